From an optimization exercise on the open Yosys and OpenROAD flow, aimed at small area, a short achievable clock period and few clock cycles per item; shortcuts taken in it are not production practice.
RTL that was checked went through simulation tests only; none was proved equivalent to the original.
The runs stand in the order in which they began. Some may have run side by side, so a run need not build on the results above it, and the first need not be the original design.
Some runs may be left out. An edit can pass the tests and still lose a function that they never use.
For runs 2 and 3, only the layout was checked, not whether the RTL still works.
Power figures rest on the tool's default switching activity, not on a simulated workload.

==> run.sh <==
#!/bin/bash
# synth_recipe.tcl (not shown) runs the flow's synth.tcl, then flattens the netlist and writes it again
# the make line also repeats each setting of config.mk as NAME=value (left out here)
make -C /OpenROAD-flow-scripts/flow DESIGN_CONFIG=/design/flow/config.mk WORK_HOME=/design/flow/orfs CLKGATE_MAP_FILE= SYNTH_SCRIPT=/design/flow/synth_recipe.tcl finish
==> config.mk <==
export PLATFORM = sky130hd
export DESIGN_NAME = whorl_xu
export DESIGN_NICKNAME = whorl_xu
export VERILOG_FILES = /design/flow/design.v
export SDC_FILE = /design/flow/constraint.sdc
export NUM_CORES = 4
export LEC_CHECK = 0
export CAP_MARGIN = 20
export CORE_MARGIN = 2
export CORE_UTILIZATION = 40
export PLACE_DENSITY = 0.6
export SLEW_MARGIN = 20
==> constraint.sdc <==
create_clock -name core_clock -period 24.0 [get_ports {clk}]
set_input_delay 4.8000 -clock core_clock [delete_from_list [all_inputs] [get_ports {clk}]]
set_output_delay 4.8000 -clock core_clock [all_outputs]
set_load 0.01 [all_outputs]
==> design.v <==
module whorl_xu (
    input             clk,
    input             rst,           
    input             in_valid,
    output            in_ready,
    input      [5:0]  in_op,
    input      [1:0]  in_acc,        
    input      [15:0] in_imm,
    input      [31:0] in_a,
    input      [31:0] in_b,
    input      [31:0] in_d,          
    output reg        out_valid,
    output reg [31:0] out_res,
    output reg [47:0] out_acc,
    output reg        out_sat,
    output reg        out_illegal
);
    localparam [5:0] OP_NOP  = 6'h00, OP_ADD  = 6'h01, OP_SUB  = 6'h02,
                     OP_ADDW = 6'h03, OP_SUBW = 6'h04, OP_NEG  = 6'h05,
                     OP_ABS  = 6'h06, OP_MIN  = 6'h07, OP_MAX  = 6'h08,
                     OP_CLMP = 6'h09, OP_AND  = 6'h0A, OP_OR   = 6'h0B,
                     OP_XOR  = 6'h0C, OP_SHL  = 6'h0D, OP_SAR  = 6'h0E,
                     OP_SHR  = 6'h0F, OP_LIH  = 6'h10, OP_LIL  = 6'h11,
                     OP_ADDI = 6'h12, OP_SLT  = 6'h13, OP_CMOV = 6'h14,
                     OP_MUL  = 6'h18, OP_MAC  = 6'h19, OP_MSU  = 6'h1A,
                     OP_ALD  = 6'h1B, OP_ARD  = 6'h1C, OP_ACLP = 6'h1D;
    localparam signed [65:0] MAX32 = 66'sd2147483647;
    localparam signed [65:0] MIN32 = -66'sd2147483648;
    localparam signed [65:0] MAX48 = 66'sd140737488355327;
    localparam signed [65:0] MIN48 = -66'sd140737488355328;
    assign in_ready = 1'b1;
    reg signed [47:0] acc [0:3];
    wire signed [31:0] a   = in_a;
    wire signed [31:0] b   = in_b;
    wire signed [65:0] a_w = {{34{in_a[31]}}, in_a};
    wire signed [65:0] b_w = {{34{in_b[31]}}, in_b};
    wire signed [65:0] imm_sx = {{50{in_imm[15]}}, in_imm};
    wire        [4:0]  k   = in_imm[4:0];
    wire signed [47:0] acc_old = acc[in_acc];
    wire signed [65:0] acc_w   = {{18{acc_old[47]}}, acc_old};
    wire signed [63:0] prod   = a * b;
    wire signed [65:0] prod_w = {{2{prod[63]}}, prod};
    wire        [65:0] prod_mag = prod_w[65] ? -prod_w : prod_w;
    wire        [65:0] prod_r29 = (prod_mag + (66'd1 << 28)) >> 29;
    wire        [65:0] prod_r17 = (prod_mag + (66'd1 << 16)) >> 17;
    wire signed [65:0] mul_rnd  = prod_w[65] ? -prod_r29 : prod_r29;
    wire signed [65:0] mac_term = prod_w[65] ? -prod_r17 : prod_r17;
    wire        [65:0] acc_mag  = acc_w[65] ? -acc_w : acc_w;
    wire        [65:0] acc_r12  = (acc_mag + (66'd1 << 11)) >> 12;
    wire signed [65:0] ard_rnd  = acc_w[65] ? -acc_r12 : acc_r12;
    reg signed [65:0] wide;        
    reg signed [65:0] m;           
    reg        [31:0] res;
    reg signed [47:0] acc_new;
    reg               sat;
    reg               illegal;
    reg               acc_we;
    always @* begin
        wide    = 66'sd0;
        m       = 66'sd0;
        res     = 32'd0;
        acc_new = acc_old;
        sat     = 1'b0;
        illegal = 1'b0;
        acc_we  = 1'b0;
        case (in_op)
            OP_NOP: ;
            OP_ADD, OP_SUB, OP_NEG, OP_ABS, OP_ADDI, OP_SHL, OP_MUL, OP_ARD: begin
                case (in_op)
                    OP_ADD:  wide = a_w + b_w;
                    OP_SUB:  wide = a_w - b_w;
                    OP_NEG:  wide = -a_w;
                    OP_ABS:  wide = a_w[65] ? -a_w : a_w;
                    OP_ADDI: wide = a_w + imm_sx;
                    OP_SHL:  wide = a_w <<< k;
                    OP_MUL:  wide = mul_rnd;
                    default: wide = ard_rnd;       
                endcase
                if (wide > MAX32) begin
                    res = MAX32[31:0];
                    sat = 1'b1;
                end else if (wide < MIN32) begin
                    res = MIN32[31:0];
                    sat = 1'b1;
                end else begin
                    res = wide[31:0];
                end
            end
            OP_ADDW: res = a + b;
            OP_SUBW: res = a - b;
            OP_MIN:  res = (a < b) ? a : b;
            OP_MAX:  res = (a > b) ? a : b;
            OP_CLMP: begin
                m = b_w[65] ? -b_w : b_w;
                if (m > MAX32) begin
                    m   = MAX32;
                    sat = 1'b1;
                end
                if (a_w > m)
                    res = m[31:0];
                else if (a_w < -m)
                    res = -m[31:0];
                else
                    res = a;
            end
            OP_AND:  res = a & b;
            OP_OR:   res = a | b;
            OP_XOR:  res = a ^ b;
            OP_SAR:  res = a >>> k;
            OP_SHR:  res = in_a >> k;
            OP_LIH:  res = {in_imm, 16'h0000};
            OP_LIL:  res = {in_d[31:16], in_imm};
            OP_SLT:  res = (a < b) ? 32'd1 : 32'd0;
            OP_CMOV: res = (in_b != 32'd0) ? in_a : in_d;
            OP_MAC, OP_MSU: begin
                acc_we = 1'b1;
                wide   = (in_op == OP_MAC) ? acc_w + mac_term : acc_w - mac_term;
                if (wide > MAX48) begin
                    acc_new = MAX48[47:0];
                    sat     = 1'b1;
                end else if (wide < MIN48) begin
                    acc_new = MIN48[47:0];
                    sat     = 1'b1;
                end else begin
                    acc_new = wide[47:0];
                end
            end
            OP_ALD: begin
                acc_we  = 1'b1;
                acc_new = {{4{in_a[31]}}, in_a, 12'h000};
            end
            OP_ACLP: begin
                acc_we = 1'b1;
                m      = (a_w[65] ? -a_w : a_w) <<< 12;
                if (acc_w > m)
                    acc_new = m[47:0];
                else if (acc_w < -m)
                    acc_new = -m[47:0];
            end
            default: illegal = 1'b1;
        endcase
    end
    integer i;
    always @(posedge clk) begin
        if (rst) begin
            out_valid <= 1'b0;
            for (i = 0; i < 4; i = i + 1)
                acc[i] <= 48'sd0;
        end else begin
            out_valid <= in_valid;
            if (in_valid && acc_we)
                acc[in_acc] <= acc_new;
        end
        out_res     <= res;
        out_acc     <= acc_new;
        out_sat     <= sat;
        out_illegal <= illegal;
    end
endmodule
==> results of run 1 <==
[metrics by stage]
| stage | instance area [µm²] | utilization (%) | std cells | hold slack, ns | setup WS [ns] |
|---|---|---|---|---|---|
| 2_1_floorplan | 89180 | - | 11260 | 0.7294 | 0.01025 |
| 3_5_place_dp | 96730 | 43.94 | 14310 | 0.8155 | 0.1215 |
| 4_1_cts | 97850 | 44.44 | 14370 | 0.8412 | 0.6863 |
| 3_3_place_gp | 96720 | 43.93 | 14310 | 0.8050 | 0.1959 |
| 5_1_grt | 97980 | 44.50 | 14380 | 0.8701 | 0.04901 |
| 6_report | 98000 | 44.51 | 14390 | 0.8395 | 0.5668 |
[layout make-up]
cell class	count	area share (%)
Antenna cell	13	0.03319
Clock buffer	37	0.8554
Clock inverter	19	0.2860
Inverter	1343	5.162
Multi-Input combinational cell	8931	75.47
Sequential cell	275	7.579
Tap cell	2958	3.777
Timing Repair Buffer	810	6.837
[synth_stat cells (27+ instances only)]
library cell  count  area, µm²
or3_1            89      556.8
a311oi_1         28      245.2
o221ai_1         62      543.0
a21oi_1         850       4254
and3_1           93      581.8
o21a_1           63      473.0
and2_1           68      425.4
inv_1          1310       4917
mux4_2           48       1081
xor2_1          164       1436
nand3_1         198      991.0
buf_1           140      525.5
a22o_1           34      297.8
mux2i_1         217       2172
a22oi_1          55      412.9
nor2b_1          88      550.5
o22ai_1         111      694.4
a21o_1          150       1126
or2_2            36      225.2
nor4_1           75      469.2
nand4_1         128      800.8
or4_1            29      217.7
a211oi_1         99      743.2
nand2_1        1032       3874
a221o_1          34      340.3
nor2_1         1243       4666
a2111oi_0        30      262.8
xnor2_1         479       4195
buf_2            44      220.2
nor3_1          211       1056
o21bai_1         52      390.4
ha_1            664       8308
clkbuf_1        507       1903
a31oi_1         101      631.9
o211ai_1         81      608.1
fa_1           1086      21740
a221oi_1         53      464.2
nand2b_1         82      513.0
dfxtp_1          83       1662
o31ai_1          51      382.9
nand3_2          27      270.3
edfxtp_1        192       5766
mux2_2           35      394.1
o21ai_0         466       2332
[layer usage]
layer / wire (µm) / track usage, %
met4: 41480 / 28.72
met5: 217 / 0
met3: 50160 / 10.03
met1: 195900 / 56.26
met2: 209200 / 64.30
[registers in the layout, indices dropped and copies added, names as in the netlist]
register	cells
out_valid	1
out_res	32
out_illegal	1
out_acc	48
out_sat	1
acc	192
[cell families (layout without fill, tap and decap cells)]
family,Yosys count,after routing,share of synthesized area [%]
other,1,49,0.004225
buffers and inverters,2055,2209,8.900
AND/OR/NAND/NOR,3567,3567,18.91
multiplexers,301,301,4.122
XOR/XNOR,644,644,6.363
adder cells (fa/ha/maj),1750,1750,33.85
AO/OA/AOI/OAI,2633,2633,19.48
flip-flops,275,275,8.367
[what timing repair did]
item,in CTS,in global routing
setup buffers,0,4
endpoints found under the setup margin,0,241
gates resized for setup,0,14
[critical path: cells and delay by family]
| kind | cells | cell delay [ns] |
|---|---|---|
| mux | 2 | 0.42 |
| buf+inv | 7 | 2.01 |
| compound gates | 15 | 3.97 |
| simple gates | 18 | 4.96 |
| fa+ha+maj | 11 | 5.60 |
| xor+xnor | 5 | 1.93 |
[layout by cell type (no fill, tap or decap), types with 62 or more instances in the layout]
cell type	synthesis	layout
inv_1	1310	1300
nor2_1	1243	1233
fa_1	1086	1084
nand2_1	1032	1023
a21oi_1	850	848
ha_1	664	664
buf_4	10	584
xnor2_1	479	478
o21ai_0	466	459
mux2i_1	217	216
nor3_1	211	209
nand3_1	198	197
edfxtp_1	192	192
xor2_1	164	164
clkdlybuf4s50_1	0	164
a21o_1	150	150
nand4_1	128	128
o22ai_1	111	111
a31oi_1	101	99
a211oi_1	99	97
and3_1	93	93
or3_1	89	88
nor2b_1	88	84
dfxtp_1	83	83
o211ai_1	81	81
nand2b_1	82	79
nor4_1	75	69
and2_1	68	68
o21a_1	63	63
o221ai_1	62	62
[worst max-delay path by stage]
stage	endpoint	slack [ns]	startpoint
detailed placement	acc[1][27]	0.12	in_b[2]
floorplan	acc[0][44]	0.01	in_a[31]
CTS	acc[3][28]	0.69	in_b[5]
finish	acc[0][29]	0.57	in_a[4]
global placement	acc[3][12]	0.20	in_b[5]
global route	acc[2][29]	0.05	in_b[2]
==> run_results.csv, run 1 <==
group,metric,value,unit
clock_tree,cts_hold_buf,0,
global_routing,antenna_found_initial,46,
synthesis,ys.warnings.count,1,
job,max_cap_viol_count,0,
synthesis,synthCells,11230,
synthesis,syn-mean-instance-area,7.907,µm²
clock_tree,cts.sink_count,275,
sta,tightest_slew,1.258,ns
setup_path,r2r_cells,23,
global_routing,grt_pass1_wl,693.5,mm
cells_and_area,syn_to_final_growth,10.41,%
global_routing,grt_max_degree,97,
synthesis,synth-seq-area-share,8.367,%
clock_tree,root_buffer,"clkbuf_16",
synthesis,synth_cell_type_count,131,
sta,fin_skew,0.05938,ns
setup_path,path_common_cell,"fa_1",
drt,wirelength,496.9,mm
hold_path,hp-class,"reg2reg",
cells_and_area,num-nets-final,13260,
global_routing,grt_pass1_vias,89470,
floorplanning,die_h,475.1,µm
drt,avgViaCountPerCell,6.371,
clock_tree,tritoncts,"built",
synthesis,synth-main-ff-cell,"edfxtp_1",
setup_path,critPathKind,"in2reg",
global_routing,grt.overflow.total,0,
setup_path,critPathArrivalTime,23.77,ns
sta,relSlewSlack,16.03,%
synthesis,async_flop_share,0,%
sta,period_share,97.64,%
placement,dpl.hpwl,398.2,mm
floorplanning,die_x,475.1,µm
floorplanning,coreArea,220200,µm²
clock_tree,cts_buffer_depth,3,
floorplanning,die_area,225700,µm²
clock_tree,cts_max_level,1,
cells_and_area,register_area,7427,µm²
clock_tree,clk_pin_slew,0.06,ns
drt,route.detailed.drc,0,
setup_path,start_kind,"primary input",
cells_and_area,n_fill_cell,22120,
sta,hold_viol,0,
setup_path,r2r-end,"out_res[29]",
cells_and_area,multi_input_area,73960,µm²
global_routing,grtUsageTotal,43.38,%
sta,finalSetupViolations,0,
setup_path,worstPathRequired,24.34,ns
cells_and_area,drive_above_1_share,9.356,%
placement,gp_congestion,1.090,
drt,vias,91660,
setup_path,cpPeakStageDelay,0.71,ns
synthesis,synth-edff-count,192,
drt,firstDrtPassIters,6,
hold_path,hold-path-endpoint,"out_acc[5]",
synthesis,synth_area,88760,µm²
drt,post_drt_wl_per_cell,34.54,µm
drt,ant_nets,0,
hold_path,hp-start,"acc[0][5]",
setup_path,crit_fanout,21,
floorplanning,rows,172,
floorplanning,start_util,40.32,%
clock_tree,numCtsBuffers,30,
setup_path,end_kind,"register",
sta,timing.setup.tns,0,ns
setup_path,slowest_stage,"fa_1",
run_status,status,"complete, no violations",
hold_path,hold_path_depth,3,
sta,fin_crit,23.43,ns
sta,rsz0062_at_grt,"false",
setup_path,rr_startpoint,"acc[3][0]",
placement,numPortBuffers,205,
sta,slew_violations,0,
clock_tree,clock_latency,0.67,ns
drt,drt-initial-drc-count,11350,
setup_path,r2r_setup_slack,12.94,ns
sta,max_freq,42.67,MHz
floorplanning,io_pins,207,
synthesis,ys_seq_elements,275,
Testbench counts, summed over its fixed seeds: cycles 64,016, items 64,000.
Power of run 1 is not shown: default switching activity piles up to over one toggle a cycle in this logic, so the estimate is an artifact.
==> run 2: too many edits to list; what changed since run 1 <==
design.v: 159 -> 1823 lines; modules unchanged: 0
  whorl_xu: edited, 159 -> 195 lines
  whorl_xu_mul: new, 1628 lines, shown in part
==> module whorl_xu as of run 2 <==
module whorl_xu (
    input             clk,
    input             rst,           
    input             in_valid,
    output            in_ready,
    input      [5:0]  in_op,
    input      [1:0]  in_acc,        
    input      [15:0] in_imm,
    input      [31:0] in_a,
    input      [31:0] in_b,
    input      [31:0] in_d,          
    output reg        out_valid,
    output reg [31:0] out_res,
    output reg [47:0] out_acc,
    output reg        out_sat,
    output reg        out_illegal
);
    localparam [5:0] OP_NOP  = 6'h00, OP_ADD  = 6'h01, OP_SUB  = 6'h02,
                     OP_ADDW = 6'h03, OP_SUBW = 6'h04, OP_NEG  = 6'h05,
                     OP_ABS  = 6'h06, OP_MIN  = 6'h07, OP_MAX  = 6'h08,
                     OP_CLMP = 6'h09, OP_AND  = 6'h0A, OP_OR   = 6'h0B,
                     OP_XOR  = 6'h0C, OP_SHL  = 6'h0D, OP_SAR  = 6'h0E,
                     OP_SHR  = 6'h0F, OP_LIH  = 6'h10, OP_LIL  = 6'h11,
                     OP_ADDI = 6'h12, OP_SLT  = 6'h13, OP_CMOV = 6'h14,
                     OP_MUL  = 6'h18, OP_MAC  = 6'h19, OP_MSU  = 6'h1A,
                     OP_ALD  = 6'h1B, OP_ARD  = 6'h1C, OP_ACLP = 6'h1D;
    localparam [31:0] MAX32 = 32'h7FFF_FFFF, MIN32 = 32'h8000_0000;
    localparam [47:0] MAX48 = 48'h7FFF_FFFF_FFFF, MIN48 = 48'h8000_0000_0000;
    assign in_ready = 1'b1;
    wire in_ald  = (in_op == OP_ALD);
    wire in_aclp = (in_op == OP_ACLP);
    reg        v0;
    reg [5:0]  op0;
    reg [1:0]  ai0;
    reg [15:0] imm0;
    reg [31:0] a0, b0, d0;
    always @(posedge clk) begin
        v0   <= rst ? 1'b0 : in_valid;
        op0  <= in_op;
        ai0  <= in_acc;
        imm0 <= in_imm;
        a0   <= in_a;
        b0   <= in_aclp ? (in_a[31] ? 32'hE000_0000 : 32'h2000_0000) :
                in_ald  ? 32'h2000_0000 : in_b;
        d0   <= in_d;
    end
    wire is_add  = op0 == OP_ADD,  is_sub  = op0 == OP_SUB,  is_addw = op0 == OP_ADDW;
    wire is_subw = op0 == OP_SUBW, is_neg  = op0 == OP_NEG,  is_abs  = op0 == OP_ABS;
    wire is_min  = op0 == OP_MIN,  is_max  = op0 == OP_MAX,  is_clmp = op0 == OP_CLMP;
    wire is_and  = op0 == OP_AND,  is_or   = op0 == OP_OR,   is_xor  = op0 == OP_XOR;
    wire is_shl  = op0 == OP_SHL,  is_sar  = op0 == OP_SAR,  is_shr  = op0 == OP_SHR;
    wire is_lih  = op0 == OP_LIH,  is_lil  = op0 == OP_LIL,  is_addi = op0 == OP_ADDI;
    wire is_slt  = op0 == OP_SLT,  is_cmov = op0 == OP_CMOV, is_mul  = op0 == OP_MUL;
    wire is_mac  = op0 == OP_MAC,  is_msu  = op0 == OP_MSU,  is_ald  = op0 == OP_ALD;
    wire is_ard  = op0 == OP_ARD,  is_aclp = op0 == OP_ACLP;
    wire legal   = (op0 <= OP_CMOV) || (op0 >= OP_MUL && op0 <= OP_ACLP);
    wire [63:17] ms, mc;
    wire         mc17;
    whorl_xu_mul mul (
        .a(a0), .b(b0), .rmul(is_mul), .nsgn(~(a0[31] ^ b0[31])),
        .s_o(ms), .c_o(mc), .c17(mc17)
    );
    wire [31:0] simm   = {{16{imm0[15]}}, imm0};
    wire        neg_a  = is_neg | is_abs;
    wire        neg_b  = is_clmp;
    wire        inv_b  = is_sub | is_subw | is_min | is_max | is_slt;
    wire [31:0] ax     = (neg_a | neg_b) ? 32'd0 : a0;
    wire [31:0] ay     = is_addi ? simm : neg_a ? ~a0 : (neg_b | inv_b) ? ~b0 : b0;
    wire        acin   = neg_a | neg_b | inv_b;
    wire [32:0] asum   = {ax[31], ax} + {ay[31], ay} + {32'd0, acin};
    wire        aovf   = asum[32] ^ asum[31];
    wire [31:0] asat   = aovf ? (asum[32] ? MIN32 : MAX32) : asum[31:0];
    wire        lt     = asum[32];                
    wire        bmin   = aovf;                    
    wire [31:0] cm     = b0[31] ? (bmin ? MAX32 : asum[31:0]) : b0;
    wire [31:0] cnm    = b0[31] ? (bmin ? 32'h8000_0001 : b0) : asum[31:0];
    wire        c_hi   = $signed(a0) > $signed(cm);
    wire        c_lo   = $signed(a0) < $signed(cnm);
    wire [31:0] clmp   = c_hi ? cm : c_lo ? cnm : a0;
    reg  [31:0] a_rev;
    integer     ri;
    always @* for (ri = 0; ri < 32; ri = ri + 1) a_rev[ri] = a0[31-ri];
    wire [4:0]  k      = imm0[4:0];
    wire [31:0] sh_in  = is_shl ? a_rev : a0;
    wire        sh_fill = is_sar & a0[31];
    wire [63:0] sh_ext = {{32{sh_fill}}, sh_in};
    wire [31:0] sh_out = sh_ext >> k;
    reg  [31:0] sh_rev;
    always @* for (ri = 0; ri < 32; ri = ri + 1) sh_rev[ri] = sh_out[31-ri];
    wire [30:0] sdiff  = a0[30:0] ^ {31{a0[31]}};
    reg  [30:0] smask;
    always @* for (ri = 0; ri < 31; ri = ri + 1) smask[ri] = ({1'b0, k} + ri) >= 31;
    wire        shl_ovf = |(sdiff & smask);
    wire [31:0] shl_res = shl_ovf ? (a0[31] ? MIN32 : MAX32) : sh_rev;
    reg [31:0] res1_d;
    reg        sat1_d;
    always @* begin
        res1_d = 32'd0;
        sat1_d = 1'b0;
        case (op0)
            OP_ADD, OP_SUB, OP_ADDI: begin res1_d = asat; sat1_d = aovf; end
            OP_ADDW, OP_SUBW:        res1_d = asum[31:0];
            OP_NEG:                  begin res1_d = asat; sat1_d = aovf; end
            OP_ABS:  begin res1_d = a0[31] ? asat : a0; sat1_d = a0[31] & aovf; end
            OP_MIN:  res1_d = lt ? a0 : b0;
            OP_MAX:  res1_d = lt ? b0 : a0;
            OP_CLMP: begin res1_d = clmp; sat1_d = bmin; end
            OP_AND:  res1_d = a0 & b0;
            OP_OR:   res1_d = a0 | b0;
            OP_XOR:  res1_d = a0 ^ b0;
            OP_SHL:  begin res1_d = shl_res; sat1_d = shl_ovf; end
            OP_SAR, OP_SHR: res1_d = sh_out;
            OP_LIH:  res1_d = {imm0, 16'h0000};
            OP_LIL:  res1_d = {d0[31:16], imm0};
            OP_SLT:  res1_d = {31'd0, lt};
            OP_CMOV: res1_d = (b0 != 32'd0) ? a0 : d0;
            default: ;
        endcase
    end
    reg         v1;
    reg [1:0]   ai1;
    reg         mul1, msu1, macmsu1, ald1, aclp1, ard1, ill1;
    reg [31:0]  res1;
    reg         sat1;
    reg [63:17] ms1, mc1;
    reg         mc17_1;
    always @(posedge clk) begin
        v1      <= rst ? 1'b0 : v0;
        ai1     <= ai0;
        mul1    <= is_mul;
        msu1    <= is_msu;
        macmsu1 <= is_mac | is_msu;
        ald1    <= is_ald;
        aclp1   <= is_aclp;
        ard1    <= is_ard;
        ill1    <= ~legal;
        res1    <= res1_d;
        sat1    <= sat1_d;
        ms1     <= ms;
        mc1     <= mc;
        mc17_1  <= mc17;
    end
    wire [46:0] t      = ms1 + mc1 + {46'd0, mc17_1};
    wire        mfit   = (t[46:43] == {4{t[43]}});
    wire [31:0] mulres = mfit ? t[43:12] : (t[46] ? MIN32 : MAX32);
    reg         v2;
    reg [1:0]   ai2;
    reg         msu2, macmsu2, ald2, aclp2, ard2, ill2;
    reg [46:0]  tx2;             
    reg [31:0]  res2;
    reg         sat2;
    always @(posedge clk) begin
        v2      <= rst ? 1'b0 : v1;
        ai2     <= ai1;
        msu2    <= msu1;
        macmsu2 <= macmsu1;
        ald2    <= ald1;
        aclp2   <= aclp1;
        ard2    <= ard1;
        ill2    <= ill1;
        tx2     <= msu1 ? ~t : t;
        res2    <= mul1 ? mulres : res1;
        sat2    <= mul1 ? ~mfit : sat1;
    end
    reg  [47:0] acc [0:3];
    wire [47:0] acc_old = acc[ai2];
    wire [47:0] tx      = {tx2[46], tx2};
    wire [48:0] sum     = {acc_old[47], acc_old} + {tx[47], tx} + {48'd0, msu2};
    wire        sovf    = sum[48] ^ sum[47];
    wire [47:0] macv    = sovf ? (sum[48] ? MIN48 : MAX48) : sum[47:0];
    wire        cl_hi   = $signed(acc_old) > $signed(tx);
    wire        cl_lo   = sum[48];                  
    wire [47:0] negm    = {-tx[47:12], 12'h000};
    wire [47:0] aclpv   = cl_hi ? tx : cl_lo ? negm : acc_old;
    wire        ard_up  = acc_old[11] & (~acc_old[47] | (|acc_old[10:0]));
    wire [36:0] ardw    = {acc_old[47], acc_old[47:12]} + {36'd0, ard_up};
    wire        ardfit  = (ardw[36:31] == {6{ardw[31]}});
    wire [31:0] ardres  = ardfit ? ardw[31:0] : (ardw[36] ? MIN32 : MAX32);
    wire [47:0] acc_new = macmsu2 ? macv : ald2 ? tx : aclp2 ? aclpv : acc_old;
    wire        acc_we  = v2 & (macmsu2 | ald2 | aclp2);
    integer i;
    always @(posedge clk) begin
        if (rst) begin
            for (i = 0; i < 4; i = i + 1)
                acc[i] <= 48'd0;
        end else if (acc_we) begin
            acc[ai2] <= acc_new;
        end
        out_valid   <= rst ? 1'b0 : v2;
        out_res     <= ard2 ? ardres : res2;
        out_acc     <= acc_new;
        out_sat     <= (macmsu2 & sovf) | (ard2 & ~ardfit) | sat2;
        out_illegal <= ill2;
    end
endmodule
==> module whorl_xu_mul as of run 2, first 36 of 1628 lines <==
module whorl_xu_mul (
    input  [31:0] a,
    input  [31:0] b,
    input         rmul,    
    input         nsgn,    
    output [63:17] s_o,
    output [63:17] c_o,
    output        c17
);
    wire [32:0] bx = {b, 1'b0};
    wire [32:0] ax = {a[31], a};
    wire one0 = bx[1] ^ bx[0];
    wire two0 = (bx[2] & ~bx[1] & ~bx[0]) | (~bx[2] & bx[1] & bx[0]);
    wire neg0 = bx[2];
    wire [32:0] pp0;
    assign pp0[0] = ((one0 & ax[0]) | (two0 & 1'b0)) ^ neg0;
    assign pp0[1] = ((one0 & ax[1]) | (two0 & ax[0])) ^ neg0;
    assign pp0[2] = ((one0 & ax[2]) | (two0 & ax[1])) ^ neg0;
    assign pp0[3] = ((one0 & ax[3]) | (two0 & ax[2])) ^ neg0;
    assign pp0[4] = ((one0 & ax[4]) | (two0 & ax[3])) ^ neg0;
    assign pp0[5] = ((one0 & ax[5]) | (two0 & ax[4])) ^ neg0;
    assign pp0[6] = ((one0 & ax[6]) | (two0 & ax[5])) ^ neg0;
    assign pp0[7] = ((one0 & ax[7]) | (two0 & ax[6])) ^ neg0;
    assign pp0[8] = ((one0 & ax[8]) | (two0 & ax[7])) ^ neg0;
    assign pp0[9] = ((one0 & ax[9]) | (two0 & ax[8])) ^ neg0;
    assign pp0[10] = ((one0 & ax[10]) | (two0 & ax[9])) ^ neg0;
    assign pp0[11] = ((one0 & ax[11]) | (two0 & ax[10])) ^ neg0;
    assign pp0[12] = ((one0 & ax[12]) | (two0 & ax[11])) ^ neg0;
    assign pp0[13] = ((one0 & ax[13]) | (two0 & ax[12])) ^ neg0;
    assign pp0[14] = ((one0 & ax[14]) | (two0 & ax[13])) ^ neg0;
    assign pp0[15] = ((one0 & ax[15]) | (two0 & ax[14])) ^ neg0;
    assign pp0[16] = ((one0 & ax[16]) | (two0 & ax[15])) ^ neg0;
    assign pp0[17] = ((one0 & ax[17]) | (two0 & ax[16])) ^ neg0;
    assign pp0[18] = ((one0 & ax[18]) | (two0 & ax[17])) ^ neg0;
    assign pp0[19] = ((one0 & ax[19]) | (two0 & ax[18])) ^ neg0;
    assign pp0[20] = ((one0 & ax[20]) | (two0 & ax[19])) ^ neg0;
--- a/config.mk
+++ b/config.mk
@@ -7,6 +7,7 @@
 export LEC_CHECK = 0
+export ABC_AREA = 1
 export CAP_MARGIN = 20
 export CORE_MARGIN = 2
-export CORE_UTILIZATION = 40
-export PLACE_DENSITY = 0.6
+export CORE_UTILIZATION = 50
+export PLACE_DENSITY = 0.65
 export SLEW_MARGIN = 20
==> run 2 against run 1 <==
Effect of this change: first-iteration DRC count decreased by 12%; global-route usage increased by 2.5 points; count of clock-buffer cells in the layout increased by 51; sequential cell count increased by 346; critical path depth decreased by 13; register-to-register slack improved by 0.62 ns; routed wire length decreased by 35%; non-clock buffer count decreased by 398; via count decreased by 24%; area after synthesis decreased by 25%; die area decreased by 39%; setup slack improved by 13 ns.
==> run_results.csv, run 2 <==
group,metric,value,unit
clock_tree,numCtsBuffers,68,
setup_path,slowest_stage,"clkinv_1",
cells_and_area,largest_reg_flops,192,
job,max_cap_viol_count,0,
cells_and_area,syn_to_final_growth,8.777,%
synthesis,async_flop_share,0,%
setup_path,critical_path_buf_inv_count,11,
floorplanning,coreArea,133100,µm²
synthesis,ys_seq_elements,621,
global_routing,grtUsageTotal,45.87,%
clock_tree,tritoncts,"built",
clock_tree,clk_pin_slew,0.07,ns
global_routing,antenna_found_initial,21,
sta,whs,0.3228,ns
synthesis,post-synth-top-count-cell,"nand2_1",
setup_path,start_kind,"register",
synthesis,synthMuxAreaShare,0.07853,%
sta,hold_viol,0,
run_status,status,"complete, no violations",
clock_tree,postCtsSetupBuffers,0,
hold_path,hp-class,"reg2reg",
global_routing,grt.overflow.total,0,
setup_path,crit_fanout,80,
placement,dp.cells,11040,
floorplanning,start_util,50.27,%
floorplanning,die_x,369.8,µm
synthesis,synth_cell_type_count,68,
cells_and_area,largest_register,"acc",
drt,vias,69960,
cells_and_area,top_regs,"acc (192), out_acc (48), tx2 (47)",
floorplanning,die_h,369.8,µm
cells_and_area,final_cell_mix,"nand2_1, inv_1, nor2_1",
global_routing,grt_pass1_vias,67310,
setup_path,worstPathRequired,24.56,ns
sta,tightest_slew,1.355,ns
synthesis,synth_area,66920,µm²
clock_tree,clock_latency,0.71,ns
clock_tree,cts_max_level,3,
sta,finalSetupViolations,0,
setup_path,path_common_cell,"nand2_1",
power_and_ir_drop,share_clk_of_total_power,11.1,%
floorplanning,die_area,136800,µm²
synthesis,synthAdderAreaFrac,20.41,%
synthesis,synth-seq-area-share,21.45,%
power_and_ir_drop,ir_drop,0.2168,mV
drt,drt-initial-drc-count,9990,
clock_tree,root_buffer,"clkbuf_16",
setup_path,critPathKind,"reg2reg",
power_and_ir_drop,switchingPower,5.493,mW
clock_tree,cts_hold_buf,0,
sta,period_share,43.49,%
setup_path,critPathArrivalTime,10.99,ns
drt,route.detailed.drc,0,
power_and_ir_drop,p_leak,34.13,nW
synthesis,synth-simple-area-share,22.80,%
drt,avgViaCountPerCell,6.259,
drt,ant_nets,0,
floorplanning,io_pins,207,
clock_tree,cts_buffer_depth,3,
cells_and_area,fin_cells,11180,
synthesis,ys_top_cells_by_area,"fa_1, dfxtp_1, nand2_1",
drt,post_drt_wl_per_cell,28.82,µm
synthesis,synth-main-ff-cell,"dfxtp_1",
setup_path,crit_family,"simple AND/OR/NAND/NOR gates",
cells_and_area,drive_above_1_share,4.969,%
drt,wirelength,322.2,mm
setup_path,cpPeakStageDelay,0.62,ns
global_routing,grt_max_degree,91,
power_and_ir_drop,power.internal,4.287,mW
sta,slew_violations,0,
placement,numPortBuffers,205,
power_and_ir_drop,switching_share,56.16,%
floorplanning,rows,134,
synthesis,synthCells,9464,
power_and_ir_drop,combPwrFrac,73.3,%
synthesis,synth.top_cells.by_count,"nand2_1, inv_1, nor2_1",
synthesis,synth_xor_area_share,9.542,%
sta,relSlewSlack,9.357,%
placement,dpl.hpwl,228.7,mm
placement,gp_congestion,1.084,
sta,max_freq,95.80,MHz
setup_path,end_kind,"register",
sta,rsz0062_at_grt,"false",
cells_and_area,num-nets-final,10290,
synthesis,synth-edff-count,192,
cells_and_area,finish.instance_area,72790,µm²
synthesis,yosys.area.top_type,"fa_1",
sta,fin_skew,0.04424,ns
synthesis,synth_compound_area_share,15.19,%
power_and_ir_drop,power_density,134.4,nW/µm²
power_and_ir_drop,seqPwrFrac,15.5,%
clock_tree,cts.sink_count,621,
sta,timing.setup.tns,0,ns
sta,fin_crit,10.44,ns
synthesis,yosysTopAreaCellShare,13.28,%
clock_tree,cts_resized,0,
global_routing,grt_pass1_wl,459.0,mm
synthesis,synth_comb_area_leader,"simple AND/OR/NAND/NOR gates",
drt,firstDrtPassIters,10,
synthesis,ys.warnings.count,1,
synthesis,syn-mean-instance-area,7.071,µm²
placement,place_area,70450,µm²
cells_and_area,mostFrequentLayoutCell,"nand2_1",
-- run 2: cell types whose count changed after synthesis, sizes merged, moves of 137 or more --
cell    previous run  this run
a21oi            851       487
clkbuf           507       370
dfxtp             83       429
fa              1086       444
ha               664       381
mux2i            217         3
nand2           1033      2060
nand3            226       618
nor2            1246       827
nor3             236        72
o22ai            111       590
xnor2            480        34
xor2             164       695
-- run 2: power groups by stage --
stage	clock, mW	sequential, mW	combinational [mW]
after detailed placement	0	1.53	6.75
after global routing	1.14	1.53	7.67
final	1.09	1.52	7.17
after floorplan	0	1.48	3.96
after CTS	1.10	1.51	6.78
after global placement	0	1.53	6.67
-- run 2: kinds of logic after synthesis --
| group | count (synthesis) |
|---|---|
| AO/OA/AOI/OAI | 1764 |
| XOR/XNOR | 729 |
| adder cells (fa/ha/maj) | 825 |
| buffers and inverters | 1822 |
| flip-flops | 621 |
| multiplexers | 5 |
| other | 1 |
| AND/OR/NAND/NOR | 3697 |
-- run 2: worst paths after layout --
path	start	endpoint	slack (ns)	cells after the start
setup / recovery	op0[0]	res1[10]	13.56	45
hold / removal	ald1	ald2	0.32	0
setup reg to reg	op0[0]	res1[10]	13.56	45
hold reg to reg	ald1	ald2	0.32	0
-- run 2: worst register-to-register path, delay by kind of cell (launching register included) --
| family | cells | cell delay [ns] |
|---|---|---|
| buffers and inverters | 11 | 3.52 |
| flip-flops | 1 | 0.40 |
| adder cells (fa/ha/maj) | 4 | 1.90 |
| AND/OR/NAND/NOR | 26 | 3.67 |
| AO/OA/AOI/OAI | 4 | 0.81 |
-- run 2: metal layers --
layer | share of wire [%] | GRT usage [%] | routed length [µm]
met1 | 36 | 54.68 | 115200
met5 | 0.060 | 0.3497 | 193
met3 | 13 | 16.01 | 42130
met2 | 42 | 67.90 | 134600
met4 | 9.3 | 34.55 | 30030
-- run 2: area by class of cell --
| cell class | instances | area [µm²] |
|---|---|---|
| Timing Repair Buffer | 412 | 3606 |
| Inverter | 1221 | 4588 |
| Tap cell | 1768 | 2212 |
| Clock buffer | 88 | 1849 |
| Antenna cell | 12 | 30.03 |
| Fill cell | 13110 | 60330 |
| Clock inverter | 35 | 451.7 |
| Multi-Input combinational cell | 7021 | 45680 |
| Sequential cell | 621 | 14370 |
-- run 2: metrics by stage --
step	util, %	power, mW	worst slack, ns
after global routing	54.66	10.34	12.92
after detailed placement	52.92	8.285	13.96
after floorplan	-	5.438	16.80
final	54.68	9.780	13.56
after global placement	52.92	8.207	14.05
after CTS	54.65	9.393	13.91
==> run 3, diff against run 2 <==
--- a/design.v
+++ b/design.v
@@ -46,11 +46,4 @@
     end
-    wire is_add  = op0 == OP_ADD,  is_sub  = op0 == OP_SUB,  is_addw = op0 == OP_ADDW;
-    wire is_subw = op0 == OP_SUBW, is_neg  = op0 == OP_NEG,  is_abs  = op0 == OP_ABS;
-    wire is_min  = op0 == OP_MIN,  is_max  = op0 == OP_MAX,  is_clmp = op0 == OP_CLMP;
-    wire is_and  = op0 == OP_AND,  is_or   = op0 == OP_OR,   is_xor  = op0 == OP_XOR;
-    wire is_shl  = op0 == OP_SHL,  is_sar  = op0 == OP_SAR,  is_shr  = op0 == OP_SHR;
-    wire is_lih  = op0 == OP_LIH,  is_lil  = op0 == OP_LIL,  is_addi = op0 == OP_ADDI;
-    wire is_slt  = op0 == OP_SLT,  is_cmov = op0 == OP_CMOV, is_mul  = op0 == OP_MUL;
-    wire is_mac  = op0 == OP_MAC,  is_msu  = op0 == OP_MSU,  is_ald  = op0 == OP_ALD;
-    wire is_ard  = op0 == OP_ARD,  is_aclp = op0 == OP_ACLP;
+    wire is_mul  = op0 == OP_MUL,  is_mac  = op0 == OP_MAC,  is_msu  = op0 == OP_MSU;
+    wire is_ald  = op0 == OP_ALD,  is_ard  = op0 == OP_ARD,  is_aclp = op0 == OP_ACLP;
     wire legal   = (op0 <= OP_CMOV) || (op0 >= OP_MUL && op0 <= OP_ACLP);
@@ -62,59 +55,8 @@
     );
-    wire [31:0] simm   = {{16{imm0[15]}}, imm0};
-    wire        neg_a  = is_neg | is_abs;
-    wire        neg_b  = is_clmp;
-    wire        inv_b  = is_sub | is_subw | is_min | is_max | is_slt;
-    wire [31:0] ax     = (neg_a | neg_b) ? 32'd0 : a0;
-    wire [31:0] ay     = is_addi ? simm : neg_a ? ~a0 : (neg_b | inv_b) ? ~b0 : b0;
-    wire        acin   = neg_a | neg_b | inv_b;
-    wire [32:0] asum   = {ax[31], ax} + {ay[31], ay} + {32'd0, acin};
-    wire        aovf   = asum[32] ^ asum[31];
-    wire [31:0] asat   = aovf ? (asum[32] ? MIN32 : MAX32) : asum[31:0];
-    wire        lt     = asum[32];                
-    wire        bmin   = aovf;                    
-    wire [31:0] cm     = b0[31] ? (bmin ? MAX32 : asum[31:0]) : b0;
-    wire [31:0] cnm    = b0[31] ? (bmin ? 32'h8000_0001 : b0) : asum[31:0];
-    wire        c_hi   = $signed(a0) > $signed(cm);
-    wire        c_lo   = $signed(a0) < $signed(cnm);
-    wire [31:0] clmp   = c_hi ? cm : c_lo ? cnm : a0;
-    reg  [31:0] a_rev;
-    integer     ri;
-    always @* for (ri = 0; ri < 32; ri = ri + 1) a_rev[ri] = a0[31-ri];
-    wire [4:0]  k      = imm0[4:0];
-    wire [31:0] sh_in  = is_shl ? a_rev : a0;
-    wire        sh_fill = is_sar & a0[31];
-    wire [63:0] sh_ext = {{32{sh_fill}}, sh_in};
-    wire [31:0] sh_out = sh_ext >> k;
-    reg  [31:0] sh_rev;
-    always @* for (ri = 0; ri < 32; ri = ri + 1) sh_rev[ri] = sh_out[31-ri];
-    wire [30:0] sdiff  = a0[30:0] ^ {31{a0[31]}};
-    reg  [30:0] smask;
-    always @* for (ri = 0; ri < 31; ri = ri + 1) smask[ri] = ({1'b0, k} + ri) >= 31;
-    wire        shl_ovf = |(sdiff & smask);
-    wire [31:0] shl_res = shl_ovf ? (a0[31] ? MIN32 : MAX32) : sh_rev;
-    reg [31:0] res1_d;
-    reg        sat1_d;
-    always @* begin
-        res1_d = 32'd0;
-        sat1_d = 1'b0;
-        case (op0)
-            OP_ADD, OP_SUB, OP_ADDI: begin res1_d = asat; sat1_d = aovf; end
-            OP_ADDW, OP_SUBW:        res1_d = asum[31:0];
-            OP_NEG:                  begin res1_d = asat; sat1_d = aovf; end
-            OP_ABS:  begin res1_d = a0[31] ? asat : a0; sat1_d = a0[31] & aovf; end
-            OP_MIN:  res1_d = lt ? a0 : b0;
-            OP_MAX:  res1_d = lt ? b0 : a0;
-            OP_CLMP: begin res1_d = clmp; sat1_d = bmin; end
-            OP_AND:  res1_d = a0 & b0;
-            OP_OR:   res1_d = a0 | b0;
-            OP_XOR:  res1_d = a0 ^ b0;
-            OP_SHL:  begin res1_d = shl_res; sat1_d = shl_ovf; end
-            OP_SAR, OP_SHR: res1_d = sh_out;
-            OP_LIH:  res1_d = {imm0, 16'h0000};
-            OP_LIL:  res1_d = {d0[31:16], imm0};
-            OP_SLT:  res1_d = {31'd0, lt};
-            OP_CMOV: res1_d = (b0 != 32'd0) ? a0 : d0;
-            default: ;
-        endcase
-    end
+    wire [31:0] alu_res;
+    wire        alu_rep, alu_sgn, alu_sat;
+    whorl_xu_alu alu (
+        .op(op0), .a(a0), .b(b0), .d(d0), .imm(imm0),
+        .res(alu_res), .rep(alu_rep), .sgn(alu_sgn), .sat(alu_sat)
+    );
     reg         v1;
@@ -123,3 +65,3 @@
     reg [31:0]  res1;
-    reg         sat1;
+    reg         rep1, sgn1, sat1;
     reg [63:17] ms1, mc1;
@@ -136,4 +78,6 @@
         ill1    <= ~legal;
-        res1    <= res1_d;
-        sat1    <= sat1_d;
+        res1    <= alu_res;
+        rep1    <= alu_rep;
+        sgn1    <= alu_sgn;
+        sat1    <= alu_sat;
         ms1     <= ms;
@@ -144,8 +88,10 @@
     wire        mfit   = (t[46:43] == {4{t[43]}});
-    wire [31:0] mulres = mfit ? t[43:12] : (t[46] ? MIN32 : MAX32);
+    wire        rep    = mul1 ? ~mfit : rep1;
+    wire        sgn    = mul1 ? t[46] : sgn1;
+    wire [31:0] res_v  = mul1 ? t[43:12] : res1;
     reg         v2;
-    reg [1:0]   ai2;
+    reg [3:0]   sel2, we2;       
     reg         msu2, macmsu2, ald2, aclp2, ard2, ill2;
     reg [46:0]  tx2;             
-    reg [31:0]  res2;
+    reg [31:0]  res2;            
     reg         sat2;
@@ -153,3 +99,4 @@
         v2      <= rst ? 1'b0 : v1;
-        ai2     <= ai1;
+        sel2    <= 4'b0001 << ai1;
+        we2     <= (v1 & (macmsu1 | ald1 | aclp1)) ? (4'b0001 << ai1) : 4'b0000;
         msu2    <= msu1;
@@ -161,3 +108,3 @@
         tx2     <= msu1 ? ~t : t;
-        res2    <= mul1 ? mulres : res1;
+        res2    <= rep ? (sgn ? MIN32 : MAX32) : res_v;
         sat2    <= mul1 ? ~mfit : sat1;
@@ -165,3 +112,4 @@
     reg  [47:0] acc [0:3];
-    wire [47:0] acc_old = acc[ai2];
+    wire [47:0] acc_old = ({48{sel2[0]}} & acc[0]) | ({48{sel2[1]}} & acc[1]) |
+                          ({48{sel2[2]}} & acc[2]) | ({48{sel2[3]}} & acc[3]);
     wire [47:0] tx      = {tx2[46], tx2};
@@ -172,3 +120,3 @@
     wire        cl_lo   = sum[48];                  
-    wire [47:0] negm    = {-tx[47:12], 12'h000};
+    wire [47:0] negm    = {{4{res2[31]}}, res2, 12'h000};    
     wire [47:0] aclpv   = cl_hi ? tx : cl_lo ? negm : acc_old;
@@ -179,13 +127,11 @@
     wire [47:0] acc_new = macmsu2 ? macv : ald2 ? tx : aclp2 ? aclpv : acc_old;
-    wire        acc_we  = v2 & (macmsu2 | ald2 | aclp2);
     integer i;
     always @(posedge clk) begin
-        if (rst) begin
-            for (i = 0; i < 4; i = i + 1)
+        for (i = 0; i < 4; i = i + 1)
+            if (rst)
                 acc[i] <= 48'd0;
-        end else if (acc_we) begin
-            acc[ai2] <= acc_new;
-        end
+            else if (we2[i])
+                acc[i] <= acc_new;
         out_valid   <= rst ? 1'b0 : v2;
-        out_res     <= ard2 ? ardres : res2;
+        out_res     <= ard2 ? ardres : aclp2 ? 32'd0 : res2;
         out_acc     <= acc_new;
@@ -195,2 +141,82 @@
 endmodule
+module whorl_xu_alu (
+    input      [5:0]  op,
+    input      [31:0] a,
+    input      [31:0] b,
+    input      [31:0] d,
+    input      [15:0] imm,
+    output     [31:0] res,
+    output            rep,       
+    output            sgn,       
+    output            sat        
+);
+    wire is_add  = op == 6'h01, is_sub  = op == 6'h02, is_addw = op == 6'h03;
+    wire is_subw = op == 6'h04, is_neg  = op == 6'h05, is_abs  = op == 6'h06;
+    wire is_min  = op == 6'h07, is_max  = op == 6'h08, is_clmp = op == 6'h09;
+    wire is_and  = op == 6'h0A, is_or   = op == 6'h0B, is_xor  = op == 6'h0C;
+    wire is_shl  = op == 6'h0D, is_sar  = op == 6'h0E, is_shr  = op == 6'h0F;
+    wire is_lih  = op == 6'h10, is_lil  = op == 6'h11, is_addi = op == 6'h12;
+    wire is_slt  = op == 6'h13, is_cmov = op == 6'h14, is_aclp = op == 6'h1D;
+    wire        sub_b = is_sub | is_subw;
+    wire [31:0] y     = is_addi ? {{16{imm[15]}}, imm} : (sub_b ? ~b : b);
+    wire [32:0] s     = {a[31], a} + {y[31], y} + {32'd0, sub_b};
+    wire        s_ovf = s[32] ^ s[31];
+    wire [31:0] nx    = is_clmp ? b : a;
+    wire [31:0] n     = ~nx + 32'd1;
+    wire        n_ovf = nx[31] & ~(|nx[30:0]);    
+    wire        lt    = $signed(a) < $signed(b);
+    wire        eq    = a == b;
+    wire        bneg  = b[31];
+    wire        bmin  = n_ovf;                    
+    wire        s_pos = ~s[32] & (|s[31:0]);      
+    wire        c_hi  = bneg ? s_pos : ~lt & ~eq;
+    wire        c_lo  = bneg ? (bmin ? eq : lt) : s[32];
+    wire        c_n   = (c_hi & bneg & ~bmin) | (c_lo & ~bneg);
+    wire        c_b   = (c_hi & ~bneg) | (c_lo & bneg & ~bmin);
+    wire        c_m1  = c_lo & bmin;
+    wire [4:0]  k = imm[4:0];
+    reg  [31:0] a_rev, sh_rev;
+    integer     i;
+    always @* for (i = 0; i < 32; i = i + 1) a_rev[i] = a[31-i];
+    wire        fill  = is_sar & a[31];
+    wire [31:0] sh0   = is_shl ? a_rev : a;
+    wire [31:0] sh1   = k[0] ? {fill, sh0[31:1]}         : sh0;
+    wire [31:0] sh2   = k[1] ? {{2{fill}}, sh1[31:2]}    : sh1;
+    wire [31:0] sh3   = k[2] ? {{4{fill}}, sh2[31:4]}    : sh2;
+    wire [31:0] sh4   = k[3] ? {{8{fill}}, sh3[31:8]}    : sh3;
+    wire [31:0] sh5   = k[4] ? {{16{fill}}, sh4[31:16]}  : sh4;
+    always @* for (i = 0; i < 32; i = i + 1) sh_rev[i] = sh5[31-i];
+    wire [30:0] sdiff = a[30:0] ^ {31{a[31]}};
+    reg  [30:0] smask;
+    always @* for (i = 0; i < 31; i = i + 1) smask[i] = (k >= 5'd31 - i);
+    wire        shl_ovf = |(sdiff & smask);
+    wire        bnz   = |b;
+    wire sel_s  = is_add | is_sub | is_addw | is_subw | is_addi;
+    wire sel_n  = is_neg | (is_abs & a[31]) | (is_clmp & c_n) | (is_aclp & ~a[31]);
+    wire sel_a  = (is_abs & ~a[31]) | (is_min & lt) | (is_max & ~lt) |
+                  (is_clmp & ~c_hi & ~c_lo) | (is_cmov & bnz) |
+                  (is_aclp & a[31]);
+    wire sel_b  = (is_min & ~lt) | (is_max & lt) | (is_clmp & c_b);
+    wire sel_d  = is_cmov & ~bnz;
+    wire sel_sh = is_shl | is_sar | is_shr;
+    wire sel_ab = is_and | is_or;
+    wire sel_ax = is_or | is_xor;
+    assign res = ({32{sel_s}}  & s[31:0]) |
+                 ({32{sel_n}}  & n) |
+                 ({32{sel_a}}  & a) |
+                 ({32{sel_b}}  & b) |
+                 ({32{sel_d}}  & d) |
+                 ({32{sel_ab}} & (a & b)) |
+                 ({32{sel_ax}} & (a ^ b)) |
+                 ({32{is_shl}} & sh_rev) |
+                 ({32{is_sar | is_shr}} & sh5) |
+                 {is_lih ? imm : is_lil ? d[31:16] : 16'h0000,
+                  is_lil ? imm : 16'h0000} |
+                 {is_clmp & c_m1, 30'd0, (is_clmp & c_m1) | (is_slt & lt)};
+    assign rep = ((is_add | is_sub | is_addi) & s_ovf) |
+                 ((is_neg | (is_abs & a[31])) & n_ovf) |
+                 (is_shl & shl_ovf);
+    assign sgn = is_shl ? a[31] : (is_add | is_sub | is_addi) ? s[32] : 1'b0;
+    assign sat = rep | (is_clmp & bmin);
+endmodule
 module whorl_xu_mul (
==> run 3 against run 2 <==
Effect of this change: setup slack improved by 3.7 ns; sequential cell count up 8; worst hold slack improved by 0.0052 ns; fmax is 56% higher; critical path type is now reg2out.
==> run_results.csv, run 3 <==
group,metric,value,unit
placement,dpl.hpwl,208.7,mm
synthesis,synth.top_cells.by_count,"nand2_1, inv_1, nor2_1",
drt,ant_nets,0,
global_routing,grt_max_degree,90,
floorplanning,die_h,360.1,µm
drt,top_layer,"met5",
setup_path,end_kind,"output pin",
synthesis,yosys.area.top_type,"dfxtp_1",
cells_and_area,num-nets-final,9995,
floorplanning,rows,130,
setup_path,crit_path_cell_trace,"clkdlybuf4s50_1",
synthesis,ys_seq_elements,629,
sta,slew_violations,0,
setup_path,crit_fanout,1,
power_and_ir_drop,p_leak,33.88,nW
setup_path,start_kind,"register",
placement,place_area,66670,µm²
hold_path,hp-class,"reg2reg",
cells_and_area,final_cell_mix,"nand2_1, inv_1, nor2_1",
floorplanning,io_pins,207,
power_and_ir_drop,ir_drop,0.1955,mV
sta,tightest_slew,1.304,ns
global_routing,antenna_found_initial,15,
synthesis,ys.warnings.count,3,
drt,vias,65120,
setup_path,critPathArrivalTime,1.89,ns
placement,gp_congestion,1.058,
sta,finalSetupViolations,0,
synthesis,syn-mean-instance-area,6.893,µm²
placement,dp.cells,10680,
drt,wl_met3,31.70,mm
clock_tree,cts.sink_count,629,
synthesis,ys_top_cells_by_area,"dfxtp_1, fa_1, nand2_1",
cells_and_area,fin_util,55.01,%
setup_path,cpPeakStageDelay,0.61,ns
clock_tree,cts_hold_buf,0,
cells_and_area,top_regs,"acc (192), out_acc (48), tx2 (47)",
clock_tree,cts_max_level,3,
cells_and_area,fin_cells,10820,
clock_tree,numCtsBuffers,70,
power_and_ir_drop,power.total,8.436,mW
cells_and_area,drive_above_1_share,4.913,%
setup_path,critical_path_buf_inv_count,1,
cells_and_area,largest_register,"acc",
sta,hold_viol,0,
drt,drt-initial-drc-count,7496,
drt,wl_met2,124.6,mm
placement,numPortBuffers,205,
floorplanning,coreArea,125700,µm²
clock_tree,clk_pin_slew,0.06,ns
synthesis,synthCells,9197,
setup_path,crit_family,"buffers and inverters",
sta,relSlewSlack,12.96,%
drt,post_drt_wl_per_cell,26.33,µm
floorplanning,die_x,360.1,µm
job,max_cap_viol_count,0,
sta,rsz0062_at_grt,"false",
global_routing,grt_pass1_wl,414.6,mm
run_status,status,"complete, no violations",
cells_and_area,mostFrequentLayoutCell,"nand2_1",
drt,wl_met1,104.0,mm
clock_tree,tritoncts,"built",
power_and_ir_drop,power_density,122.0,nW/µm²
synthesis,yosysTopAreaCellShare,19.86,%
clock_tree,cts_resized,0,
sta,max_freq,149.5,MHz
cells_and_area,syn_to_final_growth,9.108,%
floorplanning,die_area,129700,µm²
drt,wirelength,284.8,mm
floorplanning,start_util,50.42,%
sta,timing.setup.tns,0,ns
cells_and_area,finish.instance_area,69170,µm²
synthesis,async_flop_share,0,%
cells_and_area,largest_reg_flops,192,
setup_path,slowest_stage,"clkdlybuf4s50_1",
sta,period_share,27.87,%
drt,avgViaCountPerCell,6.019,
synthesis,synth-seq-area-share,19.86,%
sta,fin_crit,6.690,ns
drt,firstDrtPassIters,7,
global_routing,grt_pass1_vias,63410,
clock_tree,cts_buffer_depth,3,
setup_path,worstPathRequired,19.20,ns
synthesis,post-synth-top-count-cell,"nand2_1",
drt,route.detailed.drc,0,
setup_path,critPathKind,"reg2out",
clock_tree,root_buffer,"clkbuf_16",
clock_tree,postCtsSetupBuffers,0,
synthesis,synth-main-ff-cell,"dfxtp_1",
sta,fin_skew,0.06126,ns
global_routing,grt.overflow.total,0,
synthesis,synth_cell_type_count,61,
synthesis,synth-edff-count,0,
global_routing,grtUsageTotal,42.79,%
synthesis,synth_area,63400,µm²
clock_tree,clock_latency,0.72,ns
[run 3: logic make-up (layout without fill, tap and decap cells)]
kind of cell               after synthesis  after routing  synth area share (%)
DFF                                    629            629                 19.86
AOI/OAI and AO/OA                     1515           1515                 14.40
muxes                                    3              3               0.04934
and+or+nand+nor                       3706           3706                 24.20
adders and majority gates              768            768                 20.42
other                                    1             11              0.005915
xor gates and xnor gates               701            701                 9.685
buffers and inverters                 1874           1836                 11.39
[run 3: path summary, 6_finish.rpt]
kind                                  start     endpoint  cells after the start  slack, ns
worst min-delay path                 ai0[1]       ai1[1]                      0       0.33
worst max register to register      sel2[0]   acc[1][35]                     21      17.65
worst min register to register       ai0[1]       ai1[1]                      0       0.33
worst max-delay path            out_acc[30]  out_acc[30]                      1      17.31
[run 3: routing by layer]
| metal | vias up | track usage (%) |
|---|---|---|
| li1 | 29220 | - |
| met2 | 4203 | 66.91 |
| met3 | 1218 | 11.51 |
| met5 | - | 0 |
| met4 | 12 | 30.75 |
| met1 | 30470 | 50.74 |
[run 3: area by class of cell]
class,instances,area (µm²)
Clock buffer,92,1944
Tap cell,1650,2064
Inverter,1349,5065
Antenna cell,10,25.02
Clock inverter,35,500.5
Timing Repair Buffer,360,3233
Fill cell,12480,56560
Sequential cell,629,12600
Multi-Input combinational cell,6694,43730
[run 3: power breakdown]
group	switching (mW)	internal (mW)
sequential	0.160	1.33
combinational	3.84	1.98
clock	0.494	0.640
[run 3: through the flow]
step | hold slack, ns | setup slack (ns)
after floorplan | 0.3096 | 18.30
after global placement | 0.3101 | 17.04
after detailed placement | 0.3150 | 16.98
after CTS | 0.3287 | 17.28
after global routing | 0.3356 | 17.30
final | 0.3279 | 17.31
==> run 4: too many edits to list; what changed since run 3 <==
design.v: 1849 -> 2400 lines; modules unchanged: 0
  whorl_xu: edited, 141 -> 151 lines
  whorl_xu_alu: edited, 80 -> 88 lines
  whorl_xu_mul: edited, 1628 -> 1628 lines, shown in part
  whorl_xu_add17: new, 52 lines
  whorl_xu_add32: new, 97 lines
  whorl_xu_add36: new, 107 lines
  whorl_xu_add47: new, 134 lines
  whorl_xu_add48: new, 143 lines
==> module whorl_xu, changes in run 4 <==
@@ -29,4 +29,5 @@
     assign in_ready = 1'b1;
-    wire in_ald  = (in_op == OP_ALD);
-    wire in_aclp = (in_op == OP_ACLP);
+    wire in_bk   = in_op[4] & in_op[3] & (in_op[2] | (in_op[1] & in_op[0]));   
+    wire in_bneg = in_op[2] & in_a[31];                                      
+    wire in_dlo  = in_op[4] & in_op[2];                                      
     reg        v0;
@@ -34,3 +35,2 @@
     reg [1:0]  ai0;
-    reg [15:0] imm0;
     reg [31:0] a0, b0, d0;
@@ -40,7 +40,5 @@
         ai0  <= in_acc;
-        imm0 <= in_imm;
         a0   <= in_a;
-        b0   <= in_aclp ? (in_a[31] ? 32'hE000_0000 : 32'h2000_0000) :
-                in_ald  ? 32'h2000_0000 : in_b;
-        d0   <= in_d;
+        b0   <= in_bk ? {in_bneg, in_bneg, 1'b1, 29'd0} : in_b;
+        d0   <= {in_d[31:16], in_dlo ? in_d[15:0] : in_imm};
     end
@@ -58,3 +56,3 @@
     whorl_xu_alu alu (
-        .op(op0), .a(a0), .b(b0), .d(d0), .imm(imm0),
+        .op(op0), .a(a0), .b(b0), .d(d0),
         .res(alu_res), .rep(alu_rep), .sgn(alu_sgn), .sat(alu_sat)
@@ -86,3 +84,5 @@
     end
-    wire [46:0] t      = ms1 + mc1 + {46'd0, mc17_1};
+    wire [46:0] t;
+    wire        t_co;
+    whorl_xu_add47 add_t (.a(ms1), .b(mc1), .ci(mc17_1), .s(t), .co(t_co));
     wire        mfit   = (t[46:43] == {4{t[43]}});
@@ -115,6 +115,13 @@
     wire [47:0] tx      = {tx2[46], tx2};
-    wire [48:0] sum     = {acc_old[47], acc_old} + {tx[47], tx} + {48'd0, msu2};
+    wire [47:0] sum_lo;
+    wire        sum_co;
+    whorl_xu_add48 add_acc (.a(acc_old), .b(tx), .ci(msu2), .s(sum_lo), .co(sum_co));
+    wire [48:0] sum     = {acc_old[47] ^ tx[47] ^ sum_co, sum_lo};
     wire        sovf    = sum[48] ^ sum[47];
     wire [47:0] macv    = sovf ? (sum[48] ? MIN48 : MAX48) : sum[47:0];
-    wire        cl_hi   = $signed(acc_old) > $signed(tx);
+    wire [47:0] cl_s;
+    wire        cl_co;
+    whorl_xu_add48 add_cl (.a({~tx[47], tx[46:0]}), .b({acc_old[47], ~acc_old[46:0]}), .ci(1'b1),
+                           .s(cl_s), .co(cl_co));
+    wire        cl_hi   = ~cl_co;
     wire        cl_lo   = sum[48];                  
@@ -123,3 +130,6 @@
     wire        ard_up  = acc_old[11] & (~acc_old[47] | (|acc_old[10:0]));
-    wire [36:0] ardw    = {acc_old[47], acc_old[47:12]} + {36'd0, ard_up};
+    wire [35:0] ard_s;
+    wire        ard_co;
+    whorl_xu_add36 add_ard (.a(acc_old[47:12]), .b(36'd0), .ci(ard_up), .s(ard_s), .co(ard_co));
+    wire [36:0] ardw    = {acc_old[47] ^ ard_co, ard_s};
     wire        ardfit  = (ardw[36:31] == {6{ardw[31]}});
==> module whorl_xu_alu, changes in run 4 <==
@@ -4,4 +4,3 @@
     input      [31:0] b,
-    input      [31:0] d,
-    input      [15:0] imm,
+    input      [31:0] d,         
     output     [31:0] res,
@@ -18,10 +17,20 @@
     wire is_slt  = op == 6'h13, is_cmov = op == 6'h14, is_aclp = op == 6'h1D;
+    wire [15:0] imm   = d[15:0];
     wire        sub_b = is_sub | is_subw;
     wire [31:0] y     = is_addi ? {{16{imm[15]}}, imm} : (sub_b ? ~b : b);
-    wire [32:0] s     = {a[31], a} + {y[31], y} + {32'd0, sub_b};
+    wire [31:0] s_lo;
+    wire        s_co;
+    whorl_xu_add32 add_s (.a(a), .b(y), .ci(sub_b), .s(s_lo), .co(s_co));
+    wire [32:0] s     = {a[31] ^ y[31] ^ s_co, s_lo};
     wire        s_ovf = s[32] ^ s[31];
     wire [31:0] nx    = is_clmp ? b : a;
-    wire [31:0] n     = ~nx + 32'd1;
+    wire [31:0] n;
+    wire        n_co;
+    whorl_xu_add32 add_n (.a(~nx), .b(32'd0), .ci(1'b1), .s(n), .co(n_co));
     wire        n_ovf = nx[31] & ~(|nx[30:0]);    
-    wire        lt    = $signed(a) < $signed(b);
+    wire [31:0] lt_s;
+    wire        lt_co;
+    whorl_xu_add32 add_lt (.a({~a[31], a[30:0]}), .b({b[31], ~b[30:0]}), .ci(1'b1),
+                           .s(lt_s), .co(lt_co));
+    wire        lt    = ~lt_co;
     wire        eq    = a == b;
@@ -48,6 +57,4 @@
     wire [30:0] sdiff = a[30:0] ^ {31{a[31]}};
-    reg  [30:0] smask;
-    always @* for (i = 0; i < 31; i = i + 1) smask[i] = (k >= 5'd31 - i);
+    wire [30:0] smask = ~(31'h7FFF_FFFF >> k);
     wire        shl_ovf = |(sdiff & smask);
-    wire        bnz   = |b;
     wire sel_s  = is_add | is_sub | is_addw | is_subw | is_addi;
@@ -57,2 +64,3 @@
                   (is_aclp & a[31]);
+    wire bnz    = |b;
     wire sel_b  = (is_min & ~lt) | (is_max & lt) | (is_clmp & c_b);
==> module whorl_xu_mul as of run 4, first 34 of 1628 lines <==
module whorl_xu_mul (
    input  [31:0] a,
    input  [31:0] b,
    input         rmul,    
    input         nsgn,    
    output [63:17] s_o,
    output [63:17] c_o,
    output        c17
);
    wire [32:0] bx = {b, 1'b0};
    wire [32:0] ax = {a[31], a};
    wire one0 = bx[1] ^ bx[0];
    wire two0 = (bx[2] & ~bx[1] & ~bx[0]) | (~bx[2] & bx[1] & bx[0]);
    wire [32:0] pp0;
    wire neg0 = bx[2];
    assign pp0[0] = ((two0 ? 1'b0 : ax[0]) & (one0 | two0)) ^ neg0;
    assign pp0[1] = ((two0 ? ax[0] : ax[1]) & (one0 | two0)) ^ neg0;
    assign pp0[2] = ((two0 ? ax[1] : ax[2]) & (one0 | two0)) ^ neg0;
    assign pp0[3] = ((two0 ? ax[2] : ax[3]) & (one0 | two0)) ^ neg0;
    assign pp0[4] = ((two0 ? ax[3] : ax[4]) & (one0 | two0)) ^ neg0;
    assign pp0[5] = ((two0 ? ax[4] : ax[5]) & (one0 | two0)) ^ neg0;
    assign pp0[6] = ((two0 ? ax[5] : ax[6]) & (one0 | two0)) ^ neg0;
    assign pp0[7] = ((two0 ? ax[6] : ax[7]) & (one0 | two0)) ^ neg0;
    assign pp0[8] = ((two0 ? ax[7] : ax[8]) & (one0 | two0)) ^ neg0;
    assign pp0[9] = ((two0 ? ax[8] : ax[9]) & (one0 | two0)) ^ neg0;
    assign pp0[10] = ((two0 ? ax[9] : ax[10]) & (one0 | two0)) ^ neg0;
    assign pp0[11] = ((two0 ? ax[10] : ax[11]) & (one0 | two0)) ^ neg0;
    assign pp0[12] = ((two0 ? ax[11] : ax[12]) & (one0 | two0)) ^ neg0;
    assign pp0[13] = ((two0 ? ax[12] : ax[13]) & (one0 | two0)) ^ neg0;
    assign pp0[14] = ((two0 ? ax[13] : ax[14]) & (one0 | two0)) ^ neg0;
    assign pp0[15] = ((two0 ? ax[14] : ax[15]) & (one0 | two0)) ^ neg0;
    assign pp0[16] = ((two0 ? ax[15] : ax[16]) & (one0 | two0)) ^ neg0;
    assign pp0[17] = ((two0 ? ax[16] : ax[17]) & (one0 | two0)) ^ neg0;
    assign pp0[18] = ((two0 ? ax[17] : ax[18]) & (one0 | two0)) ^ neg0;
==> module whorl_xu_add17 as of run 4 <==
module whorl_xu_add17 (
    input  [16:0] a,
    input  [16:0] b,
    input         ci,
    output [16:0] s,
    output        co
);
    wire [16:0] p = a ^ b;
    wire [16:0] g = a & b;
    wire g0c = g[0] | (p[0] & ci);
    wire G1_0 = g[1] | (p[1] & g0c);
    wire G3_2 = g[3] | (p[3] & g[2]);
    wire P3_2 = p[3] & p[2];
    wire G5_4 = g[5] | (p[5] & g[4]);
    wire P5_4 = p[5] & p[4];
    wire G7_6 = g[7] | (p[7] & g[6]);
    wire P7_6 = p[7] & p[6];
    wire G9_8 = g[9] | (p[9] & g[8]);
    wire P9_8 = p[9] & p[8];
    wire G11_10 = g[11] | (p[11] & g[10]);
    wire P11_10 = p[11] & p[10];
    wire G13_12 = g[13] | (p[13] & g[12]);
    wire P13_12 = p[13] & p[12];
    wire G15_14 = g[15] | (p[15] & g[14]);
    wire P15_14 = p[15] & p[14];
    wire G3_0 = G3_2 | (P3_2 & G1_0);
    wire G7_4 = G7_6 | (P7_6 & G5_4);
    wire P7_4 = P7_6 & P5_4;
    wire G11_8 = G11_10 | (P11_10 & G9_8);
    wire P11_8 = P11_10 & P9_8;
    wire G15_12 = G15_14 | (P15_14 & G13_12);
    wire P15_12 = P15_14 & P13_12;
    wire G7_0 = G7_4 | (P7_4 & G3_0);
    wire G15_8 = G15_12 | (P15_12 & G11_8);
    wire P15_8 = P15_12 & P11_8;
    wire G15_0 = G15_8 | (P15_8 & G7_0);
    wire G11_0 = G11_8 | (P11_8 & G7_0);
    wire G5_0 = G5_4 | (P5_4 & G3_0);
    wire G9_0 = G9_8 | (P9_8 & G7_0);
    wire G13_0 = G13_12 | (P13_12 & G11_0);
    wire G2_0 = g[2] | (p[2] & G1_0);
    wire G4_0 = g[4] | (p[4] & G3_0);
    wire G6_0 = g[6] | (p[6] & G5_0);
    wire G8_0 = g[8] | (p[8] & G7_0);
    wire G10_0 = g[10] | (p[10] & G9_0);
    wire G12_0 = g[12] | (p[12] & G11_0);
    wire G14_0 = g[14] | (p[14] & G13_0);
    wire G16_0 = g[16] | (p[16] & G15_0);
    wire [17:0] c = {G16_0, G15_0, G14_0, G13_0, G12_0, G11_0, G10_0, G9_0, G8_0, G7_0, G6_0, G5_0, G4_0, G3_0, G2_0, G1_0, g0c, ci};
    assign s  = p ^ c[16:0];
    assign co = c[17];
endmodule
==> module whorl_xu_add32 as of run 4 <==
module whorl_xu_add32 (
    input  [31:0] a,
    input  [31:0] b,
    input         ci,
    output [31:0] s,
    output        co
);
    wire [31:0] p = a ^ b;
    wire [31:0] g = a & b;
    wire g0c = g[0] | (p[0] & ci);
    wire G1_0 = g[1] | (p[1] & g0c);
    wire G3_2 = g[3] | (p[3] & g[2]);
    wire P3_2 = p[3] & p[2];
    wire G5_4 = g[5] | (p[5] & g[4]);
    wire P5_4 = p[5] & p[4];
    wire G7_6 = g[7] | (p[7] & g[6]);
    wire P7_6 = p[7] & p[6];
    wire G9_8 = g[9] | (p[9] & g[8]);
    wire P9_8 = p[9] & p[8];
    wire G11_10 = g[11] | (p[11] & g[10]);
    wire P11_10 = p[11] & p[10];
    wire G13_12 = g[13] | (p[13] & g[12]);
    wire P13_12 = p[13] & p[12];
    wire G15_14 = g[15] | (p[15] & g[14]);
    wire P15_14 = p[15] & p[14];
    wire G17_16 = g[17] | (p[17] & g[16]);
    wire P17_16 = p[17] & p[16];
    wire G19_18 = g[19] | (p[19] & g[18]);
    wire P19_18 = p[19] & p[18];
    wire G21_20 = g[21] | (p[21] & g[20]);
    wire P21_20 = p[21] & p[20];
    wire G23_22 = g[23] | (p[23] & g[22]);
    wire P23_22 = p[23] & p[22];
    wire G25_24 = g[25] | (p[25] & g[24]);
    wire P25_24 = p[25] & p[24];
    wire G27_26 = g[27] | (p[27] & g[26]);
    wire P27_26 = p[27] & p[26];
    wire G29_28 = g[29] | (p[29] & g[28]);
    wire P29_28 = p[29] & p[28];
    wire G31_30 = g[31] | (p[31] & g[30]);
    wire P31_30 = p[31] & p[30];
    wire G3_0 = G3_2 | (P3_2 & G1_0);
    wire G7_4 = G7_6 | (P7_6 & G5_4);
    wire P7_4 = P7_6 & P5_4;
    wire G11_8 = G11_10 | (P11_10 & G9_8);
    wire P11_8 = P11_10 & P9_8;
    wire G15_12 = G15_14 | (P15_14 & G13_12);
    wire P15_12 = P15_14 & P13_12;
    wire G19_16 = G19_18 | (P19_18 & G17_16);
    wire P19_16 = P19_18 & P17_16;
    wire G23_20 = G23_22 | (P23_22 & G21_20);
    wire P23_20 = P23_22 & P21_20;
    wire G27_24 = G27_26 | (P27_26 & G25_24);
    wire P27_24 = P27_26 & P25_24;
    wire G31_28 = G31_30 | (P31_30 & G29_28);
    wire P31_28 = P31_30 & P29_28;
    wire G7_0 = G7_4 | (P7_4 & G3_0);
    wire G15_8 = G15_12 | (P15_12 & G11_8);
    wire P15_8 = P15_12 & P11_8;
    wire G23_16 = G23_20 | (P23_20 & G19_16);
    wire P23_16 = P23_20 & P19_16;
    wire G31_24 = G31_28 | (P31_28 & G27_24);
    wire P31_24 = P31_28 & P27_24;
    wire G15_0 = G15_8 | (P15_8 & G7_0);
    wire G31_16 = G31_24 | (P31_24 & G23_16);
    wire P31_16 = P31_24 & P23_16;
    wire G31_0 = G31_16 | (P31_16 & G15_0);
    wire G23_0 = G23_16 | (P23_16 & G15_0);
    wire G11_0 = G11_8 | (P11_8 & G7_0);
    wire G19_0 = G19_16 | (P19_16 & G15_0);
    wire G27_0 = G27_24 | (P27_24 & G23_0);
    wire G5_0 = G5_4 | (P5_4 & G3_0);
    wire G9_0 = G9_8 | (P9_8 & G7_0);
    wire G13_0 = G13_12 | (P13_12 & G11_0);
    wire G17_0 = G17_16 | (P17_16 & G15_0);
    wire G21_0 = G21_20 | (P21_20 & G19_0);
    wire G25_0 = G25_24 | (P25_24 & G23_0);
    wire G29_0 = G29_28 | (P29_28 & G27_0);
    wire G2_0 = g[2] | (p[2] & G1_0);
    wire G4_0 = g[4] | (p[4] & G3_0);
    wire G6_0 = g[6] | (p[6] & G5_0);
    wire G8_0 = g[8] | (p[8] & G7_0);
    wire G10_0 = g[10] | (p[10] & G9_0);
    wire G12_0 = g[12] | (p[12] & G11_0);
    wire G14_0 = g[14] | (p[14] & G13_0);
    wire G16_0 = g[16] | (p[16] & G15_0);
    wire G18_0 = g[18] | (p[18] & G17_0);
    wire G20_0 = g[20] | (p[20] & G19_0);
    wire G22_0 = g[22] | (p[22] & G21_0);
    wire G24_0 = g[24] | (p[24] & G23_0);
    wire G26_0 = g[26] | (p[26] & G25_0);
    wire G28_0 = g[28] | (p[28] & G27_0);
    wire G30_0 = g[30] | (p[30] & G29_0);
    wire [32:0] c = {G31_0, G30_0, G29_0, G28_0, G27_0, G26_0, G25_0, G24_0, G23_0, G22_0, G21_0, G20_0, G19_0, G18_0, G17_0, G16_0, G15_0, G14_0, G13_0, G12_0, G11_0, G10_0, G9_0, G8_0, G7_0, G6_0, G5_0, G4_0, G3_0, G2_0, G1_0, g0c, ci};
    assign s  = p ^ c[31:0];
    assign co = c[32];
endmodule
==> module whorl_xu_add36 as of run 4 <==
module whorl_xu_add36 (
    input  [35:0] a,
    input  [35:0] b,
    input         ci,
    output [35:0] s,
    output        co
);
    wire [35:0] p = a ^ b;
    wire [35:0] g = a & b;
    wire g0c = g[0] | (p[0] & ci);
    wire G1_0 = g[1] | (p[1] & g0c);
    wire G3_2 = g[3] | (p[3] & g[2]);
    wire P3_2 = p[3] & p[2];
    wire G5_4 = g[5] | (p[5] & g[4]);
    wire P5_4 = p[5] & p[4];
    wire G7_6 = g[7] | (p[7] & g[6]);
    wire P7_6 = p[7] & p[6];
    wire G9_8 = g[9] | (p[9] & g[8]);
    wire P9_8 = p[9] & p[8];
    wire G11_10 = g[11] | (p[11] & g[10]);
    wire P11_10 = p[11] & p[10];
    wire G13_12 = g[13] | (p[13] & g[12]);
    wire P13_12 = p[13] & p[12];
    wire G15_14 = g[15] | (p[15] & g[14]);
    wire P15_14 = p[15] & p[14];
    wire G17_16 = g[17] | (p[17] & g[16]);
    wire P17_16 = p[17] & p[16];
    wire G19_18 = g[19] | (p[19] & g[18]);
    wire P19_18 = p[19] & p[18];
    wire G21_20 = g[21] | (p[21] & g[20]);
    wire P21_20 = p[21] & p[20];
    wire G23_22 = g[23] | (p[23] & g[22]);
    wire P23_22 = p[23] & p[22];
    wire G25_24 = g[25] | (p[25] & g[24]);
    wire P25_24 = p[25] & p[24];
    wire G27_26 = g[27] | (p[27] & g[26]);
    wire P27_26 = p[27] & p[26];
    wire G29_28 = g[29] | (p[29] & g[28]);
    wire P29_28 = p[29] & p[28];
    wire G31_30 = g[31] | (p[31] & g[30]);
    wire P31_30 = p[31] & p[30];
    wire G33_32 = g[33] | (p[33] & g[32]);
    wire P33_32 = p[33] & p[32];
    wire G35_34 = g[35] | (p[35] & g[34]);
    wire P35_34 = p[35] & p[34];
    wire G3_0 = G3_2 | (P3_2 & G1_0);
    wire G7_4 = G7_6 | (P7_6 & G5_4);
    wire P7_4 = P7_6 & P5_4;
    wire G11_8 = G11_10 | (P11_10 & G9_8);
    wire P11_8 = P11_10 & P9_8;
    wire G15_12 = G15_14 | (P15_14 & G13_12);
    wire P15_12 = P15_14 & P13_12;
    wire G19_16 = G19_18 | (P19_18 & G17_16);
    wire P19_16 = P19_18 & P17_16;
    wire G23_20 = G23_22 | (P23_22 & G21_20);
    wire P23_20 = P23_22 & P21_20;
    wire G27_24 = G27_26 | (P27_26 & G25_24);
    wire P27_24 = P27_26 & P25_24;
    wire G31_28 = G31_30 | (P31_30 & G29_28);
    wire P31_28 = P31_30 & P29_28;
    wire G35_32 = G35_34 | (P35_34 & G33_32);
    wire P35_32 = P35_34 & P33_32;
    wire G7_0 = G7_4 | (P7_4 & G3_0);
    wire G15_8 = G15_12 | (P15_12 & G11_8);
    wire P15_8 = P15_12 & P11_8;
    wire G23_16 = G23_20 | (P23_20 & G19_16);
    wire P23_16 = P23_20 & P19_16;
    wire G31_24 = G31_28 | (P31_28 & G27_24);
    wire P31_24 = P31_28 & P27_24;
    wire G15_0 = G15_8 | (P15_8 & G7_0);
    wire G31_16 = G31_24 | (P31_24 & G23_16);
    wire P31_16 = P31_24 & P23_16;
    wire G31_0 = G31_16 | (P31_16 & G15_0);
    wire G23_0 = G23_16 | (P23_16 & G15_0);
    wire G11_0 = G11_8 | (P11_8 & G7_0);
    wire G19_0 = G19_16 | (P19_16 & G15_0);
    wire G27_0 = G27_24 | (P27_24 & G23_0);
    wire G35_0 = G35_32 | (P35_32 & G31_0);
    wire G5_0 = G5_4 | (P5_4 & G3_0);
    wire G9_0 = G9_8 | (P9_8 & G7_0);
    wire G13_0 = G13_12 | (P13_12 & G11_0);
    wire G17_0 = G17_16 | (P17_16 & G15_0);
    wire G21_0 = G21_20 | (P21_20 & G19_0);
    wire G25_0 = G25_24 | (P25_24 & G23_0);
    wire G29_0 = G29_28 | (P29_28 & G27_0);
    wire G33_0 = G33_32 | (P33_32 & G31_0);
    wire G2_0 = g[2] | (p[2] & G1_0);
    wire G4_0 = g[4] | (p[4] & G3_0);
    wire G6_0 = g[6] | (p[6] & G5_0);
    wire G8_0 = g[8] | (p[8] & G7_0);
    wire G10_0 = g[10] | (p[10] & G9_0);
    wire G12_0 = g[12] | (p[12] & G11_0);
    wire G14_0 = g[14] | (p[14] & G13_0);
    wire G16_0 = g[16] | (p[16] & G15_0);
    wire G18_0 = g[18] | (p[18] & G17_0);
    wire G20_0 = g[20] | (p[20] & G19_0);
    wire G22_0 = g[22] | (p[22] & G21_0);
    wire G24_0 = g[24] | (p[24] & G23_0);
    wire G26_0 = g[26] | (p[26] & G25_0);
    wire G28_0 = g[28] | (p[28] & G27_0);
    wire G30_0 = g[30] | (p[30] & G29_0);
    wire G32_0 = g[32] | (p[32] & G31_0);
    wire G34_0 = g[34] | (p[34] & G33_0);
    wire [36:0] c = {G35_0, G34_0, G33_0, G32_0, G31_0, G30_0, G29_0, G28_0, G27_0, G26_0, G25_0, G24_0, G23_0, G22_0, G21_0, G20_0, G19_0, G18_0, G17_0, G16_0, G15_0, G14_0, G13_0, G12_0, G11_0, G10_0, G9_0, G8_0, G7_0, G6_0, G5_0, G4_0, G3_0, G2_0, G1_0, g0c, ci};
    assign s  = p ^ c[35:0];
    assign co = c[36];
endmodule
==> module whorl_xu_add47 as of run 4 <==
module whorl_xu_add47 (
    input  [46:0] a,
    input  [46:0] b,
    input         ci,
    output [46:0] s,
    output        co
);
    wire [46:0] p = a ^ b;
    wire [46:0] g = a & b;
    wire g0c = g[0] | (p[0] & ci);
    wire G1_0 = g[1] | (p[1] & g0c);
    wire G3_2 = g[3] | (p[3] & g[2]);
    wire P3_2 = p[3] & p[2];
    wire G5_4 = g[5] | (p[5] & g[4]);
    wire P5_4 = p[5] & p[4];
    wire G7_6 = g[7] | (p[7] & g[6]);
    wire P7_6 = p[7] & p[6];
    wire G9_8 = g[9] | (p[9] & g[8]);
    wire P9_8 = p[9] & p[8];
    wire G11_10 = g[11] | (p[11] & g[10]);
    wire P11_10 = p[11] & p[10];
    wire G13_12 = g[13] | (p[13] & g[12]);
    wire P13_12 = p[13] & p[12];
    wire G15_14 = g[15] | (p[15] & g[14]);
    wire P15_14 = p[15] & p[14];
    wire G17_16 = g[17] | (p[17] & g[16]);
    wire P17_16 = p[17] & p[16];
    wire G19_18 = g[19] | (p[19] & g[18]);
    wire P19_18 = p[19] & p[18];
    wire G21_20 = g[21] | (p[21] & g[20]);
    wire P21_20 = p[21] & p[20];
    wire G23_22 = g[23] | (p[23] & g[22]);
    wire P23_22 = p[23] & p[22];
    wire G25_24 = g[25] | (p[25] & g[24]);
    wire P25_24 = p[25] & p[24];
    wire G27_26 = g[27] | (p[27] & g[26]);
    wire P27_26 = p[27] & p[26];
    wire G29_28 = g[29] | (p[29] & g[28]);
    wire P29_28 = p[29] & p[28];
    wire G31_30 = g[31] | (p[31] & g[30]);
    wire P31_30 = p[31] & p[30];
    wire G33_32 = g[33] | (p[33] & g[32]);
    wire P33_32 = p[33] & p[32];
    wire G35_34 = g[35] | (p[35] & g[34]);
    wire P35_34 = p[35] & p[34];
    wire G37_36 = g[37] | (p[37] & g[36]);
    wire P37_36 = p[37] & p[36];
    wire G39_38 = g[39] | (p[39] & g[38]);
    wire P39_38 = p[39] & p[38];
    wire G41_40 = g[41] | (p[41] & g[40]);
    wire P41_40 = p[41] & p[40];
    wire G43_42 = g[43] | (p[43] & g[42]);
    wire P43_42 = p[43] & p[42];
    wire G45_44 = g[45] | (p[45] & g[44]);
    wire P45_44 = p[45] & p[44];
    wire G3_0 = G3_2 | (P3_2 & G1_0);
    wire G7_4 = G7_6 | (P7_6 & G5_4);
    wire P7_4 = P7_6 & P5_4;
    wire G11_8 = G11_10 | (P11_10 & G9_8);
    wire P11_8 = P11_10 & P9_8;
    wire G15_12 = G15_14 | (P15_14 & G13_12);
    wire P15_12 = P15_14 & P13_12;
    wire G19_16 = G19_18 | (P19_18 & G17_16);
    wire P19_16 = P19_18 & P17_16;
    wire G23_20 = G23_22 | (P23_22 & G21_20);
    wire P23_20 = P23_22 & P21_20;
    wire G27_24 = G27_26 | (P27_26 & G25_24);
    wire P27_24 = P27_26 & P25_24;
    wire G31_28 = G31_30 | (P31_30 & G29_28);
    wire P31_28 = P31_30 & P29_28;
    wire G35_32 = G35_34 | (P35_34 & G33_32);
    wire P35_32 = P35_34 & P33_32;
    wire G39_36 = G39_38 | (P39_38 & G37_36);
    wire P39_36 = P39_38 & P37_36;
    wire G43_40 = G43_42 | (P43_42 & G41_40);
    wire P43_40 = P43_42 & P41_40;
    wire G7_0 = G7_4 | (P7_4 & G3_0);
    wire G15_8 = G15_12 | (P15_12 & G11_8);
    wire P15_8 = P15_12 & P11_8;
    wire G23_16 = G23_20 | (P23_20 & G19_16);
    wire P23_16 = P23_20 & P19_16;
    wire G31_24 = G31_28 | (P31_28 & G27_24);
    wire P31_24 = P31_28 & P27_24;
    wire G39_32 = G39_36 | (P39_36 & G35_32);
    wire P39_32 = P39_36 & P35_32;
    wire G15_0 = G15_8 | (P15_8 & G7_0);
    wire G31_16 = G31_24 | (P31_24 & G23_16);
    wire P31_16 = P31_24 & P23_16;
    wire G31_0 = G31_16 | (P31_16 & G15_0);
    wire G23_0 = G23_16 | (P23_16 & G15_0);
    wire G39_0 = G39_32 | (P39_32 & G31_0);
    wire G11_0 = G11_8 | (P11_8 & G7_0);
    wire G19_0 = G19_16 | (P19_16 & G15_0);
    wire G27_0 = G27_24 | (P27_24 & G23_0);
    wire G35_0 = G35_32 | (P35_32 & G31_0);
    wire G43_0 = G43_40 | (P43_40 & G39_0);
    wire G5_0 = G5_4 | (P5_4 & G3_0);
    wire G9_0 = G9_8 | (P9_8 & G7_0);
    wire G13_0 = G13_12 | (P13_12 & G11_0);
    wire G17_0 = G17_16 | (P17_16 & G15_0);
    wire G21_0 = G21_20 | (P21_20 & G19_0);
    wire G25_0 = G25_24 | (P25_24 & G23_0);
    wire G29_0 = G29_28 | (P29_28 & G27_0);
    wire G33_0 = G33_32 | (P33_32 & G31_0);
    wire G37_0 = G37_36 | (P37_36 & G35_0);
    wire G41_0 = G41_40 | (P41_40 & G39_0);
    wire G45_0 = G45_44 | (P45_44 & G43_0);
    wire G2_0 = g[2] | (p[2] & G1_0);
    wire G4_0 = g[4] | (p[4] & G3_0);
    wire G6_0 = g[6] | (p[6] & G5_0);
    wire G8_0 = g[8] | (p[8] & G7_0);
    wire G10_0 = g[10] | (p[10] & G9_0);
    wire G12_0 = g[12] | (p[12] & G11_0);
    wire G14_0 = g[14] | (p[14] & G13_0);
    wire G16_0 = g[16] | (p[16] & G15_0);
    wire G18_0 = g[18] | (p[18] & G17_0);
    wire G20_0 = g[20] | (p[20] & G19_0);
    wire G22_0 = g[22] | (p[22] & G21_0);
    wire G24_0 = g[24] | (p[24] & G23_0);
    wire G26_0 = g[26] | (p[26] & G25_0);
    wire G28_0 = g[28] | (p[28] & G27_0);
    wire G30_0 = g[30] | (p[30] & G29_0);
    wire G32_0 = g[32] | (p[32] & G31_0);
    wire G34_0 = g[34] | (p[34] & G33_0);
    wire G36_0 = g[36] | (p[36] & G35_0);
    wire G38_0 = g[38] | (p[38] & G37_0);
    wire G40_0 = g[40] | (p[40] & G39_0);
    wire G42_0 = g[42] | (p[42] & G41_0);
    wire G44_0 = g[44] | (p[44] & G43_0);
    wire G46_0 = g[46] | (p[46] & G45_0);
    wire [47:0] c = {G46_0, G45_0, G44_0, G43_0, G42_0, G41_0, G40_0, G39_0, G38_0, G37_0, G36_0, G35_0, G34_0, G33_0, G32_0, G31_0, G30_0, G29_0, G28_0, G27_0, G26_0, G25_0, G24_0, G23_0, G22_0, G21_0, G20_0, G19_0, G18_0, G17_0, G16_0, G15_0, G14_0, G13_0, G12_0, G11_0, G10_0, G9_0, G8_0, G7_0, G6_0, G5_0, G4_0, G3_0, G2_0, G1_0, g0c, ci};
    assign s  = p ^ c[46:0];
    assign co = c[47];
endmodule
==> module whorl_xu_add48 as of run 4 <==
module whorl_xu_add48 (
    input  [47:0] a,
    input  [47:0] b,
    input         ci,
    output [47:0] s,
    output        co
);
    wire [47:0] p = a ^ b;
    wire [47:0] g = a & b;
    wire g0c = g[0] | (p[0] & ci);
    wire G1_0 = g[1] | (p[1] & g0c);
    wire G3_2 = g[3] | (p[3] & g[2]);
    wire P3_2 = p[3] & p[2];
    wire G5_4 = g[5] | (p[5] & g[4]);
    wire P5_4 = p[5] & p[4];
    wire G7_6 = g[7] | (p[7] & g[6]);
    wire P7_6 = p[7] & p[6];
    wire G9_8 = g[9] | (p[9] & g[8]);
    wire P9_8 = p[9] & p[8];
    wire G11_10 = g[11] | (p[11] & g[10]);
    wire P11_10 = p[11] & p[10];
    wire G13_12 = g[13] | (p[13] & g[12]);
    wire P13_12 = p[13] & p[12];
    wire G15_14 = g[15] | (p[15] & g[14]);
    wire P15_14 = p[15] & p[14];
    wire G17_16 = g[17] | (p[17] & g[16]);
    wire P17_16 = p[17] & p[16];
    wire G19_18 = g[19] | (p[19] & g[18]);
    wire P19_18 = p[19] & p[18];
    wire G21_20 = g[21] | (p[21] & g[20]);
    wire P21_20 = p[21] & p[20];
    wire G23_22 = g[23] | (p[23] & g[22]);
    wire P23_22 = p[23] & p[22];
    wire G25_24 = g[25] | (p[25] & g[24]);
    wire P25_24 = p[25] & p[24];
    wire G27_26 = g[27] | (p[27] & g[26]);
    wire P27_26 = p[27] & p[26];
    wire G29_28 = g[29] | (p[29] & g[28]);
    wire P29_28 = p[29] & p[28];
    wire G31_30 = g[31] | (p[31] & g[30]);
    wire P31_30 = p[31] & p[30];
    wire G33_32 = g[33] | (p[33] & g[32]);
    wire P33_32 = p[33] & p[32];
    wire G35_34 = g[35] | (p[35] & g[34]);
    wire P35_34 = p[35] & p[34];
    wire G37_36 = g[37] | (p[37] & g[36]);
    wire P37_36 = p[37] & p[36];
    wire G39_38 = g[39] | (p[39] & g[38]);
    wire P39_38 = p[39] & p[38];
    wire G41_40 = g[41] | (p[41] & g[40]);
    wire P41_40 = p[41] & p[40];
    wire G43_42 = g[43] | (p[43] & g[42]);
    wire P43_42 = p[43] & p[42];
    wire G45_44 = g[45] | (p[45] & g[44]);
    wire P45_44 = p[45] & p[44];
    wire G47_46 = g[47] | (p[47] & g[46]);
    wire P47_46 = p[47] & p[46];
    wire G3_0 = G3_2 | (P3_2 & G1_0);
    wire G7_4 = G7_6 | (P7_6 & G5_4);
    wire P7_4 = P7_6 & P5_4;
    wire G11_8 = G11_10 | (P11_10 & G9_8);
    wire P11_8 = P11_10 & P9_8;
    wire G15_12 = G15_14 | (P15_14 & G13_12);
    wire P15_12 = P15_14 & P13_12;
    wire G19_16 = G19_18 | (P19_18 & G17_16);
    wire P19_16 = P19_18 & P17_16;
    wire G23_20 = G23_22 | (P23_22 & G21_20);
    wire P23_20 = P23_22 & P21_20;
    wire G27_24 = G27_26 | (P27_26 & G25_24);
    wire P27_24 = P27_26 & P25_24;
    wire G31_28 = G31_30 | (P31_30 & G29_28);
    wire P31_28 = P31_30 & P29_28;
    wire G35_32 = G35_34 | (P35_34 & G33_32);
    wire P35_32 = P35_34 & P33_32;
    wire G39_36 = G39_38 | (P39_38 & G37_36);
    wire P39_36 = P39_38 & P37_36;
    wire G43_40 = G43_42 | (P43_42 & G41_40);
    wire P43_40 = P43_42 & P41_40;
    wire G47_44 = G47_46 | (P47_46 & G45_44);
    wire P47_44 = P47_46 & P45_44;
    wire G7_0 = G7_4 | (P7_4 & G3_0);
    wire G15_8 = G15_12 | (P15_12 & G11_8);
    wire P15_8 = P15_12 & P11_8;
    wire G23_16 = G23_20 | (P23_20 & G19_16);
    wire P23_16 = P23_20 & P19_16;
    wire G31_24 = G31_28 | (P31_28 & G27_24);
    wire P31_24 = P31_28 & P27_24;
    wire G39_32 = G39_36 | (P39_36 & G35_32);
    wire P39_32 = P39_36 & P35_32;
    wire G47_40 = G47_44 | (P47_44 & G43_40);
    wire P47_40 = P47_44 & P43_40;
    wire G15_0 = G15_8 | (P15_8 & G7_0);
    wire G31_16 = G31_24 | (P31_24 & G23_16);
    wire P31_16 = P31_24 & P23_16;
    wire G47_32 = G47_40 | (P47_40 & G39_32);
    wire P47_32 = P47_40 & P39_32;
    wire G31_0 = G31_16 | (P31_16 & G15_0);
    wire G47_0 = G47_32 | (P47_32 & G31_0);
    wire G23_0 = G23_16 | (P23_16 & G15_0);
    wire G39_0 = G39_32 | (P39_32 & G31_0);
    wire G11_0 = G11_8 | (P11_8 & G7_0);
    wire G19_0 = G19_16 | (P19_16 & G15_0);
    wire G27_0 = G27_24 | (P27_24 & G23_0);
    wire G35_0 = G35_32 | (P35_32 & G31_0);
    wire G43_0 = G43_40 | (P43_40 & G39_0);
    wire G5_0 = G5_4 | (P5_4 & G3_0);
    wire G9_0 = G9_8 | (P9_8 & G7_0);
    wire G13_0 = G13_12 | (P13_12 & G11_0);
    wire G17_0 = G17_16 | (P17_16 & G15_0);
    wire G21_0 = G21_20 | (P21_20 & G19_0);
    wire G25_0 = G25_24 | (P25_24 & G23_0);
    wire G29_0 = G29_28 | (P29_28 & G27_0);
    wire G33_0 = G33_32 | (P33_32 & G31_0);
    wire G37_0 = G37_36 | (P37_36 & G35_0);
    wire G41_0 = G41_40 | (P41_40 & G39_0);
    wire G45_0 = G45_44 | (P45_44 & G43_0);
    wire G2_0 = g[2] | (p[2] & G1_0);
    wire G4_0 = g[4] | (p[4] & G3_0);
    wire G6_0 = g[6] | (p[6] & G5_0);
    wire G8_0 = g[8] | (p[8] & G7_0);
    wire G10_0 = g[10] | (p[10] & G9_0);
    wire G12_0 = g[12] | (p[12] & G11_0);
    wire G14_0 = g[14] | (p[14] & G13_0);
    wire G16_0 = g[16] | (p[16] & G15_0);
    wire G18_0 = g[18] | (p[18] & G17_0);
    wire G20_0 = g[20] | (p[20] & G19_0);
    wire G22_0 = g[22] | (p[22] & G21_0);
    wire G24_0 = g[24] | (p[24] & G23_0);
    wire G26_0 = g[26] | (p[26] & G25_0);
    wire G28_0 = g[28] | (p[28] & G27_0);
    wire G30_0 = g[30] | (p[30] & G29_0);
    wire G32_0 = g[32] | (p[32] & G31_0);
    wire G34_0 = g[34] | (p[34] & G33_0);
    wire G36_0 = g[36] | (p[36] & G35_0);
    wire G38_0 = g[38] | (p[38] & G37_0);
    wire G40_0 = g[40] | (p[40] & G39_0);
    wire G42_0 = g[42] | (p[42] & G41_0);
    wire G44_0 = g[44] | (p[44] & G43_0);
    wire G46_0 = g[46] | (p[46] & G45_0);
    wire [48:0] c = {G47_0, G46_0, G45_0, G44_0, G43_0, G42_0, G41_0, G40_0, G39_0, G38_0, G37_0, G36_0, G35_0, G34_0, G33_0, G32_0, G31_0, G30_0, G29_0, G28_0, G27_0, G26_0, G25_0, G24_0, G23_0, G22_0, G21_0, G20_0, G19_0, G18_0, G17_0, G16_0, G15_0, G14_0, G13_0, G12_0, G11_0, G10_0, G9_0, G8_0, G7_0, G6_0, G5_0, G4_0, G3_0, G2_0, G1_0, g0c, ci};
    assign s  = p ^ c[47:0];
    assign co = c[48];
endmodule
==> run 4 against run 3 <==
Effect of this change: sequential power barely moved; clock skew fell by 0.0094 ns; sequential share of layout area rose by 0.76 points; non-clock buffer count rose by 16; cell area fell by 6.4%; combinational power fell by 12%; area after synthesis fell by 7.1%; power fell by 8.3%; critical path depth rose by 36; global-route usage fell by 3.8 points; utilization rose by 0.55 points; critical path type is now reg2reg; critical endpoint is now res1[12]; largest cell class unchanged; largest power group unchanged; highest routed layer unchanged.
==> run_results.csv, run 4 <==
group,metric,value,unit
sta,fin_skew,0.05186,ns
cells_and_area,syn_to_final_growth,9.906,%
setup_path,path_common_cell,"nand2_1",
placement,gp_congestion,1.018,
synthesis,synth_area,58910,µm²
drt,route.detailed.drc,0,
synthesis,ys_top_cells_by_area,"dfxtp_1, fa_1, nand2_1",
synthesis,post-synth-top-count-cell,"nand2_1",
synthesis,yosysTopAreaCellShare,20.83,%
synthesis,synth-seq-area-share,20.83,%
setup_path,crit_fanout,38,
synthesis,synth-edff-count,0,
sta,fin_crit,7.627,ns
synthesis,ys.warnings.count,3,
sta,tightest_slew,1.131,ns
cells_and_area,largest_reg_flops,192,
sta,fin_ws,16.37,ns
cells_and_area,top_regs,"acc (192), out_acc (48), tx2 (47)",
global_routing,grt_max_degree,127,
floorplanning,coreArea,116500,µm²
setup_path,worstPathRequired,24.55,ns
drt,avgViaCountPerCell,5.978,
synthesis,synth.top_cells.by_count,"nand2_1, inv_1, dfxtp_1",
setup_path,rr_startpoint,"op0[5]",
global_routing,antenna_found_initial,7,
floorplanning,rows,125,
sta,finalSetupViolations,0,
global_routing,grt_pass1_vias,55560,
setup_path,r2r_cells,37,
setup_path,cpPeakStageDelay,0.70,ns
sta,timing.setup.tns,0,ns
clock_tree,postCtsSetupBuffers,0,
drt,ant_nets,0,
drt,firstDrtPassIters,6,
power_and_ir_drop,power_density,119.4,nW/µm²
clock_tree,cts_resized,0,
run_status,status,"complete, no violations",
power_and_ir_drop,p_leak,31.77,nW
synthesis,synth-main-ff-cell,"dfxtp_1",
synthesis,yosys.area.top_type,"dfxtp_1",
placement,numPortBuffers,205,
floorplanning,die_h,347.3,µm
cells_and_area,mostFrequentLayoutCell,"nand2_1",
floorplanning,die_x,347.3,µm
setup_path,end_kind,"register",
cells_and_area,largest_register,"acc",
cells_and_area,num-nets-final,8944,
drt,post_drt_wl_per_cell,24.94,µm
setup_path,endpoint,"res1[12]",
setup_path,crit_path_start,"op0[5]",
global_routing,grt_pass1_wl,355.2,mm
synthesis,synthCells,8038,
global_routing,grtUsageTotal,38.96,%
clock_tree,cts_max_level,3,
sta,relSlewSlack,24.34,%
synthesis,async_flop_share,0,%
sta,rsz0062_at_grt,"false",
job,max_cap_viol_count,0,
drt,vias,57090,
clock_tree,cts_hold_buf,0,
clock_tree,clock_latency,0.68,ns
sta,slew_violations,0,
clock_tree,tritoncts,"built",
synthesis,synth_cell_type_count,69,
synthesis,ys_seq_elements,613,
floorplanning,start_util,50.56,%
hold_path,hp-class,"reg2reg",
placement,dpl.hpwl,167.0,mm
sta,max_freq,131.1,MHz
setup_path,critPathArrivalTime,8.18,ns
clock_tree,cts.sink_count,613,
sta,period_share,31.78,%
floorplanning,die_area,120600,µm²
cells_and_area,drive_above_1_share,5.125,%
setup_path,start_kind,"register",
clock_tree,numCtsBuffers,72,
setup_path,critPathKind,"reg2reg",
drt,wirelength,238.2,mm
placement,place_ws,16.57,ns
clock_tree,clk_pin_slew,0.06,ns
synthesis,syn-mean-instance-area,7.329,µm²
setup_path,r2r_setup_slack,16.37,ns
global_routing,grt.overflow.total,0,
setup_path,r2r-end,"res1[12]",
clock_tree,cts_buffer_depth,3,
sta,hold_viol,0,
power_and_ir_drop,ir_drop,0.1540,mV
cells_and_area,final_cell_mix,"nand2_1, inv_1, dfxtp_1",
drt,drt-initial-drc-count,6550,
setup_path,slowest_stage,"inv_1",
floorplanning,io_pins,207,
hold_path,hold_path_depth,0,
clock_tree,root_buffer,"clkbuf_16",
[run 4: cell count changes after synthesis, sizes merged, moves of 42 or more]
cell	before	now
nand3	667	529
nand4	72	30
nor2	767	445
a21oi	464	392
fa	444	504
xor2	642	574
o21ai	328	398
nand2	2089	1488
[run 4: how the worst min path moves through the flow]
stage                 from      to
finish                ard1    ard2
global placement      ard1    ard2
global route          ard1    ard2
CTS                   ard1    ard2
detailed placement    ill1    ill2
floorplan           ai0[0]  ai1[0]
[run 4: worst max-delay path, delay by kind of cell (launching register included)]
family	cells	cell delay, ns
and+or+nand+nor	19	2.57
AOI/OAI and AO/OA	8	1.74
buffers and inverters	6	1.48
adders and majority gates	3	1.00
DFF	1	0.37
xor gates and xnor gates	1	0.31
[run 4: kinds of logic (layout without fill, tap and decap cells)]
group / Yosys count / count (layout) / synth area share [%]
XOR/XNOR: 637 / 637 / 9.470
buffers and inverters: 1843 / 1824 / 11.93
flip-flops: 613 / 613 / 20.83
AND/OR/NAND/NOR: 2563 / 2563 / 17.94
other: 1 / 7 / 0.006365
adder cells (fa/ha/maj): 858 / 858 / 24.65
AO/OA/AOI/OAI: 1515 / 1515 / 15.04
multiplexers: 8 / 8 / 0.1402
[run 4: cell type report]
| class | count | area [µm²] |
|---|---|---|
| flip-flops and latches | 613 | 12290 |
| multi-input cells | 5582 | 39710 |
| repair buffers | 376 | 3344 |
| clock buffers | 102 | 2085 |
| well taps | 1524 | 1907 |
| diodes | 6 | 15.01 |
| clock inverters | 28 | 450.4 |
| fillers | 11170 | 51770 |
| inverters | 1318 | 4947 |
[run 4: report_power, final]
group	switching, mW	leakage, nW	internal, mW	total, mW
sequential	0.167	5.07	1.31	1.48
clock	0.489	1.23	0.680	1.17
combinational	3.16	25.5	1.93	5.09
[run 4: metal layers]
layer  wire [µm]  GRT usage, %  share of wire [%]
met5          23             0             0.0097
met4       17220         23.58                7.2
met3       26530         9.847                 11
met2      102100         59.51                 43
met1       92320         49.56                 39
[run 4: metrics by stage]
| step | hold WS (ns) | cells | util, % | instance area, µm² | power, mW |
|---|---|---|---|---|---|
| 5_1_grt | 0.3297 | 9543 | 55.56 | 64730 | 8.425 |
| 6_report | 0.3251 | 9549 | 55.57 | 64750 | 7.734 |
| 3_3_place_gp | 0.3113 | 9412 | 53.37 | 62180 | 6.338 |
| 4_1_cts | 0.3264 | 9542 | 55.54 | 64720 | 7.662 |
| 3_5_place_dp | 0.3143 | 9412 | 53.37 | 62180 | 6.485 |
| 2_1_floorplan | 0.3096 | 8038 | - | 58910 | 4.595 |
Testbench counts for the RTL of run 4, summed over its fixed seeds: cycles 64,040, items 64,000.
==> run 5, diff against run 4 <==
==> flow/run.sh (new file) <==
#!/bin/bash
set -euo pipefail
bash standard.sh "BUFFER_PORTS_ARGS=-buffer_cell sky130_fd_sc_hd__buf_4" \
    SETUP_SLACK_MARGIN=18 finish > flow_standard.log 2>&1
==> standard.sh (new file) <==
#!/bin/bash
# synth_recipe.tcl (not shown) runs the flow's synth.tcl, then flattens the netlist and writes it again
# the make line also repeats each setting of config.mk as NAME=value (left out here)
make -C /OpenROAD-flow-scripts/flow DESIGN_CONFIG=/design/flow/config.mk WORK_HOME=/design/flow/orfs CLKGATE_MAP_FILE= SYNTH_SCRIPT=/design/flow/synth_recipe.tcl "${@:-finish}"
removed: run.sh
==> run 5 against run 4 <==
Effect of this change: largest power group unchanged; first-iteration DRC count is 0.58% lower; the layout now fails its checks (capacitance limit, slew limit); final cell count is 0.29% higher; largest cell class unchanged; cell area is 0.47% higher; count of clock-buffer cells in the layout is 6 lower; sequential cell count stayed put; clock power is 3% higher; routed wire length is 5.0% higher; synthesized cell count stayed put.
==> run_results.csv, run 5 <==
group,metric,value,unit
cells_and_area,n_fill_cell,11150,
cells_and_area,syn_to_final_growth,10.42,%
power_and_ir_drop,ir_drop,0.1275,mV
power_and_ir_drop,power_density,118.8,nW/µm²
cells_and_area,mostFrequentLayoutCell,"nand2_1",
cells_and_area,largest_reg_flops,192,
cells_and_area,final_cell_mix,"nand2_1, inv_1, xor2_1",
clock_tree,tritoncts,"built",
synthesis,synth.top_cells.by_count,"nand2_1, inv_1, dfxtp_1",
floorplanning,die_area,120600,µm²
placement,numPortBuffers,205,
global_routing,grt_max_degree,118,
global_routing,grt.overflow.total,0,
cells_and_area,register_area,12360,µm²
setup_path,critPathArrivalTime,1.20,ns
setup_path,crit_family,"flip-flops",
setup_path,slowest_stage,"dfxtp_4",
floorplanning,coreArea,116500,µm²
drt,vias,57750,
drt,ant_nets,0,
synthesis,syn-mean-instance-area,7.329,µm²
synthesis,post-synth-top-count-cell,"nand2_1",
sta,rsz0062_at_grt,"true",
cells_and_area,multi_input_area,40020,µm²
setup_path,critical_path_buf_inv_count,1,
sta,period_share,24.99,%
synthesis,ys.warnings.count,3,
placement,place_area,61670,µm²
global_routing,grt_pass1_vias,55830,
sta,relSlewSlack,-3.421,%
run_status,status,"complete, but fails checks",
drt,firstDrtPassIters,6,
floorplanning,die_h,347.3,µm
placement,dpl.hpwl,171.7,mm
synthesis,async_flop_share,0,%
clock_tree,clk_pin_slew,0.07,ns
cells_and_area,largest_register,"acc",
clock_tree,cts_max_level,3,
drt,post_drt_wl_per_cell,26.12,µm
floorplanning,rows,125,
placement,gp_congestion,1.005,
power_and_ir_drop,p_leak,32.34,nW
synthesis,synth_cell_type_count,69,
sta,tightest_slew,1.551,ns
run_status,so.violations,"capacitance limit, slew limit",
global_routing,grtUsageTotal,40.58,%
synthesis,synth-main-ff-cell,"dfxtp_1",
synthesis,synthCells,8038,
drt,wirelength,250.2,mm
synthesis,ys_top_cells_by_area,"dfxtp_1, fa_1, nand2_1",
clock_tree,root_buffer,"clkbuf_16",
clock_tree,numCtsBuffers,74,
cells_and_area,drive_above_1_share,9.032,%
setup_path,crit_fanout,1,
setup_path,start_kind,"register",
drt,route.detailed.drc,0,
setup_path,crit_path_cell_trace,"buf_6",
drt,drt-initial-drc-count,6512,
floorplanning,io_pins,207,
sta,hold_viol,0,
synthesis,synth_area,58910,µm²
drt,avgViaCountPerCell,6.030,
sta,fin_skew,0.04220,ns
synthesis,synth-seq-area-share,20.83,%
sta,finalSetupViolations,0,
synthesis,synth-edff-count,0,
setup_path,end_kind,"output pin",
floorplanning,start_util,50.56,%
setup_path,cpPeakStageDelay,0.39,ns
global_routing,grt_pass1_wl,365.7,mm
clock_tree,cts.sink_count,613,
synthesis,ys_seq_elements,613,
cells_and_area,num-nets-final,8971,
synthesis,yosysTopAreaCellShare,20.83,%
sta,max_freq,166.8,MHz
synthesis,yosys.area.top_type,"dfxtp_1",
sta,timing.setup.tns,0,ns
job,max_cap_viol_count,1,
cells_and_area,top_regs,"acc (192), out_acc (48), tx2 (47)",
setup_path,critPathKind,"reg2out",
global_routing,antenna_found_initial,14,
setup_path,worstPathRequired,19.20,ns
hold_path,hp-class,"reg2reg",
sta,slew_violations,16,
cells_and_area,finish.instance_area,65050,µm²
clock_tree,clock_latency,0.71,ns
floorplanning,die_x,347.3,µm
clock_tree,cts_buffer_depth,3,
sta,fin_crit,5.997,ns
-- run 5: cell type report --
class	count	share of cell area, %
clock inverter	39	0.8540
tap	1524	2.931
multi-input combinational	5588	61.53
inverter	1318	7.644
antenna	4	0.01539
clock buffer	96	3.193
timing repair buffer	394	4.832
timing repair inverter	1	0.007694
sequential	613	19.00
-- run 5: routing by layer --
| layer | up-vias | wire length (µm) | GRT usage [%] | part of all wire, % |
|---|---|---|---|---|
| li1 | 25590 | - | - | - |
| met1 | 27360 | 95620 | 51.59 | 38 |
| met2 | 3779 | 106500 | 61.37 | 43 |
| met3 | 1015 | 29470 | 10.80 | 12 |
| met4 | 10 | 18490 | 25.11 | 7.4 |
| met5 | - | 79 | 0 | 0.032 |
-- run 5: final timing paths --
| kind | endpoint | depth (start not counted) | slack [ns] | start |
|---|---|---|---|---|
| worst min-delay path | ill2 | 0 | 0.33 | ill1 |
| worst max-delay path | out_res[24] | 1 | 18.00 | out_res[24] |
| worst min register to register | ill2 | 0 | 0.33 | ill1 |
| worst max register to register | mc1[15] | 17 | 18.06 | b0[23] |
-- run 5: where the power goes --
part | internal, mW | switching [mW]
Clock | 0.708 | 0.506
Combinational | 1.89 | 3.15
Sequential | 1.31 | 0.160
Total | 3.91 | 3.81
-- run 5: repair_timing --
item,in CTS,in global routing
pin swaps,3,10
hold buffers,0,0
resized for setup,81,65
hold endpoints to repair,0,0
setup endpoints to repair,328,331
gates cloned,2,7
setup buffers,5,13
-- run 5: cell families (layout without fill, tap and decap cells) --
logic type | Yosys count | after routing | synth area share [%]
AND/OR/NAND/NOR | 2563 | 2568 | 17.94
buffers and inverters | 1843 | 1848 | 11.93
AO/OA/AOI/OAI | 1515 | 1516 | 15.04
adder cells (fa/ha/maj) | 858 | 858 | 24.65
XOR/XNOR | 637 | 637 | 9.470
flip-flops | 613 | 613 | 20.83
multiplexers | 8 | 8 | 0.1402
other | 1 | 5 | 0.006365
-- run 5: per-stage QoR --
step | cells | hold slack, ns | worst slack [ns] | power, mW | utilization [%]
detailed placement | 9410 | 0.3128 | 16.20 | 6.386 | 52.93
floorplan | 8038 | 0.3096 | 18.13 | 4.595 | -
global placement | 9410 | 0.3116 | 16.23 | 6.270 | 52.93
finish | 9577 | 0.3253 | 18.00 | 7.725 | 55.83
CTS | 9552 | 0.3259 | 17.95 | 7.637 | 55.46
global route | 9573 | 0.3341 | 17.98 | 8.395 | 55.82
==> run 6, diff against run 5 <==
--- a/design.v
+++ b/design.v
@@ -189,4 +189,10 @@
     wire        bmin  = n_ovf;                    
-    wire        s_pos = ~s[32] & (|s[31:0]);      
-    wire        c_hi  = bneg ? s_pos : ~lt & ~eq;
+    wire [32:0] p1_x  = ~({a[31], a} ^ {b[31], b});
+    wire [32:0] p1_y  = {{a[31], a[31:0]} | {b[31], b[31:0]}};
+    wire [31:0] p1_s;
+    wire        p1_co;
+    whorl_xu_add32 add_p1 (.a(p1_x[31:0]), .b({p1_y[30:0], 1'b0}), .ci(1'b0),
+                           .s(p1_s), .co(p1_co));
+    wire        s_pos = ~(p1_x[32] ^ p1_y[31] ^ p1_co);
+    wire        c_hi  = bneg ? s_pos & ~bmin : ~lt & ~eq;
     wire        c_lo  = bneg ? (bmin ? eq : lt) : s[32];
==> flow/run.sh (replaced) <==
#!/bin/bash
set -euo pipefail
bash standard.sh "BUFFER_PORTS_ARGS=-buffer_cell sky130_fd_sc_hd__buf_4" \
    SETUP_SLACK_MARGIN=18 SKIP_GATE_CLONING=1 finish > flow_standard.log 2>&1
==> run 6 against run 5 <==
Effect of this change: now clean on timing, DRC and antenna; worst hold slack lost 0.0014 ns; count of clock-buffer cells in the layout shrank 2; critical path depth did not move; critical path type unchanged.
==> run_results.csv, run 6 <==
group,metric,value,unit
global_routing,antenna_found_initial,7,
synthesis,synthMuxAreaShare,0.05197,%
power_and_ir_drop,combPwrFrac,65.5,%
global_routing,grt.overflow.total,0,
floorplanning,coreArea,119700,µm²
cells_and_area,mostFrequentLayoutCell,"nand2_1",
synthesis,synth-main-ff-cell,"dfxtp_1",
setup_path,critPathKind,"reg2out",
sta,hold_viol,0,
placement,dpl.hpwl,167.0,mm
floorplanning,rows,127,
setup_path,r2r_cells,15,
setup_path,endpoint,"out_res[22]",
floorplanning,die_x,351.0,µm
synthesis,synth_comb_area_leader,"adder cells",
setup_path,slowest_stage,"dfxtp_4",
job,max_cap_viol_count,0,
synthesis,synth_cell_type_count,61,
clock_tree,tritoncts,"built",
synthesis,synth_area,60190,µm²
synthesis,syn-mean-instance-area,7.295,µm²
synthesis,synth_xor_area_share,9.371,%
clock_tree,cts_max_level,3,
drt,firstDrtPassIters,9,
power_and_ir_drop,p_leak,33.06,nW
power_and_ir_drop,power_density,115.5,nW/µm²
setup_path,worstPathRequired,19.20,ns
sta,relSlewSlack,31.04,%
setup_path,crit_fanout,1,
drt,wirelength,238.9,mm
synthesis,synth.top_cells.by_count,"nand2_1, inv_1, dfxtp_1",
sta,slew_violations,0,
sta,tightest_slew,1.032,ns
global_routing,grt_pass1_vias,56540,
floorplanning,start_util,50.31,%
synthesis,yosysTopAreaCellShare,20.39,%
setup_path,end_kind,"output pin",
setup_path,crit_path_start,"out_res[22]",
sta,fin_crit,5.997,ns
clock_tree,cts_buffer_depth,3,
placement,numPortBuffers,205,
placement,place_ws,16.87,ns
global_routing,grt_pass1_wl,357.0,mm
sta,rsz0062_at_grt,"true",
floorplanning,die_h,351.0,µm
power_and_ir_drop,share_clk_of_total_power,15.1,%
global_routing,grt_max_degree,97,
synthesis,yosys.area.top_type,"dfxtp_1",
setup_path,cp.depth,1,
sta,period_share,24.99,%
sta,finalSetupViolations,0,
setup_path,crit_family,"flip-flops",
setup_path,r2r-end,"mc1[15]",
synthesis,synth_compound_area_share,14.63,%
setup_path,critPathArrivalTime,1.20,ns
power_and_ir_drop,power.internal,3.889,mW
synthesis,ys_top_cells_by_area,"dfxtp_1, fa_1, nand2_1",
drt,vias,58090,
clock_tree,cts_hold_buf,0,
run_status,status,"complete, no violations",
setup_path,cpPeakStageDelay,0.37,ns
setup_path,rr_startpoint,"b0[15]",
synthesis,synth-edff-count,0,
synthesis,ys_seq_elements,613,
sta,fin_skew,0.06741,ns
cells_and_area,largest_register,"acc",
setup_path,critical_path_buf_inv_count,1,
clock_tree,clock_latency,0.74,ns
sta,fin_ws,18.00,ns
cells_and_area,top_regs,"acc (192), out_acc (48), tx2 (47)",
setup_path,r2r_setup_slack,18.25,ns
cells_and_area,fin_util,55.12,%
drt,wl_met3,27.99,mm
setup_path,start_kind,"register",
clock_tree,root_buffer,"clkbuf_16",
drt,drt-initial-drc-count,6553,
clock_tree,clk_pin_slew,0.07,ns
setup_path,crit_path_cell_trace,"buf_6",
power_and_ir_drop,switchingPower,3.728,mW
placement,place_area,63100,µm²
synthesis,post-synth-top-count-cell,"nand2_1",
cells_and_area,finish.instance_area,65950,µm²
drt,route.detailed.drc,0,
cells_and_area,num-nets-final,9220,
drt,avgViaCountPerCell,5.898,
floorplanning,io_pins,207,
sta,max_freq,166.8,MHz
drt,wl_met1,91.44,mm
clock_tree,cts.sink_count,613,
power_and_ir_drop,switching_share,48.94,%
global_routing,grtUsageTotal,38.47,%
cells_and_area,final_cell_mix,"nand2_1, inv_1, dfxtp_1",
floorplanning,die_area,123200,µm²
drt,top_layer,"met5",
power_and_ir_drop,power.total,7.617,mW
cells_and_area,fin_cells,9849,
synthesis,synth-simple-area-share,18.04,%
cells_and_area,drive_above_1_share,7.847,%
power_and_ir_drop,ir_drop,0.1167,mV
cells_and_area,syn_to_final_growth,9.562,%
clock_tree,numCtsBuffers,72,
hold_path,hp-class,"reg2reg",
sta,timing.setup.tns,0,ns
sta,whs,0.3239,ns
synthesis,ys.warnings.count,3,
synthesis,synthAdderAreaFrac,25.39,%
synthesis,synthCells,8251,
placement,gp_congestion,1.008,
synthesis,synth-seq-area-share,20.39,%
power_and_ir_drop,seqPwrFrac,19.4,%
placement,dp.cells,9709,
drt,post_drt_wl_per_cell,24.26,µm
cells_and_area,largest_reg_flops,192,
drt,wl_met2,103.2,mm
synthesis,async_flop_share,0,%
drt,ant_nets,0,
## run 6: cell count changes after synthesis, moves of 12 or more
cell,change
a21oi_2,-19
nand3_1,+19
o21ai_0,-21
nand2_1,+83
a21oi_1,+25
clkbuf_1,+12
ha_1,+61
inv_1,+67
a31oi_1,-13
o21ai_1,+19
nor2_1,-30
buf_1,-12
clkinv_1,+14
## run 6: metal layers
metal | vias up | GRT usage [%]
met3 | 1009 | 10.15
met4 | 6 | 22.21
met5 | - | 0
li1 | 26140 | -
met1 | 27290 | 48.50
met2 | 3654 | 59.43
## run 6: timing repair
action                     in CTS  in global routing
setup endpoints to repair     335                324
setup buffers                   3                  2
gates resized for setup        70                 29
pin swaps                       0                  1
## run 6: worst min-delay path by stage
stage / from / end / slack [ns] / cells past startpoint
2_1_floorplan: ai0[0] / ai1[0] / 0.31 / 0
3_3_place_gp: ill1 / ill2 / 0.31 / 0
3_5_place_dp: ard1 / ard2 / 0.31 / 0
4_1_cts: ai0[1] / ai1[1] / 0.33 / 0
5_1_grt: ard1 / ard2 / 0.33 / 0
6_report: ai0[1] / ai1[1] / 0.32 / 0
## run 6: cell type report
class / count / area [µm²]
timing repair buffer: 381 / 3024
sequential: 613 / 12360
clock buffer: 94 / 2004
antenna: 5 / 12.51
clock inverter: 34 / 471.7
fill: 11680 / 53710
multi-input combinational: 5718 / 40830
inverter: 1392 / 5238
tap: 1612 / 2017
## run 6: cell families after synthesis
group,after synthesis
xor+xnor,644
other cells,1
simple gates,2636
flops,613
mux,3
fa+ha+maj,919
buf+inv,1920
compound gates,1515
## run 6: power by group through the flow
stage	sequential, mW	combinational (mW)	clock (mW)
after floorplan	1.42	3.28	0
after global placement	1.49	4.77	0
after detailed placement	1.49	4.89	0
after CTS	1.47	4.92	1.17
after global routing	1.49	5.64	1.21
final	1.48	4.99	1.15
Testbench counts for the RTL of run 6, summed over its fixed seeds: cycles 64,040, items 64,000.
==> run 7, diff against run 6 <==
--- a/design.v
+++ b/design.v
@@ -140,6 +140,4 @@
         for (i = 0; i < 4; i = i + 1)
-            if (rst)
-                acc[i] <= 48'd0;
-            else if (we2[i])
-                acc[i] <= acc_new;
+            if (rst | we2[i])
+                acc[i] <= acc_new & {48{~rst}};
         out_valid   <= rst ? 1'b0 : v2;
@@ -169,3 +167,4 @@
     wire [15:0] imm   = d[15:0];
-    wire        sub_b = is_sub | is_subw;
+    wire        bneg  = b[31];
+    wire        sub_b = is_sub | is_subw | is_min | is_max | is_slt | (is_clmp & bneg);
     wire [31:0] y     = is_addi ? {{16{imm[15]}}, imm} : (sub_b ? ~b : b);
@@ -176,2 +175,3 @@
     wire        s_ovf = s[32] ^ s[31];
+    wire        lt    = s[32];                    
     wire [31:0] nx    = is_clmp ? b : a;
@@ -181,19 +181,13 @@
     wire        n_ovf = nx[31] & ~(|nx[30:0]);    
-    wire [31:0] lt_s;
-    wire        lt_co;
-    whorl_xu_add32 add_lt (.a({~a[31], a[30:0]}), .b({b[31], ~b[30:0]}), .ci(1'b1),
-                           .s(lt_s), .co(lt_co));
-    wire        lt    = ~lt_co;
-    wire        eq    = a == b;
-    wire        bneg  = b[31];
     wire        bmin  = n_ovf;                    
-    wire [32:0] p1_x  = ~({a[31], a} ^ {b[31], b});
-    wire [32:0] p1_y  = {{a[31], a[31:0]} | {b[31], b[31:0]}};
-    wire [31:0] p1_s;
-    wire        p1_co;
-    whorl_xu_add32 add_p1 (.a(p1_x[31:0]), .b({p1_y[30:0], 1'b0}), .ci(1'b0),
-                           .s(p1_s), .co(p1_co));
-    wire        s_pos = ~(p1_x[32] ^ p1_y[31] ^ p1_co);
-    wire        c_hi  = bneg ? s_pos & ~bmin : ~lt & ~eq;
-    wire        c_lo  = bneg ? (bmin ? eq : lt) : s[32];
+    wire        amin  = a[31] & ~(|a[30:0]);
+    wire [32:0] ax    = {a[31], a};
+    wire [32:0] bx    = {b[31], b};
+    wire [32:0] hx    = ~(ax ^ bx);
+    wire [32:0] hy    = bneg ? (ax | bx) : (ax & ~bx);
+    wire [31:0] h_s;
+    wire        h_co;
+    whorl_xu_add32 add_h (.a(hx[31:0]), .b({hy[30:0], 1'b0}), .ci(1'b0), .s(h_s), .co(h_co));
+    wire        c_hi  = (hx[32] ^ hy[31] ^ h_co) == 1'b0 && !bmin;
+    wire        c_lo  = bmin ? amin : s[32];
     wire        c_n   = (c_hi & bneg & ~bmin) | (c_lo & ~bneg);
==> flow/run.sh (replaced) <==
#!/bin/bash
set -euo pipefail
bash standard.sh "BUFFER_PORTS_ARGS=-buffer_cell sky130_fd_sc_hd__buf_2" \
    SETUP_SLACK_MARGIN=18.1 SKIP_GATE_CLONING=1 finish > flow_standard.log 2>&1
==> run 7 against run 6 <==
Effect of this change: still clean on timing, DRC and antenna; register-to-register slack lost 0.16 ns; combinational power grew 12%; first-iteration DRC count grew 5.8%; die area shrank 1.9%; count of clock-buffer cells in the layout grew 4; clock power grew 4%; sequential share of layout area grew 3.4 points; worst hold slack gained 0.0019 ns; non-clock buffer count grew 14; critical path depth is the same; setup slack gained 0.030 ns; routed wire length grew 3.4%; highest routed layer unchanged.
==> run_results.csv, run 7 <==
group,metric,value,unit
synthesis,synth-seq-area-share,24.04,%
placement,gp_congestion,1.043,
power_and_ir_drop,ir_drop,0.1919,mV
sta,slew_violations,0,
setup_path,r2r-end,"mc1[14]",
sta,tightest_slew,1.243,ns
sta,relSlewSlack,16.95,%
clock_tree,cts_buffer_depth,3,
clock_tree,cts_hold_buf,0,
hold_path,hp-class,"reg2reg",
cells_and_area,largest_reg_flops,192,
cells_and_area,largest_register,"acc",
setup_path,r2r_cells,18,
cells_and_area,num-nets-final,8445,
setup_path,critPathKind,"reg2out",
sta,whs,0.3258,ns
sta,period_share,24.86,%
sta,finalSetupViolations,0,
synthesis,async_flop_share,0,%
power_and_ir_drop,power_density,130.0,nW/µm²
cells_and_area,fin_util,54.93,%
floorplanning,coreArea,117600,µm²
synthesis,synth.top_cells.by_count,"nand2_1, inv_1, xor2_1",
drt,avgViaCountPerCell,6.133,
cells_and_area,syn_to_final_growth,9.438,%
sta,rsz0062_at_grt,"true",
global_routing,grtUsageTotal,40.27,%
setup_path,slowest_stage,"dfxtp_4",
drt,route.detailed.drc,0,
setup_path,cpPeakStageDelay,0.37,ns
floorplanning,die_h,347.6,µm
sta,fin_skew,0.03014,ns
run_status,status,"complete, no violations",
floorplanning,rows,126,
sta,fin_crit,5.967,ns
sta,hold_viol,0,
setup_path,crit_path_start,"out_acc[21]",
setup_path,endpoint,"out_acc[21]",
synthesis,yosys.area.top_type,"fa_1",
placement,dpl.hpwl,167.1,mm
drt,post_drt_wl_per_cell,27.20,µm
sta,fin_ws,18.03,ns
setup_path,crit_family,"flip-flops",
clock_tree,numCtsBuffers,74,
cells_and_area,final_cell_mix,"nand2_1, inv_1, xor2_1",
job,max_cap_viol_count,0,
floorplanning,die_x,347.6,µm
global_routing,grt_pass1_wl,358.7,mm
synthesis,post-synth-top-count-cell,"nand2_1",
synthesis,ys.warnings.count,3,
power_and_ir_drop,p_leak,31.46,nW
clock_tree,cts.sink_count,613,
power_and_ir_drop,power.total,8.398,mW
drt,wirelength,246.9,mm
drt,ant_nets,0,
synthesis,syn-mean-instance-area,7.865,µm²
global_routing,grt_max_degree,69,
setup_path,r2r_setup_slack,18.09,ns
cells_and_area,top_regs,"acc (192), out_acc (48), tx2 (47)",
clock_tree,root_buffer,"clkbuf_16",
setup_path,rr_startpoint,"b0[19]",
setup_path,crit_path_cell_trace,"buf_6",
drt,drt-initial-drc-count,6935,
synthesis,ys_seq_elements,613,
cells_and_area,finish.instance_area,64610,µm²
sta,max_freq,167.6,MHz
setup_path,crit_fanout,1,
clock_tree,tritoncts,"built",
placement,place_ws,17.36,ns
setup_path,start_kind,"register",
synthesis,ys_top_cells_by_area,"fa_1, dfxtp_1, edfxtp_1",
floorplanning,start_util,50.20,%
setup_path,worstPathRequired,19.20,ns
clock_tree,clk_pin_slew,0.06,ns
synthesis,synth-main-ff-cell,"dfxtp_1",
placement,place_area,61360,µm²
setup_path,end_kind,"output pin",
cells_and_area,fin_cells,9079,
synthesis,synth_area,59040,µm²
clock_tree,clock_latency,0.69,ns
synthesis,synthCells,7506,
placement,dp.cells,8918,
sta,timing.setup.tns,0,ns
floorplanning,die_area,120800,µm²
global_routing,grt.overflow.total,0,
floorplanning,io_pins,207,
placement,numPortBuffers,205,
cells_and_area,drive_above_1_share,9.977,%
setup_path,cp.depth,1,
synthesis,synth-edff-count,192,
setup_path,critPathArrivalTime,1.17,ns
synthesis,yosysTopAreaCellShare,17.09,%
synthesis,synth_cell_type_count,65,
clock_tree,cts_max_level,3,
setup_path,critical_path_buf_inv_count,1,
global_routing,antenna_found_initial,19,
drt,firstDrtPassIters,6,
drt,vias,55680,
cells_and_area,mostFrequentLayoutCell,"nand2_1",
global_routing,grt_pass1_vias,53810,
-- run 7: cell count changes in the layout (fill, tap and decap cells not counted), sizes merged, moves of 82 or more --
| cell | previous run | this run |
|---|---|---|
| a21oi | 398 | 296 |
| a22o | 5 | 87 |
| dfxtp | 613 | 421 |
| edfxtp | 0 | 192 |
| inv | 1360 | 1049 |
| o21ai | 405 | 255 |
| o22ai | 526 | 437 |
-- run 7: cell type report --
cell class,instances,area (µm²)
Antenna cell,16,40.04
Clock buffer,98,2093
Clock inverter,40,509.2
Fill cell,11100,53000
Inverter,1069,4031
Multi-Input combinational cell,5312,38900
Sequential cell,613,14290
Tap cell,1536,1922
Timing Repair Buffer,395,2813
-- run 7: report_power, final --
part / internal, mW / switching, mW / leakage (nW) / total [mW]
logic: 2.09 / 3.47 / 24.7 / 5.57
clock network: 0.691 / 0.504 / 1.25 / 1.20
registers: 1.42 / 0.214 / 5.52 / 1.64
total: 4.21 / 4.19 / 31.5 / 8.40
-- run 7: cell families (layout without fill, tap and decap cells) --
kind of cell	Yosys count	count (layout)	synth area share [%]
DFF	613	613	24.04
adders and majority gates	857	857	24.57
xor gates and xnor gates	640	640	9.495
AOI/OAI and AO/OA	1242	1242	12.91
and+or+nand+nor	2570	2570	18.50
other	1	17	0.006352
buffers and inverters	1581	1602	10.44
muxes	2	2	0.03815
-- run 7: how the worst min path moves through the flow --
stage                start     endpoint  slack (ns)  cells after the start
floorplan           ai0[0]       ai1[0]        0.31                      0
global placement      ill1         ill2        0.31                      0
detailed placement    ill2  out_illegal        0.31                      0
CTS                   ill2  out_illegal        0.33                      0
global route          ill1         ill2        0.33                      0
finish                ill2  out_illegal        0.33                      0
-- run 7: per-layer routing --
layer | vias up | track usage, % | wire length (µm)
met5 | - | 0.1601 | 75
met4 | 10 | 28.87 | 21830
met3 | 1245 | 13.31 | 32910
met2 | 4135 | 59.17 | 102700
met1 | 26030 | 49.56 | 89420
li1 | 24260 | - | -
-- run 7: repair_timing --
action / in CTS / in global routing
setup endpoints to repair: 382 / 373
endpoints found under the hold margin: 0 / 0
resized for setup: 86 / 64
pin swaps: 2 / 1
setup buffers: 5 / 2
Testbench counts for the RTL of run 7, summed over its fixed seeds: cycles 64,040, items 64,000.
--- run 8: outline of the changes from run 7 ---
design.v: 2400 -> 2400 lines; modules unchanged: 7
  whorl_xu_mul: edited, 1628 -> 1628 lines, shown in part
==> module whorl_xu_mul, changes in run 8, first 36 of 1926 lines <==
@@ -607,88 +607,88 @@
     wire c4 = pp0[23] & pp10[3];
-    wire s5 = neg12 ^ pp0[24] ^ pp10[4];
-    wire c6 = (neg12 & pp0[24]) | (neg12 & pp10[4]) | (pp0[24] & pp10[4]);
+    wire s5, c6;
+    assign {c6, s5} = {1'b0, neg12} + {1'b0, pp0[24]} + {1'b0, pp10[4]};
     wire s7 = pp11[2] ^ pp12[0];
     wire c8 = pp11[2] & pp12[0];
-    wire s9 = pp0[25] ^ pp10[5] ^ pp11[3];
-    wire c10 = (pp0[25] & pp10[5]) | (pp0[25] & pp11[3]) | (pp10[5] & pp11[3]);
+    wire s9, c10;
+    assign {c10, s9} = {1'b0, pp0[25]} + {1'b0, pp10[5]} + {1'b0, pp11[3]};
     wire s11 = pp12[1] ^ pp1[23];
     wire c12 = pp12[1] & pp1[23];
-    wire s13 = neg13 ^ pp0[26] ^ pp10[6];
-    wire c14 = (neg13 & pp0[26]) | (neg13 & pp10[6]) | (pp0[26] & pp10[6]);
-    wire s15 = pp11[4] ^ pp12[2] ^ pp13[0];
-    wire c16 = (pp11[4] & pp12[2]) | (pp11[4] & pp13[0]) | (pp12[2] & pp13[0]);
+    wire s13, c14;
+    assign {c14, s13} = {1'b0, neg13} + {1'b0, pp0[26]} + {1'b0, pp10[6]};
+    wire s15, c16;
+    assign {c16, s15} = {1'b0, pp11[4]} + {1'b0, pp12[2]} + {1'b0, pp13[0]};
     wire s17 = pp1[24] ^ pp2[22];
     wire c18 = pp1[24] & pp2[22];
-    wire s19 = pp0[27] ^ pp10[7] ^ pp11[5];
-    wire c20 = (pp0[27] & pp10[7]) | (pp0[27] & pp11[5]) | (pp10[7] & pp11[5]);
-    wire s21 = pp12[3] ^ pp13[1] ^ pp1[25];
-    wire c22 = (pp12[3] & pp13[1]) | (pp12[3] & pp1[25]) | (pp13[1] & pp1[25]);
+    wire s19, c20;
+    assign {c20, s19} = {1'b0, pp0[27]} + {1'b0, pp10[7]} + {1'b0, pp11[5]};
+    wire s21, c22;
+    assign {c22, s21} = {1'b0, pp12[3]} + {1'b0, pp13[1]} + {1'b0, pp1[25]};
     wire s23 = pp2[23] ^ pp3[21];
     wire c24 = pp2[23] & pp3[21];
-    wire s25 = neg14 ^ pp0[28] ^ pp10[8];
-    wire c26 = (neg14 & pp0[28]) | (neg14 & pp10[8]) | (pp0[28] & pp10[8]);
==> run 8 against run 7 <==
Effect of this change: still clean on timing, DRC and antenna; setup slack better by 0.0099 ns; synthesized cell count shrank 4.9%; worst hold slack hardly changed; power rose by 5.4%; final cell count is 4.4% lower; critical path depth is the same; sequential share of layout area grew 0.46 points; non-clock buffer count is 12 higher; critical endpoint is now out_res[18]; largest cell class unchanged; highest routed layer unchanged.
==> run_results.csv, run 8 <==
group,metric,value,unit
cells_and_area,mostFrequentLayoutCell,"nand2_1",
synthesis,ys_seq_elements,613,
power_and_ir_drop,ir_drop,0.1867,mV
cells_and_area,syn_to_final_growth,10.03,%
global_routing,grtUsageTotal,41.40,%
power_and_ir_drop,switchingPower,4.410,mW
setup_path,crit_family,"flip-flops",
setup_path,cpPeakStageDelay,0.38,ns
sta,period_share,24.82,%
hold_path,hp-class,"reg2reg",
drt,drt-initial-drc-count,6060,
placement,dp.cells,8524,
placement,dpl.hpwl,170.5,mm
job,max_cap_viol_count,0,
sta,fin_skew,0.07890,ns
run_status,status,"complete, no violations",
global_routing,grt_max_degree,71,
power_and_ir_drop,power.internal,4.444,mW
power_and_ir_drop,seqPwrFrac,18.3,%
power_and_ir_drop,power_density,139.8,nW/µm²
placement,numPortBuffers,205,
sta,tightest_slew,1.142,ns
synthesis,synthCells,7140,
drt,route.detailed.drc,0,
cells_and_area,top_regs,"acc (192), out_acc (48), tx2 (47)",
synthesis,yosysTopAreaCellShare,17.53,%
synthesis,synth-edff-count,192,
sta,hold_viol,0,
setup_path,worstPathRequired,19.20,ns
setup_path,crit_path_cell_trace,"buf_6",
global_routing,grt_pass1_vias,53230,
clock_tree,clk_pin_slew,0.06,ns
global_routing,grt.overflow.total,0,
setup_path,crit_fanout,1,
setup_path,r2r_cells,25,
clock_tree,tritoncts,"built",
sta,relSlewSlack,23.18,%
setup_path,slowest_stage,"dfxtp_4",
clock_tree,root_buffer,"clkbuf_16",
cells_and_area,largest_reg_flops,192,
cells_and_area,final_cell_mix,"nand2_1, inv_1, xor2_1",
drt,ant_nets,0,
drt,vias,54160,
global_routing,grt_pass1_wl,355.7,mm
power_and_ir_drop,combPwrFrac,68.6,%
setup_path,r2r-end,"acc[0][45]",
cells_and_area,fin_util,55.40,%
floorplanning,rows,124,
sta,rsz0062_at_grt,"true",
synthesis,ys.warnings.count,3,
floorplanning,start_util,50.35,%
floorplanning,io_pins,207,
setup_path,r2r_setup_slack,18.22,ns
synthesis,synth-seq-area-share,24.65,%
clock_tree,numCtsBuffers,72,
synthesis,post-synth-top-count-cell,"nand2_1",
setup_path,rr_startpoint,"sel2[2]",
setup_path,start_kind,"register",
clock_tree,cts_max_level,3,
cells_and_area,drive_above_1_share,10.68,%
floorplanning,die_h,343.3,µm
drt,avgViaCountPerCell,6.238,
drt,firstDrtPassIters,8,
hold_path,hold_path_depth,0,
hold_path,hp-start,"ill2",
hold_path,hold-path-endpoint,"out_illegal",
sta,fin_crit,5.957,ns
cells_and_area,multi_input_area,38530,µm²
setup_path,critPathKind,"reg2out",
synthesis,synth-main-ff-cell,"dfxtp_1",
drt,post_drt_wl_per_cell,28.35,µm
power_and_ir_drop,p_leak,29.72,nW
global_routing,antenna_found_initial,22,
sta,slew_violations,0,
floorplanning,die_x,343.3,µm
cells_and_area,largest_register,"acc",
setup_path,critPathArrivalTime,1.16,ns
placement,gp_congestion,1.055,
drt,wirelength,246.1,mm
sta,finalSetupViolations,0,
cells_and_area,num-nets-final,8077,
sta,max_freq,167.9,MHz
synthesis,synth_area,57570,µm²
synthesis,async_flop_share,0,%
floorplanning,coreArea,114300,µm²
power_and_ir_drop,switching_share,49.81,%
power_and_ir_drop,share_clk_of_total_power,13.0,%
sta,timing.setup.tns,0,ns
setup_path,end_kind,"output pin",
synthesis,ys_top_cells_by_area,"fa_1, dfxtp_1, edfxtp_1",
floorplanning,die_area,117900,µm²
cells_and_area,register_area,14310,µm²
clock_tree,clock_latency,0.72,ns
cells_and_area,n_fill_cell,10740,
clock_tree,cts_buffer_depth,3,
cells_and_area,fin_cells,8683,
clock_tree,cts.sink_count,613,
synthesis,synth_cell_type_count,63,
synthesis,yosys.area.top_type,"fa_1",
synthesis,syn-mean-instance-area,8.063,µm²
synthesis,synth.top_cells.by_count,"nand2_1, inv_1, xor2_1",
setup_path,critical_path_buf_inv_count,1,
-- run 8: changes by cell type in the layout (fill, tap and decap cells not counted), moves of 12 or more --
cell      previous run  this run
a21oi_1            285       270
a221oi_1             1        19
buf_6               54        73
dfxtp_1            361       349
dfxtp_2             50        62
inv_1             1020       761
nand2_1           1502      1458
nand2_2             24        12
nand3_1            525       416
nor2_1             313       270
o21ai_0            222       296
-- run 8: repair_timing --
action                                  4_1_cts  5_1_grt
hold buffers                                  0        0
cloned                                        0        0
setup buffers                                 7        4
endpoints found under the setup margin      446      417
gates resized for setup                     100       90
pin swaps                                     0        2
-- run 8: final cells by class --
cell class | count | share of cell area, %
Antenna cell | 19 | 0.07506
Clock buffer | 95 | 3.247
Clock inverter | 34 | 0.6894
Inverter | 809 | 4.816
Multi-Input combinational cell | 5194 | 60.83
Sequential cell | 613 | 22.59
Tap cell | 1512 | 2.987
Timing Repair Buffer | 407 | 4.766
-- run 8: through the flow --
stage / worst slack [ns] / total power [mW] / instance area, µm² / hold WS (ns)
floorplan: 17.90 / 5.367 / 57570 / 0.3096
global placement: 17.34 / 7.384 / 59980 / 0.3107
detailed placement: 17.36 / 7.495 / 59990 / 0.3121
CTS: 18.01 / 8.705 / 62920 / 0.3253
global route: 17.99 / 9.577 / 63310 / 0.3382
finish: 18.04 / 8.854 / 63340 / 0.3255
-- run 8: logic make-up after synthesis --
group,after synthesis,share of synthesized area (%)
AND/OR/NAND/NOR,2363,17.20
AO/OA/AOI/OAI,1333,14.21
buffers and inverters,1333,8.989
adder cells (fa/ha/maj),857,25.20
XOR/XNOR,636,9.676
flip-flops,613,24.65
multiplexers,4,0.07389
other,1,0.006514
-- run 8: power by group through the flow --
stage | Clock, mW | Sequential [mW] | Combinational, mW
5_1_grt | 1.21 | 1.64 | 6.73
6_report | 1.15 | 1.62 | 6.08
3_3_place_gp | 0 | 1.63 | 5.76
3_5_place_dp | 0 | 1.63 | 5.87
2_1_floorplan | 0 | 1.56 | 3.81
4_1_cts | 1.17 | 1.62 | 5.92
-- run 8: worst max-delay path by stage --
stage | slack, ns | to | cells past startpoint | start
floorplan | 17.90 | acc[0][0] | 2 | rst
global placement | 17.34 | acc[3][1] | 4 | rst
detailed placement | 17.36 | acc[3][1] | 4 | rst
CTS | 18.01 | out_res[1] | 1 | out_res[1]
global route | 17.99 | res1[31] | 36 | op0[4]
finish | 18.04 | out_res[18] | 1 | out_res[18]
-- run 8: layer usage --
metal,routed length (µm),global-route usage (%),vias up
met3,29460,12.65,1244
met2,106800,63.60,3942
met1,88920,49.80,25520
met5,69,0,-
met4,20880,28.58,10
li1,-,-,23440
Testbench counts for the RTL of run 8, summed over its fixed seeds: cycles 64,040, items 64,000.
==> run 9, diff against run 8 <==
--- a/design.v
+++ b/design.v
@@ -29,5 +29,17 @@
     assign in_ready = 1'b1;
-    wire in_bk   = in_op[4] & in_op[3] & (in_op[2] | (in_op[1] & in_op[0]));   
-    wire in_bneg = in_op[2] & in_a[31];                                      
-    wire in_dlo  = in_op[4] & in_op[2];                                      
+    wire [5:0] o = in_op;
+    wire in_bk   = o[4] & o[3] & (o[2] | (o[1] & o[0]));               
+    wire in_bneg = o[2] & in_a[31];                                    
+    wire in_dhi  = o[4] & ~o[3] & (o[2] | ~o[1]);                      
+    wire in_ihi  = o[4] & ~o[3] & ~o[2] & ~o[1] & ~o[0];               
+    wire in_ilo  = (~o[4] & o[3] & o[2] & (o[1] | o[0])) |             
+                   (o[4] & ~o[3] & ~o[2] & ~(o[1] & o[0]));            
+    wire in_dlo  = o[4] & ~o[3] & o[2];                                
+    wire in_bhi  = ~(in_bk | in_dhi);
+    wire in_blo  = ~(in_bk | in_ilo | in_dlo);
+    wire [31:0] b_in =
+        {{16{in_bhi}} & in_b[31:16], {16{in_blo}} & in_b[15:0]} |
+        {{16{in_dhi & ~in_ihi}} & in_d[31:16], {16{in_dlo}} & in_d[15:0]} |
+        {{16{in_ihi}} & in_imm, {16{in_ilo}} & in_imm} |
+        {in_bk & in_bneg, in_bk & in_bneg, in_bk, 29'd0};
     reg        v0;
@@ -35,3 +47,4 @@
     reg [1:0]  ai0;
-    reg [31:0] a0, b0, d0;
+    reg [31:0] a0, b0;
+    reg        bnz0;
     always @(posedge clk) begin
@@ -41,4 +54,4 @@
         a0   <= in_a;
-        b0   <= in_bk ? {in_bneg, in_bneg, 1'b1, 29'd0} : in_b;
-        d0   <= {in_d[31:16], in_dlo ? in_d[15:0] : in_imm};
+        b0   <= b_in;
+        bnz0 <= |in_b;
     end
@@ -56,3 +69,3 @@
     whorl_xu_alu alu (
-        .op(op0), .a(a0), .b(b0), .d(d0),
+        .op(op0), .a(a0), .b(b0), .bnz(bnz0),
         .res(alu_res), .rep(alu_rep), .sgn(alu_sgn), .sat(alu_sat)
@@ -153,3 +166,3 @@
     input      [31:0] b,
-    input      [31:0] d,         
+    input             bnz,       
     output     [31:0] res,
@@ -166,3 +179,3 @@
     wire is_slt  = op == 6'h13, is_cmov = op == 6'h14, is_aclp = op == 6'h1D;
-    wire [15:0] imm   = d[15:0];
+    wire [15:0] imm   = b[15:0];          
     wire        bneg  = b[31];
@@ -215,5 +228,4 @@
                   (is_aclp & a[31]);
-    wire bnz    = |b;
     wire sel_b  = (is_min & ~lt) | (is_max & lt) | (is_clmp & c_b);
-    wire sel_d  = is_cmov & ~bnz;
+    wire sel_d  = (is_cmov & ~bnz) | is_lil;
     wire sel_sh = is_shl | is_sar | is_shr;
@@ -225,3 +237,3 @@
                  ({32{sel_b}}  & b) |
-                 ({32{sel_d}}  & d) |
+                 ({32{sel_d}}  & b) |
                  ({32{sel_ab}} & (a & b)) |
@@ -230,4 +242,3 @@
                  ({32{is_sar | is_shr}} & sh5) |
-                 {is_lih ? imm : is_lil ? d[31:16] : 16'h0000,
-                  is_lil ? imm : 16'h0000} |
+                 {{16{is_lih}} & b[31:16], 16'h0000} |
                  {is_clmp & c_m1, 30'd0, (is_clmp & c_m1) | (is_slt & lt)};
==> run 9 against run 8 <==
Effect of this change: still clean; synthesized cell count down 0.29%; clock power down 7%; utilization down 0.30 points; global-route usage down 3.8 points; combinational power up 16%; setup slack worse by 0.017 ns; die area down 0.98%; worst hold slack about the same; sequential share of layout area down 0.59 points; cell area down 1.9%.
==> run_results.csv, run 9 <==
group,metric,value,unit
power_and_ir_drop,share_clk_of_total_power,11.0,%
placement,place_area,59210,µm²
synthesis,synth.top_cells.by_count,"nand2_1, inv_1, xor2_1",
clock_tree,root_buffer,"clkbuf_16",
cells_and_area,mostFrequentLayoutCell,"nand2_1",
global_routing,grtUsageTotal,37.57,%
synthesis,synth-main-ff-cell,"dfxtp_1",
cells_and_area,fin_cells,8598,
drt,firstDrtPassIters,7,
cells_and_area,drive_above_1_share,9.473,%
setup_path,crit_family,"flip-flops",
setup_path,slowest_stage,"dfxtp_4",
sta,finalSetupViolations,0,
global_routing,grt_pass1_wl,329.6,mm
drt,avgViaCountPerCell,6.083,
job,max_cap_viol_count,0,
cells_and_area,largest_reg_flops,192,
global_routing,antenna_found_initial,13,
power_and_ir_drop,switchingPower,4.760,mW
placement,gp_congestion,1.063,
synthesis,ys_top_cells_by_area,"fa_1, dfxtp_1, edfxtp_1",
synthesis,ys.warnings.count,3,
cells_and_area,final_cell_mix,"nand2_1, inv_1, xor2_1",
setup_path,end_kind,"output pin",
synthesis,synth-edff-count,192,
sta,tightest_slew,1.142,ns
synthesis,post-synth-top-count-cell,"nand2_1",
synthesis,yosys.area.top_type,"fa_1",
setup_path,critPathKind,"reg2out",
cells_and_area,syn_to_final_growth,9.041,%
power_and_ir_drop,seqPwrFrac,16.5,%
power_and_ir_drop,combPwrFrac,72.5,%
floorplanning,die_area,116700,µm²
clock_tree,cts_buffer_depth,3,
cells_and_area,top_regs,"acc (192), out_acc (48), tx2 (47)",
setup_path,worstPathRequired,19.20,ns
placement,dp.cells,8462,
clock_tree,tritoncts,"built",
sta,fin_skew,0.04184,ns
sta,fin_ws,18.03,ns
setup_path,critical_path_buf_inv_count,1,
floorplanning,io_pins,207,
clock_tree,clk_pin_slew,0.06,ns
hold_path,hp-class,"reg2reg",
drt,post_drt_wl_per_cell,25.83,µm
drt,vias,52300,
placement,numPortBuffers,205,
drt,wirelength,222.1,mm
synthesis,synth_cell_type_count,61,
cells_and_area,num-nets-final,8025,
global_routing,grt_pass1_vias,51860,
sta,fin_crit,5.974,ns
floorplanning,die_x,341.6,µm
placement,place_ws,17.28,ns
setup_path,start_kind,"register",
setup_path,crit_path_cell_trace,"buf_6",
run_status,status,"complete, no violations",
global_routing,grt.overflow.total,0,
synthesis,async_flop_share,0,%
power_and_ir_drop,power_density,156.7,nW/µm²
floorplanning,rows,123,
power_and_ir_drop,switching_share,48.88,%
synthesis,synth-seq-area-share,23.81,%
setup_path,cpPeakStageDelay,0.39,ns
clock_tree,numCtsBuffers,69,
cells_and_area,finish.instance_area,62150,µm²
sta,slew_violations,0,
clock_tree,cts_hold_buf,0,
drt,ant_nets,0,
synthesis,ys_seq_elements,582,
floorplanning,coreArea,112800,µm²
global_routing,grt_max_degree,75,
sta,timing.setup.tns,0,ns
setup_path,critPathArrivalTime,1.17,ns
floorplanning,die_h,341.6,µm
setup_path,crit_fanout,1,
sta,hold_viol,0,
sta,max_freq,167.4,MHz
sta,period_share,24.89,%
clock_tree,cts.sink_count,582,
sta,relSlewSlack,23.57,%
clock_tree,cts_max_level,3,
drt,drt-initial-drc-count,5920,
synthesis,yosysTopAreaCellShare,17.70,%
power_and_ir_drop,power.internal,4.977,mW
synthesis,synthCells,7119,
power_and_ir_drop,power.total,9.737,mW
synthesis,synth_area,57000,µm²
power_and_ir_drop,ir_drop,0.1406,mV
synthesis,syn-mean-instance-area,8.007,µm²
floorplanning,start_util,50.53,%
drt,route.detailed.drc,0,
power_and_ir_drop,p_leak,29.35,nW
clock_tree,clock_latency,0.68,ns
placement,dpl.hpwl,156.1,mm
sta,rsz0062_at_grt,"true",
cells_and_area,largest_register,"acc",
==> run 9: through the flow <==
step                      util [%]  hold WS (ns)
after floorplan                  -        0.3096
after global placement       52.49        0.3104
after detailed placement     52.49        0.3121
after CTS                    54.84        0.3263
after global routing         55.09        0.3329
final                        55.10        0.3257
==> run 9: layer usage <==
metal	wire [µm]	vias to the layer above	track usage [%]	share of wire (%)
met5	86	-	0	0.039
met2	98130	3345	58.72	44
met4	16250	14	23.62	7.3
li1	-	23270	-	-
met3	25040	883	9.961	11
met1	82560	24790	46.14	37
==> run 9: power groups by stage <==
stage	Sequential (mW)	Combinational [mW]	Clock, mW
2_1_floorplan	1.55	5.11	0
3_3_place_gp	1.60	6.79	0
3_5_place_dp	1.61	7.01	0
4_1_cts	1.59	7.05	1.09
5_1_grt	1.62	8.10	1.13
6_report	1.60	7.06	1.07
==> run 9: final cells by class <==
cell class / count / area (µm²)
antenna: 4 / 10.01
clock buffer: 90 / 1939
clock inverter: 34 / 345.3
fill: 10510 / 50650
inverter: 771 / 2923
multi-input combinational: 5241 / 38680
sequential: 582 / 13670
tap: 1500 / 1877
timing repair buffer: 376 / 2713
==> run 9: worst register-to-register path: cells and delay by family (launching register included) <==
family,cells,cell delay [ns]
adders and majority gates,6,3.17
buffers and inverters,5,1.08
AOI/OAI and AO/OA,2,0.51
and+or+nand+nor,1,0.48
DFF,1,0.29
xor gates and xnor gates,1,0.20
==> run 9: worst paths after layout <==
kind / endpoint / start / cells past startpoint / slack (ns)
worst min register to register: ill2 / ill1 / 0 / 0.33
worst max register to register: mc1[10] / b0[19] / 15 / 18.17
worst max-delay path: out_res[11] / out_res[11] / 1 / 18.03
worst min-delay path: ill2 / ill1 / 0 / 0.33
==> run 9: logic make-up after synthesis <==
family          after synthesis  share of synthesized area, %
xor+xnor                    669                         10.28
flops                       582                         23.81
mux                           4                       0.07463
fa+ha+maj                   861                         25.54
simple gates               2533                         18.61
other cells                   1                      0.006579
compound gates             1173                         12.86
buf+inv                    1296                         8.818
==> run 9: timing repair <==
item / CTS / global route
gates resized for setup: 102 / 53
pin swaps: 1 / 4
setup endpoints to repair: 510 / 550
setup buffers: 1 / 6
Testbench counts for the RTL of run 9, summed over its fixed seeds: cycles 64,040, items 64,000.
==> run 10, diff against run 9 <==
--- a/design.v
+++ b/design.v
@@ -29,17 +29,5 @@
     assign in_ready = 1'b1;
-    wire [5:0] o = in_op;
-    wire in_bk   = o[4] & o[3] & (o[2] | (o[1] & o[0]));               
-    wire in_bneg = o[2] & in_a[31];                                    
-    wire in_dhi  = o[4] & ~o[3] & (o[2] | ~o[1]);                      
-    wire in_ihi  = o[4] & ~o[3] & ~o[2] & ~o[1] & ~o[0];               
-    wire in_ilo  = (~o[4] & o[3] & o[2] & (o[1] | o[0])) |             
-                   (o[4] & ~o[3] & ~o[2] & ~(o[1] & o[0]));            
-    wire in_dlo  = o[4] & ~o[3] & o[2];                                
-    wire in_bhi  = ~(in_bk | in_dhi);
-    wire in_blo  = ~(in_bk | in_ilo | in_dlo);
-    wire [31:0] b_in =
-        {{16{in_bhi}} & in_b[31:16], {16{in_blo}} & in_b[15:0]} |
-        {{16{in_dhi & ~in_ihi}} & in_d[31:16], {16{in_dlo}} & in_d[15:0]} |
-        {{16{in_ihi}} & in_imm, {16{in_ilo}} & in_imm} |
-        {in_bk & in_bneg, in_bk & in_bneg, in_bk, 29'd0};
+    wire in_bk   = in_op[4] & in_op[3] & (in_op[2] | (in_op[1] & in_op[0]));   
+    wire in_bneg = in_op[2] & in_a[31];                                      
+    wire in_dlo  = in_op[4] & in_op[2];                                      
     reg        v0;
@@ -47,4 +35,3 @@
     reg [1:0]  ai0;
-    reg [31:0] a0, b0;
-    reg        bnz0;
+    reg [31:0] a0, b0, d0;
     always @(posedge clk) begin
@@ -54,4 +41,4 @@
         a0   <= in_a;
-        b0   <= b_in;
-        bnz0 <= |in_b;
+        b0   <= in_bk ? {in_bneg, in_bneg, 1'b1, 29'd0} : in_b;
+        d0   <= {in_d[31:16], in_dlo ? in_d[15:0] : in_imm};
     end
@@ -69,3 +56,3 @@
     whorl_xu_alu alu (
-        .op(op0), .a(a0), .b(b0), .bnz(bnz0),
+        .op(op0), .a(a0), .b(b0), .d(d0),
         .res(alu_res), .rep(alu_rep), .sgn(alu_sgn), .sat(alu_sat)
@@ -134,7 +121,7 @@
     wire [47:0] macv    = sovf ? (sum[48] ? MIN48 : MAX48) : sum[47:0];
-    wire [47:0] cl_s;
+    wire [35:0] cl_s;
     wire        cl_co;
-    whorl_xu_add48 add_cl (.a({~tx[47], tx[46:0]}), .b({acc_old[47], ~acc_old[46:0]}), .ci(1'b1),
-                           .s(cl_s), .co(cl_co));
-    wire        cl_hi   = ~cl_co;
+    whorl_xu_add36 add_cl (.a({~acc_old[47], acc_old[46:12]}), .b({tx[47], ~tx[46:12]}),
+                           .ci(|acc_old[11:0]), .s(cl_s), .co(cl_co));
+    wire        cl_hi   = cl_co;
     wire        cl_lo   = sum[48];                  
@@ -166,3 +153,3 @@
     input      [31:0] b,
-    input             bnz,       
+    input      [31:0] d,         
     output     [31:0] res,
@@ -179,3 +166,3 @@
     wire is_slt  = op == 6'h13, is_cmov = op == 6'h14, is_aclp = op == 6'h1D;
-    wire [15:0] imm   = b[15:0];          
+    wire [15:0] imm   = d[15:0];
     wire        bneg  = b[31];
@@ -228,4 +215,5 @@
                   (is_aclp & a[31]);
+    wire bnz    = |b;
     wire sel_b  = (is_min & ~lt) | (is_max & lt) | (is_clmp & c_b);
-    wire sel_d  = (is_cmov & ~bnz) | is_lil;
+    wire sel_d  = is_cmov & ~bnz;
     wire sel_sh = is_shl | is_sar | is_shr;
@@ -237,3 +225,3 @@
                  ({32{sel_b}}  & b) |
-                 ({32{sel_d}}  & b) |
+                 ({32{sel_d}}  & d) |
                  ({32{sel_ab}} & (a & b)) |
@@ -242,3 +230,4 @@
                  ({32{is_sar | is_shr}} & sh5) |
-                 {{16{is_lih}} & b[31:16], 16'h0000} |
+                 {is_lih ? imm : is_lil ? d[31:16] : 16'h0000,
+                  is_lil ? imm : 16'h0000} |
                  {is_clmp & c_m1, 30'd0, (is_clmp & c_m1) | (is_slt & lt)};
==> flow/run.sh (replaced) <==
#!/bin/bash
set -euo pipefail
bash standard.sh "BUFFER_PORTS_ARGS=-buffer_cell sky130_fd_sc_hd__buf_2" \
    SETUP_SLACK_MARGIN=18.3 SKIP_GATE_CLONING=1 finish > flow_standard.log 2>&1
--- a/config.mk
+++ b/config.mk
@@ -10,4 +10,4 @@
 export CORE_MARGIN = 2
-export CORE_UTILIZATION = 50
-export PLACE_DENSITY = 0.65
+export CORE_UTILIZATION = 60
+export PLACE_DENSITY = 0.78
 export SLEW_MARGIN = 20
==> run 10 against run 9 <==
Effect of this change: critical path type unchanged; still clean on timing, DRC and antenna; clock power up 9%; register-to-register slack better by 0.08 ns; non-clock buffer count up 30; critical endpoint is now out_acc[0]; synthesized cell count down 3.3%; utilization up 11 points; highest routed layer unchanged.
==> run_results.csv, run 10 <==
group,metric,value,unit
sta,whs,0.3215,ns
floorplanning,die_x,311.6,µm
clock_tree,clk_pin_slew,0.06,ns
setup_path,critPathArrivalTime,1.11,ns
clock_tree,root_buffer,"clkbuf_16",
sta,finalSetupViolations,0,
global_routing,use_met3,18.67,%
global_routing,antenna_found_initial,23,
setup_path,crit_family,"flip-flops",
setup_path,end_kind,"output pin",
clock_tree,cts_buffer_depth,3,
global_routing,met2_usage,67.51,%
synthesis,synth_cell_type_count,74,
cells_and_area,drive_above_1_share,11.69,%
drt,wirelength,229.1,mm
hold_path,hp-class,"reg2reg",
sta,period_share,24.63,%
synthesis,async_flop_share,0,%
floorplanning,coreArea,93610,µm²
setup_path,r2r_setup_slack,18.25,ns
cells_and_area,syn_to_final_growth,9.222,%
run_status,status,"complete, no violations",
placement,dpl.hpwl,151.9,mm
synthesis,yosys.area.top_type,"fa_1",
job,max_cap_viol_count,0,
global_routing,grt_pass1_vias,52750,
cells_and_area,largest_reg_flops,192,
clock_tree,tritoncts,"built",
synthesis,ys_top_cells_by_area,"fa_1, dfxtp_1, edfxtp_1",
cells_and_area,top_regs,"acc (192), out_acc (48), tx2 (47)",
floorplanning,rows,112,
sta,timing.setup.tns,0,ns
power_and_ir_drop,power_density,136.1,nW/µm²
floorplanning,io_pins,207,
synthesis,ys_seq_elements,613,
floorplanning,start_util,60.64,%
global_routing,grt_pass1_wl,334.4,mm
drt,post_drt_wl_per_cell,28.03,µm
setup_path,cpPeakStageDelay,0.35,ns
drt,firstDrtPassIters,10,
sta,relSlewSlack,18.20,%
clock_tree,cts.sink_count,613,
setup_path,crit_path_cell_trace,"buf_6",
drt,ant_nets,0,
sta,fin_skew,0.03675,ns
drt,route.detailed.drc,0,
sta,rsz0062_at_grt,"true",
setup_path,worstPathRequired,19.20,ns
floorplanning,die_area,97090,µm²
sta,slew_violations,0,
setup_path,crit_fanout,1,
power_and_ir_drop,power.total,8.440,mW
placement,gp_congestion,1.096,
setup_path,critPathKind,"reg2out",
cells_and_area,num-nets-final,7794,
sta,max_freq,169.2,MHz
placement,place_area,58450,µm²
setup_path,slowest_stage,"dfxtp_2",
clock_tree,clock_latency,0.67,ns
sta,tightest_slew,1.214,ns
synthesis,synth-edff-count,192,
drt,vias,54190,
drt,avgViaCountPerCell,6.630,
synthesis,synthCells,6885,
global_routing,busiest_layer,"met2",
synthesis,post-synth-top-count-cell,"nand2_1",
placement,numPortBuffers,205,
cells_and_area,n_fill_cell,7809,
synthesis,synth-seq-area-share,25.00,%
clock_tree,cts_max_level,3,
synthesis,synth_area,56760,µm²
cells_and_area,mostFrequentLayoutCell,"nand2_1",
drt,drt-initial-drc-count,8286,
global_routing,met1_usage,54.17,%
clock_tree,numCtsBuffers,68,
synthesis,synth.top_cells.by_count,"nand2_1, inv_1, xor2_1",
cells_and_area,finish.instance_area,62000,µm²
clock_tree,cts_hold_buf,0,
floorplanning,die_h,311.6,µm
sta,hold_viol,0,
synthesis,ys.warnings.count,3,
cells_and_area,fin_util,66.23,%
cells_and_area,largest_register,"acc",
global_routing,grt.overflow.total,0,
synthesis,yosysTopAreaCellShare,17.77,%
synthesis,syn-mean-instance-area,8.245,µm²
setup_path,critical_path_buf_inv_count,1,
synthesis,synth-main-ff-cell,"dfxtp_1",
global_routing,grtUsageTotal,46.24,%
power_and_ir_drop,ir_drop,0.1234,mV
power_and_ir_drop,p_leak,28.61,nW
global_routing,grt_max_degree,78,
setup_path,start_kind,"register",
sta,fin_crit,5.911,ns
cells_and_area,final_cell_mix,"nand2_1, inv_1, xor2_1",
==> run 10: changes by cell type in the layout (fill, tap and decap cells not counted), sizes merged, moves of 25 or more <==
cell,previous run,this run
nand2,1515,1387
buf,374,405
nand3,528,262
xor2,614,571
ha,357,318
nor2,346,308
dfxtp,390,421
o21ai,231,388
a21oi,229,294
xnor2,55,80
==> run 10: what timing repair did <==
item,in CTS,in global routing
setup endpoints to repair,634,436
resized for setup,69,91
setup buffers,18,17
pin swaps,5,9
==> run 10: kinds of logic after synthesis <==
group | count (synthesis) | synth area share, %
buffers and inverters | 1285 | 9.205
xor gates and xnor gates | 651 | 10.08
muxes | 12 | 0.2160
and+or+nand+nor | 2110 | 15.80
DFF | 613 | 25.00
adders and majority gates | 822 | 24.78
AOI/OAI and AO/OA | 1391 | 14.91
other | 1 | 0.006606
==> run 10: metal layers <==
metal | vias up | routed length [µm]
li1 | 22640 | -
met1 | 25070 | 75710
met2 | 4817 | 93800
met3 | 1645 | 35860
met4 | 20 | 23540
met5 | - | 217
==> run 10: path summary, 6_finish.rpt <==
| path | startpoint | endpoint | cells after the start |
|---|---|---|---|
| worst min register to register | ai0[1] | ai1[1] | 0 |
| worst min-delay path | ai0[1] | ai1[1] | 0 |
| worst max register to register | b0[17] | mc1[23] | 13 |
| worst max-delay path | out_acc[0] | out_acc[0] | 1 |
==> run 10: power breakdown <==
group          switching [mW]  internal, mW
Clock                   0.469         0.698
Combinational            3.46          2.22
Sequential              0.171          1.42
Total                    4.10          4.34
==> run 10: layout make-up <==
cell class	instances	area (µm²)	area share, %
Antenna cell	14	35.03	0.05651
Clock buffer	84	1854	2.991
Clock inverter	42	651.9	1.051
Inverter	773	2943	4.747
Multi-Input combinational cell	4987	37760	60.90
Sequential cell	613	14240	22.97
Tap cell	1254	1569	2.531
Timing Repair Buffer	406	2945	4.751
==> run 10: stage by stage <==
step,std cells,worst slack (ns)
final,8173,18.09
after global routing,8162,18.07
after CTS,8141,18.06
after detailed placement,7997,17.14
after global placement,7997,17.16
after floorplan,6885,18.28
Testbench counts for the RTL of run 10, summed over its fixed seeds: cycles 64,040, items 64,000.
==> run 11, diff against run 10 <==
--- a/design.v
+++ b/design.v
@@ -29,5 +29,17 @@
     assign in_ready = 1'b1;
-    wire in_bk   = in_op[4] & in_op[3] & (in_op[2] | (in_op[1] & in_op[0]));   
-    wire in_bneg = in_op[2] & in_a[31];                                      
-    wire in_dlo  = in_op[4] & in_op[2];                                      
+    wire [5:0] o = in_op;
+    wire in_bk   = o[4] & o[3] & (o[2] | (o[1] & o[0]));               
+    wire in_bneg = o[2] & in_a[31];                                    
+    wire in_dhi  = o[4] & ~o[3] & (o[2] | ~o[1]);                      
+    wire in_ihi  = o[4] & ~o[3] & ~o[2] & ~o[1] & ~o[0];               
+    wire in_ilo  = (~o[4] & o[3] & o[2] & (o[1] | o[0])) |             
+                   (o[4] & ~o[3] & ~o[2] & ~(o[1] & o[0]));            
+    wire in_dlo  = o[4] & ~o[3] & o[2];                                
+    wire in_bhi  = ~(in_bk | in_dhi);
+    wire in_blo  = ~(in_bk | in_ilo | in_dlo);
+    wire [31:0] b_in =
+        {{16{in_bhi}} & in_b[31:16], {16{in_blo}} & in_b[15:0]} |
+        {{16{in_dhi & ~in_ihi}} & in_d[31:16], {16{in_dlo}} & in_d[15:0]} |
+        {{16{in_ihi}} & in_imm, {16{in_ilo}} & in_imm} |
+        {in_bk & in_bneg, in_bk & in_bneg, in_bk, 29'd0};
     reg        v0;
@@ -35,3 +47,4 @@
     reg [1:0]  ai0;
-    reg [31:0] a0, b0, d0;
+    reg [31:0] a0, b0;
+    reg        bnz0;
     always @(posedge clk) begin
@@ -41,4 +54,4 @@
         a0   <= in_a;
-        b0   <= in_bk ? {in_bneg, in_bneg, 1'b1, 29'd0} : in_b;
-        d0   <= {in_d[31:16], in_dlo ? in_d[15:0] : in_imm};
+        b0   <= b_in;
+        bnz0 <= |in_b;
     end
@@ -56,3 +69,3 @@
     whorl_xu_alu alu (
-        .op(op0), .a(a0), .b(b0), .d(d0),
+        .op(op0), .a(a0), .b(b0), .bnz(bnz0),
         .res(alu_res), .rep(alu_rep), .sgn(alu_sgn), .sat(alu_sat)
@@ -153,3 +166,3 @@
     input      [31:0] b,
-    input      [31:0] d,         
+    input             bnz,       
     output     [31:0] res,
@@ -166,3 +179,3 @@
     wire is_slt  = op == 6'h13, is_cmov = op == 6'h14, is_aclp = op == 6'h1D;
-    wire [15:0] imm   = d[15:0];
+    wire [15:0] imm   = b[15:0];          
     wire        bneg  = b[31];
@@ -215,5 +228,4 @@
                   (is_aclp & a[31]);
-    wire bnz    = |b;
     wire sel_b  = (is_min & ~lt) | (is_max & lt) | (is_clmp & c_b);
-    wire sel_d  = is_cmov & ~bnz;
+    wire sel_d  = (is_cmov & ~bnz) | is_lil;
     wire sel_sh = is_shl | is_sar | is_shr;
@@ -225,3 +237,3 @@
                  ({32{sel_b}}  & b) |
-                 ({32{sel_d}}  & d) |
+                 ({32{sel_d}}  & b) |
                  ({32{sel_ab}} & (a & b)) |
@@ -230,4 +242,3 @@
                  ({32{is_sar | is_shr}} & sh5) |
-                 {is_lih ? imm : is_lil ? d[31:16] : 16'h0000,
-                  is_lil ? imm : 16'h0000} |
+                 {{16{is_lih}} & b[31:16], 16'h0000} |
                  {is_clmp & c_m1, 30'd0, (is_clmp & c_m1) | (is_slt & lt)};
==> run 11 against run 10 <==
Effect of this change: cell area fell by 2.5%; synthesized cell count fell by 1.9%; die area fell by 2.6%; clock skew rose by 0.039 ns; critical path type unchanged; global-route usage fell by 1.9 points; worst hold slack improved by 0.0043 ns; routed wire length fell by 6.7%; critical endpoint is now out_res[4]; non-clock buffer count fell by 14; register-to-register slack improved by 0.11 ns; highest routed layer unchanged; via count fell by 3.2%; first-iteration DRC count fell by 7.0%.
==> run_results.csv, run 11 <==
group,metric,value,unit
run_status,status,"complete, no violations",
setup_path,r2r_setup_slack,18.36,ns
placement,dpl.hpwl,143.8,mm
synthesis,ys.warnings.count,3,
setup_path,crit_family,"flip-flops",
setup_path,slowest_stage,"dfxtp_4",
sta,max_freq,166.6,MHz
clock_tree,cts_max_level,2,
job,max_cap_viol_count,0,
setup_path,crit_path_cell_trace,"buf_6",
synthesis,synth_cell_type_count,65,
synthesis,synth-edff-count,192,
drt,ant_nets,0,
setup_path,start_kind,"register",
synthesis,synth-main-ff-cell,"dfxtp_1",
cells_and_area,num-nets-final,7656,
drt,drt-initial-drc-count,7703,
sta,relSlewSlack,23.29,%
cells_and_area,top_regs,"acc (192), out_acc (48), tx2 (47)",
setup_path,cpPeakStageDelay,0.36,ns
sta,fin_crit,6.003,ns
setup_path,critical_path_buf_inv_count,1,
synthesis,synth.top_cells.by_count,"nand2_1, inv_1, xor2_1",
setup_path,worstPathRequired,19.20,ns
global_routing,antenna_found_initial,8,
synthesis,ys_top_cells_by_area,"fa_1, dfxtp_1, edfxtp_1",
cells_and_area,largest_register,"acc",
setup_path,crit_fanout,1,
global_routing,grt_max_degree,71,
synthesis,synth_area,55270,µm²
floorplanning,coreArea,91520,µm²
sta,fin_ws,18.00,ns
sta,rsz0062_at_grt,"true",
cells_and_area,largest_reg_flops,192,
setup_path,end_kind,"output pin",
cells_and_area,n_fill_cell,7587,
placement,place_ws,17.31,ns
synthesis,synthCells,6757,
drt,route.detailed.drc,0,
cells_and_area,fin_util,66.07,%
setup_path,critPathArrivalTime,1.20,ns
floorplanning,die_area,94570,µm²
floorplanning,die_x,307.5,µm
floorplanning,io_pins,207,
clock_tree,clock_latency,0.73,ns
global_routing,grt.overflow.total,0,
sta,hold_viol,0,
synthesis,synth-seq-area-share,24.56,%
sta,slew_violations,0,
hold_path,hp-start,"ill1",
clock_tree,tritoncts,"built",
sta,timing.setup.tns,0,ns
synthesis,yosys.area.top_type,"fa_1",
clock_tree,root_buffer,"clkbuf_16",
drt,vias,52450,
cells_and_area,syn_to_final_growth,9.398,%
synthesis,ys_seq_elements,582,
setup_path,rr_startpoint,"a0[21]",
synthesis,syn-mean-instance-area,8.180,µm²
clock_tree,cts.sink_count,582,
clock_tree,clk_pin_slew,0.06,ns
floorplanning,rows,111,
floorplanning,start_util,60.39,%
drt,wirelength,213.9,mm
placement,numPortBuffers,205,
drt,post_drt_wl_per_cell,26.90,µm
drt,avgViaCountPerCell,6.597,
clock_tree,numCtsBuffers,61,
hold_path,hp-class,"reg2reg",
global_routing,grtUsageTotal,44.36,%
synthesis,post-synth-top-count-cell,"nand2_1",
global_routing,grt_pass1_vias,51020,
floorplanning,die_h,307.5,µm
drt,firstDrtPassIters,10,
placement,gp_congestion,1.028,
setup_path,crit_path_start,"out_res[4]",
cells_and_area,drive_above_1_share,10.80,%
cells_and_area,final_cell_mix,"nand2_1, inv_1, xor2_1",
clock_tree,cts_buffer_depth,3,
sta,tightest_slew,1.146,ns
setup_path,critPathKind,"reg2out",
cells_and_area,mostFrequentLayoutCell,"nand2_1",
global_routing,grt_pass1_wl,315.0,mm
sta,period_share,25.01,%
synthesis,yosysTopAreaCellShare,18.25,%
sta,finalSetupViolations,0,
clock_tree,cts_hold_buf,0,
sta,fin_skew,0.07551,ns
synthesis,async_flop_share,0,%
## run 11: through the flow
| step | hold WS [ns] | instances | cell area, µm² |
|---|---|---|---|
| 3_3_place_gp | 0.3140 | 7802 | 57140 |
| 4_1_cts | 0.3265 | 7930 | 59880 |
| 2_1_floorplan | 0.3096 | 6757 | 55420 |
| 6_report | 0.3258 | 7950 | 60470 |
| 3_5_place_dp | 0.3136 | 7802 | 57140 |
| 5_1_grt | 0.3322 | 7946 | 60460 |
## run 11: layer usage
| metal | GRT usage, % | share of wire [%] | vias up |
|---|---|---|---|
| met1 | 54.43 | 34 | 24500 |
| met5 | 0.8269 | 0.068 | - |
| li1 | - | - | 22250 |
| met3 | 13.98 | 14 | 1311 |
| met4 | 31.74 | 9.0 | 8 |
| met2 | 66.07 | 42 | 4384 |
## run 11: cells by family after synthesis
logic type	Yosys count	share of synthesized area (%)
and+or+nand+nor	2100	15.77
AOI/OAI and AO/OA	1325	14.67
buffers and inverters	1255	8.846
adders and majority gates	826	25.54
xor gates and xnor gates	660	10.46
DFF	582	24.56
muxes	8	0.1494
other	1	0.006784
## run 11: final cells by class
class                   count  area [µm²]  area share (%)
diodes                      6       15.01         0.02483
clock buffers              79        1727           2.855
clock inverters            35       280.3          0.4635
inverters                 750        2850           4.714
multi-input cells        4920       37190           61.51
flip-flops and latches    582       13700           22.66
well taps                1186        1484           2.454
repair buffers            392        3222           5.328
## run 11: timing repair
item,in CTS,in global routing
pin swaps,7,3
setup buffers,14,12
gates resized for setup,146,90
setup endpoints to repair,661,474
## run 11: final timing paths
check | to | cells after the start
max reg2reg | mc1[17] | 12
min reg2reg | ill2 | 0
max | out_res[4] | 1
min | ill2 | 0
Testbench counts for the RTL of run 11, summed over its fixed seeds: cycles 64,040, items 64,000.
Power of run 11 is not shown: the default activity estimate is doubtful for this run.
==> run 12, diff against run 11 <==
==> flow/run.sh (replaced) <==
#!/bin/bash
set -euo pipefail
bash standard.sh "BUFFER_PORTS_ARGS=-buffer_cell sky130_fd_sc_hd__buf_2" \
    SETUP_SLACK_MARGIN=18.2 SKIP_GATE_CLONING=1 finish > flow_standard.log 2>&1
--- a/config.mk
+++ b/config.mk
@@ -10,4 +10,4 @@
 export CORE_MARGIN = 2
-export CORE_UTILIZATION = 60
-export PLACE_DENSITY = 0.78
+export CORE_UTILIZATION = 50
+export PLACE_DENSITY = 0.65
 export SLEW_MARGIN = 20
==> run 12 against run 11 <==
Effect of this change: utilization fell by 10 points; routed wire length is 1.7% higher; final cell count grew 3.9%; area after synthesis stayed put; via count down 3.5%; critical path depth is the same; first-iteration DRC count shrank 25%; die area increased by 20%; non-clock buffer count increased by 8; cell area rose by 1.1%; largest cell class unchanged.
==> run_results.csv, run 12 <==
group,metric,value,unit
cells_and_area,syn_to_final_growth,10.63,%
drt,avgViaCountPerCell,6.130,
sta,tightest_slew,1.244,ns
clock_tree,tritoncts,"built",
setup_path,critPathKind,"reg2out",
cells_and_area,largest_reg_flops,192,
clock_tree,cts_hold_buf,0,
cells_and_area,drive_above_1_share,10.72,%
synthesis,post-synth-top-count-cell,"nand2_1",
run_status,status,"complete, no violations",
global_routing,grt_max_degree,81,
hold_path,hold_path_depth,0,
setup_path,r2r-end,"mc1[11]",
sta,max_freq,168.1,MHz
global_routing,grt.overflow.total,0,
setup_path,crit_path_start,"out_acc[31]",
drt,route.detailed.drc,0,
global_routing,met1_usage,48.67,%
hold_path,hp-start,"ill2",
clock_tree,numCtsBuffers,71,
global_routing,use_met3,8.794,%
sta,timing.setup.tns,0,ns
drt,wirelength,217.6,mm
cells_and_area,num-nets-final,7674,
synthesis,synth-seq-area-share,24.56,%
setup_path,crit_family,"flip-flops",
clock_tree,cts_buffer_depth,3,
sta,slew_violations,0,
floorplanning,rows,121,
sta,fin_crit,5.950,ns
cells_and_area,mostFrequentLayoutCell,"nand2_1",
cells_and_area,top_regs,"acc (192), out_acc (48), tx2 (47)",
floorplanning,die_area,113200,µm²
sta,finalSetupViolations,0,
floorplanning,io_pins,207,
drt,firstDrtPassIters,8,
setup_path,rr_startpoint,"a0[26]",
setup_path,crit_path_cell_trace,"buf_6",
setup_path,worstPathRequired,19.20,ns
sta,relSlewSlack,16.75,%
synthesis,synth_cell_type_count,65,
setup_path,cpPeakStageDelay,0.38,ns
floorplanning,coreArea,109300,µm²
synthesis,synthCells,6757,
setup_path,r2r_cells,11,
global_routing,grt_pass1_vias,49390,
setup_path,r2r_setup_slack,18.29,ns
cells_and_area,largest_register,"acc",
hold_path,hold-path-endpoint,"out_illegal",
global_routing,grtUsageTotal,37.86,%
synthesis,async_flop_share,0,%
sta,rsz0062_at_grt,"true",
synthesis,ys_seq_elements,582,
sta,period_share,24.79,%
global_routing,met2_usage,58.99,%
global_routing,antenna_found_initial,7,
sta,fin_skew,0.04324,ns
placement,numPortBuffers,205,
clock_tree,clk_pin_slew,0.05,ns
setup_path,critPathArrivalTime,1.15,ns
synthesis,synth-main-ff-cell,"dfxtp_1",
hold_path,hp-class,"reg2reg",
floorplanning,start_util,50.57,%
drt,vias,50620,
global_routing,grt_pass1_wl,319.3,mm
placement,gp_congestion,1.006,
job,max_cap_viol_count,0,
setup_path,end_kind,"output pin",
placement,dpl.hpwl,151.4,mm
synthesis,ys.warnings.count,3,
setup_path,critical_path_buf_inv_count,1,
synthesis,yosys.area.top_type,"fa_1",
setup_path,slowest_stage,"dfxtp_4",
clock_tree,cts.sink_count,582,
drt,ant_nets,0,
clock_tree,root_buffer,"clkbuf_16",
drt,drt-initial-drc-count,5758,
sta,hold_viol,0,
synthesis,syn-mean-instance-area,8.180,µm²
floorplanning,die_x,336.5,µm
cells_and_area,final_cell_mix,"nand2_1, inv_1, xor2_1",
floorplanning,die_h,336.5,µm
setup_path,start_kind,"register",
drt,post_drt_wl_per_cell,26.34,µm
setup_path,crit_fanout,1,
synthesis,yosysTopAreaCellShare,18.25,%
clock_tree,clock_latency,0.67,ns
synthesis,synth_area,55270,µm²
global_routing,busiest_layer,"met2",
synthesis,ys_top_cells_by_area,"fa_1, dfxtp_1, edfxtp_1",
clock_tree,cts_max_level,3,
cells_and_area,n_fill_cell,10300,
synthesis,synth-edff-count,192,
synthesis,synth.top_cells.by_count,"nand2_1, inv_1, xor2_1",
[run 12: cell counts after synthesis]
Identical to the previous run, type by type.
[run 12: worst max path at each step]
stage                        to  slack [ns]  cells after the start
finish              out_acc[31]       18.05                      1
CTS                 out_acc[31]       18.02                      1
global placement     acc[1][41]       17.30                      3
floorplan                b0[21]       18.18                      8
detailed placement   acc[0][35]       17.22                      3
global route        out_acc[31]       18.04                      1
[run 12: area by class of cell]
class	instances	area [µm²]	share of cell area [%]
multi-input combinational	4920	37180	60.80
clock inverter	32	509.2	0.8328
timing repair buffer	400	3122	5.105
inverter	750	2843	4.649
antenna	3	7.507	0.01228
clock buffer	96	1972	3.225
tap	1476	1847	3.020
sequential	582	13670	22.36
[run 12: cell families after synthesis]
logic type      count (synthesis)  share of synthesized area, %
other cells                     1                      0.006784
xor+xnor                      660                         10.46
simple gates                 2100                         15.77
fa+ha+maj                     826                         25.54
compound gates               1325                         14.67
flops                         582                         24.56
mux                             8                        0.1494
buf+inv                      1255                         8.846
[run 12: per-layer routing]
metal / vias to the layer above / wire length [µm]
met4: 4 / 14280
met3: 795 / 24640
met5: - / 23
li1: 22310 / -
met1: 24190 / 83240
met2: 3331 / 95390
[run 12: what timing repair did]
item / CTS / global route
gates cloned: 0 / 0
setup buffers: 10 / 11
pin swaps: 4 / 2
setup endpoints to repair: 605 / 464
resized for setup: 109 / 81
[run 12: metrics by stage]
step | hold slack [ns] | setup slack [ns] | instances | area [µm²] | utilization (%)
3_5_place_dp | 0.3161 | 17.22 | 8107 | 57630 | 52.72
4_1_cts | 0.3288 | 18.02 | 8245 | 60670 | 55.50
3_3_place_gp | 0.3104 | 17.30 | 8106 | 57620 | 52.71
5_1_grt | 0.3376 | 18.04 | 8257 | 61150 | 55.94
2_1_floorplan | 0.3096 | 18.18 | 6757 | 55390 | -
6_report | 0.3270 | 18.05 | 8259 | 61150 | 55.94
Power of run 12 is not shown: the default activity estimate is doubtful for this run.

[separate check: timing with driven ports]
Ports are ideal in the flow. The routed layouts listed here were re-timed in OpenROAD.
Step 1 assumes that a clkbuf_16 drives the clock port and a buf_2 every other input.
Step 2 also shifts input and output timing later by t, the mid clock arrival at the registers, as if the neighbouring blocks saw the same clock.
Three values: ideal ports, drivers, drivers and shift; two values: the first two.
run	t, ns	setup slack, ns	hold slack, ns	worst slew at a driven data input, ns
run 1	0.736	0.567 / 0.540 / -0.196	0.840 / 0.840 / 0.840	0.17
run 2	0.782	13.562 / 13.562 / 13.562	0.323 / 0.323 / 0.323	0.06
run 3	0.778	17.310 / 17.225 / 17.202	0.328 / 0.328 / 0.328	0.07
run 4	0.738	16.373 / 16.373 / 16.373	0.325 / 0.325 / 0.325	0.07
run 5	0.761	18.004 / 17.930 / 17.456	0.325 / 0.325 / 0.325	0.05
run 6	0.783	18.003 / 17.926 / 17.510	0.324 / 0.324 / 0.324	0.06
run 7	0.756	18.033 / 17.955 / 17.481	0.326 / 0.326 / 0.326	0.06
run 8	0.758	18.043 / 17.968 / 17.442	0.325 / 0.325 / 0.325	0.05
run 9	0.740	18.026 / 17.950 / 17.468	0.326 / 0.326 / 0.326	0.07
run 10	0.736	18.089 / 18.013 / 17.680	0.322 / 0.322 / 0.322	0.13
run 11	0.763	17.997 / 17.925 / 17.647	0.326 / 0.326 / 0.326	0.07
run 12	0.720	18.050 / 17.976 / 17.616	0.327 / 0.327 / 0.327	0.08
Met with ideal ports but missed after step 2: setup timing in run 1. The setup slack of run 1, which loses most, moves by -0.027 ns with the drivers and by -0.763 ns with both steps.
